This is an optimization exercise on Yosys and OpenROAD, whose aim is small area, a short achievable clock period and few clock cycles per item, not a production implementation. Where RTL was checked, it was by simulation tests only, not by an equivalence proof against the original. Runs are listed by start time; runs that overlapped did not see each other's results, and the first one shown may already differ from the original design. Not every run is shown, and edits may drop behaviour that the tests do not exercise. For runs 1, 3 to 5 and 7 to 11, only the layout was checked, not whether the RTL still works. No activity file was given, so power comes from the tool's default toggle rates.

--- flow/run.sh ---
#!/bin/bash
# synth_recipe.tcl (not shown) runs the flow's synth.tcl, then flattens the netlist and writes it again
# the make line also repeats each setting of config.mk as NAME=value (left out here)
make -C /OpenROAD-flow-scripts/flow DESIGN_CONFIG=/design/flow/config.mk WORK_HOME=/design/flow/orfs CLKGATE_MAP_FILE= SYNTH_SCRIPT=/design/flow/synth_recipe.tcl finish
--- flow/config.mk ---
export PLATFORM = sky130hd
export DESIGN_NAME = sqz_enc
export DESIGN_NICKNAME = sqz_enc
export VERILOG_FILES = /design/flow/design.v
export SDC_FILE = /design/flow/constraint.sdc
export NUM_CORES = 4
export LEC_CHECK = 0
export CAP_MARGIN = 20
export CORE_MARGIN = 2
export CORE_UTILIZATION = 25
export PLACE_DENSITY = 0.4
export SLEW_MARGIN = 20
--- flow/constraint.sdc ---
create_clock -name core_clock -period 15.0 [get_ports {clk}]
set_input_delay 3.0000 -clock core_clock [delete_from_list [all_inputs] [get_ports {clk}]]
set_output_delay 3.0000 -clock core_clock [all_outputs]
set_load 0.01 [all_outputs]
--- flow/design.v ---
module sqz_enc (
    input  wire        clk,
    input  wire        rst_n,
    input  wire        start_valid,
    output wire        start_ready,
    input  wire [7:0]  start_ns,
    input  wire        s_valid,
    output wire        s_ready,
    input  wire [23:0] s_data,
    output wire        info_valid,
    input  wire        info_ready,
    output wire [1:0]  info_pred,
    output wire [4:0]  info_k,
    output wire [6:0]  info_len,
    output wire        w_valid,
    input  wire        w_ready,
    output wire [31:0] w_data,
    output wire        w_last
);
    localparam [2:0] S_IDLE = 3'd0,
                     S_MEAS = 3'd1,
                     S_SEL  = 3'd2,
                     S_INFO = 3'd3,
                     S_EMIT = 3'd4;
    reg [2:0]  state;
    reg [7:0]  ns;
    reg [7:0]  idx;           
    reg signed [23:0] z0, zp1, zp2;
    wire signed [27:0] zc  = {{4{s_data[23]}}, s_data};
    wire signed [27:0] z0x = {{4{z0[23]}}, z0};
    wire signed [27:0] p1x = {{4{zp1[23]}}, zp1};
    wire signed [27:0] p2x = {{4{zp2[23]}}, zp2};
    wire signed [27:0] e0 = zc - z0x;
    wire signed [27:0] e1 = zc - p1x;
    wire signed [27:0] e2 = (idx == 8'd1) ? (zc - z0x) : (zc - (p1x <<< 1) + p2x);
    function [27:0] zigzag;
        input signed [27:0] e;
        begin
            if (e[27])
                zigzag = ~(e <<< 1);      
            else
                zigzag = e <<< 1;         
        end
    endfunction
    wire [27:0] u0 = zigzag(e0);
    wire [27:0] u1 = zigzag(e1);
    wire [27:0] u2 = zigzag(e2);
    function [5:0] rice_cost;
        input [27:0] u;
        input [4:0]  k;
        reg   [27:0] q;
        begin
            q = u >> k;
            if (q < 28'd24)
                rice_cost = q[5:0] + 6'd1 + {1'b0, k};
            else
                rice_cost = 6'd56;
        end
    endfunction
    reg [12:0] acc [0:71];    
    wire take = s_valid & s_ready;
    reg [6:0]  scan;
    wire       shift_acc = (state == S_SEL) && (scan != 7'd24);
    integer a;
    always @(posedge clk) begin
        if (state == S_IDLE) begin
            for (a = 0; a < 72; a = a + 1)
                acc[a] <= 13'd0;
        end else if (state == S_MEAS && take && idx != 8'd0) begin
            for (a = 0; a < 24; a = a + 1) begin
                acc[a]      <= acc[a]      + {7'd0, rice_cost(u0, a[4:0])};
                acc[a + 24] <= acc[a + 24] + {7'd0, rice_cost(u1, a[4:0])};
                acc[a + 48] <= acc[a + 48] + {7'd0, rice_cost(u2, a[4:0])};
            end
        end else if (shift_acc) begin
            for (a = 0; a < 71; a = a + 1)
                acc[a] <= acc[a + 1];
            acc[71] <= 13'd0;
        end
    end
    reg [1:0]  best_pred;
    reg [4:0]  best_k;
    reg [7:0]  best_len;      
    wire [12:0] raw_bits = (ns - 8'd1) * 13'd24;
    reg  [12:0] cand_bits;
    reg  [1:0]  cand_pred;
    reg  [4:0]  cand_k;
    always @(*) begin
        cand_bits = (scan == 7'd24) ? raw_bits : acc[0];
        if (scan < 7'd24) begin
            cand_pred = 2'd0;
            cand_k    = scan[4:0];
        end else if (scan == 7'd24) begin
            cand_pred = 2'd0;
            cand_k    = 5'd31;
        end else if (scan < 7'd49) begin
            cand_pred = 2'd1;
            cand_k    = scan - 7'd25;
        end else begin
            cand_pred = 2'd2;
            cand_k    = scan - 7'd49;
        end
    end
    wire [12:0] cand_words_w = (cand_bits + 13'd31) >> 5;
    wire [7:0]  cand_words = cand_words_w[7:0];
    reg [27:0] u_sel;
    always @(*) begin
        case (best_pred)
            2'd0:    u_sel = u0;
            2'd1:    u_sel = u1;
            default: u_sel = u2;
        endcase
    end
    reg [55:0] code;
    reg [5:0]  code_len;
    reg [27:0] q_sel;
    reg [55:0] low_bits;
    always @(*) begin
        q_sel    = u_sel >> best_k;
        low_bits = 56'd0;
        if (best_k == 5'd31) begin
            code     = {s_data, 32'd0};
            code_len = 6'd24;
        end else if (q_sel < 28'd24) begin
            code_len = q_sel[5:0] + 6'd1 + {1'b0, best_k};
            low_bits = {28'd0, u_sel & ((28'd1 << best_k) - 28'd1)};
            code     = ~({56{1'b1}} >> q_sel[4:0]) | (low_bits << (6'd56 - code_len));
        end else begin
            code_len = 6'd56;
            code     = {24'hFFFFFF, 4'd0, u_sel};
        end
    end
    reg [95:0] bitbuf;        
    reg [6:0]  bitcnt;
    wire emit_done = (idx == ns);                       
    assign w_valid = (state == S_EMIT) &&
                     ((bitcnt >= 7'd32) || (emit_done && bitcnt != 7'd0));
    assign w_data  = bitbuf[95:64];
    assign w_last  = emit_done && (bitcnt <= 7'd32);
    wire pop = w_valid & w_ready;
    wire [95:0] buf_after_pop = pop ? (bitbuf << 32) : bitbuf;
    wire [6:0]  cnt_after_pop = pop ? ((bitcnt > 7'd32) ? bitcnt - 7'd32 : 7'd0) : bitcnt;
    assign start_ready = (state == S_IDLE);
    assign s_ready     = (state == S_MEAS) ||
                         (state == S_EMIT && !emit_done && bitcnt <= 7'd40);
    assign info_valid  = (state == S_INFO);
    assign info_pred   = best_pred;
    assign info_k      = best_k;
    assign info_len    = best_len[6:0];
    always @(posedge clk) begin
        if (!rst_n) begin
            state     <= S_IDLE;
            ns        <= 8'd0;
            idx       <= 8'd0;
            z0        <= 24'd0;
            zp1       <= 24'd0;
            zp2       <= 24'd0;
            scan      <= 7'd0;
            best_pred <= 2'd0;
            best_k    <= 5'd0;
            best_len  <= 8'd0;
            bitbuf    <= 96'd0;
            bitcnt    <= 7'd0;
        end else begin
            case (state)
                S_IDLE: begin
                    if (start_valid) begin
                        ns    <= start_ns;
                        idx   <= 8'd0;
                        state <= S_MEAS;
                    end
                end
                S_MEAS: begin
                    if (take) begin
                        if (idx == 8'd0)
                            z0 <= s_data;
                        zp2 <= zp1;
                        zp1 <= s_data;
                        if (idx == ns - 8'd1) begin
                            idx   <= 8'd0;
                            scan  <= 7'd0;
                            state <= S_SEL;
                        end else begin
                            idx <= idx + 8'd1;
                        end
                    end
                end
                S_SEL: begin
                    if (scan == 7'd0 || cand_words < best_len) begin
                        best_len  <= cand_words;
                        best_pred <= cand_pred;
                        best_k    <= cand_k;
                    end
                    if (scan == 7'd72)
                        state <= S_INFO;
                    scan <= scan + 7'd1;
                end
                S_INFO: begin
                    if (info_ready) begin
                        bitbuf <= 96'd0;
                        bitcnt <= 7'd0;
                        state  <= S_EMIT;
                    end
                end
                S_EMIT: begin
                    if (take) begin
                        if (idx == 8'd0)
                            z0 <= s_data;
                        zp2 <= zp1;
                        zp1 <= s_data;
                        idx <= idx + 8'd1;
                    end
                    if (take && idx != 8'd0) begin
                        bitbuf <= buf_after_pop | ({code, 40'd0} >> cnt_after_pop);
                        bitcnt <= cnt_after_pop + {1'b0, code_len};
                    end else begin
                        bitbuf <= buf_after_pop;
                        bitcnt <= cnt_after_pop;
                    end
                    if (emit_done && (bitcnt == 7'd0 || (pop && w_last)))
                        state <= S_IDLE;
                end
                default: state <= S_IDLE;
            endcase
        end
    end
endmodule
==> summary.txt, run 1 <==
----------------------------------------------------
[Floorplan]
  Height of the chip ... 620 µm
  Overall die area ... 0.384 mm²
  Core Box Area ... 0.378 mm²
  Rows ... 226
  IO Count ... 89
  Initial standard-cell utilization of the core ... 25.1%
  Die W ... 620 µm

[Timing]
  Setup slack of the critical path after layout ... 0.953 ns
  Hold violation total from the final report ... 0
  Final Max Tran Viols ... 0
  Clock Skews ... 0.0632 ns
  WHS ... 0.455 ns
  Unrepaired setup endpoints after global routing ... no
  Rel. slew slack ... 19.5%
  Actual transition at the worst max-transition pin ... 1.20 ns
  Post-layout min period ... 14.05 ns
  Setup TNS ... 0 ns
  Final Setup Violations ... 0
  Fmax achieved ... 0.0712 GHz
  Final critical-path share of the clock period ... 93.6%

[Logic synthesis]
  Cell area after synthesis ... 0.0949 mm²
  Dominant cell type by area after synthesis ... dfxtp_1
  Synth async-reset ratio ... 0%
  Yosys warning total ... 2
  Post-synth top area share ... 24.3%
  Count of state elements after synthesis ... 1152
  Register area share after synthesis ... 24.3%
  Mean instance size in the synthesized netlist ... 7.22 µm²
  Ys flop type ... dfxtp_1
  Count of distinct cell types in the synthesized netlist ... 128
  Cells after Synth ... 13100
  Top area cells in the synthesized netlist ... dfxtp_1 (24%), a21oi_1 (8.5%), ha_1 (8.5%)
  Net count of the mapped netlist ... 13900
  Number of enable-type register cells in the synthesized netlist ... 0

[Cells and area]
  Layout Area Growth over Synthesis ... 12.3%
  Most frequent standard cell in the layout excluding fill and tap cells ... a21oi_1
  Fill count ... 41800
  Commonest non-fill, non-tap cells in the layout ... a21oi_1 (1614), nand2_1 (1571), nor2_1 (1494)
  Post-Layout Cell Count ... 18000
  Final Util ... 28.2%
  Final layout net count ... 13600
  Proportion of layout cells with a drive suffix above 1 ... 6.05%

[Route]
  Number of vias per cell ... 5.36
  Wire length reported by the detailed router ... 405 mm
  Number of remaining DRC errors ... 0
  Drt first pass iters ... 8
  Average wire per cell in the routed design ... 22.6 µm
  Starting DRT DRC Count ... 8862
  Antenna-violating nets left ... 0
  Vias after detailed routing ... 96200

[Place]
  Worst slack at placement ... 0.514 ns
  Total placed cells including tap cells ... 17700
  Placed wire-length estimate after detailed placement ... 290 mm
  Number of port buffers ... 88
  GP Congestion ... 0.967

[Setup path]
  Data arrival time at the worst-slack endpoint ... 14.76 ns
  Worst-path maximum fanout ... 14
  Crit. End Element ... flip-flop
  Delay of the slowest cell on the worst path ... 0.82 ns
  Required time worst endpoint ... 15.71 ns
  CP Class ... in2reg
  Startpoint class of the critical path ... primary input
  Cell with the most instances on the worst path ... mux2i_1
  Library cell contributing the largest single delay on the critical path ... mux2i_1

[Run]
  Max-cap violations ... 0

[Worst hold path]
  Path class of the lowest-slack min-delay path ... reg2reg

[Pwr]
  Leakage component of the power ... 39.9 nW
  Power density of the placed cells ... 191 mW/mm²
  Worst vdd ir ... 0.000216 V

[Clock network]
  Number of hold-repair buffers added at the cts stage ... 0
  Clock transition at the registers of the reported paths ... 0.06 ns
  Setup Buffers After CTS ... 0
  Total clock sinks ... 1152
  Maximum count of clock buffers along a single path ... 4
  Number of buffers created by CTS ... 161
  Insertion delay to the later sink of the worst-skew pair ... 0.91 ns
  Count of H-tree levels built during CTS ... 4
  CTS tree ... done
  CTS Root Cell ... clkbuf_16
  Number of gates resized after cts ... 0

[Global route]
  Wire length of the first global-routing pass ... 608 mm
  Initial antenna violation count ... 13
  Number of global-route vias before repair ... 90800
  Residual overflow from global routing ... 0
  Maximum number of pins on one net before global-route repair ... 164
  Global-route usage over all layers ... 20.3%

[Status]
  Run status ... timing/DRC/antenna clean

----------------------------------------------------
-- flip-flops by register name, indices dropped and copies added (netlist names), 8 cells and up --
register,flops
acc,936
bitbuf,96
z0,24
zp1,24
zp2,24
best_len,8
idx,8
ns,8
-- cells in the mapped netlist (55+ instances only) --
master and instances:
buf_2 55, clkbuf_1 686, a221oi_1 241, dfxtp_1 1152, nand2_1 1577, a22oi_1 265
nand3_1 393, nand4_1 96, fa_1 101, o221ai_1 59, a211oi_1 104, nor2b_1 195
nand2b_1 112, xnor2_1 423, nor2_1 1503, mux2i_1 171, o21ai_0 750, nor4_1 61
a31oi_1 148, or3_1 61, o21a_1 90, nor3_1 352, xor2_1 97, a2bb2oi_1 62
ha_1 641, and3_1 123, o22ai_1 70, a21o_1 324, and2_1 113, inv_1 521
o211ai_1 124, buf_1 66, a21oi_1 1616
-- kinds of logic (layout without fill, tap and decap cells) --
| family | after synthesis | in the layout | synth area share (%) |
|---|---|---|---|
| multiplexers | 228 | 228 | 2.62 |
| AND/OR/NAND/NOR | 4737 | 4737 | 22.4 |
| flip-flops | 1152 | 1152 | 24.3 |
| XOR/XNOR | 541 | 541 | 5.24 |
| AO/OA/AOI/OAI | 4319 | 4319 | 28.9 |
| other | 0 | 13 | 0 |
| buffers and inverters | 1415 | 1204 | 5.95 |
| adder cells (fa/ha/maj) | 742 | 742 | 10.6 |
-- critical path: cells and delay by family --
family                   cells  cell delay (ns)
AO/OA/AOI/OAI               13             4.06
XOR/XNOR                     4             2.14
multiplexers                 5             1.97
buffers and inverters        6             1.46
AND/OR/NAND/NOR              4             1.11
adder cells (fa/ha/maj)      3             1.02
-- stage by stage --
step / cell area (µm²) / power (mW)
after floorplan: 94900 / 11.4
after global placement: 101000 / 16.2
after detailed placement: 101000 / 16.1
after CTS: 107000 / 20.3
after global routing: 107000 / 21.6
final: 107000 / 20.4
-- where the power goes --
part	total, mW	internal [mW]	switching, mW
clock network	4.08	2.45	1.62
registers	3.29	3.16	0.125
logic	13.0	3.88	9.15
total	20.4	9.50	10.9
-- per-layer routing --
layer	share of wire (%)	track usage, %
met2	42	30.7
met1	48	29.6
met3	6.1	2.69
met5	0.0032	0
met4	3.2	6.36
-- path summary, 6_finish.rpt --
path	startpoint	end	slack, ns	cells past startpoint
worst max register to register	zp1[0]	bitbuf[16]	3.28	32
worst min-delay path	z0[3]	z0[3]	0.46	2
worst min register to register	z0[3]	z0[3]	0.46	2
worst max-delay path	s_data[0]	bitbuf[16]	0.95	35
-- cell type report --
type	instances	area (µm²)	area share [%]
diodes	13	32.5	0.0305
clock buffers	256	4980	4.67
clock inverters	31	460	0.432
inverters	549	2080	1.95
multi-input cells	10600	66500	62.4
flip-flops and latches	1152	23100	21.6
well taps	5016	6280	5.89
repair buffers	368	3130	2.94
==> inputs of run 2 (changes only) <==
==> flow/design.v (replaced) <==
module sqz_enc (
    input  wire        clk,
    input  wire        rst_n,
    input  wire        start_valid,
    output wire        start_ready,
    input  wire [7:0]  start_ns,
    input  wire        s_valid,
    output wire        s_ready,
    input  wire [23:0] s_data,
    output wire        info_valid,
    input  wire        info_ready,
    output wire [1:0]  info_pred,
    output wire [4:0]  info_k,
    output wire [6:0]  info_len,
    output wire        w_valid,
    input  wire        w_ready,
    output wire [31:0] w_data,
    output wire        w_last
);
    integer i, j;
    reg        nx_v;
    reg [7:0]  nx_ns;
    assign start_ready = ~nx_v;
    wire start_take = start_valid & ~nx_v;
    reg [1:0]  ph;            
    reg [6:0]  nl;            
    reg [6:0]  ic;            
    reg        s_rdy;
    reg [6:0]  rw;            
    reg        sel_pend;      
    assign s_ready = s_rdy;
    wire take = s_valid & s_rdy;
    wire ic_last = (ic == nl);
    reg [23:0] sd, sk;
    reg        v0, vk;
    reg [2:0]  md, mk;        
    wire md_p2 = md[2], md_first = md[1], md_last = md[0];
    reg [1:0]  best_pred;
    reg [4:0]  best_k;
    reg [6:0]  best_len;
    reg        best_v;
    wire       best_raw = (best_k == 5'd31);
    reg [23:0] z0, zp1, zp2;
    reg [25:0] u0r, u2r;
    reg [24:0] u1r;
    reg        v1a, clr1, v1b, b_last, b_empty;
    reg        cv, ph2;
    wire       two;
    wire       ok0, ok1;
    wire       need_best = md_p2 & (~md_first | md_last);
    wire       g0 = v0 & ~(need_best & ~best_v);
    wire       fin = ph2 | ~two;                     
    wire       go2_0 = v1b & (~cv | ok0);
    wire       go2_1 = v1b & cv & ok1;
    wire       go2 = go2_0 | (go2_1 & w_ready);      
    wire       mv1 = go2 & fin;                      
    wire       mv0_0 = g0 & (~v1b | (fin & (~cv | ok0)));
    wire       mv0_1 = g0 & v1b & fin & cv & ok1;
    wire       mv0 = mv0_0 | (mv0_1 & w_ready);
    wire       acc_c = cv & (ok0 | (ok1 & w_ready));
    wire [25:0] sdx = {{2{sd[23]}}, sd};
    wire [25:0] e0 = sdx - {{2{z0[23]}}, z0};
    wire [25:0] e1 = sdx - {{2{zp1[23]}}, zp1};
    wire [26:0] e2 = {sd[23], sdx} - {{2{zp1[23]}}, zp1, 1'b0} + {{3{zp2[23]}}, zp2};
    wire [24:0] u0 = {e0[23:0], 1'b0} ^ {25{e0[25]}};
    wire [24:0] u1 = {e1[23:0], 1'b0} ^ {25{e1[25]}};
    wire [25:0] u2 = {e2[24:0], 1'b0} ^ {26{e2[26]}};
    reg [25:0] usel;
    always @(*) begin
        if (!md_p2)
            usel = {1'b0, u0};
        else if (md_first)
            usel = 26'd0;                        
        else if (best_raw)
            usel = {2'b00, sd};
        else case (best_pred)
            2'd0:    usel = {1'b0, u0};
            2'd1:    usel = {1'b0, u1};
            default: usel = u2;
        endcase
    end
    reg [5:0]  alo [0:71];
    reg [6:0]  ahi [0:71];
    reg        acy [0:71];
    wire [27:0] ua0 = {2'b00, u0r};
    wire [27:0] ua1 = {3'b000, u1r};
    wire [27:0] ua2 = {2'b00, u2r};
    function [5:0] cost;
        input [27:0] u;
        input integer k;
        reg esc;
        integer b;
        begin
            esc = u[k+4] & u[k+3];
            for (b = k + 5; b < 28; b = b + 1)
                esc = esc | u[b];
            if (esc)
                cost = 6'd56;
            else
                cost = {1'b0, u[k+4 -: 5]} + k + 1;
        end
    endfunction
    wire [5:0] y00 [0:23];    
    genvar gk, gp, gb;
    generate
        for (gp = 0; gp < 3; gp = gp + 1) begin : g_p
            for (gk = 0; gk < 24; gk = gk + 1) begin : g_k
                localparam integer A = gp * 24 + gk;
                wire [5:0] cst = cost(gp == 0 ? ua0 : gp == 1 ? ua1 : ua2, gk);
                if (gp == 0) begin : g_y0
                    assign y00[gk] = cst;
                end
                wire [5:0] y = cst & {6{v1a}};
                wire [6:0] c;
                wire [5:0] s;
                wire [6:0] hc;
                wire [6:0] hs;
                assign c[0] = 1'b0;
                assign hc[0] = acy[A];
                for (gb = 0; gb < 6; gb = gb + 1) begin : g_lo
                    assign s[gb] = alo[A][gb] ^ y[gb] ^ c[gb];
                    assign c[gb+1] = (alo[A][gb] & y[gb]) | (c[gb] & (alo[A][gb] ^ y[gb]));
                end
                for (gb = 0; gb < 6; gb = gb + 1) begin : g_hi
                    assign hs[gb] = ahi[A][gb] ^ hc[gb];
                    assign hc[gb+1] = ahi[A][gb] & hc[gb];
                end
                assign hs[6] = ahi[A][6] | hc[6];
                always @(posedge clk) begin
                    if (clr1) begin
                        alo[A] <= 6'd31; ahi[A] <= 7'd0; acy[A] <= 1'b0;
                    end else begin
                        alo[A] <= s; acy[A] <= c[6]; ahi[A] <= hs;
                    end
                end
            end
        end
    endgenerate
    reg [2:0]  sc;            
    reg [72:0] alive;
    reg [3:0]  stp;           
    reg [72:0] dhi, dlo;
    always @(*) begin
        for (i = 0; i < 73; i = i + 1) begin
            j = (i < 24) ? i : i - 1;
            if (i == 24) begin
                dhi[i] = (stp[1] & rw[5]) | (stp[2] & rw[3]) | (stp[3] & rw[1]);
                dlo[i] = (stp[0] & rw[6]) | (stp[1] & rw[4]) | (stp[2] & rw[2]) | (stp[3] & rw[0]);
            end else begin
                dhi[i] = (stp[0] & ahi[j][6]) | (stp[1] & ahi[j][4]) | (stp[2] & ahi[j][2]) | (stp[3] & ahi[j][0]);
                dlo[i] = (stp[0] & ahi[j][5]) | (stp[1] & ahi[j][3]) | (stp[2] & ahi[j][1]) | (stp[3] & alo[j][5]);
            end
        end
    end
    wire [72:0] al0 = stp[0] ? {73{1'b1}} : alive;
    wire        z00 = |(al0 & ~dhi & ~dlo);
    wire        z01 = |(al0 & ~dhi & dlo);
    wire        z10 = |(al0 & dhi & ~dlo);
    wire        m_hi = ~(z00 | z01);
    wire        m_lo = ~z00 & (z01 | ~z10);
    wire [72:0] al2 = al0 & ~(dhi ^ {73{m_hi}}) & ~(dlo ^ {73{m_lo}});
    reg  [7:0]  minw;
    wire        a_o0 = |alive[23:0];
    wire        a_raw = alive[24];
    wire        a_o1 = |alive[48:25];
    wire [23:0] pv = alive[23:0] | ({24{~a_o0}} & alive[48:25]) |
                     ({24{~a_o0 & ~a_o1}} & alive[72:49]);
    reg  [4:0]  pk;
    always @(*) begin
        pk = 5'd0;
        for (i = 23; i >= 0; i = i - 1)
            if (pv[i]) pk = i[4:0];
    end
    reg [31:0] cc;
    reg [5:0]  cl;
    reg        c_last;
    wire [5:0] lsel = y00[best_k];               
    wire       esc2 = lsel[5] & lsel[4];
    assign     two  = ~b_empty & ~best_raw & (lsel > 6'd32);
    wire [5:0] kk   = {1'b0, best_k};
    wire [5:0] qp1  = lsel - kk;                 
    reg  [5:0] px, py, pz, pl;
    always @(*) begin
        px = 6'd0; py = 6'd0; pz = 6'd0; pl = 6'd0;
        if (b_empty) begin
        end else if (best_raw) begin
            pz = 6'd32; pl = 6'd24;
        end else if (!two) begin
            px = lsel; py = kk + 6'd1; pz = kk; pl = lsel;
        end else if (!ph2) begin
            if (esc2) begin px = 6'd24; pl = 6'd24; end
            else begin px = qp1; py = 6'd1; pl = qp1; end
        end else begin
            if (esc2) begin pz = 6'd32; pl = 6'd32; end
            else begin pz = kk; pl = kk; end
        end
    end
    reg [31:0] thx, thy, thz;
    always @(*) begin
        for (i = 0; i < 32; i = i + 1) begin
            thx[i] = (px > i);
            thy[i] = (py > i);
            thz[i] = (pz > i);
        end
    end
    wire [31:0] part = (thx & ~thy) | ({6'd0, u0r} & thz);
    reg [63:0] ebuf;          
    reg [6:0]  ecnt;
    reg        wv, wl, efl;
    reg [1:0]  icnt;          
    wire       pop = wv & w_ready;
    wire       lastpop = pop & wl;
    wire       inf = (icnt != 2'd0) & ~efl;
    assign     ok0 = inf & (ecnt <= 7'd32);
    assign     ok1 = inf & wv & (ecnt <= 7'd64);
    wire [6:0] cnt_ap = lastpop ? 7'd0 : pop ? ecnt - 7'd32 : ecnt;
    wire [5:0] sh0 = 6'd0 - ecnt[5:0] - cl;
    wire [63:0] tpl = {32'd0, cc} << sh0[4:0];
    wire       sh5 = sh0[5] ^ pop;
    wire [63:0] placed = sh5 ? {tpl[31:0], 32'd0} : tpl;
    wire [63:0] bufp = pop ? {ebuf[31:0], 32'd0} : ebuf;
    wire [6:0] cnt_n = cnt_ap + (acc_c ? {1'b0, cl} : 7'd0);
    wire       done_n = efl & (lastpop | (ecnt == 7'd0));
    wire       efl_n = (efl & ~done_n) | (acc_c & c_last);
    assign w_valid = wv;
    assign w_last  = wl;
    assign w_data  = ebuf[63:32];
    reg ivr;
    assign info_valid = ivr;
    assign info_pred = best_pred;
    assign info_k    = best_k;
    assign info_len  = best_len;
    wire info_take = ivr & info_ready;
    reg [1:0] ph_n;
    reg [6:0] nl_n, ic_n;
    reg       nxv_n, selp_n;
    always @(*) begin
        ph_n = ph; nl_n = nl; ic_n = ic;
        nxv_n = nx_v | start_take;
        selp_n = sel_pend;
        if (sc == 3'd7) selp_n = 1'b0;
        if (ph == 2'd0) begin
            if (nx_v && !sel_pend) begin
                ph_n = 2'd1; nl_n = nx_ns[6:0] - 7'd1; ic_n = 7'd0; nxv_n = start_take;
            end
        end else if (take) begin
            if (ic_last) begin
                ic_n = 7'd0;
                if (ph == 2'd1) begin
                    ph_n = 2'd2;
                    selp_n = 1'b1;
                end else if (nx_v && !selp_n) begin
                    ph_n = 2'd1; nl_n = nx_ns[6:0] - 7'd1; nxv_n = start_take;
                end else
                    ph_n = 2'd0;
            end else
                ic_n = ic + 7'd1;
        end
    end
    wire ld0 = mv0 | ~v0;             
    wire vk_n = ld0 ? 1'b0 : (vk | take);
    wire [2:0] m_in = {ph == 2'd2, ic == 7'd0, ic_last};
    wire [8:0] rw3 = {2'b00, nl} + {1'b0, nl, 1'b0} + 9'd3;    
    always @(posedge clk) begin
        if (start_take) nx_ns <= start_ns;
        if (take && ph == 2'd1 && ic_last)
            rw <= rw3[8:2];
        if (ld0) begin
            sd <= vk ? sk : s_data;
            md <= vk ? mk : m_in;
        end else if (take) begin
            sk <= s_data;
            mk <= m_in;
        end
        if (mv0) begin
            if (md_first) z0 <= sd;
            zp1 <= sd;
            zp2 <= md_first ? sd : zp1;
            u0r <= usel;
            b_last <= md_last;
            b_empty <= md_first;
        end
        u1r <= u1;
        u2r <= u2;
        if (go2) begin
            cc <= part;
            cl <= pl;
            c_last <= b_last & ~(two & ~ph2);
        end
        alive <= al2;
        if (|stp)
            minw <= {minw[5:0], m_hi, m_lo};
        if (sc == 3'd7) begin
            best_len <= minw[6:0];
            if (a_o0) begin
                best_pred <= 2'd0; best_k <= pk;
            end else if (a_raw) begin
                best_pred <= 2'd0; best_k <= 5'd31;
            end else if (a_o1) begin
                best_pred <= 2'd1; best_k <= pk;
            end else begin
                best_pred <= 2'd2; best_k <= pk;
            end
        end
        if (!rst_n) begin
            nx_v <= 1'b0;
            ph <= 2'd0;
            ic <= 7'd0;
            s_rdy <= 1'b0;
            sel_pend <= 1'b0;
            v0 <= 1'b0;
            vk <= 1'b0;
            best_v <= 1'b0;
            v1a <= 1'b0;
            clr1 <= 1'b0;
            v1b <= 1'b0;
            cv <= 1'b0;
            ph2 <= 1'b0;
            sc <= 3'd0;
            stp <= 4'd0;
            ebuf <= 64'd0;
            ecnt <= 7'd0;
            wv <= 1'b0;
            wl <= 1'b0;
            efl <= 1'b0;
            icnt <= 2'd0;
            ivr <= 1'b0;
        end else begin
            nx_v <= nxv_n;
            ph <= ph_n;
            nl <= nl_n;
            ic <= ic_n;
            sel_pend <= selp_n;
            s_rdy <= (ph_n != 2'd0) & ~vk_n;
            v0 <= ld0 ? (vk | take) : 1'b1;
            vk <= vk_n;
            v1a  <= mv0 & ~md_p2 & ~md_first;
            clr1 <= mv0 & ~md_p2 & md_first;
            if (mv0)
                v1b <= md_p2 & (~md_first | md_last);
            else if (mv1)
                v1b <= 1'b0;
            if (go2) begin
                cv <= 1'b1;
                ph2 <= two & ~ph2;
            end else if (acc_c)
                cv <= 1'b0;
            if (mv0 & ~md_p2 & md_last)
                sc <= 3'd1;
            else if (sc != 3'd0)
                sc <= sc + 3'd1;
            stp <= {stp[2:0], sc == 3'd2};
            if (sc == 3'd7) begin
                best_v <= 1'b1;
                ivr <= 1'b1;
            end else begin
                if (mv0 & md_p2 & md_last)
                    best_v <= 1'b0;
                if (info_take)
                    ivr <= 1'b0;
            end
            ebuf <= bufp | (acc_c ? placed : 64'd0);
            ecnt <= done_n ? 7'd0 : cnt_n;
            efl <= done_n ? 1'b0 : efl_n;
            wv <= (cnt_n >= 7'd32) | (efl_n & ~done_n & (cnt_n != 7'd0));
            wl <= efl_n & ~done_n & (cnt_n != 7'd0) & (cnt_n <= 7'd32);
            icnt <= icnt + {1'b0, info_take} - {1'b0, done_n};
        end
    end
endmodule
--- a/flow/config.mk
+++ b/flow/config.mk
@@ -5,6 +5,7 @@
 export SDC_FILE = /design/flow/constraint.sdc
 export NUM_CORES = 4
 export LEC_CHECK = 0
+export ABC_AREA = 1
 export CAP_MARGIN = 20
 export CORE_MARGIN = 2
 export CORE_UTILIZATION = 25
==> summary.txt, run 2 <==
----------------------------------------------------
[Setup path]
  Required time worst endpoint ... 15.64 ns (-0.07 ns)
  Data arrival time at the worst-slack endpoint ... 7.08 ns (-7.68 ns)
  Family with the most delay on the worst path ... simple AND/OR/NAND/NOR gates
  Delay of the slowest cell on the worst path ... 0.47 ns (-0.35 ns)
  Crit. End Element ... flip-flop
  Critical path buffers and inverters ... 5 (-1)
  Worst-path maximum fanout ... 70 (+56)
  Crit-path cells ... clkdlybuf4s50_1 > nand2_2 > buf_4 > nor2_1 > o21ai_0 > nand2_1 > inv_1 > nor2_2 > clkinv_1 > nor2_1 > ha_1 > inv_1 > fa_1 > nand3b_1 > and2_1 > o21bai_1 > a21o_1 > xnor2_1 > nor2_1 > nand2_1 > nand2_1 > a21oi_1
  Startpoint class of the critical path ... primary input
  CP Class ... in2reg
  Library cell contributing the largest single delay on the critical path ... clkdlybuf4s50_1

[Clock network]
  Insertion delay to the later sink of the worst-skew pair ... 0.90 ns (about the same)
  Setup Buffers After CTS ... 0 (unchanged)
  Count of H-tree levels built during CTS ... 4 (unchanged)
  CTS tree ... done
  Maximum count of clock buffers along a single path ... 4 (unchanged)
  Clock transition at the registers of the reported paths ... 0.06 ns (about the same)
  Number of gates resized after cts ... 0 (unchanged)
  CTS Root Cell ... clkbuf_16
  Total clock sinks ... 1471 (+28%)
  Number of buffers created by CTS ... 183 (+14%)
  Number of hold-repair buffers added at the cts stage ... 0 (unchanged)

[Cells and area]
  Proportion of layout cells with a drive suffix above 1 ... 7.43% (+1.4 points)
  Most frequent standard cell in the layout excluding fill and tap cells ... inv_1
  Commonest non-fill, non-tap cells in the layout ... inv_1 (1563), nand2_1 (1438), nor2_1 (1384)
  Register ranked first by flip-flop count ... ahi
  Final layout net count ... 11100 (-18%)
  Layout Area Growth over Synthesis ... 13.3%
  Fill count ... 35600 (-15%)
  Number of flip-flops in the largest register ... 504 (-46%)
  Registers with the most flip-flops ... ahi: 504 flops, alo: 432 flops, alive: 73 flops

[Logic synthesis]
  Largest family of logic cells by synthesized area ... adder cells
  Dominant cell type by area after synthesis ... dfxtp_1
  Net count of the mapped netlist ... 11200 (-20%)
  Simple-gate portion of the synthesized area ... 19.0% (-3.4 points)
  Adder-cell share of the synthesized area ... 20.7% (+10 points)
  Cells after Synth ... 9993 (-24%)
  Most frequent cell after synthesis ... inv_1
  Count of distinct cell types in the synthesized netlist ... 80 (-38%)
  Register area share after synthesis ... 37.9% (+14 points)
  Count of state elements after synthesis ... 1471 (+28%)
  Commonest cells in the synthesized netlist ... inv_1 (1566), nand2_1 (1440), nor2_1 (1390), dfxtp_1 (1236), ha_1 (775)
  Top area cells in the synthesized netlist ... dfxtp_1 (29%), ha_1 (12%), fa_1 (9.2%)
  Cell area after synthesis ... 0.0840 mm² (-11%)
  Xor and xnor area share after synthesis ... 3.01% (-2.2 points)
  Mean instance size in the synthesized netlist ... 8.40 µm² (+16%)
  Number of enable-type register cells in the synthesized netlist ... 235 (+235)
  Post-synth top area share ... 29.5% (+5.2 points)
  Synthesized-area fraction occupied by ao, oa, aoi and oai cells ... 9.52% (-19 points)
  Synth async-reset ratio ... 0% (unchanged)
  Mux cell area share after synthesis ... 0.560% (-2.1 points)
  Yosys warning total ... 4 (+2)
  Ys flop type ... dfxtp_1

[Global route]
  Wire length of the first global-routing pass ... 395 mm (-35%)
  Global-route usage over all layers ... 15.1% (-5.2 points)
  Residual overflow from global routing ... 0 (unchanged)
  Initial antenna violation count ... 13 (unchanged)
  Number of global-route vias before repair ... 63900 (-30%)
  Maximum number of pins on one net before global-route repair ... 213 (+30%)

[Status]
  Run status ... timing/DRC/antenna clean

[Route]
  Number of remaining DRC errors ... 0 (unchanged)
  Number of vias per cell ... 4.43 (-17%)
  Antenna-violating nets left ... 0 (unchanged)
  Vias after detailed routing ... 64100 (-33%)
  Drt first pass iters ... 7 (-1)
  Starting DRT DRC Count ... 3955 (-55%)
  Average wire per cell in the routed design ... 18.0 µm (-20%)
  Wire length reported by the detailed router ... 260 mm (-36%)

[Run]
  Max-cap violations ... 0 (unchanged)

[Pwr]
  Power density of the placed cells ... 144 mW/mm² (-25%)
  Total power ... 13.7 mW (-33%)
  Leakage component of the power ... 43.6 nW (+9.4%)
  Worst vdd ir ... 0.000103 V (-52%)

[Timing]
  Setup TNS ... 0 ns (unchanged)
  Final Max Tran Viols ... 0 (unchanged)
  Unrepaired setup endpoints after global routing ... no
  Hold violation total from the final report ... 0 (unchanged)
  Final critical-path share of the clock period ... 42.9% (-51 points)
  Post-layout min period ... 6.44 ns (-7.61 ns)
  Actual transition at the worst max-transition pin ... 1.09 ns (-0.113 ns)
  Fmax achieved ... 0.155 GHz (+120%)
  Clock Skews ... 0.122 ns (+0.0592 ns)
  Final Setup Violations ... 0 (unchanged)
  Rel. slew slack ... 27.5% (+8.0 points)

[Floorplan]
  Height of the chip ... 584 µm (-5.9%)
  Die W ... 584 µm (-5.9%)
  Rows ... 212 (-6.2%)
  Core Box Area ... 0.334 mm² (-12%)
  Overall die area ... 0.341 mm² (-11%)
  IO Count ... 89 (unchanged)
  Initial standard-cell utilization of the core ... 25.1% (+0.072 points)

[Place]
  Number of port buffers ... 87 (-1.1%)
  GP Congestion ... 0.909 (-6.0%)
  Placed wire-length estimate after detailed placement ... 196 mm (-32%)

[Worst hold path]
  Path class of the lowest-slack min-delay path ... reg2reg

----------------------------------------------------
[run 2: changes by cell type in the layout (fill, tap and decap cells not counted), sizes merged, moves of 235 or more]
cell / change
inv: +1071
a21oi: -1369
fa: +283
a22oi: -254
edfxtp: +235
xnor2: -387
a21o: -317
[run 2: report_power, final]
group	leakage (nW)	internal (mW)	switching (mW)
Sequential	12.4	5.03	0.837
Clock	2.92	2.61	1.78
Combinational	28.3	1.27	2.22
[run 2: path summary, 6_finish.rpt]
check,depth (start not counted),slack (ns),from,endpoint
max reg2reg,16,9.09,stp[0],alive[37]
min,0,0.43,minw[5],best_len[5]
max,22,8.56,w_ready,wv
min reg2reg,0,0.43,minw[5],best_len[5]
[run 2: worst register-to-register path, cell delays in order, from the launching register on]
cell	delay (ns)
dfxtp_4	0.52
buf_12	0.55
buf_4	0.99
nand2_1	0.18
and3_1	0.20
nand2_1	0.20
inv_1	0.11
nand2_1	0.07
o22ai_1	0.06
nor4_1	0.77
nand4_1	0.18
nor3_1	0.26
nand2_1	0.14
nand2_4	0.50
buf_4	0.72
xor2_1	0.31
nor2_1	0.06
[run 2: stage by stage]
stage | utilization (%) | hold slack (ns) | cells | setup WS (ns) | instance area (µm²)
finish | 28.5 | 0.426 | 14500 | 8.56 | 95200
detailed placement | 26.7 | 0.416 | 14100 | 7.65 | 89200
floorplan | - | 0.400 | 9993 | 8.93 | 84000
CTS | 28.5 | 0.428 | 14500 | 8.53 | 95100
global placement | 26.7 | 0.402 | 14100 | 7.52 | 89200
global route | 28.5 | 0.431 | 14500 | 8.12 | 95100
[run 2: routing by layer]
| metal | wire (µm) | share of wire [%] | vias up | GRT usage, % |
|---|---|---|---|---|
| met2 | 124000 | 48 | 1151 | 25.6 |
| met3 | 10900 | 4.2 | 300 | 2.00 |
| met4 | 6140 | 2.4 | 0 | 3.62 |
| met1 | 119000 | 46 | 30900 | 20.1 |
| li1 | - | - | 31800 | - |
| met5 | 0 | 0 | - | 0 |
[run 2: layout make-up]
type	instances	area, µm²	share of cell area (%)
Multi-Input combinational cell	6506	44400	46.7
Sequential cell	1471	31800	33.4
Inverter	1618	6090	6.40
Tap cell	4387	5490	5.77
Clock buffer	262	5310	5.58
Timing Repair Buffer	156	1460	1.53
Clock inverter	62	577	0.606
Antenna cell	9	22.5	0.0237
[run 2: kinds of logic (layout without fill, tap and decap cells)]
family / Yosys count / after routing
AND/OR/NAND/NOR: 3716 / 3716
multiplexers: 47 / 47
flip-flops: 1471 / 1471
other: 0 / 9
XOR/XNOR: 287 / 287
adder cells (fa/ha/maj): 1159 / 1159
buffers and inverters: 2016 / 2098
AO/OA/AOI/OAI: 1297 / 1297
Testbench counts for the RTL of run 2, summed over its fixed seeds: cycles 47,926, blocks 192.
==> inputs of run 3 (changes only) <==
--- a/flow/design.v
+++ b/flow/design.v
@@ -85,15 +85,36 @@
     wire [27:0] ua0 = {2'b00, u0r};
     wire [27:0] ua1 = {3'b000, u1r};
     wire [27:0] ua2 = {2'b00, u2r};
+    wire [27:0] hz0 = hz(ua0);
+    wire [27:0] hz1 = hz(ua1);
+    wire [27:0] hz2 = hz(ua2);
+    function [27:0] hz;
+        input [27:0] u;
+        reg [6:0] g, gs;
+        integer b;
+        begin
+            for (b = 0; b < 7; b = b + 1)
+                g[b] = |u[4*b +: 4];
+            gs[6] = 1'b0;
+            gs[5] = g[6];
+            gs[4] = g[6] | g[5];
+            gs[3] = (g[6] | g[5]) | g[4];
+            gs[2] = (g[6] | g[5]) | (g[4] | g[3]);
+            gs[1] = (g[6] | g[5]) | (g[4] | g[3]) | g[2];
+            gs[0] = (g[6] | g[5]) | (g[4] | g[3]) | (g[2] | g[1]);
+            for (b = 0; b < 28; b = b + 1)
+                hz[b] = |(u[b +: 4] & (4'hF >> (b % 4))) | gs[b / 4];
+        end
+    endfunction
     function [5:0] cost;
         input [27:0] u;
+        input [27:0] h;
         input integer k;
         reg esc;
-        integer b;
         begin
             esc = u[k+4] & u[k+3];
-            for (b = k + 5; b < 28; b = b + 1)
-                esc = esc | u[b];
+            if (k + 5 < 28)
+                esc = esc | h[k+5];
             if (esc)
                 cost = 6'd56;
             else
@@ -106,7 +127,7 @@
         for (gp = 0; gp < 3; gp = gp + 1) begin : g_p
             for (gk = 0; gk < 24; gk = gk + 1) begin : g_k
                 localparam integer A = gp * 24 + gk;
-                wire [5:0] cst = cost(gp == 0 ? ua0 : gp == 1 ? ua1 : ua2, gk);
+                wire [5:0] cst = cost(gp == 0 ? ua0 : gp == 1 ? ua1 : ua2, gp == 0 ? hz0 : gp == 1 ? hz1 : hz2, gk);
                 if (gp == 0) begin : g_y0
                     assign y00[gk] = cst;
                 end
@@ -138,21 +159,22 @@
     endgenerate
     reg [2:0]  sc;            
     reg [72:0] alive;
-    reg [3:0]  stp;           
+    reg [3:0]  stp, stq;      
+    reg        spre;          
     reg [72:0] dhi, dlo;
     always @(*) begin
         for (i = 0; i < 73; i = i + 1) begin
             j = (i < 24) ? i : i - 1;
             if (i == 24) begin
                 dhi[i] = (stp[1] & rw[5]) | (stp[2] & rw[3]) | (stp[3] & rw[1]);
-                dlo[i] = (stp[0] & rw[6]) | (stp[1] & rw[4]) | (stp[2] & rw[2]) | (stp[3] & rw[0]);
+                dlo[i] = (stq[0] & rw[6]) | (stq[1] & rw[4]) | (stq[2] & rw[2]) | (stq[3] & rw[0]);
             end else begin
                 dhi[i] = (stp[0] & ahi[j][6]) | (stp[1] & ahi[j][4]) | (stp[2] & ahi[j][2]) | (stp[3] & ahi[j][0]);
-                dlo[i] = (stp[0] & ahi[j][5]) | (stp[1] & ahi[j][3]) | (stp[2] & ahi[j][1]) | (stp[3] & alo[j][5]);
+                dlo[i] = (stq[0] & ahi[j][5]) | (stq[1] & ahi[j][3]) | (stq[2] & ahi[j][1]) | (stq[3] & alo[j][5]);
             end
         end
     end
-    wire [72:0] al0 = stp[0] ? {73{1'b1}} : alive;
+    wire [72:0] al0 = alive;
     wire        z00 = |(al0 & ~dhi & ~dlo);
     wire        z01 = |(al0 & ~dhi & dlo);
     wire        z10 = |(al0 & dhi & ~dlo);
@@ -174,7 +196,13 @@
     reg [31:0] cc;
     reg [5:0]  cl;
     reg        c_last;
-    wire [5:0] lsel = y00[best_k];               
+    reg  [23:0] koh;                             
+    reg  [5:0] lsel;                             
+    always @(*) begin
+        lsel = 6'd0;
+        for (i = 0; i < 24; i = i + 1)
+            lsel = lsel | (y00[i] & {6{koh[i]}});
+    end
     wire       esc2 = lsel[5] & lsel[4];
     assign     two  = ~b_empty & ~best_raw & (lsel > 6'd32);
     wire [5:0] kk   = {1'b0, best_k};
@@ -208,28 +236,47 @@
     reg [6:0]  ecnt;
     reg        wv, wl, efl;
     reg [1:0]  icnt;          
-    wire       pop = wv & w_ready;
-    wire       lastpop = pop & wl;
     wire       inf = (icnt != 2'd0) & ~efl;
     assign     ok0 = inf & (ecnt <= 7'd32);
     assign     ok1 = inf & wv & (ecnt <= 7'd64);
-    wire [6:0] cnt_ap = lastpop ? 7'd0 : pop ? ecnt - 7'd32 : ecnt;
     wire [5:0] sh0 = 6'd0 - ecnt[5:0] - cl;
     wire [63:0] tpl = {32'd0, cc} << sh0[4:0];
-    wire       sh5 = sh0[5] ^ pop;
-    wire [63:0] placed = sh5 ? {tpl[31:0], 32'd0} : tpl;
-    wire [63:0] bufp = pop ? {ebuf[31:0], 32'd0} : ebuf;
-    wire [6:0] cnt_n = cnt_ap + (acc_c ? {1'b0, cl} : 7'd0);
-    wire       done_n = efl & (lastpop | (ecnt == 7'd0));
-    wire       efl_n = (efl & ~done_n) | (acc_c & c_last);
+    wire       ecz = (ecnt == 7'd0);
+    wire [63:0] eb_n [0:1];
+    wire [6:0]  ec_n [0:1];
+    wire        efl_nn [0:1], wv_nn [0:1], wl_nn [0:1], dn_n [0:1];
+    genvar gw;
+    generate
+        for (gw = 0; gw < 2; gw = gw + 1) begin : g_w
+            wire pop = wv & (gw == 1);
+            wire lastpop = pop & wl;
+            wire acc = cv & (ok0 | (ok1 & (gw == 1)));
+            wire [6:0] cnt_ap = lastpop ? 7'd0 : pop ? ecnt - 7'd32 : ecnt;
+            wire [63:0] placed = (sh0[5] ^ pop) ? {tpl[31:0], 32'd0} : tpl;
+            wire [63:0] bufp = pop ? {ebuf[31:0], 32'd0} : ebuf;
+            wire [6:0] cnt_n = cnt_ap + (acc ? {1'b0, cl} : 7'd0);
+            wire done = efl & (lastpop | ecz);
+            wire efl_n = (efl & ~done) | (acc & c_last);
+            assign eb_n[gw] = bufp | (acc ? placed : 64'd0);
+            assign ec_n[gw] = done ? 7'd0 : cnt_n;
+            assign efl_nn[gw] = done ? 1'b0 : efl_n;
+            assign wv_nn[gw] = (cnt_n >= 7'd32) | (efl_n & ~done & (cnt_n != 7'd0));
+            assign wl_nn[gw] = efl_n & ~done & (cnt_n != 7'd0) & (cnt_n <= 7'd32);
+            assign dn_n[gw] = done;
+        end
+    endgenerate
+    wire done_n = w_ready ? dn_n[1] : dn_n[0];
     assign w_valid = wv;
     assign w_last  = wl;
     assign w_data  = ebuf[63:32];
     reg ivr;
     assign info_valid = ivr;
-    assign info_pred = best_pred;
-    assign info_k    = best_k;
-    assign info_len  = best_len;
+    reg [1:0] o_pred;
+    reg [4:0] o_k;
+    reg [6:0] o_len;
+    assign info_pred = o_pred;
+    assign info_k    = o_k;
+    assign info_len  = o_len;
     wire info_take = ivr & info_ready;
     reg [1:0] ph_n;
     reg [6:0] nl_n, ic_n;
@@ -268,7 +315,8 @@
         if (ld0) begin
             sd <= vk ? sk : s_data;
             md <= vk ? mk : m_in;
-        end else if (take) begin
+        end
+        if (!vk) begin
             sk <= s_data;
             mk <= m_in;
         end
@@ -287,19 +335,21 @@
             cl <= pl;
             c_last <= b_last & ~(two & ~ph2);
         end
-        alive <= al2;
+        alive <= al2 | {73{spre}};
         if (|stp)
             minw <= {minw[5:0], m_hi, m_lo};
         if (sc == 3'd7) begin
             best_len <= minw[6:0];
+            o_len <= minw[6:0];
+            koh <= a_raw & ~a_o0 ? 24'd0 : (24'd1 << pk);
             if (a_o0) begin
-                best_pred <= 2'd0; best_k <= pk;
+                best_pred <= 2'd0; best_k <= pk; o_pred <= 2'd0; o_k <= pk;
             end else if (a_raw) begin
-                best_pred <= 2'd0; best_k <= 5'd31;
+                best_pred <= 2'd0; best_k <= 5'd31; o_pred <= 2'd0; o_k <= 5'd31;
             end else if (a_o1) begin
-                best_pred <= 2'd1; best_k <= pk;
+                best_pred <= 2'd1; best_k <= pk; o_pred <= 2'd1; o_k <= pk;
             end else begin
-                best_pred <= 2'd2; best_k <= pk;
+                best_pred <= 2'd2; best_k <= pk; o_pred <= 2'd2; o_k <= pk;
             end
         end
         if (!rst_n) begin
@@ -318,6 +368,8 @@
             ph2 <= 1'b0;
             sc <= 3'd0;
             stp <= 4'd0;
+            stq <= 4'd0;
+            spre <= 1'b0;
             ebuf <= 64'd0;
             ecnt <= 7'd0;
             wv <= 1'b0;
@@ -350,6 +402,8 @@
             else if (sc != 3'd0)
                 sc <= sc + 3'd1;
             stp <= {stp[2:0], sc == 3'd2};
+            stq <= {stq[2:0], sc == 3'd2};
+            spre <= (sc == 3'd1);
             if (sc == 3'd7) begin
                 best_v <= 1'b1;
                 ivr <= 1'b1;
@@ -359,11 +413,11 @@
                 if (info_take)
                     ivr <= 1'b0;
             end
-            ebuf <= bufp | (acc_c ? placed : 64'd0);
-            ecnt <= done_n ? 7'd0 : cnt_n;
-            efl <= done_n ? 1'b0 : efl_n;
-            wv <= (cnt_n >= 7'd32) | (efl_n & ~done_n & (cnt_n != 7'd0));
-            wl <= efl_n & ~done_n & (cnt_n != 7'd0) & (cnt_n <= 7'd32);
+            ebuf <= w_ready ? eb_n[1] : eb_n[0];
+            ecnt <= w_ready ? ec_n[1] : ec_n[0];
+            efl <= w_ready ? efl_nn[1] : efl_nn[0];
+            wv <= w_ready ? wv_nn[1] : wv_nn[0];
+            wl <= w_ready ? wl_nn[1] : wl_nn[0];
             icnt <= icnt + {1'b0, info_take} - {1'b0, done_n};
         end
     end
==> summary.txt, run 3 <==
----------------------------------------------------
[Clock network]
  Total clock sinks ... 1496 (+1.7%)
  Clock transition at the registers of the reported paths ... 0.06 ns (about the same)
  CTS Root Cell ... clkbuf_16
  Number of gates resized after cts ... 0 (unchanged)
  Number of buffers created by CTS ... 188 (+2.7%)
  Insertion delay to the later sink of the worst-skew pair ... 0.88 ns (-0.02 ns)
  Count of H-tree levels built during CTS ... 4 (unchanged)
  Number of hold-repair buffers added at the cts stage ... 0 (unchanged)
  CTS tree ... done
  Maximum count of clock buffers along a single path ... 4 (unchanged)
  Setup Buffers After CTS ... 0 (unchanged)

[Setup path]
  Family with the most delay on the worst path ... compound AO/OA/AOI/OAI gates
  CP Class ... reg2reg
  Data arrival time at the worst-slack endpoint ... 7.23 ns (+0.15 ns)
  Library cell contributing the largest single delay on the critical path ... o21ai_4
  Crit-path cells ... inv_1 > ha_1 > nand2_1 > nor2_8 > nand2_4 > nor2_8 > nand3_2 > o21ai_0 > o2111ai_1 > a211oi_1 > o2111ai_1 > nor2_1 > nand3_2 > nand2_4 > inv_2 > nand2_1 > a21oi_1 > o21ai_4 > buf_4
  Delay of the slowest cell on the worst path ... 0.78 ns (+0.31 ns)
  Worst-path maximum fanout ... 48 (-31%)
  Crit. End Element ... flip-flop
  Critical path buffers and inverters ... 3 (-2)
  Startpoint class of the critical path ... flip-flop
  Required time worst endpoint ... 15.44 ns (-0.20 ns)

[Timing]
  Fmax achieved ... 0.147 GHz (-5.2%)
  Actual transition at the worst max-transition pin ... 1.14 ns (+0.0567 ns)
  Final critical-path share of the clock period ... 45.2% (+2.3 points)
  Final Max Tran Viols ... 0 (unchanged)
  Final Setup Violations ... 0 (unchanged)
  Hold violation total from the final report ... 0 (unchanged)
  Rel. slew slack ... 21.8% (-5.8 points)
  Unrepaired setup endpoints after global routing ... no
  Setup TNS ... 0 ns (unchanged)
  Post-layout min period ... 6.79 ns (+0.351 ns)
  Clock Skews ... 0.0950 ns (-0.0274 ns)

[Logic synthesis]
  Count of distinct cell types in the synthesized netlist ... 72 (-10%)
  Ys flop type ... dfxtp_1
  Dominant cell type by area after synthesis ... dfxtp_1
  Most frequent cell after synthesis ... inv_1
  Mean instance size in the synthesized netlist ... 8.37 µm² (-0.42%)
  Commonest cells in the synthesized netlist ... inv_1 (1572), nand2_1 (1501), nor2_1 (1393), dfxtp_1 (1264), ha_1 (777)
  Synth async-reset ratio ... 0% (unchanged)
  Net count of the mapped netlist ... 11400 (+1.8%)
  Cell area after synthesis ... 0.0853 mm² (+1.5%)
  Register area share after synthesis ... 37.9% (about the same)
  Post-synth top area share ... 29.7% (+0.22 points)
  Yosys warning total ... 13 (+9)
  Top area cells in the synthesized netlist ... dfxtp_1 (30%), ha_1 (11%), fa_1 (9.0%)
  Number of enable-type register cells in the synthesized netlist ... 232 (-1.3%)
  Cells after Synth ... 10200 (+1.9%)
  Count of state elements after synthesis ... 1496 (+1.7%)

[Pwr]
  Switching component of the power ... 4.46 mW (-7.8%)
  Power share of the sequential group ... 43.6% (+0.9 points)
  Worst vdd ir ... 0.0000795 V (-23%)
  Net Sw Frac ... 33.2% (-2.0 points)
  Power density of the placed cells ... 138 mW/mm² (-4.2%)
  Internal power consumption ... 8.97 mW (+0.75%)
  Share of power burned in the clock network ... 34.7% (+2.8 points)
  Leakage component of the power ... 44.8 nW (+2.7%)
  Part of the total power dissipated in combinational logic ... 21.7% (-3.7 points)
  Total power ... 13.4 mW (-2.3%)

[Floorplan]
  Overall die area ... 0.346 mm² (+1.5%)
  Die W ... 588 µm (+0.75%)
  Core Box Area ... 0.340 mm² (+1.7%)
  Rows ... 214 (+0.94%)
  Initial standard-cell utilization of the core ... 25.1% (-0.038 points)
  IO Count ... 89 (unchanged)
  Height of the chip ... 588 µm (+0.75%)

[Cells and area]
  Most frequent standard cell in the layout excluding fill and tap cells ... inv_1
  Register ranked first by flip-flop count ... ahi
  Final layout net count ... 11300 (+1.7%)
  Registers with the most flip-flops ... ahi: 504 flops, alo: 432 flops, alive: 73 flops
  Commonest non-fill, non-tap cells in the layout ... inv_1 (1569), nand2_1 (1500), nor2_1 (1388)
  Proportion of layout cells with a drive suffix above 1 ... 6.87% (-0.57 points)
  Layout Area Growth over Synthesis ... 13.9%
  Number of flip-flops in the largest register ... 504 (unchanged)
  Final std cell area, no fill ... 0.0971 mm² (+2.0%)
  Fill count ... 36400 (+2.5%)

[Place]
  GP Congestion ... 0.890 (-2.1%)
  Placed instance area ... 0.0908 mm² (+1.8%)
  Placed wire-length estimate after detailed placement ... 200 mm (+2.0%)
  Number of port buffers ... 87 (unchanged)

[Global route]
  Global-route usage over all layers ... 15.3% (+0.19 points)
  Maximum number of pins on one net before global-route repair ... 106 (-50%)
  Wire length of the first global-routing pass ... 410 mm (+3.7%)
  Residual overflow from global routing ... 0 (unchanged)
  Initial antenna violation count ... 25 (+12)
  Number of global-route vias before repair ... 65700 (+2.7%)

[Run]
  Max-cap violations ... 0 (unchanged)

[Route]
  Antenna-violating nets left ... 0 (unchanged)
  Average wire per cell in the routed design ... 18.2 µm (+1.0%)
  Number of vias per cell ... 4.49 (+1.3%)
  Starting DRT DRC Count ... 4307 (+8.9%)
  Number of remaining DRC errors ... 0 (unchanged)
  Wire length reported by the detailed router ... 269 mm (+3.4%)
  Vias after detailed routing ... 66400 (+3.7%)
  Drt first pass iters ... 5 (-2)

[Worst hold path]
  Path class of the lowest-slack min-delay path ... reg2reg

[Status]
  Run status ... timing/DRC/antenna clean

----------------------------------------------------
## run 3: power groups by stage
stage / clock network, mW / logic, mW / registers [mW]
2_1_floorplan: 0 / 2.12 / 5.64
3_3_place_gp: 0 / 2.87 / 5.92
3_5_place_dp: 0 / 2.92 / 5.96
4_1_cts: 4.83 / 2.95 / 5.88
5_1_grt: 4.99 / 3.39 / 6.00
6_report: 4.66 / 2.91 / 5.86
## run 3: cell families (layout without fill, tap and decap cells)
logic type,Yosys count,count (layout),share of synthesized area (%)
AND/OR/NAND/NOR,3752,3752,18.6
multiplexers,25,25,0.294
buffers and inverters,2041,2122,9.18
XOR/XNOR,270,270,2.77
AO/OA/AOI/OAI,1441,1441,10.9
flip-flops,1496,1496,37.9
adder cells (fa/ha/maj),1162,1162,20.4
other,0,3,0
## run 3: area by class of cell
type | count | area (µm²) | area share [%]
Antenna cell | 3 | 7.51 | 0.00773
Clock buffer | 257 | 5340 | 5.50
Clock inverter | 81 | 913 | 0.941
Inverter | 1610 | 6050 | 6.23
Multi-Input combinational cell | 6650 | 45200 | 46.6
Sequential cell | 1496 | 32300 | 33.3
Tap cell | 4536 | 5680 | 5.85
Timing Repair Buffer | 174 | 1570 | 1.62
## run 3: metrics by stage
stage	util (%)	hold slack, ns	instances	setup WS, ns
2_1_floorplan	-	0.400	10200	8.32
3_3_place_gp	26.7	0.402	14500	8.37
3_5_place_dp	26.7	0.406	14500	8.29
4_1_cts	28.6	0.422	14800	8.27
5_1_grt	28.6	0.439	14800	7.78
6_report	28.6	0.418	14800	8.21
## run 3: routing by layer
layer / wire length [µm] / GRT usage [%]
met4: 6520 / 3.93
met1: 128000 / 21.2
met5: 0 / 0
met2: 124000 / 25.0
met3: 11300 / 1.87
## run 3: path summary, 6_finish.rpt
path / from / end / slack [ns] / cells past startpoint
max: u0r[22] / zp2[23] / 8.21 / 19
max reg2reg: u0r[22] / zp2[23] / 8.21 / 19
min reg2reg: minw[6] / o_len[6] / 0.42 / 0
min: minw[6] / o_len[6] / 0.42 / 0
==> inputs of run 4 (changes only) <==
--- a/flow/config.mk
+++ b/flow/config.mk
@@ -6,8 +6,8 @@
 export NUM_CORES = 4
 export LEC_CHECK = 0
 export ABC_AREA = 1
-export CAP_MARGIN = 20
+export CAP_MARGIN = 60
 export CORE_MARGIN = 2
 export CORE_UTILIZATION = 25
 export PLACE_DENSITY = 0.4
-export SLEW_MARGIN = 20
+export SLEW_MARGIN = 60
==> summary.txt, run 4 <==
----------------------------------------------------
[Cells and area]
  Post-Layout Cell Count ... 14800 (+0.27%)
  Number of flip-flops in the largest register ... 504 (unchanged)
  Registers with the most flip-flops ... ahi: 504 flops, alo: 432 flops, alive: 73 flops
  Register ranked first by flip-flop count ... ahi
  Proportion of layout cells with a drive suffix above 1 ... 8.20% (+1.3 points)
  Layout Area Growth over Synthesis ... 15.3%
  Final Util ... 29.0% (+0.36 points)
  Final layout net count ... 11400 (+0.42%)
  Most frequent standard cell in the layout excluding fill and tap cells ... inv_1
  Commonest non-fill, non-tap cells in the layout ... inv_1 (1564), nand2_1 (1498), nor2_1 (1363)

[Clock network]
  CTS tree ... done
  Number of buffers created by CTS ... 188 (unchanged)
  Insertion delay to the later sink of the worst-skew pair ... 0.87 ns (about the same)
  Maximum count of clock buffers along a single path ... 4 (unchanged)
  Number of gates resized after cts ... 0 (unchanged)
  CTS Root Cell ... clkbuf_16
  Count of H-tree levels built during CTS ... 4 (unchanged)
  Setup Buffers After CTS ... 0 (unchanged)
  Number of hold-repair buffers added at the cts stage ... 0 (unchanged)
  Total clock sinks ... 1496 (unchanged)
  Clock transition at the registers of the reported paths ... 0.06 ns (about the same)

[Status]
  Run status ... timing/DRC/antenna clean

[Logic synthesis]
  Net count of the mapped netlist ... 11400 (unchanged)
  Cell area after synthesis ... 0.0853 mm² (unchanged)
  Register area share after synthesis ... 37.9% (unchanged)
  Number of enable-type register cells in the synthesized netlist ... 232 (unchanged)
  Ys flop type ... dfxtp_1
  Most frequent cell after synthesis ... inv_1
  Top area cells in the synthesized netlist ... dfxtp_1 (30%), ha_1 (11%), fa_1 (9.0%)
  Dominant cell type by area after synthesis ... dfxtp_1
  Count of state elements after synthesis ... 1496 (unchanged)
  Mean instance size in the synthesized netlist ... 8.37 µm² (unchanged)
  Post-synth top area share ... 29.7% (unchanged)
  Count of distinct cell types in the synthesized netlist ... 72 (unchanged)
  Cells after Synth ... 10200 (unchanged)
  Yosys warning total ... 13 (unchanged)
  Commonest cells in the synthesized netlist ... inv_1 (1572), nand2_1 (1501), nor2_1 (1393), dfxtp_1 (1264), ha_1 (777)
  Synth async-reset ratio ... 0% (unchanged)

[Floorplan]
  Die W ... 588 µm (unchanged)
  Initial standard-cell utilization of the core ... 25.1% (unchanged)
  Overall die area ... 0.346 mm² (unchanged)
  Rows ... 214 (unchanged)
  Height of the chip ... 588 µm (unchanged)
  Core Box Area ... 0.340 mm² (unchanged)
  IO Count ... 89 (unchanged)

[Global route]
  Residual overflow from global routing ... 0 (unchanged)
  Initial antenna violation count ... 14 (-44%)
  Wire length of the first global-routing pass ... 410 mm (+0.14%)
  Global-route usage over all layers ... 15.3% (-0.030 points)
  Maximum number of pins on one net before global-route repair ... 106 (unchanged)
  Number of global-route vias before repair ... 65900 (+0.35%)

[Setup path]
  Startpoint class of the critical path ... flip-flop
  Crit. End Element ... flip-flop
  Reg2Reg Capture Point ... cc[5]
  Critical path buffers and inverters ... 3 (unchanged)
  Cell depth of the worst flop-to-flop path ... 26 (+7)
  Data arrival time at the worst-slack endpoint ... 6.65 ns (-0.58 ns)
  Worst-path maximum fanout ... 11 (-77%)
  CP Class ... reg2reg
  Delay of the slowest cell on the worst path ... 0.70 ns (-0.08 ns)
  Library cell contributing the largest single delay on the critical path ... edfxtp_1
  Worst path depth ... 26 (+7)
  Register-to-register setup slack ... 8.89 ns (+0.67 ns)
  Family with the most delay on the worst path ... simple AND/OR/NAND/NOR gates
  Required time worst endpoint ... 15.54 ns (+0.10 ns)
  Origin of the critical flop-to-flop path ... u0r[13]
  Cell with the most instances on the worst path ... nand2_1

[Place]
  Worst slack at placement ... 8.99 ns (+0.701 ns)
  Total placed cells including tap cells ... 14500 (+0.23%)
  GP Congestion ... 0.890 (unchanged)
  Number of port buffers ... 87 (unchanged)
  Placed wire-length estimate after detailed placement ... 201 mm (+0.58%)

[Timing]
  Rel. slew slack ... 59.2% (+37 points)
  Setup slack of the critical path after layout ... 8.89 ns (+0.674 ns)
  Actual transition at the worst max-transition pin ... 0.606 ns (-0.537 ns)
  Clock Skews ... 0.0754 ns (-0.0196 ns)
  Final Max Tran Viols ... 0 (unchanged)
  Unrepaired setup endpoints after global routing ... no
  Fmax achieved ... 0.164 GHz (+11%)
  Hold violation total from the final report ... 0 (unchanged)
  Post-layout min period ... 6.11 ns (-0.674 ns)
  Final Setup Violations ... 0 (unchanged)
  Final critical-path share of the clock period ... 40.7% (-4.5 points)
  Setup TNS ... 0 ns (unchanged)

[Route]
  Number of vias per cell ... 4.47 (-0.28%)
  Starting DRT DRC Count ... 4228 (-1.8%)
  Vias after detailed routing ... 66400 (-0.0075%)
  Antenna-violating nets left ... 0 (unchanged)
  Number of remaining DRC errors ... 0 (unchanged)
  Wire length reported by the detailed router ... 268 mm (-0.20%)
  Average wire per cell in the routed design ... 18.1 µm (-0.47%)
  Drt first pass iters ... 8 (+3)

[Worst hold path]
  Worst hold path endpoint ... o_len[6]
  Hold path startpoint ... minw[6]
  Path class of the lowest-slack min-delay path ... reg2reg
  Worst hold stages ... 0 (unchanged)

[Pwr]
  Power density of the placed cells ... 137 mW/mm² (-1.1%)
  Leakage component of the power ... 45.3 nW (+1.0%)
  Worst vdd ir ... 0.0000854 V (+7.4%)

[Run]
  Max-cap violations ... 0 (unchanged)

----------------------------------------------------
## run 4: logic make-up (layout without fill, tap and decap cells)
| logic type | count (synthesis) | count (layout) | synth area share, % |
|---|---|---|---|
| adders and majority gates | 1162 | 1162 | 20.4 |
| DFF | 1496 | 1496 | 37.9 |
| muxes | 25 | 25 | 0.294 |
| xor gates and xnor gates | 270 | 270 | 2.77 |
| and+or+nand+nor | 3752 | 3752 | 18.6 |
| AOI/OAI and AO/OA | 1441 | 1441 | 10.9 |
| other | 0 | 3 | 0 |
| buffers and inverters | 2041 | 2162 | 9.18 |
## run 4: layout make-up
| type | count | area [µm²] |
|---|---|---|
| sequential | 1496 | 32300 |
| inverter | 1610 | 6070 |
| timing repair buffer | 222 | 2290 |
| multi-input combinational | 6650 | 45800 |
| clock buffer | 265 | 5370 |
| clock inverter | 65 | 822 |
| fill | 36400 | 241000 |
| antenna | 3 | 7.51 |
| tap | 4536 | 5680 |
## run 4: worst max-delay path by stage
stage / startpoint / slack, ns / end
global route: u0r[13] / 8.64 / cc[5]
detailed placement: u0r[13] / 8.99 / cc[5]
global placement: u0r[22] / 8.37 / zp1[23]
floorplan: u0r[22] / 8.32 / z0[0]
finish: u0r[13] / 8.89 / cc[5]
CTS: u0r[13] / 8.97 / cc[5]
## run 4: power by group
group	total, mW	internal [mW]	switching, mW
clock	4.62	2.78	1.85
combinational	2.97	1.12	1.85
sequential	5.86	5.10	0.763
total	13.5	9.00	4.46
## run 4: metrics by stage
stage / hold WS, ns / cell area [µm²] / total power [mW]
finish: 0.418 / 98300 / 13.5
global route: 0.439 / 98300 / 14.4
CTS: 0.422 / 97900 / 13.7
detailed placement: 0.406 / 91700 / 8.92
global placement: 0.402 / 90800 / 8.79
floorplan: 0.400 / 85300 / 7.76
## run 4: layer usage
metal | global-route usage [%] | wire, µm | share of wire (%) | vias to the layer above
met1 | 21.3 | 129000 | 48 | 32200
li1 | - | - | - | 32800
met4 | 3.68 | 6230 | 2.3 | 0
met3 | 1.72 | 9900 | 3.7 | 317
met2 | 25.1 | 123000 | 46 | 1145
met5 | 0 | 0 | 0 | -
==> inputs of run 5 (changes only) <==
--- a/flow/design.v
+++ b/flow/design.v
@@ -45,17 +45,18 @@
     reg [24:0] u1r;
     reg        v1a, clr1, v1b, b_last, b_empty;
     reg        cv, ph2;
+    reg [25:0] pbu;           
+    reg        pbe, pbl;      
     wire       two;
     wire       ok0, ok1;
     wire       need_best = md_p2 & (~md_first | md_last);
     wire       g0 = v0 & ~(need_best & ~best_v);
-    wire       fin = ph2 | ~two;                     
-    wire       go2_0 = v1b & (~cv | ok0);
-    wire       go2_1 = v1b & cv & ok1;
+    wire       go2_0 = (v1b | ph2) & (~cv | ok0);
+    wire       go2_1 = (v1b | ph2) & cv & ok1;
     wire       go2 = go2_0 | (go2_1 & w_ready);      
-    wire       mv1 = go2 & fin;                      
-    wire       mv0_0 = g0 & (~v1b | (fin & (~cv | ok0)));
-    wire       mv0_1 = g0 & v1b & fin & cv & ok1;
+    wire       mv1 = go2 & ~ph2;                     
+    wire       mv0_0 = g0 & (~v1b | (~ph2 & (~cv | ok0)));
+    wire       mv0_1 = g0 & v1b & ~ph2 & cv & ok1;
     wire       mv0 = mv0_0 | (mv0_1 & w_ready);
     wire       acc_c = cv & (ok0 | (ok1 & w_ready));
     wire [25:0] sdx = {{2{sd[23]}}, sd};
@@ -215,11 +216,13 @@
             pz = 6'd32; pl = 6'd24;
         end else if (!two) begin
             px = lsel; py = kk + 6'd1; pz = kk; pl = lsel;
-        end else if (!ph2) begin
+        end else begin
             if (esc2) begin px = 6'd24; pl = 6'd24; end
             else begin px = qp1; py = 6'd1; pl = qp1; end
-        end else begin
-            if (esc2) begin pz = 6'd32; pl = 6'd32; end
+        end
+        if (ph2) begin
+            px = 6'd0; py = 6'd0;
+            if (pbe) begin pz = 6'd32; pl = 6'd32; end
             else begin pz = kk; pl = kk; end
         end
     end
@@ -231,7 +234,8 @@
             thz[i] = (pz > i);
         end
     end
-    wire [31:0] part = (thx & ~thy) | ({6'd0, u0r} & thz);
+    wire [25:0] uu = ph2 ? pbu : u0r;
+    wire [31:0] part = (thx & ~thy) | ({6'd0, uu} & thz);
     reg [63:0] ebuf;          
     reg [6:0]  ecnt;
     reg        wv, wl, efl;
@@ -333,7 +337,10 @@
         if (go2) begin
             cc <= part;
             cl <= pl;
-            c_last <= b_last & ~(two & ~ph2);
+            c_last <= ph2 ? pbl : (b_last & ~two);
+            pbu <= u0r;
+            pbe <= esc2;
+            pbl <= b_last;
         end
         alive <= al2 | {73{spre}};
         if (|stp)
@@ -394,7 +401,7 @@
                 v1b <= 1'b0;
             if (go2) begin
                 cv <= 1'b1;
-                ph2 <= two & ~ph2;
+                ph2 <= two & ~ph2 & v1b;
             end else if (acc_c)
                 cv <= 1'b0;
             if (mv0 & ~md_p2 & md_last)
--- a/flow/config.mk
+++ b/flow/config.mk
@@ -6,8 +6,8 @@
 export NUM_CORES = 4
 export LEC_CHECK = 0
 export ABC_AREA = 1
-export CAP_MARGIN = 60
+export CAP_MARGIN = 20
 export CORE_MARGIN = 2
 export CORE_UTILIZATION = 25
 export PLACE_DENSITY = 0.4
-export SLEW_MARGIN = 60
+export SLEW_MARGIN = 20
==> summary.txt, run 5 <==
----------------------------------------------------
[Pwr]
  Switching component of the power ... 4.84 mW (+8.4%)
  Part of the total power dissipated in combinational logic ... 23.8% (+1.7 points)
  Share of power burned in the clock network ... 33.6% (-0.8 points)
  Worst vdd ir ... 0.000131 V (+53%)
  Power share of the sequential group ... 42.5% (-1.0 points)
  Leakage component of the power ... 45.3 nW (about the same)
  Power density of the placed cells ... 142 mW/mm² (+4.0%)
  Internal power consumption ... 9.23 mW (+2.6%)
  Net Sw Frac ... 34.4% (+1.2 points)
  Total power ... 14.1 mW (+4.5%)

[Setup path]
  Crit. End Element ... flip-flop
  Required time worst endpoint ... 15.65 ns (+0.11 ns)
  Origin of the critical flop-to-flop path ... u0r[23]
  Register-to-register setup slack ... 7.90 ns (-0.99 ns)
  CP Class ... reg2reg
  Library cell contributing the largest single delay on the critical path ... edfxtp_1
  Data arrival time at the worst-slack endpoint ... 7.76 ns (+1.11 ns)
  Startpoint class of the critical path ... flip-flop
  Crit-path cells ... inv_1 > ha_1 > nand3_1 > nor3_1 > nor4_1 > o41ai_1 > a31o_2 > nor3_1 > inv_1 > ha_1 > a21oi_1 > o21ai_0 > a21oi_1 > nor2_1 > o21ai_0 > nand4_1 > nand2_1 > nand2_2 > nor2_1 > o21ai_1 > nand3_1 > nand2_1
  Family with the most delay on the worst path ... simple AND/OR/NAND/NOR gates
  Delay of the slowest cell on the worst path ... 0.89 ns (+0.19 ns)
  Worst-path maximum fanout ... 14 (+3)
  First element of the critical path ... u0r[23]
  Critical path buffers and inverters ... 2 (-1)

[Floorplan]
  IO Count ... 89 (unchanged)
  Height of the chip ... 593 µm (+0.91%)
  Die W ... 593 µm (+0.91%)
  Initial standard-cell utilization of the core ... 25.1% (about the same)
  Rows ... 216 (+0.93%)
  Overall die area ... 0.352 mm² (+1.8%)
  Core Box Area ... 0.346 mm² (+1.9%)

[Cells and area]
  Register ranked first by flip-flop count ... ahi
  Final layout net count ... 11500 (+1.5%)
  Number of flip-flops in the largest register ... 504 (unchanged)
  Commonest non-fill, non-tap cells in the layout ... inv_1 (1599), nand2_1 (1551), nor2_1 (1428)
  Footprint of the flip-flops and latches ... 0.0331 mm² (+2.6%)
  Most frequent standard cell in the layout excluding fill and tap cells ... inv_1
  Proportion of layout cells with a drive suffix above 1 ... 7.13% (-1.1 points)
  Layout Area Growth over Synthesis ... 13.8%
  Footprint of the multi-input gates ... 0.0458 mm² (about the same)
  Registers with the most flip-flops ... ahi: 504 flops, alo: 432 flops, alive: 73 flops
  Fill count ... 37000 (+1.7%)

[Global route]
  Maximum number of pins on one net before global-route repair ... 214 (+100%)
  Wire length of the first global-routing pass ... 419 mm (+2.1%)
  Residual overflow from global routing ... 0 (unchanged)
  Number of global-route vias before repair ... 67500 (+2.4%)
  Initial antenna violation count ... 22 (+8)
  Global-route usage over all layers ... 15.5% (+0.22 points)

[Logic synthesis]
  Post-synth top area share ... 29.1% (-0.54 points)
  Ys flop type ... dfxtp_1
  Xor and xnor area share after synthesis ... 2.49% (-0.28 points)
  Number of enable-type register cells in the synthesized netlist ... 260 (+12%)
  Most frequent cell after synthesis ... inv_1
  Synth async-reset ratio ... 0% (unchanged)
  Mux cell area share after synthesis ... 0.254% (-0.040 points)
  Count of distinct cell types in the synthesized netlist ... 72 (unchanged)
  Cell area after synthesis ... 0.0868 mm² (+1.8%)
  Mean instance size in the synthesized netlist ... 8.34 µm² (-0.32%)
  Synthesized-area fraction occupied by ao, oa, aoi and oai cells ... 11.1% (+0.17 points)
  Dominant cell type by area after synthesis ... dfxtp_1
  Yosys warning total ... 13 (unchanged)
  Largest family of logic cells by synthesized area ... adder cells
  Adder-cell share of the synthesized area ... 20.1% (-0.37 points)
  Register area share after synthesis ... 38.1% (+0.28 points)
  Net count of the mapped netlist ... 11600 (+1.9%)
  Commonest cells in the synthesized netlist ... inv_1 (1602), nand2_1 (1552), nor2_1 (1434), dfxtp_1 (1264), ha_1 (777)
  Top area cells in the synthesized netlist ... dfxtp_1 (29%), ha_1 (11%), edfxtp_1 (9.0%)
  Count of state elements after synthesis ... 1524 (+1.9%)
  Simple-gate portion of the synthesized area ... 18.7% (+0.16 points)
  Cells after Synth ... 10400 (+2.2%)

[Worst hold path]
  Path class of the lowest-slack min-delay path ... reg2reg
  Hold path startpoint ... minw[6]

[Clock network]
  Count of H-tree levels built during CTS ... 4 (unchanged)
  Clock transition at the registers of the reported paths ... 0.06 ns (about the same)
  Total clock sinks ... 1524 (+1.9%)
  Setup Buffers After CTS ... 0 (unchanged)
  Maximum count of clock buffers along a single path ... 4 (unchanged)
  CTS Root Cell ... clkbuf_16
  Number of buffers created by CTS ... 189 (+0.53%)
  Number of gates resized after cts ... 0 (unchanged)
  Insertion delay to the later sink of the worst-skew pair ... 0.91 ns (+0.04 ns)
  Number of hold-repair buffers added at the cts stage ... 0 (unchanged)
  CTS tree ... done

[Route]
  Vias after detailed routing ... 67500 (+1.6%)
  Number of remaining DRC errors ... 0 (unchanged)
  Starting DRT DRC Count ... 4398 (+4.0%)
  Drt first pass iters ... 6 (-2)
  Antenna-violating nets left ... 0 (unchanged)
  Average wire per cell in the routed design ... 18.3 µm (+1.2%)
  Number of vias per cell ... 4.48 (+0.12%)
  Wire length reported by the detailed router ... 276 mm (+2.7%)

[Place]
  Worst slack at placement ... 8.02 ns (-0.971 ns)
  GP Congestion ... 0.896 (+0.61%)
  Placed wire-length estimate after detailed placement ... 205 mm (+1.8%)
  Number of port buffers ... 87 (unchanged)

[Timing]
  Setup TNS ... 0 ns (unchanged)
  Final Max Tran Viols ... 0 (unchanged)
  Post-layout min period ... 7.10 ns (+0.991 ns)
  Setup slack of the critical path after layout ... 7.90 ns (-0.991 ns)
  Unrepaired setup endpoints after global routing ... no
  Fmax achieved ... 0.141 GHz (-14%)
  Final critical-path share of the clock period ... 47.4% (+6.6 points)
  Hold violation total from the final report ... 0 (unchanged)
  Clock Skews ... 0.0866 ns (+0.0112 ns)
  Actual transition at the worst max-transition pin ... 1.17 ns (+0.567 ns)
  Final Setup Violations ... 0 (unchanged)
  Rel. slew slack ... 21.3% (-38 points)

[Run]
  Max-cap violations ... 0 (unchanged)

[Status]
  Run status ... timing/DRC/antenna clean

----------------------------------------------------
==> run 5: final timing paths <==
path	endpoint	cells after the start
hold reg to reg	o_len[6]	0
setup reg to reg	cc[10]	22
setup / recovery	cc[10]	22
hold / removal	o_len[6]	0
==> run 5: logic make-up after synthesis <==
family / Yosys count
buffers and inverters: 2093
xor gates and xnor gates: 247
adders and majority gates: 1162
AOI/OAI and AO/OA: 1505
muxes: 22
DFF: 1524
and+or+nand+nor: 3856
==> run 5: cell type report <==
cell class	count	area share (%)
diodes	5	0.0127
clock buffers	254	5.39
clock inverters	86	1.01
inverters	1658	6.31
multi-input cells	6792	46.3
flip-flops and latches	1524	33.5
well taps	4578	5.80
repair buffers	174	1.59
==> run 5: per-stage QoR <==
step / hold slack, ns / instances / cell area, µm² / util, %
2_1_floorplan: 0.400 / 10400 / 86800 / -
3_3_place_gp: 0.409 / 14700 / 92400 / 26.7
3_5_place_dp: 0.413 / 14700 / 92400 / 26.7
4_1_cts: 0.427 / 15100 / 98700 / 28.5
5_1_grt: 0.440 / 15100 / 98800 / 28.6
6_report: 0.424 / 15100 / 98800 / 28.6
==> run 5: per-layer routing <==
layer,vias up,share of wire (%),global-route usage (%)
met1,32600,46,20.9
li1,33400,-,-
met2,1240,47,26.1
met3,327,4.0,1.83
met5,-,0,0
met4,0,2.5,3.94
==> run 5: worst reg2reg max path, cell delays in order, from the launching register on <==
cell and delay (ns):
edfxtp_1 0.89, inv_1 0.49, ha_1 0.37, nand3_1 0.22
nor3_1 0.08, nor4_1 0.88, o41ai_1 0.19, a31o_2 0.26
nor3_1 0.72, inv_1 0.11, ha_1 0.37, a21oi_1 0.14
o21ai_0 0.15, a21oi_1 0.18, nor2_1 0.05, o21ai_0 0.26
nand4_1 0.13, nand2_1 0.38, nand2_2 0.25, nor2_1 0.35
o21ai_1 0.12, nand3_1 0.19, nand2_1 0.08
==> run 5: power groups by stage <==
stage | sequential, mW | combinational (mW) | clock, mW
finish | 5.98 | 3.35 | 4.73
global route | 6.12 | 3.89 | 5.05
CTS | 6.00 | 3.40 | 4.91
detailed placement | 6.07 | 3.37 | 0
global placement | 6.03 | 3.30 | 0
floorplan | 5.75 | 2.42 | 0
==> inputs of run 6 (changes only) <==
--- a/flow/design.v
+++ b/flow/design.v
@@ -87,6 +87,7 @@
     wire [27:0] ua1 = {3'b000, u1r};
     wire [27:0] ua2 = {2'b00, u2r};
     wire [27:0] hz0 = hz(ua0);
+    wire [28:0] hz0x = {1'b0, hz0};
     wire [27:0] hz1 = hz(ua1);
     wire [27:0] hz2 = hz(ua2);
     function [27:0] hz;
@@ -198,16 +199,21 @@
     reg [5:0]  cl;
     reg        c_last;
     reg  [23:0] koh;                             
-    reg  [5:0] lsel;                             
+    reg  [5:0]  kp1;                             
+    reg  [4:0] qs;
+    reg        esc2;
     always @(*) begin
-        lsel = 6'd0;
-        for (i = 0; i < 24; i = i + 1)
-            lsel = lsel | (y00[i] & {6{koh[i]}});
+        qs = 5'd0;
+        esc2 = 1'b0;
+        for (i = 0; i < 24; i = i + 1) begin
+            qs = qs | (ua0[i+4 -: 5] & {5{koh[i]}});
+            esc2 = esc2 | (koh[i] & ((ua0[i+4] & ua0[i+3]) | hz0x[i+5]));
+        end
     end
-    wire       esc2 = lsel[5] & lsel[4];
-    assign     two  = ~b_empty & ~best_raw & (lsel > 6'd32);
     wire [5:0] kk   = {1'b0, best_k};
-    wire [5:0] qp1  = lsel - kk;                 
+    wire [5:0] lsel = {1'b0, qs} + kp1;          
+    assign     two  = ~b_empty & ~best_raw & (esc2 | (lsel > 6'd32));
+    wire [5:0] qp1  = {1'b0, qs} + 6'd1;
     reg  [5:0] px, py, pz, pl;
     always @(*) begin
         px = 6'd0; py = 6'd0; pz = 6'd0; pl = 6'd0;
@@ -215,7 +221,7 @@
         end else if (best_raw) begin
             pz = 6'd32; pl = 6'd24;
         end else if (!two) begin
-            px = lsel; py = kk + 6'd1; pz = kk; pl = lsel;
+            px = lsel; py = kp1; pz = kk; pl = lsel;
         end else begin
             if (esc2) begin px = 6'd24; pl = 6'd24; end
             else begin px = qp1; py = 6'd1; pl = qp1; end
@@ -349,6 +355,7 @@
             best_len <= minw[6:0];
             o_len <= minw[6:0];
             koh <= a_raw & ~a_o0 ? 24'd0 : (24'd1 << pk);
+            kp1 <= {1'b0, pk} + 6'd1;
             if (a_o0) begin
                 best_pred <= 2'd0; best_k <= pk; o_pred <= 2'd0; o_k <= pk;
             end else if (a_raw) begin
--- a/flow/config.mk
+++ b/flow/config.mk
@@ -6,8 +6,8 @@
 export NUM_CORES = 4
 export LEC_CHECK = 0
 export ABC_AREA = 1
-export CAP_MARGIN = 20
+export CAP_MARGIN = 85
 export CORE_MARGIN = 2
 export CORE_UTILIZATION = 25
 export PLACE_DENSITY = 0.4
-export SLEW_MARGIN = 20
+export SLEW_MARGIN = 85
==> summary.txt, run 6 <==
----------------------------------------------------
[Worst hold path]
  Path class of the lowest-slack min-delay path ... reg2reg
  Hold path startpoint ... minw[5]

[Logic synthesis]
  Number of enable-type register cells in the synthesized netlist ... 266 (+2.3%)
  Adder-cell share of the synthesized area ... 20.1% (+0.025 points)
  Synth async-reset ratio ... 0% (unchanged)
  Mux cell area share after synthesis ... 0.323% (+0.069 points)
  Net count of the mapped netlist ... 11700 (+0.64%)
  Top area cells in the synthesized netlist ... dfxtp_1 (29%), ha_1 (11%), edfxtp_1 (9.2%)
  Synthesized-area fraction occupied by ao, oa, aoi and oai cells ... 11.1% (+0.043 points)
  Mean instance size in the synthesized netlist ... 8.29 µm² (-0.67%)
  Xor and xnor area share after synthesis ... 1.98% (-0.51 points)
  Register area share after synthesis ... 38.3% (+0.20 points)
  Simple-gate portion of the synthesized area ... 18.7% (-0.057 points)
  Most frequent cell after synthesis ... nand2_1
  Cell area after synthesis ... 0.0868 mm² (about the same)
  Count of state elements after synthesis ... 1530 (+0.39%)
  Commonest cells in the synthesized netlist ... nand2_1 (1825), inv_1 (1645), nor2_1 (1423), dfxtp_1 (1264), ha_1 (779)
  Post-synth top area share ... 29.1% (about the same)
  Ys flop type ... dfxtp_1
  Yosys warning total ... 13 (unchanged)
  Cells after Synth ... 10500 (+0.69%)
  Count of distinct cell types in the synthesized netlist ... 74 (+2.8%)
  Largest family of logic cells by synthesized area ... adder cells
  Dominant cell type by area after synthesis ... dfxtp_1

[Cells and area]
  Register ranked first by flip-flop count ... ahi
  Registers with the most flip-flops ... ahi: 504 flops, alo: 432 flops, alive: 73 flops
  Layout Area Growth over Synthesis ... 33.0%
  Final std cell area, no fill ... 0.116 mm² (+17%)
  Proportion of layout cells with a drive suffix above 1 ... 22.6% (+15 points)
  Commonest non-fill, non-tap cells in the layout ... nand2_1 (1732), inv_1 (1530), dfxtp_1 (1171)
  Final Util ... 33.4% (+4.8 points)
  Most frequent standard cell in the layout excluding fill and tap cells ... nand2_1
  Number of flip-flops in the largest register ... 504 (unchanged)
  Final layout net count ... 12400 (+7.2%)

[Route]
  Antenna-violating nets left ... 0 (unchanged)
  Number of vias per cell ... 4.45 (-0.75%)
  Wire length reported by the detailed router ... 273 mm (-1.1%)
  Vias after detailed routing ... 70700 (+4.7%)
  Average wire per cell in the routed design ... 17.2 µm (-6.2%)
  Number of remaining DRC errors ... 0 (unchanged)
  Drt first pass iters ... 6 (unchanged)
  Starting DRT DRC Count ... 3489 (-21%)

[Setup path]
  Delay of the slowest cell on the worst path ... 0.58 ns (-0.31 ns)
  Required time worst endpoint ... 15.81 ns (+0.16 ns)
  Worst-path maximum fanout ... 17 (+3)
  Crit. End Element ... flip-flop
  CP Class ... reg2reg
  Origin of the critical flop-to-flop path ... stq[0]
  Cell with the most instances on the worst path ... clkdlybuf4s50_1
  Startpoint class of the critical path ... flip-flop
  First element of the critical path ... stq[0]
  Register-to-register setup slack ... 3.08 ns (-4.82 ns)
  Library cell contributing the largest single delay on the critical path ... clkdlybuf4s50_1
  Data arrival time at the worst-slack endpoint ... 12.73 ns (+4.97 ns)

[Timing]
  Setup TNS ... 0 ns (unchanged)
  Unrepaired setup endpoints after global routing ... no
  Post-layout min period ... 11.92 ns (+4.82 ns)
  Fmax achieved ... 0.0839 GHz (-40%)
  Setup slack of the critical path after layout ... 3.08 ns (-4.82 ns)
  Clock Skews ... 0.0773 ns (-0.00932 ns)
  Final Max Tran Viols ... 0 (unchanged)
  WHS ... 0.418 ns (-0.00677 ns)
  Hold violation total from the final report ... 0 (unchanged)
  Final Setup Violations ... 0 (unchanged)
  Final critical-path share of the clock period ... 79.5% (+32 points)

[Clock network]
  Total clock sinks ... 1530 (+0.39%)
  Clock transition at the registers of the reported paths ... 0.06 ns (about the same)
  CTS tree ... done
  Setup Buffers After CTS ... 0 (unchanged)
  Count of H-tree levels built during CTS ... 4 (unchanged)
  Number of gates resized after cts ... 0 (unchanged)
  Number of buffers created by CTS ... 189 (unchanged)
  Number of hold-repair buffers added at the cts stage ... 0 (unchanged)
  CTS Root Cell ... clkbuf_16
  Insertion delay to the later sink of the worst-skew pair ... 0.87 ns (-0.04 ns)
  Maximum count of clock buffers along a single path ... 4 (unchanged)

[Place]
  Number of port buffers ... 87 (unchanged)
  Placed wire-length estimate after detailed placement ... 212 mm (+3.7%)
  GP Congestion ... 0.877 (-2.1%)
  Worst slack at placement ... 7.22 ns (-0.800 ns)
  Placed instance area ... 0.106 mm² (+15%)

[Global route]
  Maximum number of pins on one net before global-route repair ... 31 (-86%)
  Initial antenna violation count ... 12 (-45%)
  Number of global-route vias before repair ... 71500 (+5.9%)
  Residual overflow from global routing ... 0 (unchanged)
  Global-route usage over all layers ... 15.3% (-0.19 points)
  Wire length of the first global-routing pass ... 421 mm (+0.49%)

[Floorplan]
  Overall die area ... 0.352 mm² (about the same)
  IO Count ... 89 (unchanged)
  Core Box Area ... 0.346 mm² (unchanged)
  Die W ... 593 µm (about the same)
  Initial standard-cell utilization of the core ... 25.1% (about the same)
  Height of the chip ... 593 µm (about the same)
  Rows ... 216 (unchanged)

[Pwr]
  Worst vdd ir ... 0.0000907 V (-31%)
  Leakage component of the power ... 51.5 nW (+14%)
  Power density of the placed cells ... 139 mW/mm² (-2.2%)

[Status]
  Run status ... timing/DRC/antenna clean

[Run]
  Max-cap violations ... 0 (unchanged)

----------------------------------------------------
run 6: critical path, delay by kind of cell, from the launching register on:
| kind | cells | cell delay [ns] |
|---|---|---|
| buffers and inverters | 31 | 10.24 |
| and+or+nand+nor | 6 | 0.60 |
| DFF | 1 | 0.36 |
| AOI/OAI and AO/OA | 3 | 0.58 |
run 6: report_power, final:
part           switching, mW  internal [mW]  total [mW]
sequential             0.875           5.48        6.36
combinational           3.01           2.00        5.02
clock                   1.91           2.81        4.72
run 6: cells by family after synthesis:
| family | after synthesis |
|---|---|
| other | 1 |
| XOR/XNOR | 195 |
| AO/OA/AOI/OAI | 1483 |
| adder cells (fa/ha/maj) | 1164 |
| multiplexers | 28 |
| AND/OR/NAND/NOR | 3946 |
| flip-flops | 1530 |
| buffers and inverters | 2134 |
run 6: layer usage:
| metal | routed length, µm | global-route usage, % |
|---|---|---|
| met1 | 127000 | 20.7 |
| met2 | 131000 | 25.9 |
| met3 | 8570 | 1.64 |
| met4 | 6340 | 3.80 |
| met5 | 0 | 0 |
run 6: per-stage QoR:
| step | std cells | power [mW] |
|---|---|---|
| after floorplan | 10500 | 8.81 |
| after global placement | 14800 | 10.1 |
| after global routing | 15900 | 17.3 |
| final | 15900 | 16.1 |
| after detailed placement | 15500 | 11.2 |
| after CTS | 15800 | 16.1 |
run 6: layout make-up:
type	instances	area, µm²
clock inverters	83	945
multi-input cells	6817	54300
fillers	35500	230000
repair buffers	941	9060
diodes	6	15.0
clock buffers	249	5370
well taps	4578	5730
flip-flops and latches	1530	33500
inverters	1690	6570
run 6: path summary, 6_finish.rpt:
check	endpoint	cells after the start
worst max-delay path	alive[42]	40
worst min-delay path	o_len[5]	0
worst max register to register	alive[42]	40
worst min register to register	o_len[5]	0
Testbench counts for the RTL of run 6, summed over its fixed seeds: cycles 47,926, blocks 192.
==> inputs of run 7 (changes only) <==
--- a/flow/design.v
+++ b/flow/design.v
@@ -159,36 +159,34 @@
             end
         end
     endgenerate
-    reg [2:0]  sc;            
-    reg [72:0] alive;
-    reg [3:0]  stp, stq;      
+    reg [3:0]  sc;            
+    reg [72:0] alive;         
+    reg [72:0] kp;            
+    reg        zr;            
+    reg [7:0]  st;            
     reg        spre;          
-    reg [72:0] dhi, dlo;
+    reg [72:0] dg;
     always @(*) begin
         for (i = 0; i < 73; i = i + 1) begin
             j = (i < 24) ? i : i - 1;
-            if (i == 24) begin
-                dhi[i] = (stp[1] & rw[5]) | (stp[2] & rw[3]) | (stp[3] & rw[1]);
-                dlo[i] = (stq[0] & rw[6]) | (stq[1] & rw[4]) | (stq[2] & rw[2]) | (stq[3] & rw[0]);
-            end else begin
-                dhi[i] = (stp[0] & ahi[j][6]) | (stp[1] & ahi[j][4]) | (stp[2] & ahi[j][2]) | (stp[3] & ahi[j][0]);
-                dlo[i] = (stq[0] & ahi[j][5]) | (stq[1] & ahi[j][3]) | (stq[2] & ahi[j][1]) | (stq[3] & alo[j][5]);
-            end
+            if (i == 24)
+                dg[i] = (st[1] & rw[6]) | (st[2] & rw[5]) | (st[3] & rw[4]) | (st[4] & rw[3]) |
+                        (st[5] & rw[2]) | (st[6] & rw[1]) | (st[7] & rw[0]);
+            else
+                dg[i] = (st[0] & ahi[j][6]) | (st[1] & ahi[j][5]) | (st[2] & ahi[j][4]) | (st[3] & ahi[j][3]) |
+                        (st[4] & ahi[j][2]) | (st[5] & ahi[j][1]) | (st[6] & ahi[j][0]) | (st[7] & alo[j][5]);
         end
     end
-    wire [72:0] al0 = alive;
-    wire        z00 = |(al0 & ~dhi & ~dlo);
-    wire        z01 = |(al0 & ~dhi & dlo);
-    wire        z10 = |(al0 & dhi & ~dlo);
-    wire        m_hi = ~(z00 | z01);
-    wire        m_lo = ~z00 & (z01 | ~z10);
-    wire [72:0] al2 = al0 & ~(dhi ^ {73{m_hi}}) & ~(dlo ^ {73{m_lo}});
+    wire [72:0] al_k = alive & ~(kp & {73{zr}});
+    wire        z_a = |(alive & ~dg);
+    wire        z_b = |(alive & ~kp & ~dg);
+    wire        zs = zr ? z_b : z_a;
     reg  [7:0]  minw;
-    wire        a_o0 = |alive[23:0];
-    wire        a_raw = alive[24];
-    wire        a_o1 = |alive[48:25];
-    wire [23:0] pv = alive[23:0] | ({24{~a_o0}} & alive[48:25]) |
-                     ({24{~a_o0 & ~a_o1}} & alive[72:49]);
+    wire        a_o0 = |al_k[23:0];
+    wire        a_raw = al_k[24];
+    wire        a_o1 = |al_k[48:25];
+    wire [23:0] pv = al_k[23:0] | ({24{~a_o0}} & al_k[48:25]) |
+                     ({24{~a_o0 & ~a_o1}} & al_k[72:49]);
     reg  [4:0]  pk;
     always @(*) begin
         pk = 5'd0;
@@ -295,7 +293,7 @@
         ph_n = ph; nl_n = nl; ic_n = ic;
         nxv_n = nx_v | start_take;
         selp_n = sel_pend;
-        if (sc == 3'd7) selp_n = 1'b0;
+        if (sc == 4'd11) selp_n = 1'b0;
         if (ph == 2'd0) begin
             if (nx_v && !sel_pend) begin
                 ph_n = 2'd1; nl_n = nx_ns[6:0] - 7'd1; ic_n = 7'd0; nxv_n = start_take;
@@ -348,10 +346,11 @@
             pbe <= esc2;
             pbl <= b_last;
         end
-        alive <= al2 | {73{spre}};
-        if (|stp)
-            minw <= {minw[5:0], m_hi, m_lo};
-        if (sc == 3'd7) begin
+        alive <= al_k | {73{spre}};
+        kp <= dg;
+        if (|st)
+            minw <= {minw[6:0], ~zs};
+        if (sc == 4'd11) begin
             best_len <= minw[6:0];
             o_len <= minw[6:0];
             koh <= a_raw & ~a_o0 ? 24'd0 : (24'd1 << pk);
@@ -380,9 +379,9 @@
             v1b <= 1'b0;
             cv <= 1'b0;
             ph2 <= 1'b0;
-            sc <= 3'd0;
-            stp <= 4'd0;
-            stq <= 4'd0;
+            sc <= 4'd0;
+            st <= 8'd0;
+            zr <= 1'b0;
             spre <= 1'b0;
             ebuf <= 64'd0;
             ecnt <= 7'd0;
@@ -412,13 +411,15 @@
             end else if (acc_c)
                 cv <= 1'b0;
             if (mv0 & ~md_p2 & md_last)
-                sc <= 3'd1;
-            else if (sc != 3'd0)
-                sc <= sc + 3'd1;
-            stp <= {stp[2:0], sc == 3'd2};
-            stq <= {stq[2:0], sc == 3'd2};
-            spre <= (sc == 3'd1);
-            if (sc == 3'd7) begin
+                sc <= 4'd1;
+            else if (sc == 4'd11)
+                sc <= 4'd0;
+            else if (sc != 4'd0)
+                sc <= sc + 4'd1;
+            st <= {st[6:0], sc == 4'd2};
+            spre <= (sc == 4'd1);
+            zr <= spre ? 1'b0 : zs;
+            if (sc == 4'd11) begin
                 best_v <= 1'b1;
                 ivr <= 1'b1;
             end else begin
--- a/flow/config.mk
+++ b/flow/config.mk
@@ -6,8 +6,8 @@
 export NUM_CORES = 4
 export LEC_CHECK = 0
 export ABC_AREA = 1
-export CAP_MARGIN = 85
+export CAP_MARGIN = 60
 export CORE_MARGIN = 2
 export CORE_UTILIZATION = 25
 export PLACE_DENSITY = 0.4
-export SLEW_MARGIN = 85
+export SLEW_MARGIN = 60
==> summary.txt, run 7 <==
----------------------------------------------------
[Logic synthesis]
  Register area share after synthesis ... 40.5% (+2.1 points)
  Ys flop type ... dfxtp_1
  Yosys warning total ... 13 (unchanged)
  Count of distinct cell types in the synthesized netlist ... 75 (+1.4%)
  Cells after Synth ... 10100 (-3.7%)
  Net count of the mapped netlist ... 11300 (-3.3%)
  Top area cells in the synthesized netlist ... dfxtp_1 (31%), ha_1 (11%), edfxtp_1 (9.3%)
  Count of state elements after synthesis ... 1609 (+5.2%)
  Dominant cell type by area after synthesis ... dfxtp_1
  Post-synth top area share ... 31.2% (+2.1 points)
  Cell area after synthesis ... 0.0862 mm² (-0.74%)
  Most frequent cell after synthesis ... nand2_1
  Synth async-reset ratio ... 0% (unchanged)
  Commonest cells in the synthesized netlist ... nand2_1 (1711), inv_1 (1593), dfxtp_1 (1343), nor2_1 (1263), ha_1 (778)
  Mean instance size in the synthesized netlist ... 8.54 µm² (+3.1%)
  Number of enable-type register cells in the synthesized netlist ... 266 (unchanged)

[Clock network]
  Clock transition at the registers of the reported paths ... 0.06 ns (about the same)
  CTS tree ... done
  Count of H-tree levels built during CTS ... 4 (unchanged)
  Insertion delay to the later sink of the worst-skew pair ... 0.90 ns (+0.03 ns)
  Number of hold-repair buffers added at the cts stage ... 0 (unchanged)
  Total clock sinks ... 1609 (+5.2%)
  Maximum count of clock buffers along a single path ... 4 (unchanged)
  Number of buffers created by CTS ... 199 (+5.3%)
  Setup Buffers After CTS ... 0 (unchanged)
  Number of gates resized after cts ... 0 (unchanged)
  CTS Root Cell ... clkbuf_16

[Pwr]
  Switching component of the power ... 4.74 mW (-18%)
  Internal power consumption ... 9.54 mW (-7.3%)
  Power share of the sequential group ... 42.4% (+2.9 points)
  Net Sw Frac ... 33.2% (-2.8 points)
  Share of power burned in the clock network ... 34.9% (+5.6 points)
  Leakage component of the power ... 45.6 nW (-11%)
  Power density of the placed cells ... 143 mW/mm² (+2.7%)
  Worst vdd ir ... 0.0000824 V (-9.1%)
  Part of the total power dissipated in combinational logic ... 22.7% (-8.5 points)
  Total power ... 14.3 mW (-11%)

[Cells and area]
  Registers with the most flip-flops ... ahi: 504 flops, alo: 432 flops
  Proportion of layout cells with a drive suffix above 1 ... 7.96% (-15 points)
  Register ranked first by flip-flop count ... ahi
  Commonest non-fill, non-tap cells in the layout ... nand2_1 (1710), inv_1 (1587), dfxtp_1 (1328)
  Final std cell area, no fill ... 0.0999 mm² (-14%)
  Fill count ... 36300 (+2.2%)
  Final layout net count ... 11300 (-8.8%)
  Layout Area Growth over Synthesis ... 15.8%
  Number of flip-flops in the largest register ... 504 (unchanged)
  Most frequent standard cell in the layout excluding fill and tap cells ... nand2_1

[Timing]
  Setup slack of the critical path after layout ... 8.99 ns (+5.91 ns)
  Post-layout min period ... 6.01 ns (-5.91 ns)
  Actual transition at the worst max-transition pin ... 0.618 ns
  Final critical-path share of the clock period ... 40.1% (-39 points)
  Final Setup Violations ... 0 (unchanged)
  Rel. slew slack ... 58.5%
  Unrepaired setup endpoints after global routing ... no
  Fmax achieved ... 0.166 GHz (+98%)
  Hold violation total from the final report ... 0 (unchanged)
  Setup TNS ... 0 ns (unchanged)
  Final Max Tran Viols ... 0 (unchanged)
  Clock Skews ... 0.0886 ns (+0.0113 ns)

[Setup path]
  Crit. End Element ... flip-flop
  Library cell contributing the largest single delay on the critical path ... nor2_2
  Origin of the critical flop-to-flop path ... zr
  Data arrival time at the worst-slack endpoint ... 6.65 ns (-6.08 ns)
  CP Class ... reg2reg
  Register-to-register setup slack ... 8.99 ns (+5.91 ns)
  Worst-path maximum fanout ... 70 (+53)
  Cell with the most instances on the worst path ... nand2_1
  Startpoint class of the critical path ... flip-flop
  Cell depth of the worst flop-to-flop path ... 34 (-15%)
  Delay of the slowest cell on the worst path ... 0.49 ns (-0.09 ns)
  Reg2Reg Capture Point ... koh[3]
  Required time worst endpoint ... 15.64 ns (-0.17 ns)

[Route]
  Drt first pass iters ... 7 (+1)
  Number of vias per cell ... 4.39 (-1.3%)
  Average wire per cell in the routed design ... 17.5 µm (+2.2%)
  Starting DRT DRC Count ... 3506 (+0.49%)
  Antenna-violating nets left ... 0 (unchanged)
  Vias after detailed routing ... 65000 (-8.0%)
  Number of remaining DRC errors ... 0 (unchanged)
  Wire length reported by the detailed router ... 260 mm (-4.8%)

[Place]
  Worst slack at placement ... 8.97 ns (+1.75 ns)
  GP Congestion ... 0.860 (-1.9%)
  Number of port buffers ... 87 (unchanged)
  Placed wire-length estimate after detailed placement ... 190 mm (-10%)
  Placed instance area ... 0.0929 mm² (-12%)

[Floorplan]
  Initial standard-cell utilization of the core ... 25.1% (+0.029 points)
  Core Box Area ... 0.343 mm² (-0.85%)
  Height of the chip ... 591 µm (-0.37%)
  IO Count ... 89 (unchanged)
  Rows ... 215 (-0.46%)
  Overall die area ... 0.350 mm² (-0.73%)
  Die W ... 591 µm (-0.37%)

[Status]
  Run status ... timing/DRC/antenna clean

[Global route]
  Number of global-route vias before repair ... 65400 (-8.5%)
  Maximum number of pins on one net before global-route repair ... 95 (+210%)
  Initial antenna violation count ... 14 (+2)
  Wire length of the first global-routing pass ... 400 mm (-4.9%)
  Residual overflow from global routing ... 0 (unchanged)
  Global-route usage over all layers ... 14.8% (-0.52 points)

[Worst hold path]
  Path class of the lowest-slack min-delay path ... reg2reg
  Worst hold stages ... 0 (unchanged)
  Worst hold path endpoint ... o_len[6]
  Hold path startpoint ... minw[6]

[Run]
  Max-cap violations ... 0 (unchanged)

----------------------------------------------------
run 7: worst max path at each step:
stage	slack (ns)	cells past startpoint	from	endpoint
finish	8.99	34	zr	koh[3]
global route	8.40	34	zr	koh[3]
CTS	8.88	33	zr	koh[3]
detailed placement	8.97	33	zr	koh[3]
global placement	8.59	33	zr	koh[3]
floorplan	6.05	9	w_ready	z0[0]
run 7: cell type report:
type	instances	area [µm²]	area share [%]
multi-input cells	6420	44000	44.0
inverters	1631	6170	6.18
clock inverters	87	917	0.918
repair buffers	224	2390	2.39
clock buffers	270	5780	5.79
well taps	4557	5700	5.71
flip-flops and latches	1609	34900	35.0
diodes	7	17.5	0.0175
run 7: critical path, delay by kind of cell, from the launching register on:
| kind | cells | cell delay (ns) |
|---|---|---|
| and+or+nand+nor | 23 | 2.70 |
| adders and majority gates | 2 | 0.40 |
| AOI/OAI and AO/OA | 2 | 0.58 |
| DFF | 1 | 0.33 |
| buffers and inverters | 7 | 1.73 |
run 7: stage by stage:
stage	util, %	std cells	hold WS (ns)
after floorplan	-	10100	0.400
after global placement	26.7	14400	0.402
after detailed placement	27.1	14400	0.414
after CTS	29.0	14800	0.427
after global routing	29.1	14800	0.441
final	29.1	14800	0.425
run 7: power by group through the flow:
stage               Sequential, mW  Clock (mW)  Combinational (mW)
floorplan                     5.89           0                2.27
global placement              6.15           0                3.13
finish                        6.06        4.98                3.25
global route                  6.19        5.33                3.76
detailed placement            6.16           0                3.26
CTS                           6.08        5.16                3.29
run 7: cells by family (layout without fill, tap and decap cells):
group / after synthesis / after routing / share of synthesized area, %
AO/OA/AOI/OAI: 1336 / 1336 / 9.78
XOR/XNOR: 265 / 265 / 2.70
adder cells (fa/ha/maj): 1163 / 1163 / 20.2
buffers and inverters: 2064 / 2212 / 9.20
flip-flops: 1609 / 1609 / 40.5
multiplexers: 21 / 21 / 0.244
other: 1 / 8 / 0.00435
AND/OR/NAND/NOR: 3634 / 3634 / 17.4
run 7: routing by layer:
metal / vias up / global-route usage [%] / part of all wire (%)
li1: 32200 / - / -
met1: 31500 / 20.0 / 47
met4: 2 / 3.32 / 2.1
met2: 995 / 24.8 / 47
met3: 311 / 2.10 / 3.7
met5: - / 0 / 0.0050
==> inputs of run 8 (changes only) <==
--- a/flow/design.v
+++ b/flow/design.v
@@ -67,6 +67,9 @@
     wire [24:0] u1 = {e1[23:0], 1'b0} ^ {25{e1[25]}};
     wire [25:0] u2 = {e2[24:0], 1'b0} ^ {26{e2[26]}};
     reg [25:0] usel;
+    wire [27:0] uselx = {2'b00, usel};
+    wire [27:0] u1x = {3'b000, u1};
+    wire [27:0] u2x = {2'b00, u2};
     always @(*) begin
         if (!md_p2)
             usel = {1'b0, u0};
@@ -86,17 +89,17 @@
     wire [27:0] ua0 = {2'b00, u0r};
     wire [27:0] ua1 = {3'b000, u1r};
     wire [27:0] ua2 = {2'b00, u2r};
-    wire [27:0] hz0 = hz(ua0);
+    reg  [6:0]  gf0, gf1, gf2;
+    wire [27:0] hz0 = hz(ua0, gf0);
     wire [28:0] hz0x = {1'b0, hz0};
-    wire [27:0] hz1 = hz(ua1);
-    wire [27:0] hz2 = hz(ua2);
+    wire [27:0] hz1 = hz(ua1, gf1);
+    wire [27:0] hz2 = hz(ua2, gf2);
     function [27:0] hz;
         input [27:0] u;
-        reg [6:0] g, gs;
+        input [6:0] g;            
+        reg [6:0] gs;
         integer b;
         begin
-            for (b = 0; b < 7; b = b + 1)
-                g[b] = |u[4*b +: 4];
             gs[6] = 1'b0;
             gs[5] = g[6];
             gs[4] = g[6] | g[5];
@@ -182,11 +185,17 @@
     wire        z_b = |(alive & ~kp & ~dg);
     wire        zs = zr ? z_b : z_a;
     reg  [7:0]  minw;
-    wire        a_o0 = |al_k[23:0];
-    wire        a_raw = al_k[24];
-    wire        a_o1 = |al_k[48:25];
-    wire [23:0] pv = al_k[23:0] | ({24{~a_o0}} & al_k[48:25]) |
-                     ({24{~a_o0 & ~a_o1}} & al_k[72:49]);
+    wire        a_o0n = |al_k[23:0];
+    wire        a_o1n = |al_k[48:25];
+    reg         a_o0, a_raw, a_o1;
+    reg  [23:0] pv;
+    always @(posedge clk) begin
+        a_o0 <= a_o0n;
+        a_raw <= al_k[24];
+        a_o1 <= a_o1n;
+        pv <= al_k[23:0] | ({24{~a_o0n}} & al_k[48:25]) |
+              ({24{~a_o0n & ~a_o1n}} & al_k[72:49]);
+    end
     reg  [4:0]  pk;
     always @(*) begin
         pk = 5'd0;
@@ -198,6 +207,7 @@
     reg        c_last;
     reg  [23:0] koh;                             
     reg  [5:0]  kp1;                             
+    reg  [5:0]  k31;                             
     reg  [4:0] qs;
     reg        esc2;
     always @(*) begin
@@ -210,36 +220,36 @@
     end
     wire [5:0] kk   = {1'b0, best_k};
     wire [5:0] lsel = {1'b0, qs} + kp1;          
-    assign     two  = ~b_empty & ~best_raw & (esc2 | (lsel > 6'd32));
+    assign     two  = ~b_empty & ~best_raw & (esc2 | ({1'b0, qs} > k31));
     wire [5:0] qp1  = {1'b0, qs} + 6'd1;
-    reg  [5:0] px, py, pz, pl;
+    reg [31:0] thl, thq, thk, thk1;
     always @(*) begin
-        px = 6'd0; py = 6'd0; pz = 6'd0; pl = 6'd0;
-        if (b_empty) begin
-        end else if (best_raw) begin
-            pz = 6'd32; pl = 6'd24;
-        end else if (!two) begin
-            px = lsel; py = kp1; pz = kk; pl = lsel;
-        end else begin
-            if (esc2) begin px = 6'd24; pl = 6'd24; end
-            else begin px = qp1; py = 6'd1; pl = qp1; end
-        end
-        if (ph2) begin
-            px = 6'd0; py = 6'd0;
-            if (pbe) begin pz = 6'd32; pl = 6'd32; end
-            else begin pz = kk; pl = kk; end
+        for (i = 0; i < 32; i = i + 1) begin
+            thl[i]  = (lsel > i);
+            thq[i]  = ({1'b0, qs} >= i) & (i != 0);    
+            thk[i]  = (kk > i);
+            thk1[i] = (kp1 > i);
         end
     end
-    reg [31:0] thx, thy, thz;
+    wire [25:0] uu = ph2 ? pbu : u0r;
+    reg  [31:0] part;
+    reg  [5:0]  pl;
     always @(*) begin
-        for (i = 0; i < 32; i = i + 1) begin
-            thx[i] = (px > i);
-            thy[i] = (py > i);
-            thz[i] = (pz > i);
+        if (ph2) begin
+            part = pbe ? {6'd0, pbu} : ({6'd0, pbu} & thk);
+            pl = pbe ? 6'd32 : kk;
+        end else if (b_empty) begin
+            part = 32'd0; pl = 6'd0;
+        end else if (best_raw) begin
+            part = {6'd0, u0r}; pl = 6'd24;
+        end else if (!two) begin
+            part = (thl & ~thk1) | ({6'd0, u0r} & thk); pl = lsel;
+        end else if (esc2) begin
+            part = 32'h00FFFFFF; pl = 6'd24;
+        end else begin
+            part = thq; pl = qp1;
         end
     end
-    wire [25:0] uu = ph2 ? pbu : u0r;
-    wire [31:0] part = (thx & ~thy) | ({6'd0, uu} & thz);
     reg [63:0] ebuf;          
     reg [6:0]  ecnt;
     reg        wv, wl, efl;
@@ -293,7 +303,7 @@
         ph_n = ph; nl_n = nl; ic_n = ic;
         nxv_n = nx_v | start_take;
         selp_n = sel_pend;
-        if (sc == 4'd11) selp_n = 1'b0;
+        if (sc == 4'd12) selp_n = 1'b0;
         if (ph == 2'd0) begin
             if (nx_v && !sel_pend) begin
                 ph_n = 2'd1; nl_n = nx_ns[6:0] - 7'd1; ic_n = 7'd0; nxv_n = start_take;
@@ -333,11 +343,17 @@
             zp1 <= sd;
             zp2 <= md_first ? sd : zp1;
             u0r <= usel;
+            for (i = 0; i < 7; i = i + 1)
+                gf0[i] <= |uselx[4*i +: 4];
             b_last <= md_last;
             b_empty <= md_first;
         end
         u1r <= u1;
         u2r <= u2;
+        for (i = 0; i < 7; i = i + 1) begin
+            gf1[i] <= |u1x[4*i +: 4];
+            gf2[i] <= |u2x[4*i +: 4];
+        end
         if (go2) begin
             cc <= part;
             cl <= pl;
@@ -350,11 +366,12 @@
         kp <= dg;
         if (|st)
             minw <= {minw[6:0], ~zs};
-        if (sc == 4'd11) begin
+        if (sc == 4'd12) begin
             best_len <= minw[6:0];
             o_len <= minw[6:0];
             koh <= a_raw & ~a_o0 ? 24'd0 : (24'd1 << pk);
             kp1 <= {1'b0, pk} + 6'd1;
+            k31 <= 6'd31 - {1'b0, pk};
             if (a_o0) begin
                 best_pred <= 2'd0; best_k <= pk; o_pred <= 2'd0; o_k <= pk;
             end else if (a_raw) begin
@@ -412,14 +429,14 @@
                 cv <= 1'b0;
             if (mv0 & ~md_p2 & md_last)
                 sc <= 4'd1;
-            else if (sc == 4'd11)
+            else if (sc == 4'd12)
                 sc <= 4'd0;
             else if (sc != 4'd0)
                 sc <= sc + 4'd1;
             st <= {st[6:0], sc == 4'd2};
             spre <= (sc == 4'd1);
             zr <= spre ? 1'b0 : zs;
-            if (sc == 4'd11) begin
+            if (sc == 4'd12) begin
                 best_v <= 1'b1;
                 ivr <= 1'b1;
             end else begin
==> summary.txt, run 8 <==
----------------------------------------------------
[Timing]
  Unrepaired setup endpoints after global routing ... no
  Clock Skews ... 0.0618 ns (-0.0268 ns)
  Actual transition at the worst max-transition pin ... 0.614 ns (-0.00334 ns)
  Setup TNS ... 0 ns (unchanged)
  Setup slack of the critical path after layout ... 9.68 ns (+0.691 ns)
  Hold violation total from the final report ... 0 (unchanged)
  Post-layout min period ... 5.32 ns (-0.691 ns)
  Final Setup Violations ... 0 (unchanged)
  Final Max Tran Viols ... 0 (unchanged)
  Final critical-path share of the clock period ... 35.5% (-4.6 points)
  Rel. slew slack ... 59.0% (+0.54 points)
  Fmax achieved ... 0.188 GHz (+13%)

[Pwr]
  Net Sw Frac ... 33.2% (about the same)
  Switching component of the power ... 4.82 mW (+1.7%)
  Leakage component of the power ... 47.7 nW (+4.6%)
  Share of power burned in the clock network ... 34.6% (-0.3 points)
  Power share of the sequential group ... 42.7% (+0.3 points)
  Internal power consumption ... 9.70 mW (+1.6%)
  Worst vdd ir ... 0.0000841 V (+2.0%)
  Power density of the placed cells ... 141 mW/mm² (-1.6%)
  Part of the total power dissipated in combinational logic ... 22.6% (about the same)

[Logic synthesis]
  Number of enable-type register cells in the synthesized netlist ... 275 (+3.4%)
  Count of state elements after synthesis ... 1654 (+2.8%)
  Cells after Synth ... 10700 (+6.4%)
  Cell area after synthesis ... 0.0894 mm² (+3.7%)
  Count of distinct cell types in the synthesized netlist ... 74 (-1.3%)
  Commonest cells in the synthesized netlist ... nand2_1 (1985), inv_1 (1696), dfxtp_1 (1379), nor2_1 (1338), ha_1 (791)
  Ys flop type ... dfxtp_1
  Mean instance size in the synthesized netlist ... 8.33 µm² (-2.5%)
  Register area share after synthesis ... 40.1% (-0.35 points)
  Net count of the mapped netlist ... 12000 (+5.8%)
  Post-synth top area share ... 30.9% (-0.32 points)
  Most frequent cell after synthesis ... nand2_1
  Top area cells in the synthesized netlist ... dfxtp_1 (31%), ha_1 (11%), edfxtp_1 (9.2%)
  Yosys warning total ... 13 (unchanged)
  Synth async-reset ratio ... 0% (unchanged)
  Dominant cell type by area after synthesis ... dfxtp_1

[Place]
  Worst slack at placement ... 8.97 ns (-0.00581 ns)
  Placed instance area ... 0.0962 mm² (+3.5%)
  GP Congestion ... 0.867 (+0.83%)
  Placed wire-length estimate after detailed placement ... 208 mm (+9.2%)
  Number of port buffers ... 87 (unchanged)

[Route]
  Wire length reported by the detailed router ... 282 mm (+8.8%)
  Vias after detailed routing ... 69500 (+7.0%)
  Antenna-violating nets left ... 0 (unchanged)
  Starting DRT DRC Count ... 4396 (+25%)
  Number of vias per cell ... 4.44 (+1.2%)
  Drt first pass iters ... 6 (-1)
  Number of remaining DRC errors ... 0 (unchanged)
  Average wire per cell in the routed design ... 18.1 µm (+3.0%)

[Clock network]
  Number of gates resized after cts ... 0 (unchanged)
  Maximum count of clock buffers along a single path ... 4 (unchanged)
  Number of hold-repair buffers added at the cts stage ... 0 (unchanged)
  Total clock sinks ... 1654 (+2.8%)
  Insertion delay to the later sink of the worst-skew pair ... 0.87 ns (-0.03 ns)
  CTS Root Cell ... clkbuf_16
  CTS tree ... done
  Setup Buffers After CTS ... 0 (unchanged)
  Clock transition at the registers of the reported paths ... 0.06 ns (about the same)
  Number of buffers created by CTS ... 205 (+3.0%)
  Count of H-tree levels built during CTS ... 4 (unchanged)

[Cells and area]
  Commonest non-fill, non-tap cells in the layout ... nand2_1 (1981), inv_1 (1688), dfxtp_1 (1366)
  Most frequent standard cell in the layout excluding fill and tap cells ... nand2_1
  Final layout net count ... 11900 (+5.8%)
  Proportion of layout cells with a drive suffix above 1 ... 7.42% (-0.54 points)
  Layout Area Growth over Synthesis ... 15.3%
  Final std cell area, no fill ... 0.103 mm² (+3.3%)
  Register ranked first by flip-flop count ... ahi
  Registers with the most flip-flops ... ahi: 504 flops, alo: 432 flops
  Number of flip-flops in the largest register ... 504 (unchanged)

[Setup path]
  Data arrival time at the worst-slack endpoint ... 5.87 ns (-0.78 ns)
  CP Class ... reg2reg
  Required time worst endpoint ... 15.55 ns (-0.09 ns)
  Crit. End Element ... flip-flop
  Startpoint class of the critical path ... flip-flop
  Worst-path maximum fanout ... 11 (-84%)

[Worst hold path]
  Path class of the lowest-slack min-delay path ... reg2reg

[Global route]
  Number of global-route vias before repair ... 69200 (+5.9%)
  Wire length of the first global-routing pass ... 430 mm (+7.6%)
  Initial antenna violation count ... 10 (-4)
  Residual overflow from global routing ... 0 (unchanged)
  Global-route usage over all layers ... 15.3% (+0.57 points)
  Maximum number of pins on one net before global-route repair ... 97 (+2.1%)

[Floorplan]
  Height of the chip ... 602 µm (+1.8%)
  IO Count ... 89 (unchanged)
  Overall die area ... 0.363 mm² (+3.7%)
  Die W ... 602 µm (+1.8%)
  Rows ... 219 (+1.9%)
  Initial standard-cell utilization of the core ... 25.1% (about the same)
  Core Box Area ... 0.356 mm² (+3.8%)

[Run]
  Max-cap violations ... 0 (unchanged)

[Status]
  Run status ... timing/DRC/antenna clean

----------------------------------------------------
-- run 8: layer usage --
layer	global-route usage, %	part of all wire (%)
met1	20.9	47
met2	25.6	47
met3	1.96	4.1
met4	3.71	2.3
met5	0	0
-- run 8: power by group through the flow --
stage               clock network [mW]  registers, mW  logic, mW
finish                            5.03           6.21       3.28
global route                      5.39           6.34       3.79
CTS                               5.21           6.23       3.33
detailed placement                   0           6.31       3.29
global placement                     0           6.28       3.18
floorplan                            0           6.06       2.29
-- run 8: final timing paths --
kind / start / to / slack [ns] / depth (start not counted)
worst min-delay path: minw[6] / o_len[6] / 0.41 / 0
worst min register to register: minw[6] / o_len[6] / 0.41 / 0
worst max register to register: u0r[11] / cc[5] / 9.68 / 24
worst max-delay path: u0r[11] / cc[5] / 9.68 / 24
-- run 8: worst max-delay path: stages, from the launching register on --
cell,delay [ns]
edfxtp_1,0.48
buf_4,0.22
buf_4,0.19
nand2_1,0.06
nand3_1,0.07
nor3_1,0.32
nand4_1,0.28
nor3_4,0.50
inv_2,0.27
ha_1,0.36
nand2_1,0.09
nand2_1,0.06
a21oi_1,0.16
or2_2,0.16
nand2_1,0.21
nor2_1,0.44
inv_1,0.17
nor2_1,0.15
inv_1,0.09
o211ai_1,0.26
nand3_1,0.12
nand2_1,0.08
nand2_1,0.05
nand3_1,0.11
nand2_1,0.11
-- run 8: stage by stage --
stage,std cells,hold WS [ns],power (mW),utilization (%)
after floorplan,10700,0.400,8.34,-
after global placement,15200,0.406,9.46,26.7
after detailed placement,15300,0.406,9.60,27.0
after CTS,15600,0.417,14.8,28.9
after global routing,15600,0.435,15.5,29.0
final,15600,0.412,14.5,29.0
-- run 8: cells by family (layout without fill, tap and decap cells) --
| family | after synthesis | after routing | synth area share (%) |
|---|---|---|---|
| buffers and inverters | 2173 | 2319 | 9.40 |
| multiplexers | 11 | 11 | 0.123 |
| flip-flops | 1654 | 1654 | 40.1 |
| AND/OR/NAND/NOR | 4131 | 4131 | 19.1 |
| adder cells (fa/ha/maj) | 1176 | 1176 | 19.7 |
| AO/OA/AOI/OAI | 1387 | 1387 | 9.63 |
| XOR/XNOR | 203 | 203 | 1.99 |
| other | 1 | 13 | 0.00419 |
-- run 8: layout make-up --
cell class              count  area (µm²)
clock inverters            72         795
fillers                 37800      253000
inverters                1730        6530
multi-input cells        6909       45700
repair buffers            226        2260
well taps                4751        5940
diodes                     12        30.0
clock buffers             291        5940
flip-flops and latches   1654       35900
==> inputs of run 9 (changes only) <==
--- a/flow/config.mk
+++ b/flow/config.mk
@@ -8,6 +8,6 @@
 export ABC_AREA = 1
 export CAP_MARGIN = 60
 export CORE_MARGIN = 2
-export CORE_UTILIZATION = 25
-export PLACE_DENSITY = 0.4
+export CORE_UTILIZATION = 45
+export PLACE_DENSITY = 0.6
 export SLEW_MARGIN = 60
==> summary.txt, run 9 <==
----------------------------------------------------
[Timing]
  Actual transition at the worst max-transition pin ... 0.656 ns (+0.0422 ns)
  Rel. slew slack ... 56.1% (-3.0 points)
  Clock Skews ... 0.0728 ns (+0.0109 ns)
  Fmax achieved ... 0.188 GHz (about the same)
  Unrepaired setup endpoints after global routing ... no
  Final critical-path share of the clock period ... 35.5% (about the same)
  Hold violation total from the final report ... 0 (unchanged)
  Post-layout min period ... 5.32 ns (-0.00513 ns)
  Setup TNS ... 0 ns (unchanged)
  Final Setup Violations ... 0 (unchanged)
  Final Max Tran Viols ... 0 (unchanged)

[Logic synthesis]
  Register area share after synthesis ... 40.1% (unchanged)
  Xor and xnor area share after synthesis ... 1.99% (unchanged)
  Commonest cells in the synthesized netlist ... nand2_1 (1985), inv_1 (1696), dfxtp_1 (1379), nor2_1 (1338), ha_1 (791)
  Post-synth top area share ... 30.9% (unchanged)
  Most frequent cell after synthesis ... nand2_1
  Mux cell area share after synthesis ... 0.123% (unchanged)
  Cell area after synthesis ... 0.0894 mm² (unchanged)
  Dominant cell type by area after synthesis ... dfxtp_1
  Adder-cell share of the synthesized area ... 19.7% (unchanged)
  Count of state elements after synthesis ... 1654 (unchanged)
  Largest family of logic cells by synthesized area ... adder cells
  Cells after Synth ... 10700 (unchanged)
  Mean instance size in the synthesized netlist ... 8.33 µm² (unchanged)
  Simple-gate portion of the synthesized area ... 19.1% (unchanged)
  Synthesized-area fraction occupied by ao, oa, aoi and oai cells ... 9.63% (unchanged)
  Count of distinct cell types in the synthesized netlist ... 74 (unchanged)
  Top area cells in the synthesized netlist ... dfxtp_1 (31%), ha_1 (11%), edfxtp_1 (9.2%)
  Number of enable-type register cells in the synthesized netlist ... 275 (unchanged)
  Ys flop type ... dfxtp_1
  Synth async-reset ratio ... 0% (unchanged)
  Net count of the mapped netlist ... 12000 (unchanged)
  Yosys warning total ... 13 (unchanged)

[Floorplan]
  Core Box Area ... 0.197 mm² (-45%)
  Overall die area ... 0.202 mm² (-44%)
  Rows ... 163 (-26%)
  IO Count ... 89 (unchanged)
  Initial standard-cell utilization of the core ... 45.3% (+20 points)
  Die W ... 450 µm (-25%)
  Height of the chip ... 450 µm (-25%)

[Route]
  Starting DRT DRC Count ... 5215 (+19%)
  Number of vias per cell ... 5.19 (+17%)
  Drt first pass iters ... 6 (unchanged)
  Vias after detailed routing ... 70000 (+0.68%)
  Wire length reported by the detailed router ... 254 mm (-10%)
  Antenna-violating nets left ... 0 (unchanged)
  Number of remaining DRC errors ... 0 (unchanged)
  Average wire per cell in the routed design ... 18.8 µm (+4.2%)

[Cells and area]
  Register ranked first by flip-flop count ... ahi
  Commonest non-fill, non-tap cells in the layout ... nand2_1 (1981), inv_1 (1691), dfxtp_1 (1367)
  Final layout net count ... 11900 (-0.28%)
  Proportion of layout cells with a drive suffix above 1 ... 6.89% (-0.53 points)
  Layout Area Growth over Synthesis ... 11.7%
  Final std cell area, no fill ... 0.0999 mm² (-3.2%)
  Most frequent standard cell in the layout excluding fill and tap cells ... nand2_1
  Registers with the most flip-flops ... ahi: 504 flops, alo: 432 flops
  Number of flip-flops in the largest register ... 504 (unchanged)

[Clock network]
  Number of buffers created by CTS ... 183 (-11%)
  Count of H-tree levels built during CTS ... 4 (unchanged)
  CTS tree ... done
  Setup Buffers After CTS ... 0 (unchanged)
  CTS Root Cell ... clkbuf_16
  Total clock sinks ... 1654 (unchanged)
  Number of hold-repair buffers added at the cts stage ... 0 (unchanged)
  Clock transition at the registers of the reported paths ... 0.06 ns (about the same)
  Maximum count of clock buffers along a single path ... 3 (-1)
  Insertion delay to the later sink of the worst-skew pair ... 0.85 ns (-0.02 ns)
  Number of gates resized after cts ... 0 (unchanged)

[Global route]
  Maximum number of pins on one net before global-route repair ... 96 (-1.0%)
  Initial antenna violation count ... 11 (+1)
  Residual overflow from global routing ... 0 (unchanged)
  Number of global-route vias before repair ... 69000 (-0.27%)
  Wire length of the first global-routing pass ... 396 mm (-7.9%)
  Global-route usage over all layers ... 24.9% (+9.6 points)

[Pwr]
  Net Sw Frac ... 32.9% (-0.32 points)
  Power density of the placed cells ... 142 mW/mm² (+0.61%)
  Switching component of the power ... 4.66 mW (-3.5%)
  Worst vdd ir ... 0.000111 V (+33%)
  Share of power burned in the clock network ... 33.5% (-1.1 points)
  Part of the total power dissipated in combinational logic ... 22.6% (about the same)
  Power share of the sequential group ... 44.0% (+1.3 points)
  Internal power consumption ... 9.50 mW (-2.1%)
  Leakage component of the power ... 47.5 nW (-0.51%)

[Status]
  Run status ... timing/DRC/antenna clean

[Setup path]
  CP Class ... reg2reg
  Required time worst endpoint ... 15.53 ns (-0.02 ns)
  Data arrival time at the worst-slack endpoint ... 5.84 ns (-0.03 ns)
  Worst-path maximum fanout ... 10 (-1)
  Startpoint class of the critical path ... flip-flop
  Crit. End Element ... flip-flop

[Place]
  Placed instance area ... 0.0931 mm² (-3.2%)
  Number of port buffers ... 87 (unchanged)
  GP Congestion ... 0.947 (+9.3%)
  Placed wire-length estimate after detailed placement ... 188 mm (-9.3%)

[Run]
  Max-cap violations ... 0 (unchanged)

[Worst hold path]
  Path class of the lowest-slack min-delay path ... reg2reg

----------------------------------------------------
-- run 9: cell types whose count changed in the layout (fill, tap and decap cells not counted), moves of 5 or more --
cell	delta
o21ai_0	-9
clkbuf_16	-24
clkinv_16	+8
xor2_1	+6
o21ai_1	+9
buf_4	-7
diode_2	-7
a221oi_2	-8
a221oi_1	+10
clkinv_4	+5
-- run 9: cells by family (layout without fill, tap and decap cells) --
family | count (synthesis) | count (layout)
other | 1 | 6
and+or+nand+nor | 4131 | 4131
DFF | 1654 | 1654
buffers and inverters | 2173 | 2284
adders and majority gates | 1176 | 1176
xor gates and xnor gates | 203 | 203
AOI/OAI and AO/OA | 1387 | 1387
muxes | 11 | 11
-- run 9: path summary, 6_finish.rpt --
| path | startpoint | endpoint | slack [ns] | cells after the start |
|---|---|---|---|---|
| max | u0r[9] | cc[5] | 9.68 | 25 |
| min | minw[6] | o_len[6] | 0.43 | 0 |
| max reg2reg | u0r[9] | cc[5] | 9.68 | 25 |
| min reg2reg | minw[6] | o_len[6] | 0.43 | 0 |
-- run 9: through the flow --
stage                     util [%]  std cells  hold slack (ns)  total power [mW]  worst slack [ns]
after floorplan                  -      10700            0.400              8.34              5.94
after global placement        46.8      13100            0.401              9.30              9.21
after detailed placement      47.2      13100            0.424              9.47              9.25
after CTS                     50.4      13500            0.442              14.3              9.70
after global routing          50.6      13500            0.440              15.0              9.31
final                         50.6      13500            0.434              14.2              9.68
-- run 9: area by class of cell --
| class | instances | area, µm² |
|---|---|---|
| diodes | 5 | 12.5 |
| clock buffers | 260 | 5280 |
| clock inverters | 79 | 1180 |
| fillers | 18900 | 97500 |
| inverters | 1730 | 6520 |
| multi-input cells | 6909 | 45500 |
| flip-flops and latches | 1654 | 35900 |
| well taps | 2640 | 3300 |
| repair buffers | 215 | 2180 |
-- run 9: power groups by stage --
stage	Sequential [mW]	Clock [mW]	Combinational, mW
2_1_floorplan	6.06	0	2.29
3_3_place_gp	6.27	0	3.03
3_5_place_dp	6.31	0	3.15
4_1_cts	6.23	4.84	3.19
5_1_grt	6.34	5.02	3.68
6_report	6.22	4.73	3.20
-- run 9: routing by layer --
layer  track usage (%)  up-vias  routed length [µm]
li1                  -    34100                   -
met1              33.6    33600              113000
met2              40.7     1782              118000
met3              3.48      422               13800
met4              8.98        2                9160
met5                 0        -                  17
-- run 9: worst max-delay path, cell delays in order, from the launching register on --
cell and delay, ns:
edfxtp_1 0.56, buf_4 0.26, inv_2 0.15, o211ai_1 0.13
nor2_1 0.19, nand3_1 0.12, nor4_2 0.36, inv_1 0.33
ha_1 0.28, a21oi_1 0.18, nand2_1 0.07, nand2_1 0.08
nand2_1 0.05, a21oi_1 0.17, or2_2 0.15, nand2_1 0.18
nor2_1 0.46, inv_1 0.22, nor2_1 0.13, inv_1 0.09
o211ai_1 0.37, nand3_1 0.12, nand2_1 0.10, nand2_1 0.05
nand3_1 0.08, nand2_1 0.12
==> inputs of run 10 (changes only) <==
--- a/flow/design.v
+++ b/flow/design.v
@@ -35,8 +35,10 @@
     reg        v0, vk;
     reg [2:0]  md, mk;        
     wire md_p2 = md[2], md_first = md[1], md_last = md[0];
-    reg [1:0]  best_pred;
-    reg [4:0]  best_k;
+    reg [1:0]  bpn;           
+    reg [4:0]  bkn;
+    wire [1:0] best_pred = ~bpn;
+    wire [4:0] best_k = ~bkn;
     reg [6:0]  best_len;
     reg        best_v;
     wire       best_raw = (best_k == 5'd31);
@@ -162,40 +164,36 @@
             end
         end
     endgenerate
-    reg [3:0]  sc;            
-    reg [72:0] alive;         
-    reg [72:0] kp;            
-    reg        zr;            
-    reg [7:0]  st;            
+    reg [2:0]  sc;            
+    reg [72:0] alive;
+    reg [3:0]  stp, stq;      
     reg        spre;          
-    reg [72:0] dg;
+    reg [72:0] dhi, dlo;
     always @(*) begin
         for (i = 0; i < 73; i = i + 1) begin
             j = (i < 24) ? i : i - 1;
-            if (i == 24)
-                dg[i] = (st[1] & rw[6]) | (st[2] & rw[5]) | (st[3] & rw[4]) | (st[4] & rw[3]) |
-                        (st[5] & rw[2]) | (st[6] & rw[1]) | (st[7] & rw[0]);
-            else
-                dg[i] = (st[0] & ahi[j][6]) | (st[1] & ahi[j][5]) | (st[2] & ahi[j][4]) | (st[3] & ahi[j][3]) |
-                        (st[4] & ahi[j][2]) | (st[5] & ahi[j][1]) | (st[6] & ahi[j][0]) | (st[7] & alo[j][5]);
+            if (i == 24) begin
+                dhi[i] = (stp[1] & rw[5]) | (stp[2] & rw[3]) | (stp[3] & rw[1]);
+                dlo[i] = (stq[0] & rw[6]) | (stq[1] & rw[4]) | (stq[2] & rw[2]) | (stq[3] & rw[0]);
+            end else begin
+                dhi[i] = (stp[0] & ahi[j][6]) | (stp[1] & ahi[j][4]) | (stp[2] & ahi[j][2]) | (stp[3] & ahi[j][0]);
+                dlo[i] = (stq[0] & ahi[j][5]) | (stq[1] & ahi[j][3]) | (stq[2] & ahi[j][1]) | (stq[3] & alo[j][5]);
+            end
         end
     end
-    wire [72:0] al_k = alive & ~(kp & {73{zr}});
-    wire        z_a = |(alive & ~dg);
-    wire        z_b = |(alive & ~kp & ~dg);
-    wire        zs = zr ? z_b : z_a;
+    wire [72:0] al0 = alive;
+    wire        z00 = |(al0 & ~dhi & ~dlo);
+    wire        z01 = |(al0 & ~dhi & dlo);
+    wire        z10 = |(al0 & dhi & ~dlo);
+    wire        m_hi = ~(z00 | z01);
+    wire        m_lo = ~z00 & (z01 | ~z10);
+    wire [72:0] al2 = al0 & ~(dhi ^ {73{m_hi}}) & ~(dlo ^ {73{m_lo}});
     reg  [7:0]  minw;
-    wire        a_o0n = |al_k[23:0];
-    wire        a_o1n = |al_k[48:25];
-    reg         a_o0, a_raw, a_o1;
-    reg  [23:0] pv;
-    always @(posedge clk) begin
-        a_o0 <= a_o0n;
-        a_raw <= al_k[24];
-        a_o1 <= a_o1n;
-        pv <= al_k[23:0] | ({24{~a_o0n}} & al_k[48:25]) |
-              ({24{~a_o0n & ~a_o1n}} & al_k[72:49]);
-    end
+    wire        a_o0 = |alive[23:0];
+    wire        a_raw = alive[24];
+    wire        a_o1 = |alive[48:25];
+    wire [23:0] pv = alive[23:0] | ({24{~a_o0}} & alive[48:25]) |
+                     ({24{~a_o0 & ~a_o1}} & alive[72:49]);
     reg  [4:0]  pk;
     always @(*) begin
         pk = 5'd0;
@@ -303,7 +301,7 @@
         ph_n = ph; nl_n = nl; ic_n = ic;
         nxv_n = nx_v | start_take;
         selp_n = sel_pend;
-        if (sc == 4'd12) selp_n = 1'b0;
+        if (sc == 3'd7) selp_n = 1'b0;
         if (ph == 2'd0) begin
             if (nx_v && !sel_pend) begin
                 ph_n = 2'd1; nl_n = nx_ns[6:0] - 7'd1; ic_n = 7'd0; nxv_n = start_take;
@@ -362,24 +360,23 @@
             pbe <= esc2;
             pbl <= b_last;
         end
-        alive <= al_k | {73{spre}};
-        kp <= dg;
-        if (|st)
-            minw <= {minw[6:0], ~zs};
-        if (sc == 4'd12) begin
+        alive <= al2 | {73{spre}};
+        if (|stp)
+            minw <= {minw[5:0], m_hi, m_lo};
+        if (sc == 3'd7) begin
             best_len <= minw[6:0];
             o_len <= minw[6:0];
             koh <= a_raw & ~a_o0 ? 24'd0 : (24'd1 << pk);
             kp1 <= {1'b0, pk} + 6'd1;
             k31 <= 6'd31 - {1'b0, pk};
             if (a_o0) begin
-                best_pred <= 2'd0; best_k <= pk; o_pred <= 2'd0; o_k <= pk;
+                bpn <= ~(2'd0); bkn <= ~(pk); o_pred <= 2'd0; o_k <= pk;
             end else if (a_raw) begin
-                best_pred <= 2'd0; best_k <= 5'd31; o_pred <= 2'd0; o_k <= 5'd31;
+                bpn <= ~(2'd0); bkn <= ~(5'd31); o_pred <= 2'd0; o_k <= 5'd31;
             end else if (a_o1) begin
-                best_pred <= 2'd1; best_k <= pk; o_pred <= 2'd1; o_k <= pk;
+                bpn <= ~(2'd1); bkn <= ~(pk); o_pred <= 2'd1; o_k <= pk;
             end else begin
-                best_pred <= 2'd2; best_k <= pk; o_pred <= 2'd2; o_k <= pk;
+                bpn <= ~(2'd2); bkn <= ~(pk); o_pred <= 2'd2; o_k <= pk;
             end
         end
         if (!rst_n) begin
@@ -396,9 +393,9 @@
             v1b <= 1'b0;
             cv <= 1'b0;
             ph2 <= 1'b0;
-            sc <= 4'd0;
-            st <= 8'd0;
-            zr <= 1'b0;
+            sc <= 3'd0;
+            stp <= 4'd0;
+            stq <= 4'd0;
             spre <= 1'b0;
             ebuf <= 64'd0;
             ecnt <= 7'd0;
@@ -428,15 +425,13 @@
             end else if (acc_c)
                 cv <= 1'b0;
             if (mv0 & ~md_p2 & md_last)
-                sc <= 4'd1;
-            else if (sc == 4'd12)
-                sc <= 4'd0;
-            else if (sc != 4'd0)
-                sc <= sc + 4'd1;
-            st <= {st[6:0], sc == 4'd2};
-            spre <= (sc == 4'd1);
-            zr <= spre ? 1'b0 : zs;
-            if (sc == 4'd12) begin
+                sc <= 3'd1;
+            else if (sc != 3'd0)
+                sc <= sc + 3'd1;
+            stp <= {stp[2:0], sc == 3'd2};
+            stq <= {stq[2:0], sc == 3'd2};
+            spre <= (sc == 3'd1);
+            if (sc == 3'd7) begin
                 best_v <= 1'b1;
                 ivr <= 1'b1;
             end else begin
==> summary.txt, run 10 <==
----------------------------------------------------
[Clock network]
  CTS Root Cell ... clkbuf_16
  Setup Buffers After CTS ... 0 (unchanged)
  Number of gates resized after cts ... 0 (unchanged)
  Number of hold-repair buffers added at the cts stage ... 0 (unchanged)
  Insertion delay to the later sink of the worst-skew pair ... 0.84 ns (about the same)
  Number of buffers created by CTS ... 169 (-7.7%)
  Clock transition at the registers of the reported paths ... 0.06 ns (about the same)
  Maximum count of clock buffers along a single path ... 3 (unchanged)
  Total clock sinks ... 1555 (-6.0%)
  Count of H-tree levels built during CTS ... 4 (unchanged)
  CTS tree ... done

[Global route]
  Global-route usage over all layers ... 23.8% (-1.1 points)
  Initial antenna violation count ... 3 (-8)
  Residual overflow from global routing ... 0 (unchanged)
  Number of global-route vias before repair ... 66400 (-3.8%)
  Wire length of the first global-routing pass ... 374 mm (-5.7%)
  Maximum number of pins on one net before global-route repair ... 101 (+5.2%)

[Setup path]
  Delay of the slowest cell on the worst path ... 0.50 ns (-0.06 ns)
  CP Class ... reg2reg
  Family with the most delay on the worst path ... compound AO/OA/AOI/OAI gates
  Startpoint class of the critical path ... flip-flop
  Critical path buffers and inverters ... 5 (unchanged)
  Cell with the most instances on the worst path ... o21ai_0
  Library cell contributing the largest single delay on the critical path ... ha_1
  Reg2Reg Capture Point ... cc[8]
  Data arrival time at the worst-slack endpoint ... 6.48 ns (+0.64 ns)
  Origin of the critical flop-to-flop path ... u0r[6]
  Crit. End Element ... flip-flop
  Crit-path cells ... buf_4 > buf_4 > inv_1 > o21ai_0 > a221oi_1 > nand4_1 > nor4_1 > nand2_1 > ha_1 > a21oi_1 > or2_2 > nand2_1 > a21oi_1 > xor2_1 > inv_1 > nor2_2 > inv_1 > nor2_1 > o21ai_0 > a221oi_1 > a31oi_1 > o21ai_0 > o21ai_0
  Register-to-register setup slack ... 9.03 ns (-0.65 ns)
  Required time worst endpoint ... 15.51 ns (-0.02 ns)
  Cell depth of the worst flop-to-flop path ... 23 (-8.0%)
  Worst-path maximum fanout ... 10 (unchanged)
  First element of the critical path ... u0r[6]

[Worst hold path]
  Worst hold path endpoint ... o_len[5]
  Hold path startpoint ... minw[5]
  Path class of the lowest-slack min-delay path ... reg2reg
  Worst hold stages ... 0 (unchanged)

[Cells and area]
  Final std cell area, no fill ... 0.0976 mm² (-2.2%)
  Registers with the most flip-flops ... ahi: 504 flops, alo: 432 flops, alive: 73 flops
  Proportion of layout cells with a drive suffix above 1 ... 6.86% (-0.028 points)
  Most frequent standard cell in the layout excluding fill and tap cells ... inv_1
  Register ranked first by flip-flop count ... ahi
  Post-Layout Cell Count ... 12900 (-4.3%)
  Commonest non-fill, non-tap cells in the layout ... inv_1 (1559), nand2_1 (1506), nor2_1 (1395)
  Layout Area Growth over Synthesis ... 11.4%
  Final Util ... 50.3% (-0.31 points)
  Number of flip-flops in the largest register ... 504 (unchanged)
  Fill count ... 18100 (-4.1%)
  Final layout net count ... 11400 (-4.0%)

[Status]
  Run status ... timing/DRC/antenna clean

[Floorplan]
  Rows ... 162 (-0.61%)
  Core Box Area ... 0.194 mm² (-1.6%)
  IO Count ... 89 (unchanged)
  Overall die area ... 0.198 mm² (-1.9%)
  Initial standard-cell utilization of the core ... 45.1% (-0.15 points)
  Die W ... 445 µm (-0.98%)
  Height of the chip ... 445 µm (-0.98%)

[Logic synthesis]
  Cells after Synth ... 10300 (-4.2%)
  Largest family of logic cells by synthesized area ... adder cells
  Commonest cells in the synthesized netlist ... inv_1 (1569), nand2_1 (1507), nor2_1 (1407), dfxtp_1 (1273), ha_1 (792)
  Mux cell area share after synthesis ... 0.274% (+0.15 points)
  Xor and xnor area share after synthesis ... 2.92% (+0.93 points)
  Top area cells in the synthesized netlist ... dfxtp_1 (29%), ha_1 (11%), edfxtp_1 (9.7%)
  Count of state elements after synthesis ... 1555 (-6.0%)
  Cell area after synthesis ... 0.0877 mm² (-2.0%)
  Post-synth top area share ... 29.1% (-1.8 points)
  Count of distinct cell types in the synthesized netlist ... 84 (+14%)
  Synth async-reset ratio ... 0% (unchanged)
  Ys flop type ... dfxtp_1
  Net count of the mapped netlist ... 11500 (-3.7%)
  Simple-gate portion of the synthesized area ... 16.6% (-2.5 points)
  Yosys warning total ... 13 (unchanged)
  Register area share after synthesis ... 38.7% (-1.4 points)
  Dominant cell type by area after synthesis ... dfxtp_1
  Number of enable-type register cells in the synthesized netlist ... 282 (+2.5%)
  Mean instance size in the synthesized netlist ... 8.52 µm² (+2.3%)
  Adder-cell share of the synthesized area ... 20.1% (+0.41 points)
  Most frequent cell after synthesis ... inv_1
  Synthesized-area fraction occupied by ao, oa, aoi and oai cells ... 12.1% (+2.5 points)

[Timing]
  Setup slack of the critical path after layout ... 9.03 ns (-0.655 ns)
  Final critical-path share of the clock period ... 39.8% (+4.4 points)
  Setup TNS ... 0 ns (unchanged)
  Rel. slew slack ... 55.6% (-0.49 points)
  Final Max Tran Viols ... 0 (unchanged)
  Post-layout min period ... 5.97 ns (+0.655 ns)
  Hold violation total from the final report ... 0 (unchanged)
  Actual transition at the worst max-transition pin ... 0.662 ns (+0.00511 ns)
  Final Setup Violations ... 0 (unchanged)
  Clock Skews ... 0.0392 ns (-0.0336 ns)
  Fmax achieved ... 0.167 GHz (-11%)
  Unrepaired setup endpoints after global routing ... no

[Route]
  Number of vias per cell ... 5.29 (+1.9%)
  Average wire per cell in the routed design ... 18.5 µm (-1.7%)
  Number of remaining DRC errors ... 0 (unchanged)
  Wire length reported by the detailed router ... 239 mm (-5.9%)
  Starting DRT DRC Count ... 5475 (+5.0%)
  Vias after detailed routing ... 68300 (-2.5%)
  Drt first pass iters ... 8 (+2)
  Antenna-violating nets left ... 0 (unchanged)

[Place]
  Placed wire-length estimate after detailed placement ... 175 mm (-7.1%)
  GP Congestion ... 0.923 (-2.6%)
  Number of port buffers ... 87 (unchanged)
  Placed instance area ... 0.0912 mm² (-2.0%)
  Worst slack at placement ... 9.19 ns (-0.0608 ns)
  Total placed cells including tap cells ... 12600 (-4.2%)

[Run]
  Max-cap violations ... 0 (unchanged)

[Pwr]
  Worst vdd ir ... 0.000114 V (+2.3%)
  Power density of the placed cells ... 140 mW/mm² (-1.4%)
  Leakage component of the power ... 45.3 nW (-4.5%)

----------------------------------------------------
[run 10: cell type report]
| class | count | area [µm²] | area share (%) |
|---|---|---|---|
| clock buffers | 224 | 4790 | 4.91 |
| multi-input cells | 6672 | 45900 | 47.0 |
| flip-flops and latches | 1555 | 34000 | 34.8 |
| diodes | 2 | 5.00 | 0.00513 |
| inverters | 1607 | 6070 | 6.22 |
| repair buffers | 216 | 2310 | 2.37 |
| well taps | 2542 | 3180 | 3.26 |
| clock inverters | 93 | 1410 | 1.45 |
[run 10: worst max-delay path by stage]
| stage | to | cells past startpoint | slack, ns |
|---|---|---|---|
| floorplan | z0[0] | 9 | 6.00 |
| detailed placement | cc[8] | 23 | 9.19 |
| global placement | cc[8] | 24 | 8.52 |
| finish | cc[8] | 23 | 9.03 |
| global route | cc[8] | 24 | 8.66 |
| CTS | cc[8] | 23 | 9.13 |
[run 10: cell families (layout without fill, tap and decap cells)]
kind of cell | Yosys count | after routing
and+or+nand+nor | 3531 | 3531
buffers and inverters | 2062 | 2140
AOI/OAI and AO/OA | 1647 | 1647
DFF | 1555 | 1555
adders and majority gates | 1177 | 1177
xor gates and xnor gates | 292 | 292
muxes | 24 | 24
other | 1 | 3
[run 10: metrics by stage]
step                      hold WS [ns]  total power [mW]
final                            0.431              13.6
after global routing             0.435              14.5
after CTS                        0.432              13.7
after detailed placement         0.418              9.07
after global placement           0.401              8.90
after floorplan                  0.400              7.97
[run 10: power by group]
| part | internal [mW] | switching, mW |
|---|---|---|
| clock network | 2.77 | 1.85 |
| registers | 5.26 | 0.760 |
| logic | 1.12 | 1.88 |
[run 10: routing by layer]
metal / vias to the layer above / track usage, % / share of wire [%]
met5: - / 0 / 0.0054
met4: 2 / 7.06 / 3.0
met3: 389 / 3.32 / 5.8
met2: 1812 / 39.3 / 47
met1: 32900 / 32.4 / 45
li1: 33100 / - / -
==> inputs of run 11 (changes only) <==
--- a/flow/design.v
+++ b/flow/design.v
@@ -164,36 +164,40 @@
             end
         end
     endgenerate
-    reg [2:0]  sc;            
-    reg [72:0] alive;
-    reg [3:0]  stp, stq;      
+    reg [3:0]  sc;            
+    reg [72:0] alive;         
+    reg [72:0] kp;            
+    reg        zr;            
+    reg [7:0]  st;            
     reg        spre;          
-    reg [72:0] dhi, dlo;
+    reg [72:0] dg;
     always @(*) begin
         for (i = 0; i < 73; i = i + 1) begin
             j = (i < 24) ? i : i - 1;
-            if (i == 24) begin
-                dhi[i] = (stp[1] & rw[5]) | (stp[2] & rw[3]) | (stp[3] & rw[1]);
-                dlo[i] = (stq[0] & rw[6]) | (stq[1] & rw[4]) | (stq[2] & rw[2]) | (stq[3] & rw[0]);
-            end else begin
-                dhi[i] = (stp[0] & ahi[j][6]) | (stp[1] & ahi[j][4]) | (stp[2] & ahi[j][2]) | (stp[3] & ahi[j][0]);
-                dlo[i] = (stq[0] & ahi[j][5]) | (stq[1] & ahi[j][3]) | (stq[2] & ahi[j][1]) | (stq[3] & alo[j][5]);
-            end
+            if (i == 24)
+                dg[i] = (st[1] & rw[6]) | (st[2] & rw[5]) | (st[3] & rw[4]) | (st[4] & rw[3]) |
+                        (st[5] & rw[2]) | (st[6] & rw[1]) | (st[7] & rw[0]);
+            else
+                dg[i] = (st[0] & ahi[j][6]) | (st[1] & ahi[j][5]) | (st[2] & ahi[j][4]) | (st[3] & ahi[j][3]) |
+                        (st[4] & ahi[j][2]) | (st[5] & ahi[j][1]) | (st[6] & ahi[j][0]) | (st[7] & alo[j][5]);
         end
     end
-    wire [72:0] al0 = alive;
-    wire        z00 = |(al0 & ~dhi & ~dlo);
-    wire        z01 = |(al0 & ~dhi & dlo);
-    wire        z10 = |(al0 & dhi & ~dlo);
-    wire        m_hi = ~(z00 | z01);
-    wire        m_lo = ~z00 & (z01 | ~z10);
-    wire [72:0] al2 = al0 & ~(dhi ^ {73{m_hi}}) & ~(dlo ^ {73{m_lo}});
+    wire [72:0] al_k = alive & ~(kp & {73{zr}});
+    wire        z_a = |(alive & ~dg);
+    wire        z_b = |(alive & ~kp & ~dg);
+    wire        zs = zr ? z_b : z_a;
     reg  [7:0]  minw;
-    wire        a_o0 = |alive[23:0];
-    wire        a_raw = alive[24];
-    wire        a_o1 = |alive[48:25];
-    wire [23:0] pv = alive[23:0] | ({24{~a_o0}} & alive[48:25]) |
-                     ({24{~a_o0 & ~a_o1}} & alive[72:49]);
+    wire        a_o0n = |al_k[23:0];
+    wire        a_o1n = |al_k[48:25];
+    reg         a_o0, a_raw, a_o1;
+    reg  [23:0] pv;
+    always @(posedge clk) begin
+        a_o0 <= a_o0n;
+        a_raw <= al_k[24];
+        a_o1 <= a_o1n;
+        pv <= al_k[23:0] | ({24{~a_o0n}} & al_k[48:25]) |
+              ({24{~a_o0n & ~a_o1n}} & al_k[72:49]);
+    end
     reg  [4:0]  pk;
     always @(*) begin
         pk = 5'd0;
@@ -301,7 +305,7 @@
         ph_n = ph; nl_n = nl; ic_n = ic;
         nxv_n = nx_v | start_take;
         selp_n = sel_pend;
-        if (sc == 3'd7) selp_n = 1'b0;
+        if (sc == 4'd12) selp_n = 1'b0;
         if (ph == 2'd0) begin
             if (nx_v && !sel_pend) begin
                 ph_n = 2'd1; nl_n = nx_ns[6:0] - 7'd1; ic_n = 7'd0; nxv_n = start_take;
@@ -360,10 +364,11 @@
             pbe <= esc2;
             pbl <= b_last;
         end
-        alive <= al2 | {73{spre}};
-        if (|stp)
-            minw <= {minw[5:0], m_hi, m_lo};
-        if (sc == 3'd7) begin
+        alive <= al_k | {73{spre}};
+        kp <= dg;
+        if (|st)
+            minw <= {minw[6:0], ~zs};
+        if (sc == 4'd12) begin
             best_len <= minw[6:0];
             o_len <= minw[6:0];
             koh <= a_raw & ~a_o0 ? 24'd0 : (24'd1 << pk);
@@ -393,9 +398,9 @@
             v1b <= 1'b0;
             cv <= 1'b0;
             ph2 <= 1'b0;
-            sc <= 3'd0;
-            stp <= 4'd0;
-            stq <= 4'd0;
+            sc <= 4'd0;
+            st <= 8'd0;
+            zr <= 1'b0;
             spre <= 1'b0;
             ebuf <= 64'd0;
             ecnt <= 7'd0;
@@ -425,13 +430,15 @@
             end else if (acc_c)
                 cv <= 1'b0;
             if (mv0 & ~md_p2 & md_last)
-                sc <= 3'd1;
-            else if (sc != 3'd0)
-                sc <= sc + 3'd1;
-            stp <= {stp[2:0], sc == 3'd2};
-            stq <= {stq[2:0], sc == 3'd2};
-            spre <= (sc == 3'd1);
-            if (sc == 3'd7) begin
+                sc <= 4'd1;
+            else if (sc == 4'd12)
+                sc <= 4'd0;
+            else if (sc != 4'd0)
+                sc <= sc + 4'd1;
+            st <= {st[6:0], sc == 4'd2};
+            spre <= (sc == 4'd1);
+            zr <= spre ? 1'b0 : zs;
+            if (sc == 4'd12) begin
                 best_v <= 1'b1;
                 ivr <= 1'b1;
             end else begin
==> summary.txt, run 11 <==
----------------------------------------------------
[Floorplan]
  IO Count ... 89 (unchanged)
  Overall die area ... 0.204 mm² (+2.6%)
  Die W ... 451 µm (+1.3%)
  Height of the chip ... 451 µm (+1.3%)
  Core Box Area ... 0.199 mm² (+2.6%)
  Initial standard-cell utilization of the core ... 45.2% (about the same)
  Rows ... 164 (+1.2%)

[Route]
  Routed wire length on met3 ... 13.4 mm (-3.2%)
  Drt first pass iters ... 6 (-2)
  WL met2 ... 120 mm (+7.5%)
  Wire length reported by the detailed router ... 260 mm (+9.0%)
  Vias after detailed routing ... 70500 (+3.3%)
  Starting DRT DRC Count ... 4939 (-9.8%)
  Number of remaining DRC errors ... 0 (unchanged)
  Number of vias per cell ... 5.15 (-2.6%)
  Average wire per cell in the routed design ... 19.0 µm (+2.8%)
  Antenna-violating nets left ... 0 (unchanged)
  M1 wire length ... 118 mm (+11%)
  Highest Signal Layer ... met4

[Timing]
  Clock Skews ... 0.0615 ns (+0.0222 ns)
  Setup TNS ... 0 ns (unchanged)
  Actual transition at the worst max-transition pin ... 0.630 ns (-0.0317 ns)
  Fmax achieved ... 0.190 GHz (+14%)
  Final Setup Violations ... 0 (unchanged)
  Setup slack of the critical path after layout ... 9.75 ns (+0.719 ns)
  Rel. slew slack ... 58.0% (+2.4 points)
  Post-layout min period ... 5.25 ns (-0.719 ns)
  Hold violation total from the final report ... 0 (unchanged)
  Final critical-path share of the clock period ... 35.0% (-4.8 points)
  Unrepaired setup endpoints after global routing ... no
  WHS ... 0.418 ns (-0.0132 ns)
  Final Max Tran Viols ... 0 (unchanged)

[Setup path]
  First element of the critical path ... u0r[2]
  Register-to-register setup slack ... 9.75 ns (+0.72 ns)
  Origin of the critical flop-to-flop path ... u0r[2]
  Reg2Reg Capture Point ... cc[10]
  Cell depth of the worst flop-to-flop path ... 22 (-4.3%)
  CP Class ... reg2reg
  Startpoint class of the critical path ... flip-flop
  Data arrival time at the worst-slack endpoint ... 5.84 ns (-0.64 ns)
  CP endpoint ... cc[10]
  Required time worst endpoint ... 15.59 ns (+0.08 ns)
  Worst-path maximum fanout ... 9 (-1)
  Crit. End Element ... flip-flop

[Cells and area]
  Commonest non-fill, non-tap cells in the layout ... nand2_1 (2123), inv_1 (1672), dfxtp_1 (1367)
  Number of flip-flops in the largest register ... 504 (unchanged)
  Fill count ... 18800 (+3.5%)
  Proportion of layout cells with a drive suffix above 1 ... 6.94% (+0.085 points)
  Register ranked first by flip-flop count ... ahi
  Most frequent standard cell in the layout excluding fill and tap cells ... nand2_1
  Final layout net count ... 12100 (+5.7%)
  Registers with the most flip-flops ... ahi: 504 flops, alo: 432 flops
  Layout Area Growth over Synthesis ... 11.8%

[Logic synthesis]
  Yosys warning total ... 13 (unchanged)
  Post-synth top area share ... 30.7% (+1.6 points)
  Ys flop type ... dfxtp_1
  Mean instance size in the synthesized netlist ... 8.24 µm² (-3.2%)
  Dominant cell type by area after synthesis ... dfxtp_1
  Count of state elements after synthesis ... 1661 (+6.8%)
  Count of distinct cell types in the synthesized netlist ... 70 (-17%)
  Synth async-reset ratio ... 0% (unchanged)
  Top area cells in the synthesized netlist ... dfxtp_1 (31%), ha_1 (11%), edfxtp_1 (9.4%)
  Commonest cells in the synthesized netlist ... nand2_1 (2131), inv_1 (1685), dfxtp_1 (1379), nor2_1 (1351), ha_1 (790)
  Number of enable-type register cells in the synthesized netlist ... 282 (unchanged)
  Net count of the mapped netlist ... 12100 (+5.4%)
  Most frequent cell after synthesis ... nand2_1
  Cells after Synth ... 10900 (+6.1%)
  Cell area after synthesis ... 0.0900 mm² (+2.6%)
  Register area share after synthesis ... 40.1% (+1.4 points)

[Place]
  Placed wire-length estimate after detailed placement ... 192 mm (+9.8%)
  GP Congestion ... 0.933 (+1.1%)
  Worst slack at placement ... 9.16 ns (-0.0333 ns)
  Number of port buffers ... 87 (unchanged)

[Pwr]
  Switching component of the power ... 4.50 mW (about the same)
  Share of power burned in the clock network ... 34.1% (+0.2 points)
  Part of the total power dissipated in combinational logic ... 21.6% (-0.4 points)
  Net Sw Frac ... 32.3% (-0.67 points)
  Power share of the sequential group ... 44.4% (+0.3 points)
  Worst vdd ir ... 0.000144 V (+26%)
  Internal power consumption ... 9.44 mW (+3.2%)
  Power density of the placed cells ... 139 mW/mm² (-0.82%)
  Leakage component of the power ... 47.9 nW (+5.7%)

[Clock network]
  Count of H-tree levels built during CTS ... 4 (unchanged)
  CTS tree ... done
  Total clock sinks ... 1661 (+6.8%)
  CTS Root Cell ... clkbuf_16
  Setup Buffers After CTS ... 0 (unchanged)
  Maximum count of clock buffers along a single path ... 3 (unchanged)
  Insertion delay to the later sink of the worst-skew pair ... 0.86 ns (+0.02 ns)
  Number of hold-repair buffers added at the cts stage ... 0 (unchanged)
  Number of gates resized after cts ... 0 (unchanged)
  Clock transition at the registers of the reported paths ... 0.06 ns (about the same)
  Number of buffers created by CTS ... 185 (+9.5%)

[Global route]
  Global-route usage over all layers ... 25.4% (+1.6 points)
  Wire length of the first global-routing pass ... 405 mm (+8.4%)
  Maximum number of pins on one net before global-route repair ... 108 (+6.9%)
  Residual overflow from global routing ... 0 (unchanged)
  Number of global-route vias before repair ... 69800 (+5.1%)
  Initial antenna violation count ... 6 (+3)

[Status]
  Run status ... timing/DRC/antenna clean

[Worst hold path]
  Path class of the lowest-slack min-delay path ... reg2reg
  Worst hold stages ... 0 (unchanged)

[Run]
  Max-cap violations ... 0 (unchanged)

----------------------------------------------------
-- run 11: final cells by class --
cell class	instances	area, µm²	area share (%)
multi-input cells	7087	45900	45.6
clock buffers	274	5510	5.48
clock inverters	71	981	0.975
well taps	2656	3320	3.30
inverters	1717	6460	6.43
flip-flops and latches	1661	36100	35.9
diodes	2	5.00	0.00498
repair buffers	222	2280	2.27
-- run 11: how the worst min path moves through the flow --
stage | endpoint | startpoint | slack [ns]
2_1_floorplan | o_len[6] | minw[6] | 0.40
3_3_place_gp | o_len[6] | minw[6] | 0.40
3_5_place_dp | o_len[6] | minw[6] | 0.40
4_1_cts | o_len[6] | minw[6] | 0.42
5_1_grt | o_len[6] | minw[6] | 0.45
6_report | o_len[6] | minw[6] | 0.42
-- run 11: critical path, cell delays in order (launching register included) --
cell      delay [ns]
edfxtp_1        0.64
inv_1           0.41
o21ai_0         0.16
nor3b_1         0.23
nand3_1         0.09
nor2_1          0.45
inv_2           0.25
ha_1            0.33
nand3_1         0.10
nand3_1         0.08
nand2_1         0.08
nand2_1         0.05
a21oi_1         0.27
xor2_1          0.44
nand2_1         0.27
inv_1           0.28
o211ai_1        0.14
a22oi_1         0.17
nand2_1         0.13
o21ai_1         0.11
nand2_1         0.14
nand2_1         0.11
nand2_1         0.05
-- run 11: kinds of logic (layout without fill, tap and decap cells) --
| family | count (synthesis) | after routing | synth area share, % |
|---|---|---|---|
| adders and majority gates | 1175 | 1175 | 19.6 |
| and+or+nand+nor | 4297 | 4297 | 19.7 |
| buffers and inverters | 2167 | 2284 | 9.27 |
| muxes | 10 | 10 | 0.111 |
| AOI/OAI and AO/OA | 1411 | 1411 | 9.37 |
| DFF | 1661 | 1661 | 40.1 |
| other | 1 | 3 | 0.00417 |
| xor gates and xnor gates | 193 | 193 | 1.91 |
-- run 11: power groups by stage --
| stage | Combinational, mW | Clock, mW | Sequential (mW) |
|---|---|---|---|
| after floorplan | 2.19 | 0 | 6.05 |
| after global placement | 2.86 | 0 | 6.23 |
| after detailed placement | 2.98 | 0 | 6.27 |
| after CTS | 3.01 | 4.85 | 6.19 |
| after global routing | 3.49 | 5.03 | 6.30 |
| final | 3.01 | 4.75 | 6.18 |
-- run 11: routing by layer --
layer / vias to the layer above / track usage [%]
met5: - / 0
met4: 0 / 8.38
met3: 405 / 3.50
met2: 1657 / 41.8
met1: 33800 / 34.5
li1: 34600 / -
-- run 11: stage by stage --
stage                     util, %  cells  cell area, µm²  total power, mW
after floorplan                 -  10900           90000             8.24
after global placement       46.7  13300           93100             9.10
after detailed placement     47.1  13300           93900             9.25
after CTS                    50.4  13700          100000             14.0
after global routing         50.5  13700          101000             14.8
final                        50.5  13700          101000             13.9
==> inputs of run 12 (changes only) <==
==> flow/design.v: back to that of run 6 <==
==> summary.txt, run 12 <==
----------------------------------------------------
[Status]
  Run status ... timing/DRC/antenna clean

[Global route]
  Wire length of the first global-routing pass ... 370 mm (-8.6%)
  Residual overflow from global routing ... 0 (unchanged)
  Number of global-route vias before repair ... 66800 (-4.3%)
  Initial antenna violation count ... 17 (+11)
  Global-route usage over all layers ... 23.7% (-1.8 points)
  Maximum number of pins on one net before global-route repair ... 113 (+4.6%)

[Floorplan]
  Overall die area ... 0.197 mm² (-3.5%)
  Rows ... 161 (-1.8%)
  IO Count ... 89 (unchanged)
  Core Box Area ... 0.192 mm² (-3.5%)
  Initial standard-cell utilization of the core ... 45.2% (about the same)
  Die W ... 443 µm (-1.7%)
  Height of the chip ... 443 µm (-1.7%)

[Run]
  Max-cap violations ... 0 (unchanged)

[Logic synthesis]
  Synth async-reset ratio ... 0% (unchanged)
  Most frequent cell after synthesis ... nand2_1
  Dominant cell type by area after synthesis ... dfxtp_1
  Post-synth top area share ... 29.1% (-1.5 points)
  Ys flop type ... dfxtp_1
  Register area share after synthesis ... 38.3% (-1.8 points)
  Net count of the mapped netlist ... 11700 (-3.7%)
  Count of state elements after synthesis ... 1530 (-7.9%)
  Top area cells in the synthesized netlist ... dfxtp_1 (29%), ha_1 (11%), edfxtp_1 (9.2%)
  Count of distinct cell types in the synthesized netlist ... 74 (+5.7%)
  Cells after Synth ... 10500 (-4.0%)
  Commonest cells in the synthesized netlist ... nand2_1 (1825), inv_1 (1645), nor2_1 (1423), dfxtp_1 (1264), ha_1 (779)
  Cell area after synthesis ... 0.0868 mm² (-3.5%)
  Mean instance size in the synthesized netlist ... 8.29 µm² (+0.51%)
  Number of enable-type register cells in the synthesized netlist ... 266 (-5.7%)
  Yosys warning total ... 13 (unchanged)

[Clock network]
  CTS tree ... done
  Setup Buffers After CTS ... 0 (unchanged)
  CTS Root Cell ... clkbuf_16
  Total clock sinks ... 1530 (-7.9%)
  Maximum count of clock buffers along a single path ... 3 (unchanged)
  Insertion delay to the later sink of the worst-skew pair ... 0.83 ns (-0.03 ns)
  Count of H-tree levels built during CTS ... 4 (unchanged)
  Number of buffers created by CTS ... 172 (-7.0%)
  Number of hold-repair buffers added at the cts stage ... 0 (unchanged)
  Clock transition at the registers of the reported paths ... 0.06 ns (about the same)
  Number of gates resized after cts ... 0 (unchanged)

[Pwr]
  Net Sw Frac ... 34.5% (+2.2 points)
  Power density of the placed cells ... 150 mW/mm² (+8.1%)
  Share of power burned in the clock network ... 30.5% (-3.6 points)
  Total power ... 14.5 mW (+3.8%)
  Internal power consumption ... 9.48 mW (+0.46%)
  Switching component of the power ... 4.99 mW (+11%)
  Worst vdd ir ... 0.000107 V (-26%)
  Power share of the sequential group ... 43.4% (-1.0 points)
  Part of the total power dissipated in combinational logic ... 26.1% (+4.5 points)
  Leakage component of the power ... 46.1 nW (-3.8%)

[Timing]
  Setup slack of the critical path after layout ... 9.53 ns (-0.218 ns)
  Rel. slew slack ... 53.7% (-4.3 points)
  Actual transition at the worst max-transition pin ... 0.690 ns (+0.0603 ns)
  Fmax achieved ... 0.183 GHz (-4.0%)
  Final Max Tran Viols ... 0 (unchanged)
  Unrepaired setup endpoints after global routing ... no
  Clock Skews ... 0.0303 ns (-0.0311 ns)
  Final Setup Violations ... 0 (unchanged)
  Hold violation total from the final report ... 0 (unchanged)
  WHS ... 0.417 ns (-0.00123 ns)
  Post-layout min period ... 5.47 ns (+0.218 ns)
  Setup TNS ... 0 ns (unchanged)
  Final critical-path share of the clock period ... 36.5% (+1.5 points)

[Place]
  Total placed cells including tap cells ... 12800 (-4.4%)
  Number of port buffers ... 87 (unchanged)
  Worst slack at placement ... 9.40 ns (+0.246 ns)
  GP Congestion ... 0.912 (-2.3%)
  Placed wire-length estimate after detailed placement ... 170 mm (-11%)
  Placed instance area ... 0.0904 mm² (-3.7%)

[Worst hold path]
  Worst hold stages ... 0 (unchanged)
  Path class of the lowest-slack min-delay path ... reg2reg

[Setup path]
  Cell with the most instances on the worst path ... nand2_1
  CP Class ... reg2reg
  Data arrival time at the worst-slack endpoint ... 6.14 ns (+0.30 ns)
  Crit. End Element ... flip-flop
  Cell depth of the worst flop-to-flop path ... 27 (+23%)
  Delay of the slowest cell on the worst path ... 0.45 ns (-0.19 ns)
  Startpoint class of the critical path ... flip-flop
  Library cell contributing the largest single delay on the critical path ... a2111oi_1
  Required time worst endpoint ... 15.67 ns (+0.08 ns)
  Worst-path maximum fanout ... 10 (+1)

[Cells and area]
  Number of flip-flops in the largest register ... 504 (unchanged)
  Final layout net count ... 11600 (-3.9%)
  Most frequent standard cell in the layout excluding fill and tap cells ... nand2_1
  Layout Area Growth over Synthesis ... 11.2%
  Registers with the most flip-flops ... ahi: 504 flops, alo: 432 flops, alive: 73 flops
  Final Util ... 50.3% (-0.20 points)
  Final std cell area, no fill ... 0.0966 mm² (-3.9%)
  Proportion of layout cells with a drive suffix above 1 ... 6.72% (-0.23 points)
  Register ranked first by flip-flop count ... ahi
  Commonest non-fill, non-tap cells in the layout ... nand2_1 (1823), inv_1 (1639), nor2_1 (1412)
  Post-Layout Cell Count ... 13100 (-4.4%)

[Route]
  Number of remaining DRC errors ... 0 (unchanged)
  Drt first pass iters ... 8 (+2)
  Vias after detailed routing ... 68200 (-3.3%)
  Number of vias per cell ... 5.21 (+1.2%)
  Starting DRT DRC Count ... 4489 (-9.1%)
  Wire length reported by the detailed router ... 234 mm (-10%)
  Average wire per cell in the routed design ... 17.9 µm (-5.9%)
  Antenna-violating nets left ... 0 (unchanged)

----------------------------------------------------
run 12: routing by layer:
metal | vias up | GRT usage [%] | share of wire, %
li1 | 33500 | - | -
met1 | 32700 | 32.0 | 45
met2 | 1668 | 39.1 | 47
met3 | 401 | 2.91 | 4.9
met4 | 2 | 8.14 | 3.5
met5 | - | 0 | 0.0056
run 12: power by group through the flow:
stage / clock [mW] / sequential [mW] / combinational (mW)
finish: 4.41 / 6.28 / 3.77
detailed placement: 0 / 6.36 / 3.74
CTS: 4.52 / 6.28 / 3.78
floorplan: 0 / 6.04 / 2.77
global placement: 0 / 6.31 / 3.57
global route: 4.68 / 6.43 / 4.38
run 12: path summary, 6_finish.rpt:
check / from / endpoint / slack, ns
worst max-delay path: u0r[15] / cc[21] / 9.53
worst min-delay path: minw[5] / o_len[5] / 0.42
worst max register to register: u0r[15] / cc[21] / 9.53
worst min register to register: minw[5] / o_len[5] / 0.42
run 12: cell type report:
class                   count  area [µm²]
diodes                      6        15.0
clock buffers             248        5000
clock inverters            71         925
fillers                 18300       95600
inverters                1690        6390
multi-input cells        6817       45600
flip-flops and latches   1530       33300
well taps                2526        3160
repair buffers            201        2200
run 12: logic make-up (layout without fill, tap and decap cells):
group	after synthesis	count (layout)	share of synthesized area [%]
adders and majority gates	1164	1164	20.1
AOI/OAI and AO/OA	1483	1483	11.1
xor gates and xnor gates	195	195	1.98
muxes	28	28	0.323
buffers and inverters	2134	2210	9.48
DFF	1530	1530	38.3
other	1	7	0.00432
and+or+nand+nor	3946	3946	18.7
run 12: critical path: cells and delay by family, from the launching register on:
| kind | cells | cell delay (ns) |
|---|---|---|
| and+or+nand+nor | 15 | 2.25 |
| xor gates and xnor gates | 1 | 0.13 |
| DFF | 1 | 0.37 |
| adders and majority gates | 2 | 0.67 |
| buffers and inverters | 7 | 1.28 |
| AOI/OAI and AO/OA | 2 | 0.60 |
Testbench counts for the RTL of run 12, summed over its fixed seeds: cycles 47,926, blocks 192.
==> inputs of run 13 (changes only) <==
--- a/flow/design.v
+++ b/flow/design.v
@@ -35,8 +35,10 @@
     reg        v0, vk;
     reg [2:0]  md, mk;        
     wire md_p2 = md[2], md_first = md[1], md_last = md[0];
-    reg [1:0]  best_pred;
-    reg [4:0]  best_k;
+    reg [1:0]  bpn;           
+    reg [4:0]  bkn;
+    wire [1:0] best_pred = ~bpn;
+    wire [4:0] best_k = ~bkn;
     reg [6:0]  best_len;
     reg        best_v;
     wire       best_raw = (best_k == 5'd31);
@@ -67,6 +69,9 @@
     wire [24:0] u1 = {e1[23:0], 1'b0} ^ {25{e1[25]}};
     wire [25:0] u2 = {e2[24:0], 1'b0} ^ {26{e2[26]}};
     reg [25:0] usel;
+    wire [27:0] uselx = {2'b00, usel};
+    wire [27:0] u1x = {3'b000, u1};
+    wire [27:0] u2x = {2'b00, u2};
     always @(*) begin
         if (!md_p2)
             usel = {1'b0, u0};
@@ -86,17 +91,17 @@
     wire [27:0] ua0 = {2'b00, u0r};
     wire [27:0] ua1 = {3'b000, u1r};
     wire [27:0] ua2 = {2'b00, u2r};
-    wire [27:0] hz0 = hz(ua0);
+    reg  [6:0]  gf0, gf1, gf2;
+    wire [27:0] hz0 = hz(ua0, gf0);
     wire [28:0] hz0x = {1'b0, hz0};
-    wire [27:0] hz1 = hz(ua1);
-    wire [27:0] hz2 = hz(ua2);
+    wire [27:0] hz1 = hz(ua1, gf1);
+    wire [27:0] hz2 = hz(ua2, gf2);
     function [27:0] hz;
         input [27:0] u;
-        reg [6:0] g, gs;
+        input [6:0] g;            
+        reg [6:0] gs;
         integer b;
         begin
-            for (b = 0; b < 7; b = b + 1)
-                g[b] = |u[4*b +: 4];
             gs[6] = 1'b0;
             gs[5] = g[6];
             gs[4] = g[6] | g[5];
@@ -159,36 +164,40 @@
             end
         end
     endgenerate
-    reg [2:0]  sc;            
-    reg [72:0] alive;
-    reg [3:0]  stp, stq;      
+    reg [3:0]  sc;            
+    reg [72:0] alive;         
+    reg [72:0] kp;            
+    reg        zr;            
+    reg [7:0]  st;            
     reg        spre;          
-    reg [72:0] dhi, dlo;
+    reg [72:0] dg;
     always @(*) begin
         for (i = 0; i < 73; i = i + 1) begin
             j = (i < 24) ? i : i - 1;
-            if (i == 24) begin
-                dhi[i] = (stp[1] & rw[5]) | (stp[2] & rw[3]) | (stp[3] & rw[1]);
-                dlo[i] = (stq[0] & rw[6]) | (stq[1] & rw[4]) | (stq[2] & rw[2]) | (stq[3] & rw[0]);
-            end else begin
-                dhi[i] = (stp[0] & ahi[j][6]) | (stp[1] & ahi[j][4]) | (stp[2] & ahi[j][2]) | (stp[3] & ahi[j][0]);
-                dlo[i] = (stq[0] & ahi[j][5]) | (stq[1] & ahi[j][3]) | (stq[2] & ahi[j][1]) | (stq[3] & alo[j][5]);
-            end
+            if (i == 24)
+                dg[i] = (st[1] & rw[6]) | (st[2] & rw[5]) | (st[3] & rw[4]) | (st[4] & rw[3]) |
+                        (st[5] & rw[2]) | (st[6] & rw[1]) | (st[7] & rw[0]);
+            else
+                dg[i] = (st[0] & ahi[j][6]) | (st[1] & ahi[j][5]) | (st[2] & ahi[j][4]) | (st[3] & ahi[j][3]) |
+                        (st[4] & ahi[j][2]) | (st[5] & ahi[j][1]) | (st[6] & ahi[j][0]) | (st[7] & alo[j][5]);
         end
     end
-    wire [72:0] al0 = alive;
-    wire        z00 = |(al0 & ~dhi & ~dlo);
-    wire        z01 = |(al0 & ~dhi & dlo);
-    wire        z10 = |(al0 & dhi & ~dlo);
-    wire        m_hi = ~(z00 | z01);
-    wire        m_lo = ~z00 & (z01 | ~z10);
-    wire [72:0] al2 = al0 & ~(dhi ^ {73{m_hi}}) & ~(dlo ^ {73{m_lo}});
+    wire [72:0] al_k = alive & ~(kp & {73{zr}});
+    wire        z_a = |(alive & ~dg);
+    wire        z_b = |(alive & ~kp & ~dg);
+    wire        zs = zr ? z_b : z_a;
     reg  [7:0]  minw;
-    wire        a_o0 = |alive[23:0];
-    wire        a_raw = alive[24];
-    wire        a_o1 = |alive[48:25];
-    wire [23:0] pv = alive[23:0] | ({24{~a_o0}} & alive[48:25]) |
-                     ({24{~a_o0 & ~a_o1}} & alive[72:49]);
+    wire        a_o0n = |al_k[23:0];
+    wire        a_o1n = |al_k[48:25];
+    reg         a_o0, a_raw, a_o1;
+    reg  [23:0] pv;
+    always @(posedge clk) begin
+        a_o0 <= a_o0n;
+        a_raw <= al_k[24];
+        a_o1 <= a_o1n;
+        pv <= al_k[23:0] | ({24{~a_o0n}} & al_k[48:25]) |
+              ({24{~a_o0n & ~a_o1n}} & al_k[72:49]);
+    end
     reg  [4:0]  pk;
     always @(*) begin
         pk = 5'd0;
@@ -200,6 +209,7 @@
     reg        c_last;
     reg  [23:0] koh;                             
     reg  [5:0]  kp1;                             
+    reg  [5:0]  k31;                             
     reg  [4:0] qs;
     reg        esc2;
     always @(*) begin
@@ -212,39 +222,40 @@
     end
     wire [5:0] kk   = {1'b0, best_k};
     wire [5:0] lsel = {1'b0, qs} + kp1;          
-    assign     two  = ~b_empty & ~best_raw & (esc2 | (lsel > 6'd32));
+    assign     two  = ~b_empty & ~best_raw & (esc2 | ({1'b0, qs} > k31));
     wire [5:0] qp1  = {1'b0, qs} + 6'd1;
-    reg  [5:0] px, py, pz, pl;
+    reg [31:0] thq0, thq, thk;
     always @(*) begin
-        px = 6'd0; py = 6'd0; pz = 6'd0; pl = 6'd0;
-        if (b_empty) begin
-        end else if (best_raw) begin
-            pz = 6'd32; pl = 6'd24;
-        end else if (!two) begin
-            px = lsel; py = kp1; pz = kk; pl = lsel;
-        end else begin
-            if (esc2) begin px = 6'd24; pl = 6'd24; end
-            else begin px = qp1; py = 6'd1; pl = qp1; end
-        end
-        if (ph2) begin
-            px = 6'd0; py = 6'd0;
-            if (pbe) begin pz = 6'd32; pl = 6'd32; end
-            else begin pz = kk; pl = kk; end
+        for (i = 0; i < 32; i = i + 1) begin
+            thq0[i] = ({1'b0, qs} > i);                
+            thq[i]  = ({1'b0, qs} >= i) & (i != 0);    
+            thk[i]  = (kk > i);
         end
     end
-    reg [31:0] thx, thy, thz;
+    wire [25:0] uu = ph2 ? pbu : u0r;
+    reg  [31:0] part;
+    reg  [5:0]  pl;
     always @(*) begin
-        for (i = 0; i < 32; i = i + 1) begin
-            thx[i] = (px > i);
-            thy[i] = (py > i);
-            thz[i] = (pz > i);
+        if (ph2) begin
+            part = pbe ? {6'd0, pbu} : ({6'd0, pbu} & thk);
+            pl = pbe ? 6'd32 : kk;
+        end else if (b_empty) begin
+            part = 32'd0; pl = 6'd0;
+        end else if (best_raw) begin
+            part = {6'd0, u0r}; pl = 6'd24;
+        end else if (!two) begin
+            part = (thq0 << kp1[4:0]) | ({6'd0, u0r} & thk); pl = lsel;
+        end else if (esc2) begin
+            part = 32'h00FFFFFF; pl = 6'd24;
+        end else begin
+            part = thq; pl = qp1;
         end
     end
-    wire [25:0] uu = ph2 ? pbu : u0r;
-    wire [31:0] part = (thx & ~thy) | ({6'd0, uu} & thz);
     reg [63:0] ebuf;          
     reg [6:0]  ecnt;
     reg        wv, wl, efl;
+    reg        wvo, wlo;      
+    reg        lst1;          
     reg [1:0]  icnt;          
     wire       inf = (icnt != 2'd0) & ~efl;
     assign     ok0 = inf & (ecnt <= 7'd32);
@@ -276,8 +287,8 @@
         end
     endgenerate
     wire done_n = w_ready ? dn_n[1] : dn_n[0];
-    assign w_valid = wv;
-    assign w_last  = wl;
+    assign w_valid = ~wvo;
+    assign w_last  = ~wlo;
     assign w_data  = ebuf[63:32];
     reg ivr;
     assign info_valid = ivr;
@@ -295,7 +306,7 @@
         ph_n = ph; nl_n = nl; ic_n = ic;
         nxv_n = nx_v | start_take;
         selp_n = sel_pend;
-        if (sc == 3'd7) selp_n = 1'b0;
+        if (sc == 4'd12) selp_n = 1'b0;
         if (ph == 2'd0) begin
             if (nx_v && !sel_pend) begin
                 ph_n = 2'd1; nl_n = nx_ns[6:0] - 7'd1; ic_n = 7'd0; nxv_n = start_take;
@@ -335,11 +346,17 @@
             zp1 <= sd;
             zp2 <= md_first ? sd : zp1;
             u0r <= usel;
+            for (i = 0; i < 7; i = i + 1)
+                gf0[i] <= |uselx[4*i +: 4];
             b_last <= md_last;
             b_empty <= md_first;
         end
         u1r <= u1;
         u2r <= u2;
+        for (i = 0; i < 7; i = i + 1) begin
+            gf1[i] <= |u1x[4*i +: 4];
+            gf2[i] <= |u2x[4*i +: 4];
+        end
         if (go2) begin
             cc <= part;
             cl <= pl;
@@ -348,22 +365,24 @@
             pbe <= esc2;
             pbl <= b_last;
         end
-        alive <= al2 | {73{spre}};
-        if (|stp)
-            minw <= {minw[5:0], m_hi, m_lo};
-        if (sc == 3'd7) begin
+        alive <= al_k | {73{spre}};
+        kp <= dg;
+        if (|st)
+            minw <= {minw[6:0], ~zs};
+        if (sc == 4'd12) begin
             best_len <= minw[6:0];
             o_len <= minw[6:0];
             koh <= a_raw & ~a_o0 ? 24'd0 : (24'd1 << pk);
             kp1 <= {1'b0, pk} + 6'd1;
+            k31 <= 6'd31 - {1'b0, pk};
             if (a_o0) begin
-                best_pred <= 2'd0; best_k <= pk; o_pred <= 2'd0; o_k <= pk;
+                bpn <= ~(2'd0); bkn <= ~(pk); o_pred <= 2'd0; o_k <= pk;
             end else if (a_raw) begin
-                best_pred <= 2'd0; best_k <= 5'd31; o_pred <= 2'd0; o_k <= 5'd31;
+                bpn <= ~(2'd0); bkn <= ~(5'd31); o_pred <= 2'd0; o_k <= 5'd31;
             end else if (a_o1) begin
-                best_pred <= 2'd1; best_k <= pk; o_pred <= 2'd1; o_k <= pk;
+                bpn <= ~(2'd1); bkn <= ~(pk); o_pred <= 2'd1; o_k <= pk;
             end else begin
-                best_pred <= 2'd2; best_k <= pk; o_pred <= 2'd2; o_k <= pk;
+                bpn <= ~(2'd2); bkn <= ~(pk); o_pred <= 2'd2; o_k <= pk;
             end
         end
         if (!rst_n) begin
@@ -380,14 +399,17 @@
             v1b <= 1'b0;
             cv <= 1'b0;
             ph2 <= 1'b0;
-            sc <= 3'd0;
-            stp <= 4'd0;
-            stq <= 4'd0;
+            sc <= 4'd0;
+            st <= 8'd0;
+            zr <= 1'b0;
             spre <= 1'b0;
             ebuf <= 64'd0;
             ecnt <= 7'd0;
             wv <= 1'b0;
             wl <= 1'b0;
+            wvo <= 1'b1;
+            wlo <= 1'b1;
+            lst1 <= 1'b0;
             efl <= 1'b0;
             icnt <= 2'd0;
             ivr <= 1'b0;
@@ -411,14 +433,17 @@
                 ph2 <= two & ~ph2 & v1b;
             end else if (acc_c)
                 cv <= 1'b0;
-            if (mv0 & ~md_p2 & md_last)
-                sc <= 3'd1;
-            else if (sc != 3'd0)
-                sc <= sc + 3'd1;
-            stp <= {stp[2:0], sc == 3'd2};
-            stq <= {stq[2:0], sc == 3'd2};
-            spre <= (sc == 3'd1);
-            if (sc == 3'd7) begin
+            lst1 <= mv0 & ~md_p2 & md_last;
+            if (lst1)
+                sc <= 4'd2;
+            else if (sc == 4'd12)
+                sc <= 4'd0;
+            else if (sc != 4'd0)
+                sc <= sc + 4'd1;
+            st <= {st[6:0], sc == 4'd2};
+            spre <= lst1;
+            zr <= spre ? 1'b0 : zs;
+            if (sc == 4'd12) begin
                 best_v <= 1'b1;
                 ivr <= 1'b1;
             end else begin
@@ -432,6 +457,8 @@
             efl <= w_ready ? efl_nn[1] : efl_nn[0];
             wv <= w_ready ? wv_nn[1] : wv_nn[0];
             wl <= w_ready ? wl_nn[1] : wl_nn[0];
+            wvo <= ~(w_ready ? wv_nn[1] : wv_nn[0]);
+            wlo <= ~(w_ready ? wl_nn[1] : wl_nn[0]);
             icnt <= icnt + {1'b0, info_take} - {1'b0, done_n};
         end
     end
--- a/flow/config.mk
+++ b/flow/config.mk
@@ -6,8 +6,8 @@
 export NUM_CORES = 4
 export LEC_CHECK = 0
 export ABC_AREA = 1
-export CAP_MARGIN = 60
+export CAP_MARGIN = 45
 export CORE_MARGIN = 2
-export CORE_UTILIZATION = 45
-export PLACE_DENSITY = 0.6
-export SLEW_MARGIN = 60
+export CORE_UTILIZATION = 60
+export PLACE_DENSITY = 0.7
+export SLEW_MARGIN = 45
==> summary.txt, run 13 <==
----------------------------------------------------
[Logic synthesis]
  Register area share after synthesis ... 39.6% (+1.3 points)
  Number of enable-type register cells in the synthesized netlist ... 282 (+6.0%)
  Cell area after synthesis ... 0.0912 mm² (+5.1%)
  Post-synth top area share ... 30.3% (+1.2 points)
  Count of state elements after synthesis ... 1664 (+8.8%)
  Cells after Synth ... 11100 (+6.2%)
  Count of distinct cell types in the synthesized netlist ... 75 (+1.4%)
  Dominant cell type by area after synthesis ... dfxtp_1
  Most frequent cell after synthesis ... nand2_1
  Net count of the mapped netlist ... 12300 (+5.6%)
  Yosys warning total ... 13 (unchanged)
  Top area cells in the synthesized netlist ... dfxtp_1 (30%), ha_1 (11%), edfxtp_1 (9.3%)
  Mean instance size in the synthesized netlist ... 8.20 µm² (-1.0%)
  Synth async-reset ratio ... 0% (unchanged)
  Commonest cells in the synthesized netlist ... nand2_1 (2202), inv_1 (1702), dfxtp_1 (1382), nor2_1 (1343), ha_1 (790)
  Ys flop type ... dfxtp_1

[Timing]
  Setup TNS ... 0 ns (unchanged)
  Actual transition at the worst max-transition pin ... 0.901 ns (+0.211 ns)
  Clock Skews ... 0.0300 ns (-0.000283 ns)
  Fmax achieved ... 0.189 GHz (+3.4%)
  Hold violation total from the final report ... 0 (unchanged)
  Rel. slew slack ... 39.9% (-14 points)
  Unrepaired setup endpoints after global routing ... no
  Final critical-path share of the clock period ... 35.3% (-1.2 points)
  WHS ... 0.420 ns (+0.00331 ns)
  Setup slack of the critical path after layout ... 9.71 ns (+0.178 ns)
  Final Setup Violations ... 0 (unchanged)
  Final Max Tran Viols ... 0 (unchanged)
  Post-layout min period ... 5.29 ns (-0.178 ns)

[Place]
  Placed wire-length estimate after detailed placement ... 186 mm (+9.1%)
  Worst slack at placement ... 9.47 ns (+0.0680 ns)
  Total placed cells including tap cells ... 12900 (+0.93%)
  Number of port buffers ... 87 (unchanged)
  GP Congestion ... 0.968 (+6.2%)

[Global route]
  Global-route usage over all layers ... 32.6% (+8.9 points)
  Wire length of the first global-routing pass ... 398 mm (+7.5%)
  Number of global-route vias before repair ... 71100 (+6.5%)
  Initial antenna violation count ... 4 (-13)
  Residual overflow from global routing ... 0 (unchanged)
  Maximum number of pins on one net before global-route repair ... 116 (+2.7%)

[Clock network]
  Total clock sinks ... 1664 (+8.8%)
  Maximum count of clock buffers along a single path ... 3 (unchanged)
  CTS tree ... done
  Number of hold-repair buffers added at the cts stage ... 0 (unchanged)
  CTS Root Cell ... clkbuf_16
  Count of H-tree levels built during CTS ... 4 (unchanged)
  Clock transition at the registers of the reported paths ... 0.06 ns (about the same)
  Number of buffers created by CTS ... 175 (+1.7%)
  Setup Buffers After CTS ... 0 (unchanged)
  Number of gates resized after cts ... 0 (unchanged)
  Insertion delay to the later sink of the worst-skew pair ... 0.81 ns (-0.02 ns)

[Pwr]
  Power density of the placed cells ... 142 mW/mm² (-5.1%)
  Worst vdd ir ... 0.000132 V (+24%)
  Leakage component of the power ... 47.8 nW (+3.8%)

[Setup path]
  Origin of the critical flop-to-flop path ... u0r[15]
  Register-to-register setup slack ... 9.71 ns (+0.18 ns)
  Reg2Reg Capture Point ... cl[2]
  Required time worst endpoint ... 15.55 ns (-0.12 ns)
  Worst-path maximum fanout ... 23 (+13)
  Data arrival time at the worst-slack endpoint ... 5.85 ns (-0.29 ns)
  Cell depth of the worst flop-to-flop path ... 14 (-48%)
  CP Class ... reg2reg
  First element of the critical path ... u0r[15]
  Crit. End Element ... flip-flop
  Startpoint class of the critical path ... flip-flop

[Floorplan]
  Initial standard-cell utilization of the core ... 60.2% (+15 points)
  Die W ... 394 µm (-11%)
  Height of the chip ... 394 µm (-11%)
  Overall die area ... 0.155 mm² (-21%)
  IO Count ... 89 (unchanged)
  Core Box Area ... 0.152 mm² (-21%)
  Rows ... 143 (-11%)

[Worst hold path]
  Worst hold stages ... 0 (unchanged)
  Path class of the lowest-slack min-delay path ... reg2reg
  Worst hold path endpoint ... o_len[6]
  Hold path startpoint ... minw[6]

[Status]
  Run status ... timing/DRC/antenna clean

[Route]
  Starting DRT DRC Count ... 5885 (+31%)
  Number of vias per cell ... 5.53 (+6.2%)
  Drt first pass iters ... 7 (-1)
  Wire length reported by the detailed router ... 254 mm (+8.6%)
  Antenna-violating nets left ... 0 (unchanged)
  Number of remaining DRC errors ... 0 (unchanged)
  Vias after detailed routing ... 73000 (+7.1%)
  Average wire per cell in the routed design ... 19.2 µm (+7.6%)

[Cells and area]
  Layout Area Growth over Synthesis ... 9.44%
  Post-Layout Cell Count ... 13200 (+0.89%)
  Register ranked first by flip-flop count ... ahi
  Number of flip-flops in the largest register ... 504 (unchanged)
  Proportion of layout cells with a drive suffix above 1 ... 6.40% (-0.32 points)
  Registers with the most flip-flops ... ahi: 504 flops, alo: 432 flops
  Most frequent standard cell in the layout excluding fill and tap cells ... nand2_1
  Final layout net count ... 12200 (+5.4%)
  Commonest non-fill, non-tap cells in the layout ... nand2_1 (2201), inv_1 (1696), dfxtp_1 (1372)

[Run]
  Max-cap violations ... 0 (unchanged)

----------------------------------------------------
[run 13: cell families (layout without fill, tap and decap cells)]
family | count (synthesis) | after routing | share of synthesized area, %
AO/OA/AOI/OAI | 1334 | 1334 | 8.85
other | 1 | 3 | 0.00411
XOR/XNOR | 207 | 207 | 2.05
buffers and inverters | 2209 | 2257 | 9.44
adder cells (fa/ha/maj) | 1175 | 1175 | 19.3
multiplexers | 10 | 10 | 0.110
AND/OR/NAND/NOR | 4526 | 4526 | 20.7
flip-flops | 1664 | 1664 | 39.6
[run 13: area by class of cell]
| cell class | instances | area [µm²] |
|---|---|---|
| Antenna cell | 2 | 5.00 |
| Clock buffer | 246 | 4990 |
| Clock inverter | 80 | 1130 |
| Fill cell | 12800 | 51700 |
| Inverter | 1735 | 6520 |
| Multi-Input combinational cell | 7253 | 46700 |
| Sequential cell | 1664 | 36200 |
| Tap cell | 2030 | 2540 |
| Timing Repair Buffer | 196 | 1830 |
[run 13: report_power, final]
group          switching (mW)  internal (mW)
clock                    1.89           2.69
sequential              0.640           5.58
combinational            2.19           1.20
[run 13: how the worst max path moves through the flow]
stage / end / slack (ns) / cells after the start
floorplan: z0[0] / 5.81 / 9
global placement: sd[19] / 9.37 / 9
detailed placement: z0[17] / 9.47 / 10
CTS: cc[1] / 9.94 / 15
global route: cc[1] / 9.66 / 15
finish: cl[2] / 9.71 / 14
[run 13: per-stage QoR]
step                      power [mW]  util, %  cell area [µm²]
after floorplan                 8.51        -            91200
after global placement          9.47     61.6            93400
after detailed placement        9.66     61.8            93700
after CTS                       14.2     65.8            99800
after global routing            15.0     65.9            99900
final                           14.2     65.9            99900
[run 13: routing by layer]
layer  share of wire (%)  wire length (µm)  vias to the layer above  global-route usage (%)
met1                  43            108000                    34900                    43.7
met2                  47            119000                     2426                    54.0
met3                 6.7             16900                      498                    4.22
met4                 3.8              9770                        0                    11.9
li1                    -                 -                    35200                       -
met5                   0                 0                        -                       0
[run 13: critical path, stage by stage (launching register included)]
cell and delay (ns):
edfxtp_1 0.90, clkinv_1 0.77, ha_1 0.51, nor3b_2 0.21
nand2_1 0.22, nand2_1 0.08, nand3_1 0.13, nor4_4 0.07
nand4_1 0.13, nand2_2 0.40, nor2_4 0.71, inv_2 0.23
nor2_1 0.14, a21oi_1 0.08, o22ai_1 0.41
Testbench counts for the RTL of run 13, summed over its fixed seeds: cycles 48,886, blocks 192.

port drivers added, routing unchanged:
The flow's constraints put no driver on any port. The routed layouts listed below were extracted and timed again, unchanged, in two steps.
Step 1 assumes that a clkbuf_16 drives the clock port and a buf_2 every other input.
Step 2, shift: input delay + t, output delay - t, t = (earliest + latest rising clock arrival at the registers) / 2. This alone moves slack from input paths to output paths.
Three values: no drivers, after step 1, after step 2; two values: the first two.
run | t (ns) | slack for setup (ns) | worst setup path after step 2
run 1 | 0.985 | 0.953 / 1.041 / 0.056 | input to register
run 2 | 0.937 | 8.565 / 8.637 / 7.700 | input to register
run 3 | 0.932 | 8.214 / 8.214 / 8.214 | register to register
run 4 | 0.928 | 8.888 / 8.888 / 8.888 | register to register
run 5 | 0.958 | 7.897 / 7.897 / 7.897 | register to register
run 6 | 0.946 | 3.078 / 3.078 / 3.078 | register to register
run 7 | 0.954 | 8.986 / 8.986 / 8.986 | register to register
run 8 | 0.961 | 9.677 / 9.586 / 8.952 | input to register
run 9 | 0.910 | 9.682 / 9.680 / 9.360 | input to register
run 10 | 0.904 | 9.028 / 9.028 / 9.028 | register to register
run 11 | 0.927 | 9.747 / 9.747 / 9.177 | input to register
run 12 | 0.900 | 9.529 / 9.529 / 9.372 | input to register
run 13 | 0.890 | 9.706 / 9.706 / 9.436 | input to register
After both steps every run listed still meets setup and hold. For run 1, which loses most, drivers alone change the setup slack by +0.088 ns; drivers and shift together by -0.897 ns.
